Context: an optimization exercise on an open-source flow, tuned for small area, a short achievable clock period and few clock cycles per item. The choices shown serve that exercise and are no tape-out recipe.
The RTL was checked by simulation tests, not by an equivalence proof against the original design.
The runs stand in the order in which they began. Some may have run side by side, so a run need not build on the results above it, and the first need not be the original design.
The series may have gaps, and a smaller design here may also do less where the tests do not look.

==> design.v <==
module sha256_compress (
    input  wire         clk,
    input  wire         rst,         
    input  wire         in_valid,
    output wire         in_ready,
    input  wire [255:0] in_state,
    input  wire [511:0] in_block,
    output wire         out_valid,
    input  wire         out_ready,
    output wire [255:0] out_state
);
    localparam [1:0] S_IDLE = 2'd0,
                     S_RUN  = 2'd1,
                     S_DONE = 2'd2;
    reg [1:0]   fsm;
    reg [5:0]   rnd;                 
    reg [255:0] h_in;                
    reg [31:0]  a, b, c, d, e, f, g, h;
    reg [511:0] w;                   
    assign in_ready  = (fsm == S_IDLE);
    assign out_valid = (fsm == S_DONE);
    assign out_state = {h_in[255:224] + a, h_in[223:192] + b,
                        h_in[191:160] + c, h_in[159:128] + d,
                        h_in[127:96]  + e, h_in[95:64]   + f,
                        h_in[63:32]   + g, h_in[31:0]    + h};
    reg [31:0] k;
    always @(*) begin
        case (rnd)
            6'd0: k = 32'h428a2f98;
            6'd1: k = 32'h71374491;
            6'd2: k = 32'hb5c0fbcf;
            6'd3: k = 32'he9b5dba5;
            6'd4: k = 32'h3956c25b;
            6'd5: k = 32'h59f111f1;
            6'd6: k = 32'h923f82a4;
            6'd7: k = 32'hab1c5ed5;
            6'd8: k = 32'hd807aa98;
            6'd9: k = 32'h12835b01;
            6'd10: k = 32'h243185be;
            6'd11: k = 32'h550c7dc3;
            6'd12: k = 32'h72be5d74;
            6'd13: k = 32'h80deb1fe;
            6'd14: k = 32'h9bdc06a7;
            6'd15: k = 32'hc19bf174;
            6'd16: k = 32'he49b69c1;
            6'd17: k = 32'hefbe4786;
            6'd18: k = 32'h0fc19dc6;
            6'd19: k = 32'h240ca1cc;
            6'd20: k = 32'h2de92c6f;
            6'd21: k = 32'h4a7484aa;
            6'd22: k = 32'h5cb0a9dc;
            6'd23: k = 32'h76f988da;
            6'd24: k = 32'h983e5152;
            6'd25: k = 32'ha831c66d;
            6'd26: k = 32'hb00327c8;
            6'd27: k = 32'hbf597fc7;
            6'd28: k = 32'hc6e00bf3;
            6'd29: k = 32'hd5a79147;
            6'd30: k = 32'h06ca6351;
            6'd31: k = 32'h14292967;
            6'd32: k = 32'h27b70a85;
            6'd33: k = 32'h2e1b2138;
            6'd34: k = 32'h4d2c6dfc;
            6'd35: k = 32'h53380d13;
            6'd36: k = 32'h650a7354;
            6'd37: k = 32'h766a0abb;
            6'd38: k = 32'h81c2c92e;
            6'd39: k = 32'h92722c85;
            6'd40: k = 32'ha2bfe8a1;
            6'd41: k = 32'ha81a664b;
            6'd42: k = 32'hc24b8b70;
            6'd43: k = 32'hc76c51a3;
            6'd44: k = 32'hd192e819;
            6'd45: k = 32'hd6990624;
            6'd46: k = 32'hf40e3585;
            6'd47: k = 32'h106aa070;
            6'd48: k = 32'h19a4c116;
            6'd49: k = 32'h1e376c08;
            6'd50: k = 32'h2748774c;
            6'd51: k = 32'h34b0bcb5;
            6'd52: k = 32'h391c0cb3;
            6'd53: k = 32'h4ed8aa4a;
            6'd54: k = 32'h5b9cca4f;
            6'd55: k = 32'h682e6ff3;
            6'd56: k = 32'h748f82ee;
            6'd57: k = 32'h78a5636f;
            6'd58: k = 32'h84c87814;
            6'd59: k = 32'h8cc70208;
            6'd60: k = 32'h90befffa;
            6'd61: k = 32'ha4506ceb;
            6'd62: k = 32'hbef9a3f7;
            6'd63: k = 32'hc67178f2;
            default: k = 32'h00000000;
        endcase
    end
    wire [31:0] w_t = w[511:480];
    wire [31:0] bsig1 = {e[5:0], e[31:6]} ^ {e[10:0], e[31:11]} ^ {e[24:0], e[31:25]};
    wire [31:0] bsig0 = {a[1:0], a[31:2]} ^ {a[12:0], a[31:13]} ^ {a[21:0], a[31:22]};
    wire [31:0] ch    = (e & f) ^ (~e & g);
    wire [31:0] maj   = (a & b) ^ (a & c) ^ (b & c);
    wire [31:0] t1    = h + bsig1 + ch + k + w_t;
    wire [31:0] t2    = bsig0 + maj;
    wire [31:0] w_1  = w[479:448];
    wire [31:0] w_9  = w[223:192];
    wire [31:0] w_14 = w[63:32];
    wire [31:0] ssig0 = {w_1[6:0], w_1[31:7]} ^ {w_1[17:0], w_1[31:18]} ^ {3'b000, w_1[31:3]};
    wire [31:0] ssig1 = {w_14[16:0], w_14[31:17]} ^ {w_14[18:0], w_14[31:19]} ^ {10'b0, w_14[31:10]};
    wire [31:0] w_new = ssig1 + w_9 + ssig0 + w_t;
    always @(posedge clk) begin
        if (rst) begin
            fsm <= S_IDLE;
        end else begin
            case (fsm)
                S_IDLE: begin
                    if (in_valid) begin
                        h_in <= in_state;
                        {a, b, c, d, e, f, g, h} <= in_state;
                        w    <= in_block;
                        rnd  <= 6'd0;
                        fsm  <= S_RUN;
                    end
                end
                S_RUN: begin
                    h   <= g;
                    g   <= f;
                    f   <= e;
                    e   <= d + t1;
                    d   <= c;
                    c   <= b;
                    b   <= a;
                    a   <= t1 + t2;
                    w   <= {w[479:0], w_new};
                    rnd <= rnd + 6'd1;
                    if (rnd == 6'd63)
                        fsm <= S_DONE;
                end
                S_DONE: begin
                    if (out_ready)
                        fsm <= S_IDLE;
                end
                default: fsm <= S_IDLE;
            endcase
        end
    end
endmodule
==> run.sh <==
#!/bin/bash
# synth_recipe.tcl (not shown) runs the flow's synth.tcl, then flattens the netlist and writes it again
# the make line also repeats each setting of config.mk as NAME=value (left out here)
make -C /OpenROAD-flow-scripts/flow DESIGN_CONFIG=/design/flow/config.mk WORK_HOME=/design/flow/orfs CLKGATE_MAP_FILE= SYNTH_SCRIPT=/design/flow/synth_recipe.tcl finish
==> config.mk <==
export PLATFORM = sky130hd
export DESIGN_NAME = sha256_compress
export DESIGN_NICKNAME = sha256_compress
export VERILOG_FILES = /design/flow/design.v
export SDC_FILE = /design/flow/constraint.sdc
export NUM_CORES = 4
export LEC_CHECK = 0
export CAP_MARGIN = 20
export CORE_MARGIN = 2
export CORE_UTILIZATION = 40
export PLACE_DENSITY = 0.6
export SLEW_MARGIN = 20
==> constraint.sdc <==
create_clock -name core_clock -period 8.0 [get_ports {clk}]
set_input_delay 1.6000 -clock core_clock [delete_from_list [all_inputs] [get_ports {clk}]]
set_output_delay 1.6000 -clock core_clock [all_outputs]
set_load 0.01 [all_outputs]
==> results_dict.tcl, run 1 <==
set metrics [dict create \
    rsz0062_at_grt "false" \
    via_per_inst 5.53 \
    critPathLaunchType "flip-flop" \
    hp-start "w[154]$_DFFE_PP_" \
    drc_errors 0 \
    start_util 0.402 \
    routedWlPerCell_um 27.6 \
    die_area_mm2 0.178 \
    drt_iter0_markers 7039 \
    root_buffer "clkbuf_16" \
    reg2regPathDepth 28 \
    cp.required_ns 8.52 \
    fmax_mhz 133 \
    synth_edf_count 1030 \
    hold_path_depth 2 \
    critical-path-slowest-cell "edfxtp_1" \
    hold_end "w[186]$_DFFE_PP_" \
    arrival_ns 8.07 \
    period_share 0.943 \
    gp_congestion 0.973 \
    port_buffers 1029 \
    post_route_cells_drive_above_1_share 0.0383 \
    grt.overflow.total 0 \
    design_area_mm2 0.0870 \
    syn_area_per_cell_um2 9.41 \
    cts_inserted_buffers 133 \
    slowest_delay_ns 0.54 \
    ant_nets 0 \
    ys_seq_area_frac 0.452 \
    fin_tns_setup_ns 0 \
    area_delta_synth_final_pct 24.4 \
    ys_seq_elements 1064 \
    cp_max_fo 7 \
    first_pass_iters 6 \
    ys.flop_type "edfxtp_1" \
    grt_max_degree 166 \
    hold_class "reg2reg" \
    postSynth.asyncResetShare 0 \
    multi_input_area_mm2 0.0354 \
    die_x_um 422 \
    max-clock-path-buffers 3 \
    dp_hpwl_mm 236 \
    fill_cells 16374 \
    crit_type "reg2reg" \
    yosysWarnings 1 \
    cts_tree "built" \
    worstSetupEndpointType "flip-flop" \
    rows 153 \
    die_h_um 422 \
    synth_fp_nets 8787 \
    mostFrequentLayoutCells "nand2_1, edfxtp_1, clkdlybuf4s50_1" \
    worstReg2RegStart "e[12]$_DFFE_PP_" \
    drt-total-wl_mm 298 \
    reg2reg_to "a[30]$_DFFE_PP_" \
    setup_viol 0 \
    grt_pass1_wl_mm 415 \
    coreArea_mm2 0.174 \
    clk_pin_slew_ns 0.07 \
    yosysUniqueCellTypes 96 \
    drv_cap 0 \
    nets 9704 \
    antenna_found_initial 44 \
    crit_buf_inv 2 \
    place_ws_ns 0.534 \
    period_needed_ns 7.54 \
    io_pins 1030 \
    skew_ns 0.0604 \
    status "finished clean" \
    htree_levels 4 \
    track_usage 0.323 \
    via_count 59789 \
    grt_pass1_vias 57069 \
    cts.sinks 1064 \
    path_delay_family "compound AO/OA/AOI/OAI gates" \
    relSlewSlack 0.184 \
    ff_latch_area_mm2 0.0316 \
    hold_violations 0 \
    maxSlewViolCount 0 \
    placed_area_mm2 0.0826 \
    syn_inst 7431 \
    r2r_setup_slack_ns 0.46 \
    fin_ws_ns 0.456 \
    final_common_cell "nand2_1" \
    clock_latency_ns 0.82 \
    netlist_area_mm2 0.0699 \
    worst_pin_slew_ns 1.22 \
]
[final cells by class]
cell class	count	share of cell area
Multi-Input combinational cell	5586	0.407
Clock inverter	75	0.00958
Inverter	452	0.0198
Antenna cell	28	0.000806
Clock buffer	166	0.0398
Tap cell	2325	0.0334
Sequential cell	1064	0.363
Timing Repair Buffer	1111	0.126
[worst reg2reg max path, delay by kind of cell, from the launching register on]
family	cells	cell delay, ns
AO/OA/AOI/OAI	15	3.08
adder cells (fa/ha/maj)	6	2.31
XOR/XNOR	4	1.15
flip-flops	1	0.54
buffers and inverters	2	0.13
AND/OR/NAND/NOR	1	0.06
[cell usage after synthesis, drive strengths merged, types with 10 or more instances]
| library cell | instances | area share |
|---|---|---|
| nand4 | 31 | 0.0028 |
| a21boi | 20 | 0.0021 |
| edfxtp | 1030 | 0.44 |
| a211oi | 54 | 0.0059 |
| maj3 | 23 | 0.0033 |
| nand2b | 49 | 0.0044 |
| clkbuf | 286 | 0.015 |
| fa | 195 | 0.056 |
| nor3 | 88 | 0.0063 |
| mux2 | 11 | 0.0018 |
| o2111ai | 10 | 0.0013 |
| o31ai | 26 | 0.0028 |
| o32ai | 10 | 0.0013 |
| o311ai | 10 | 0.0013 |
| a2111oi | 12 | 0.0017 |
| dfxtp | 34 | 0.0097 |
| and2 | 19 | 0.0017 |
| o21bai | 43 | 0.0046 |
| a31oi | 42 | 0.0038 |
| nor2 | 301 | 0.016 |
| o211ai | 47 | 0.0051 |
| a311oi | 10 | 0.0013 |
| nor3b | 13 | 0.0015 |
| and3 | 24 | 0.0022 |
| nand2 | 2285 | 0.12 |
| xor2 | 195 | 0.024 |
| buf | 43 | 0.0031 |
| nand3 | 85 | 0.0062 |
| mux2i | 27 | 0.0039 |
| xnor2 | 384 | 0.048 |
| o21ai | 374 | 0.027 |
| ha | 389 | 0.070 |
| or3 | 24 | 0.0021 |
| a211o | 11 | 0.0014 |
| nor2b | 41 | 0.0038 |
| a21oi | 351 | 0.025 |
| o21a | 60 | 0.0064 |
| a41oi | 17 | 0.0025 |
| a221oi | 12 | 0.0018 |
| inv | 452 | 0.024 |
| o221ai | 16 | 0.0020 |
| nor4 | 10 | 0.0011 |
| a21o | 173 | 0.019 |
[per-layer routing]
metal	vias to the layer above	track usage	wire [µm]
met1	29355	0.450	128000
li1	27330	-	-
met2	2650	0.499	135000
met4	12	0.106	9760
met5	-	0	75
met3	442	0.0715	25600
[how the worst max path moves through the flow]
| stage | depth (start not counted) | slack, ns | start | end |
|---|---|---|---|---|
| finish | 28 | 0.46 | e[12]$_DFFE_PP_ | a[30]$_DFFE_PP_ |
| global route | 27 | 0.01 | e[12]$_DFFE_PP_ | a[29]$_DFFE_PP_ |
| CTS | 27 | 0.49 | e[12]$_DFFE_PP_ | a[29]$_DFFE_PP_ |
| detailed placement | 27 | 0.53 | e[12]$_DFFE_PP_ | a[31]$_DFFE_PP_ |
| global placement | 28 | 0.62 | w[481]$_DFFE_PP_ | a[30]$_DFFE_PP_ |
| floorplan | 13 | 0.26 | rst | k[26]$_DFF_P_ |
[flip-flops by register name, indices dropped and copies added (netlist names), 6 cells and up]
| register | count |
|---|---|
| g | 32 |
| e | 32 |
| h_in | 256 |
| b | 32 |
| rnd | 6 |
| c | 32 |
| f | 32 |
| d | 32 |
| h | 32 |
| k | 32 |
| w | 512 |
| a | 32 |
[timing repair]
item | in CTS | in global routing
hold buffers | 0 | 0
setup endpoints to repair | 0 | 1
gates resized for setup | 0 | 1
setup buffers | 0 | 0
[per-stage QoR]
step | util | hold slack, ns | instances
2_1_floorplan | - | 0.484 | 7431
3_3_place_gp | 0.475 | 0.488 | 10538
3_5_place_dp | 0.475 | 0.491 | 10538
4_1_cts | 0.500 | 0.439 | 10779
5_1_grt | 0.500 | 0.500 | 10804
6_report | 0.500 | 0.454 | 10807
[cells by family after synthesis]
logic type / Yosys count / share of synthesized area
AOI/OAI and AO/OA: 1356 / 0.123
buffers and inverters: 781 / 0.0428
DFF: 1064 / 0.452
xor gates and xnor gates: 581 / 0.0732
and+or+nand+nor: 3004 / 0.175
adders and majority gates: 607 / 0.129
muxes: 38 / 0.00564
Testbench counts, summed over its fixed seeds: cycles 33,792, blocks 512.
Power of run 1 is left out: the tool's default activity adds up to more than one toggle a clock period on the data nets, which glitch-free logic cannot reach.
==> inputs of run 2 (changes only) <==
==> design.v (replaced) <==
module sha256_compress (
    input  wire         clk,
    input  wire         rst,         
    input  wire         in_valid,
    output wire         in_ready,
    input  wire [255:0] in_state,
    input  wire [511:0] in_block,
    output wire         out_valid,
    input  wire         out_ready,
    output wire [255:0] out_state
);
    reg         run;                 
    reg         outv;                
    reg  [6:0]  kidx;                
    reg  [31:0] a, b, c, d, e, f, g, p;
    reg  [31:0] win [0:15];          
    wire fin = kidx[6];              
    wire j63 = (kidx == 7'd63);      
    wire en  = run | ~outv | out_ready;
    assign in_ready  = run & fin;
    assign out_valid = outv;
    assign out_state = {a, b, c, d, e, f, g, p};
    wire [31:0] H0 = in_state[255:224], H1 = in_state[223:192],
                H2 = in_state[191:160], H3 = in_state[159:128],
                H4 = in_state[127:96],  H5 = in_state[95:64],
                H6 = in_state[63:32],   H7 = in_state[31:0];
    reg [31:0] k;
    always @(*) begin
        case (kidx)
            7'd0: k = 32'h428a2f98;
            7'd1: k = 32'h71374491;
            7'd2: k = 32'hb5c0fbcf;
            7'd3: k = 32'he9b5dba5;
            7'd4: k = 32'h3956c25b;
            7'd5: k = 32'h59f111f1;
            7'd6: k = 32'h923f82a4;
            7'd7: k = 32'hab1c5ed5;
            7'd8: k = 32'hd807aa98;
            7'd9: k = 32'h12835b01;
            7'd10: k = 32'h243185be;
            7'd11: k = 32'h550c7dc3;
            7'd12: k = 32'h72be5d74;
            7'd13: k = 32'h80deb1fe;
            7'd14: k = 32'h9bdc06a7;
            7'd15: k = 32'hc19bf174;
            7'd16: k = 32'he49b69c1;
            7'd17: k = 32'hefbe4786;
            7'd18: k = 32'h0fc19dc6;
            7'd19: k = 32'h240ca1cc;
            7'd20: k = 32'h2de92c6f;
            7'd21: k = 32'h4a7484aa;
            7'd22: k = 32'h5cb0a9dc;
            7'd23: k = 32'h76f988da;
            7'd24: k = 32'h983e5152;
            7'd25: k = 32'ha831c66d;
            7'd26: k = 32'hb00327c8;
            7'd27: k = 32'hbf597fc7;
            7'd28: k = 32'hc6e00bf3;
            7'd29: k = 32'hd5a79147;
            7'd30: k = 32'h06ca6351;
            7'd31: k = 32'h14292967;
            7'd32: k = 32'h27b70a85;
            7'd33: k = 32'h2e1b2138;
            7'd34: k = 32'h4d2c6dfc;
            7'd35: k = 32'h53380d13;
            7'd36: k = 32'h650a7354;
            7'd37: k = 32'h766a0abb;
            7'd38: k = 32'h81c2c92e;
            7'd39: k = 32'h92722c85;
            7'd40: k = 32'ha2bfe8a1;
            7'd41: k = 32'ha81a664b;
            7'd42: k = 32'hc24b8b70;
            7'd43: k = 32'hc76c51a3;
            7'd44: k = 32'hd192e819;
            7'd45: k = 32'hd6990624;
            7'd46: k = 32'hf40e3585;
            7'd47: k = 32'h106aa070;
            7'd48: k = 32'h19a4c116;
            7'd49: k = 32'h1e376c08;
            7'd50: k = 32'h2748774c;
            7'd51: k = 32'h34b0bcb5;
            7'd52: k = 32'h391c0cb3;
            7'd53: k = 32'h4ed8aa4a;
            7'd54: k = 32'h5b9cca4f;
            7'd55: k = 32'h682e6ff3;
            7'd56: k = 32'h748f82ee;
            7'd57: k = 32'h78a5636f;
            7'd58: k = 32'h84c87814;
            7'd59: k = 32'h8cc70208;
            7'd60: k = 32'h90befffa;
            7'd61: k = 32'ha4506ceb;
            7'd62: k = 32'hbef9a3f7;
            7'd63: k = 32'hc67178f2;
            default: k = 32'h00000000;
        endcase
    end
    reg [31:0] wport;
    always @(*) begin
        case (kidx[3:0])
            4'd0:  wport = in_block[479:448];
            4'd1:  wport = in_block[447:416];
            4'd2:  wport = in_block[415:384];
            4'd3:  wport = in_block[383:352];
            4'd4:  wport = in_block[351:320];
            4'd5:  wport = in_block[319:288];
            4'd6:  wport = in_block[287:256];
            4'd7:  wport = in_block[255:224];
            4'd8:  wport = in_block[223:192];
            4'd9:  wport = in_block[191:160];
            4'd10: wport = in_block[159:128];
            4'd11: wport = in_block[127:96];
            4'd12: wport = in_block[95:64];
            4'd13: wport = in_block[63:32];
            default: wport = in_block[31:0];
        endcase
    end
    wire [31:0] w1 = win[1], w6 = win[6], w14 = win[14], w15 = win[15];
    wire [31:0] ssig1 = {w1[16:0], w1[31:17]} ^ {w1[18:0], w1[31:19]} ^ {10'b0, w1[31:10]};
    wire [31:0] ssig0 = {w14[6:0], w14[31:7]} ^ {w14[17:0], w14[31:18]} ^ {3'b000, w14[31:3]};
    wire [31:0] wsch  = ssig1 + w6 + ssig0 + w15;
    wire [31:0] wnext = (kidx < 7'd15) ? wport : wsch;
    integer i;
    always @(posedge clk) begin
        win[0] <= wnext;
        win[1] <= run ? win[0] : in_block[511:480];
        for (i = 2; i < 16; i = i + 1)
            win[i] <= win[i-1];
    end
    wire [31:0] bsig1 = {e[5:0], e[31:6]} ^ {e[10:0], e[31:11]} ^ {e[24:0], e[31:25]};
    wire [31:0] bsig0 = {a[1:0], a[31:2]} ^ {a[12:0], a[31:13]} ^ {a[21:0], a[31:22]};
    wire [31:0] ch    = (e & f) ^ (~e & g);
    wire [31:0] maj   = (a & b) ^ (a & c) ^ (b & c);
    wire [31:0] xa1 = bsig0 ^ maj ^ p;
    wire [31:0] ya1 = {(bsig0[30:0] & maj[30:0]) | (bsig0[30:0] & p[30:0]) | (maj[30:0] & p[30:0]), 1'b0};
    wire [31:0] xa2 = xa1 ^ ya1 ^ bsig1;
    wire [31:0] ya2 = {(xa1[30:0] & ya1[30:0]) | (xa1[30:0] & bsig1[30:0]) | (ya1[30:0] & bsig1[30:0]), 1'b0};
    wire [31:0] xa3 = xa2 ^ ya2 ^ ch;
    wire [31:0] ya3 = {(xa2[30:0] & ya2[30:0]) | (xa2[30:0] & ch[30:0]) | (ya2[30:0] & ch[30:0]), 1'b0};
    wire [31:0] a_rnd = xa3 + ya3;
    wire [31:0] xe1 = bsig1 ^ ch ^ p;
    wire [31:0] ye1 = {(bsig1[30:0] & ch[30:0]) | (bsig1[30:0] & p[30:0]) | (ch[30:0] & p[30:0]), 1'b0};
    wire [31:0] xe2 = xe1 ^ ye1 ^ d;
    wire [31:0] ye2 = {(xe1[30:0] & ye1[30:0]) | (xe1[30:0] & d[30:0]) | (ye1[30:0] & d[30:0]), 1'b0};
    wire [31:0] e_rnd = xe2 + ye2;
    wire [31:0] pg = run ? g : H7;
    wire [31:0] pw = run ? (fin ? 32'd0 : win[0]) : in_block[511:480];
    wire [31:0] ph = j63 ? H0 : (fin ? H7 : 32'd0);
    wire [31:0] p_nxt = pg + k + pw + ph;
    wire        ld = fin | ~run;
    wire [31:0] b_nxt = (run ? a : 32'd0) + (ld ? H1 : 32'd0);
    wire [31:0] c_nxt = (run ? b : 32'd0) + (ld ? H2 : 32'd0);
    wire [31:0] f_nxt = (run ? e : 32'd0) + (ld ? H5 : 32'd0);
    wire [31:0] g_nxt = (run ? f : 32'd0) + (ld ? H6 : 32'd0);
    wire [31:0] d_nxt = (run ? c : 32'd0) + (j63 ? H4 : (ld ? H3 : 32'd0))
                      + (j63 ? ~H0 : 32'd0) + {31'd0, j63};
    always @(posedge clk) begin
        if (en) begin
            a <= run ? a_rnd : H0;
            e <= run ? e_rnd : H4;
            b <= b_nxt;
            c <= c_nxt;
            d <= d_nxt;
            f <= f_nxt;
            g <= g_nxt;
            p <= p_nxt;
        end
    end
    wire start = in_valid & ~run & (~outv | out_ready);
    always @(posedge clk) begin
        if (rst) begin
            run  <= 1'b0;
            outv <= 1'b0;
            kidx <= 7'd0;
        end else begin
            if (run) begin
                kidx <= fin ? 7'd0 : kidx + 7'd1;
                if (fin) begin
                    run  <= 1'b0;
                    outv <= 1'b1;
                end
            end else begin
                if (out_ready)
                    outv <= 1'b0;
                if (start) begin
                    run  <= 1'b1;
                    kidx <= 7'd1;
                end
            end
        end
    end
endmodule
==> run 2 against run 1 <==
  * Worst setup slack improved by 1.3 ns
  * Clock skew decreased by 0.024 ns
  * Critical path depth decreased by 8
  * Count of clock-buffer cells in the layout decreased by 63
  * Fmax increased by 20%
  * Global-route usage increased by 7.8 points
  * Non-clock buffer count increased by 18
  * Final cell count decreased by 22%
  * Still clean on timing, DRC and antenna
==> results_dict.tcl, run 2 <==
set metrics [dict create \
    postCtsSetupBuffers 0 \
    coreArea_mm2 0.133 \
    drv_cap 0 \
    synth_commonest_cells "dfxtp_1, inv_1, nand2_1" \
    cp_max_fo 37 \
    via_per_inst 5.90 \
    critical-path-slowest-cell "inv_2" \
    holdBufCountCts 0 \
    fin_tns_setup_ns 0 \
    max-clock-path-buffers 3 \
    yosysWarnings 2 \
    final_common_cell "clkdlybuf4s50_1" \
    die_h_um 370 \
    routedWlPerCell_um 33.9 \
    first_pass_iters 8 \
    antenna_found_initial 39 \
    hold_violations 0 \
    die_area_mm2 0.137 \
    mostFrequentLayoutCells "clkdlybuf4s50_1, dfxtp_1, inv_1" \
    placed_area_mm2 0.0659 \
    dp_hpwl_mm 231 \
    synth_fa_ha_area_frac 0.193 \
    ys.flop_type "dfxtp_1" \
    rsz0062_at_grt "false" \
    maxSlewViolCount 0 \
    worstSetupEndpointType "flip-flop" \
    clk_pin_slew_ns 0.08 \
    synthSimpleGateAreaFrac 0.128 \
    ys_seq_elements 809 \
    yosysUniqueCellTypes 92 \
    crit_type "reg2reg" \
    yosys.area.top_type "dfxtp_1" \
    synth_edf_count 256 \
    postSynth.asyncResetShare 0 \
    skew_ns 0.0359 \
    die_x_um 370 \
    gp_congestion 1.06 \
    arrival_ns 6.74 \
    cts.sinks 809 \
    grt.overflow.total 0 \
    slowest_delay_ns 0.56 \
    final_util 0.517 \
    drt_iter0_markers 6499 \
    cts_inserted_buffers 83 \
    syn_inst 5614 \
    via_count 49549 \
    hold_class "reg2reg" \
    synthDominantCellAreaShare 0.206 \
    placedCellCount 8223 \
    synth_most_common_cell "dfxtp_1" \
    synthTopCellsByArea "dfxtp_1, edfxtp_1, fa_1" \
    path_cells "ha_1 -> and3_1 -> and3_1 -> nand2b_1 -> inv_2 -> buf_4 -> nand2b_1 -> fa_1 -> inv_1 -> ha_1 -> a221o_1 -> a211oi_1 -> a21o_1 -> a31oi_1 -> o31ai_1 -> a31oi_1 -> o31ai_1 -> o21ai_0 -> a21oi_1 -> xnor2_1" \
    synth_comb_area_leader "adder cells" \
    worst_pin_slew_ns 1.29 \
    netlist_area_mm2 0.0537 \
    period_needed_ns 6.28 \
    status "finished clean" \
    setup_viol 0 \
    synth_fp_nets 7001 \
    cp.required_ns 8.46 \
    synthXorXnorAreaFrac 0.0803 \
    design_area_mm2 0.0690 \
    top_register "win" \
    port_buffers 1029 \
    area_delta_synth_final_pct 28.5 \
    cts_tree "built" \
    drc_errors 0 \
    finalNonFillerCells 8395 \
    io_pins 1030 \
    ant_nets 0 \
    clock_latency_ns 0.72 \
    htree_levels 3 \
    grt_pass1_wl_mm 381 \
    rows 134 \
    syn_area_per_cell_um2 9.56 \
    relSlewSlack 0.134 \
    fmax_mhz 159 \
    start_util 0.403 \
    ys_seq_area_frac 0.349 \
    root_buffer "clkbuf_16" \
    synth_compound_area_frac 0.170 \
    ctsResizeCount 0 \
    track_usage 0.402 \
    nets 7927 \
    largest_reg_flops 512 \
    period_share 0.785 \
    critPathLaunchType "flip-flop" \
    grt_pass1_vias 46842 \
    grt_max_degree 122 \
    muxShareOfSynthArea 0.0238 \
    drt-total-wl_mm 284 \
    post_route_cells_drive_above_1_share 0.0576 \
]
## run 2: cell type report
class / instances / area, µm²
diodes: 18 / 45.0
clock buffers: 103 / 2340
clock inverters: 51 / 637
fillers: 12174 / 64300
inverters: 489 / 1840
multi-input cells: 4028 / 32000
flip-flops and latches: 809 / 18800
well taps: 1768 / 2210
repair buffers: 1129 / 11100
## run 2: path summary, 6_finish.rpt
| path | start | end | slack, ns | cells after the start |
|---|---|---|---|---|
| hold / removal | win[5][2]$_DFF_P_ | win[6][2]$_DFF_P_ | 0.30 | 0 |
| hold reg to reg | win[5][2]$_DFF_P_ | win[6][2]$_DFF_P_ | 0.30 | 0 |
| setup reg to reg | kidx[1]$_SDFFE_PP0N_ | d[31]$_DFFE_PP_ | 1.72 | 20 |
| setup / recovery | kidx[1]$_SDFFE_PP0N_ | d[31]$_DFFE_PP_ | 1.72 | 20 |
## run 2: routing by layer
metal  GRT usage  up-vias  share of wire
met5           0        -        0.00026
met4       0.137       10          0.039
met3       0.107      546           0.11
met2       0.600     3082           0.43
met1       0.559    24559           0.43
li1            -    21352              -
## run 2: critical path, delay by kind of cell (launching register included)
| kind | cells | cell delay, ns |
|---|---|---|
| xor+xnor | 1 | 0.08 |
| compound gates | 9 | 2.30 |
| fa+ha+maj | 3 | 1.27 |
| flops | 1 | 0.44 |
| buf+inv | 3 | 1.03 |
| simple gates | 4 | 0.87 |
## run 2: through the flow
stage | hold WS [ns] | setup slack (ns)
2_1_floorplan | 0.310 | 2.52
3_3_place_gp | 0.310 | 1.27
3_5_place_dp | 0.312 | 1.25
4_1_cts | 0.305 | 1.89
5_1_grt | 0.319 | 1.48
6_report | 0.299 | 1.72
## run 2: cell families (layout without fill, tap and decap cells)
logic type | after synthesis | after routing
other | 0 | 18
muxes | 118 | 118
buffers and inverters | 777 | 1772
xor gates and xnor gates | 492 | 492
and+or+nand+nor | 1386 | 1386
AOI/OAI and AO/OA | 1386 | 1386
adders and majority gates | 646 | 646
DFF | 809 | 809
Testbench counts for the RTL of run 2, summed over its fixed seeds: cycles 33,288, blocks 512.
Power of run 2 is left out for the same reason.
==> inputs of run 3 (changes only) <==
--- a/design.v
+++ b/design.v
@@ -14,12 +14,15 @@
     reg  [6:0]  kidx;                
     reg  [31:0] a, b, c, d, e, f, g, p;
     reg  [31:0] win [0:15];          
-    wire fin = kidx[6];              
-    wire j63 = (kidx == 7'd63);      
-    wire en  = run | ~outv | out_ready;
-    assign in_ready  = run & fin;
+    wire fin  = (kidx == 7'd64);     
+    wire rot1 = (kidx == 7'd65);
+    wire rot2 = (kidx == 7'd66);
+    wire rot3 = (kidx == 7'd67);
+    wire rnd  = run & ~(kidx[6] & (kidx[1] | kidx[0]));    
+    wire en   = run | ~outv | out_ready;
+    assign in_ready  = run & rot3;
     assign out_valid = outv;
-    assign out_state = {a, b, c, d, e, f, g, p};
+    assign out_state = {d, a, b, c, p, e, f, g};
     wire [31:0] H0 = in_state[255:224], H1 = in_state[223:192],
                 H2 = in_state[191:160], H3 = in_state[159:128],
                 H4 = in_state[127:96],  H5 = in_state[95:64],
@@ -143,25 +146,21 @@
     wire [31:0] ye2 = {(xe1[30:0] & ye1[30:0]) | (xe1[30:0] & d[30:0]) | (ye1[30:0] & d[30:0]), 1'b0};
     wire [31:0] e_rnd = xe2 + ye2;
     wire [31:0] pg = run ? g : H7;
-    wire [31:0] pw = run ? (fin ? 32'd0 : win[0]) : in_block[511:480];
-    wire [31:0] ph = j63 ? H0 : (fin ? H7 : 32'd0);
+    wire [31:0] pw = run ? (kidx[6] ? 32'd0 : win[0]) : in_block[511:480];
+    wire [31:0] ph = fin ? H7 : rot1 ? H6 : rot2 ? H5 : rot3 ? H4 : 32'd0;
     wire [31:0] p_nxt = pg + k + pw + ph;
-    wire        ld = fin | ~run;
-    wire [31:0] b_nxt = (run ? a : 32'd0) + (ld ? H1 : 32'd0);
-    wire [31:0] c_nxt = (run ? b : 32'd0) + (ld ? H2 : 32'd0);
-    wire [31:0] f_nxt = (run ? e : 32'd0) + (ld ? H5 : 32'd0);
-    wire [31:0] g_nxt = (run ? f : 32'd0) + (ld ? H6 : 32'd0);
-    wire [31:0] d_nxt = (run ? c : 32'd0) + (j63 ? H4 : (ld ? H3 : 32'd0))
-                      + (j63 ? ~H0 : 32'd0) + {31'd0, j63};
+    wire [31:0] dc = run ? c : 32'd0;
+    wire [31:0] dh = (fin | ~run) ? H3 : rot1 ? H2 : rot2 ? H1 : rot3 ? H0 : 32'd0;
+    wire [31:0] d_nxt = dc + dh;
     always @(posedge clk) begin
         if (en) begin
-            a <= run ? a_rnd : H0;
-            e <= run ? e_rnd : H4;
-            b <= b_nxt;
-            c <= c_nxt;
+            a <= rnd ? a_rnd : (run ? d : H0);
+            e <= rnd ? e_rnd : (run ? p : H4);
+            b <= run ? a : H1;
+            c <= run ? b : H2;
             d <= d_nxt;
-            f <= f_nxt;
-            g <= g_nxt;
+            f <= run ? e : H5;
+            g <= run ? f : H6;
             p <= p_nxt;
         end
     end
@@ -173,8 +172,8 @@
             kidx <= 7'd0;
         end else begin
             if (run) begin
-                kidx <= fin ? 7'd0 : kidx + 7'd1;
-                if (fin) begin
+                kidx <= rot3 ? 7'd0 : kidx + 7'd1;
+                if (rot3) begin
                     run  <= 1'b0;
                     outv <= 1'b1;
                 end
==> run 3 against run 2 <==
  * Still clean on timing, DRC and antenna
  * Via count fell by 11%
  * First-iteration DRC count fell by 8.5%
  * Register-to-register slack got worse by 0.18 ns
  * Sequential share of layout area rose by 2.6 points
  * Fmax fell by 2.8%
  * Global-route usage fell by 1.4 points
  * Non-clock buffer count fell by 28
  * Synthesized cell count fell by 13%
  * Critical path type unchanged
  * Largest cell class unchanged
==> results_dict.tcl, run 3 <==
set metrics [dict create \
    synth_commonest_cells "dfxtp_1, inv_1, o21ai_0" \
    skew_ns 0.0524 \
    max-clock-path-buffers 3 \
    first_pass_iters 7 \
    final_util 0.525 \
    start_util 0.404 \
    mostFrequentLayoutCells "clkdlybuf4s50_1, dfxtp_1, inv_1" \
    die_x_um 352 \
    reg2reg_to "p[31]$_DFFE_PP_" \
    ff_latch_area_mm2 0.0188 \
    track_usage 0.387 \
    final_common_cell "clkdlybuf4s50_1" \
    syn_inst 4876 \
    syn_area_per_cell_um2 9.94 \
    routedWlPerCell_um 33.4 \
    status "finished clean" \
    postCtsSetupBuffers 0 \
    grt_pass1_vias 41599 \
    synthTopCellsByArea "dfxtp_1, edfxtp_1, fa_1" \
    die_h_um 352 \
    grt_pass1_wl_mm 339 \
    yosysWarnings 2 \
    hold_end "win[6][12]$_DFF_P_" \
    reg2regPathDepth 16 \
    fill_cells 10947 \
    arrival_ns 6.85 \
    synth_edf_count 256 \
    htree_levels 3 \
    dp_hpwl_mm 201 \
    top_register "win" \
    setup_viol 0 \
    coreArea_mm2 0.120 \
    crit_type "reg2reg" \
    synthXorXnorAreaFrac 0.0681 \
    synth_most_common_cell "dfxtp_1" \
    synth_comb_area_leader "compound AO/OA/AOI/OAI gates" \
    root_buffer "clkbuf_16" \
    fmax_mhz 155 \
    ys_seq_elements 809 \
    ys.flop_type "dfxtp_1" \
    synth_fp_nets 6103 \
    nets 6968 \
    cts_inserted_buffers 82 \
    postSynth.asyncResetShare 0 \
    post_route_cells_drive_above_1_share 0.0732 \
    period_needed_ns 6.46 \
    r2r_setup_slack_ns 1.54 \
    ys_seq_area_frac 0.387 \
    synthDominantCellAreaShare 0.228 \
    clk_pin_slew_ns 0.06 \
    worstSetupEndpointType "flip-flop" \
    relSlewSlack 0.199 \
    largest_reg_flops 512 \
    drt_iter0_markers 5947 \
    grt.overflow.total 0 \
    die_area_mm2 0.124 \
    clock_latency_ns 0.68 \
    cts_tree "built" \
    via_per_inst 5.93 \
    fin_tns_setup_ns 0 \
    hold_path_depth 0 \
    multi_input_area_mm2 0.0270 \
    worst_pin_slew_ns 1.19 \
    rows 127 \
    period_share 0.807 \
    rsz0062_at_grt "false" \
    area_delta_synth_final_pct 29.9 \
    antenna_found_initial 56 \
    cts.sinks 809 \
    drc_errors 0 \
    cp.required_ns 8.39 \
    grt_max_degree 139 \
    via_count 44172 \
    hold_violations 0 \
    maxSlewViolCount 0 \
    synthSimpleGateAreaFrac 0.0926 \
    hold_class "reg2reg" \
    drt-total-wl_mm 248 \
    hp-start "win[5][12]$_DFF_P_" \
    holdBufCountCts 0 \
    yosys.area.top_type "dfxtp_1" \
    synth_compound_area_frac 0.181 \
    critPathLaunchType "flip-flop" \
    io_pins 1030 \
    worstReg2RegStart "kidx[2]$_SDFFE_PP0N_" \
    drv_cap 0 \
    synth_fa_ha_area_frac 0.167 \
    port_buffers 1029 \
    ant_nets 0 \
    cp_max_fo 56 \
    yosysUniqueCellTypes 100 \
    ctsResizeCount 0 \
    hold_slack_ns 0.304 \
    gp_congestion 1.01 \
    netlist_area_mm2 0.0485 \
    muxShareOfSynthArea 0.0475 \
]
## run 3: cell types whose count changed after synthesis, moves of 74 or more
cell,previous run,this run
inv_1,484,382
xnor2_1,363,265
mux2_2,78,166
nand2_1,411,337
a21oi_1,367,277
o21ai_0,284,366
ha_1,301,176
and2_1,259,47
## run 3: per-layer routing
metal | vias up | part of all wire | track usage
met3 | 361 | 0.12 | 0.121
met4 | 30 | 0.026 | 0.0914
li1 | 18942 | - | -
met5 | - | 0.00079 | 0
met1 | 22131 | 0.45 | 0.581
met2 | 2708 | 0.40 | 0.535
## run 3: area by class of cell
| cell class | count | area share |
|---|---|---|
| Clock buffer | 105 | 0.0358 |
| Timing Repair Buffer | 1101 | 0.173 |
| Clock inverter | 46 | 0.00751 |
| Tap cell | 1612 | 0.0320 |
| Sequential cell | 809 | 0.298 |
| Antenna cell | 23 | 0.000914 |
| Inverter | 388 | 0.0231 |
| Multi-Input combinational cell | 3359 | 0.429 |
## run 3: worst max-delay path by stage
stage	end	depth (start not counted)	startpoint	slack [ns]
floorplan	a[0]$_DFFE_PP_	2	out_ready	2.61
global placement	p[31]$_DFFE_PP_	17	in_block[481]	1.55
detailed placement	p[31]$_DFFE_PP_	17	in_block[481]	1.64
CTS	p[31]$_DFFE_PP_	16	kidx[2]$_SDFFE_PP0N_	1.77
global route	p[31]$_DFFE_PP_	16	kidx[2]$_SDFFE_PP0N_	1.25
finish	p[31]$_DFFE_PP_	16	kidx[2]$_SDFFE_PP0N_	1.54
## run 3: per-stage QoR
stage	instances	cell area, µm²	setup WS [ns]
2_1_floorplan	4876	48500	2.61
3_3_place_gp	7269	60200	1.55
3_5_place_dp	7269	60200	1.64
4_1_cts	7420	62900	1.77
5_1_grt	7436	62900	1.25
6_report	7443	62900	1.54
## run 3: logic make-up after synthesis
| family | after synthesis |
|---|---|
| AO/OA/AOI/OAI | 1335 |
| XOR/XNOR | 377 |
| adder cells (fa/ha/maj) | 486 |
| buffers and inverters | 708 |
| flip-flops | 809 |
| multiplexers | 209 |
| AND/OR/NAND/NOR | 952 |
## run 3: worst max-delay path: stages, from the launching register on
cell	delay (ns)
dfxtp_1	0.89
nor2_1	0.23
and2_2	0.29
nor2_4	0.52
buf_12	0.40
a221o_1	0.24
o21ai_0	0.14
o21ai_0	0.74
fa_1	0.53
ha_1	0.41
a21oi_1	0.28
nand3_1	0.11
nor3_1	0.61
nor3_1	0.22
nor2_1	0.27
o21ai_0	0.13
o311a_1	0.12
Testbench counts for the RTL of run 3, summed over its fixed seeds: cycles 34,824, blocks 512.
Power of run 3 is left out for the same reason.
==> inputs of run 4 (changes only) <==
--- a/design.v
+++ b/design.v
@@ -14,13 +14,13 @@
     reg  [6:0]  kidx;                
     reg  [31:0] a, b, c, d, e, f, g, p;
     reg  [31:0] win [0:15];          
-    wire fin  = (kidx == 7'd64);     
-    wire rot1 = (kidx == 7'd65);
-    wire rot2 = (kidx == 7'd66);
-    wire rot3 = (kidx == 7'd67);
-    wire rnd  = run & ~(kidx[6] & (kidx[1] | kidx[0]));    
-    wire en   = run | ~outv | out_ready;
-    assign in_ready  = run & rot3;
+    reg         rnd;                 
+    reg         fin;                 
+    reg         rot1, rot2, rot3;    
+    reg         wport_sel;           
+    reg         nok;                 
+    wire        en   = run | ~outv | out_ready;
+    assign in_ready  = rot3;
     assign out_valid = outv;
     assign out_state = {d, a, b, c, p, e, f, g};
     wire [31:0] H0 = in_state[255:224], H1 = in_state[223:192],
@@ -121,7 +121,7 @@
     wire [31:0] ssig1 = {w1[16:0], w1[31:17]} ^ {w1[18:0], w1[31:19]} ^ {10'b0, w1[31:10]};
     wire [31:0] ssig0 = {w14[6:0], w14[31:7]} ^ {w14[17:0], w14[31:18]} ^ {3'b000, w14[31:3]};
     wire [31:0] wsch  = ssig1 + w6 + ssig0 + w15;
-    wire [31:0] wnext = (kidx < 7'd15) ? wport : wsch;
+    wire [31:0] wnext = wport_sel ? wport : wsch;
     integer i;
     always @(posedge clk) begin
         win[0] <= wnext;
@@ -146,7 +146,7 @@
     wire [31:0] ye2 = {(xe1[30:0] & ye1[30:0]) | (xe1[30:0] & d[30:0]) | (ye1[30:0] & d[30:0]), 1'b0};
     wire [31:0] e_rnd = xe2 + ye2;
     wire [31:0] pg = run ? g : H7;
-    wire [31:0] pw = run ? (kidx[6] ? 32'd0 : win[0]) : in_block[511:480];
+    wire [31:0] pw = run ? (nok ? 32'd0 : win[0]) : in_block[511:480];
     wire [31:0] ph = fin ? H7 : rot1 ? H6 : rot2 ? H5 : rot3 ? H4 : 32'd0;
     wire [31:0] p_nxt = pg + k + pw + ph;
     wire [31:0] dc = run ? c : 32'd0;
@@ -170,9 +170,24 @@
             run  <= 1'b0;
             outv <= 1'b0;
             kidx <= 7'd0;
+            rnd  <= 1'b0;
+            fin  <= 1'b0;
+            rot1 <= 1'b0;
+            rot2 <= 1'b0;
+            rot3 <= 1'b0;
+            wport_sel <= 1'b1;
+            nok  <= 1'b0;
         end else begin
+            fin  <= rnd & (kidx == 7'd63);
+            rot1 <= fin;
+            rot2 <= rot1;
+            rot3 <= rot2;
             if (run) begin
                 kidx <= rot3 ? 7'd0 : kidx + 7'd1;
+                wport_sel <= rot3 | (kidx < 7'd14);
+                nok  <= ~rot3 & (kidx >= 7'd63);
+                if (fin)
+                    rnd <= 1'b0;
                 if (rot3) begin
                     run  <= 1'b0;
                     outv <= 1'b1;
@@ -182,6 +197,7 @@
                     outv <= 1'b0;
                 if (start) begin
                     run  <= 1'b1;
+                    rnd  <= 1'b1;
                     kidx <= 7'd1;
                 end
             end
--- a/config.mk
+++ b/config.mk
@@ -5,6 +5,7 @@
 export SDC_FILE = /design/flow/constraint.sdc
 export NUM_CORES = 4
 export LEC_CHECK = 0
+export ABC_AREA = 1
 export CAP_MARGIN = 20
 export CORE_MARGIN = 2
 export CORE_UTILIZATION = 40
==> run 4 against run 3 <==
  * Sequential share of layout area is 1.6 points lower
  * Worst setup slack better by 0.54 ns
  * Synthesized cell count is 37% higher
  * Cell area is 6.4% higher
  * Register-to-register slack gained 0.54 ns
  * Fmax rose by 9.2%
  * Global-route usage increased by 6.4 points
  * Die area increased by 7.3%
  * Core utilization shrank 0.67 points
==> results_dict.tcl, run 4 <==
set metrics [dict create \
    status "finished clean" \
    cts.sinks 816 \
    skew_ns 0.0350 \
    syn_area_per_cell_um2 7.78 \
    postCtsSetupBuffers 0 \
    port_buffers 1029 \
    die_x_um 365 \
    coreArea_mm2 0.129 \
    first_pass_iters 7 \
    arrival_ns 6.37 \
    top_register "win" \
    ys.flop_type "dfxtp_1" \
    synth_edf_count 256 \
    critical-path-slowest-cell "o31ai_1" \
    drv_cap 0 \
    rows 132 \
    htree_levels 3 \
    mostFrequentLayoutCells "nand2_1, clkdlybuf4s50_1, inv_1" \
    multi_input_area_mm2 0.0287 \
    worstSetupEndpointType "flip-flop" \
    cp_max_fo 91 \
    synth_most_common_cell "nand2_1" \
    grt_max_degree 138 \
    grt_pass1_vias 51962 \
    ctsResizeCount 0 \
    ys_seq_area_frac 0.363 \
    cp.required_ns 8.46 \
    slowest_delay_ns 1.07 \
    path_cells "inv_8 -> buf_4 -> o31ai_1 -> fa_1 -> fa_1 -> ha_1 -> nand2_1 -> nor2_1 -> o21ai_0 -> nand3_1 -> nand3_1 -> nand2_1 -> xor2_1" \
    yosys.area.top_type "dfxtp_1" \
    root_buffer "clkbuf_16" \
    antenna_found_initial 35 \
    clk_pin_slew_ns 0.07 \
    period_share 0.739 \
    synth_fp_nets 7917 \
    rsz0062_at_grt "false" \
    path_delay_family "compound AO/OA/AOI/OAI gates" \
    via_count 54882 \
    yosysUniqueCellTypes 54 \
    crit_type "reg2reg" \
    die_area_mm2 0.133 \
    synthTopCellsByArea "dfxtp_1, edfxtp_1, nand2_1" \
    die_h_um 365 \
    netlist_area_mm2 0.0521 \
    post_route_cells_drive_above_1_share 0.0348 \
    cts_inserted_buffers 86 \
    period_needed_ns 5.91 \
    fin_tns_setup_ns 0 \
    maxSlewViolCount 0 \
    largest_reg_flops 512 \
    setup_viol 0 \
    clock_latency_ns 0.74 \
    crit_buf_inv 2 \
    syn_inst 6689 \
    drc_errors 0 \
    hold_violations 0 \
    yosysWarnings 2 \
    grt_pass1_wl_mm 414 \
    max-clock-path-buffers 3 \
    ff_latch_area_mm2 0.0189 \
    drt_iter0_markers 8360 \
    ant_nets 0 \
    fmax_mhz 169 \
    gp_congestion 1.09 \
    final_common_cell "nand2_1" \
    ys_seq_elements 816 \
    via_per_inst 5.84 \
    worst_pin_slew_ns 1.26 \
    relSlewSlack 0.154 \
    holdBufCountCts 0 \
    grt.overflow.total 0 \
    hold_class "reg2reg" \
    routedWlPerCell_um 32.9 \
    drt-total-wl_mm 309 \
    dp_hpwl_mm 255 \
    fill_cells 12478 \
    cts_tree "built" \
    postSynth.asyncResetShare 0 \
    synthDominantCellAreaShare 0.215 \
    nets 8794 \
    start_util 0.403 \
    synth_commonest_cells "nand2_1, inv_1, nand3_1" \
    io_pins 1030 \
    area_delta_synth_final_pct 28.7 \
    critPathLaunchType "flip-flop" \
    track_usage 0.451 \
]
run 4: cell types whose count changed after synthesis, sizes merged, moves of 63 or more:
cell   previous run  this run
inv             386       863
mux2            166         0
nor2            221       418
nand3            84       596
a21oi           280       369
nand2           340      1717
nor2b            63         0
xor2            112       178
a22oi           164        12
a221o            67         0
xnor2           265       131
run 4: final timing paths:
kind,from,cells after the start,endpoint,slack (ns)
worst max-delay path,run$_SDFF_PP0_,13,p[30]$_DFFE_PP_,2.09
worst min-delay path,win[3][7]$_DFF_P_,0,win[4][7]$_DFF_P_,0.31
worst max register to register,run$_SDFF_PP0_,13,p[30]$_DFFE_PP_,2.09
worst min register to register,win[3][7]$_DFF_P_,0,win[4][7]$_DFF_P_,0.31
run 4: final cells by class:
type                       instances  share of cell area
clock buffer                     115              0.0372
clock inverter                    44             0.00818
inverter                         864              0.0485
tap                             1742              0.0325
timing repair buffer            1100               0.162
antenna                           16            0.000598
multi-input combinational       4698               0.429
sequential                       816               0.282
run 4: routing by layer:
metal  vias to the layer above  wire length (µm)  track usage  share of wire
met5                         -               116            0        0.00037
met4                        18             19600        0.241          0.063
met3                       752             42300        0.159           0.14
met2                      4063            125000        0.634           0.40
met1                     26643            122000        0.604           0.39
li1                      23406                 -            -              -
run 4: metrics by stage:
stage / hold WS [ns] / cell area (µm²) / worst slack (ns) / instances / utilization
global route: 0.311 / 67000 / 1.93 / 9389 / 0.518
global placement: 0.310 / 63900 / 1.96 / 9219 / 0.494
finish: 0.313 / 67000 / 2.09 / 9395 / 0.518
CTS: 0.307 / 66900 / 2.40 / 9378 / 0.517
detailed placement: 0.312 / 63900 / 2.00 / 9219 / 0.494
floorplan: 0.310 / 52100 / 1.39 / 6689 / -
run 4: cell families (layout without fill, tap and decap cells):
kind of cell    Yosys count  after routing  synth area share
fa+ha+maj               486            486             0.156
compound gates         1004           1004             0.109
mux                       1              1          0.000192
other cells               0             16                 0
simple gates           2898           2898             0.232
buf+inv                1175           2123            0.0875
xor+xnor                309            309            0.0520
flops                   816            816             0.363
run 4: worst register-to-register path: cells and delay by family (launching register included):
| family | cells | cell delay, ns |
|---|---|---|
| AO/OA/AOI/OAI | 2 | 1.53 |
| adder cells (fa/ha/maj) | 3 | 1.39 |
| buffers and inverters | 2 | 0.96 |
| flip-flops | 1 | 0.88 |
| AND/OR/NAND/NOR | 5 | 0.73 |
| XOR/XNOR | 1 | 0.15 |
Testbench counts for the RTL of run 4, summed over its fixed seeds: cycles 34,824, blocks 512.
Power of run 4 is left out for the same reason.
==> inputs of run 5 (changes only) <==
--- a/design.v
+++ b/design.v
@@ -146,9 +146,9 @@
     wire [31:0] ye2 = {(xe1[30:0] & ye1[30:0]) | (xe1[30:0] & d[30:0]) | (ye1[30:0] & d[30:0]), 1'b0};
     wire [31:0] e_rnd = xe2 + ye2;
     wire [31:0] pg = run ? g : H7;
-    wire [31:0] pw = run ? (nok ? 32'd0 : win[0]) : in_block[511:480];
-    wire [31:0] ph = fin ? H7 : rot1 ? H6 : rot2 ? H5 : rot3 ? H4 : 32'd0;
-    wire [31:0] p_nxt = pg + k + pw + ph;
+    wire [31:0] ph = fin ? H7 : rot1 ? H6 : rot2 ? H5 : H4;
+    wire [31:0] pw = run ? (nok ? ph : win[0]) : in_block[511:480];
+    wire [31:0] p_nxt = pg + k + pw;
     wire [31:0] dc = run ? c : 32'd0;
     wire [31:0] dh = (fin | ~run) ? H3 : rot1 ? H2 : rot2 ? H1 : rot3 ? H0 : 32'd0;
     wire [31:0] d_nxt = dc + dh;
--- a/config.mk
+++ b/config.mk
@@ -5,9 +5,9 @@
 export SDC_FILE = /design/flow/constraint.sdc
 export NUM_CORES = 4
 export LEC_CHECK = 0
-export ABC_AREA = 1
 export CAP_MARGIN = 20
 export CORE_MARGIN = 2
 export CORE_UTILIZATION = 40
 export PLACE_DENSITY = 0.6
+export SETUP_SLACK_MARGIN = 3.5
 export SLEW_MARGIN = 20
==> run 5 against run 4 <==
  * Sequential share of layout area down 0.38 points
  * Routed wire length is 16% lower
  * Core utilization increased by 5.0 points
  * Flip-flop and latch count is the same
  * Clock skew increased by 0.0095 ns
  * Die area decreased by 7.0%
  * First-iteration DRC count is 28% lower
  * Fmax grew 16%
  * Final cell count is 18% lower
==> results_dict.tcl, run 5 <==
set metrics [dict create \
    cts_inserted_buffers 88 \
    multi_input_area_mm2 0.0294 \
    fill_cells 10519 \
    synth_most_common_cell "dfxtp_1" \
    placedCellCount 7265 \
    critPathLaunch "a[9]$_DFFE_PP_" \
    post_route_cells_drive_above_1_share 0.180 \
    rsz0062_at_grt "true" \
    path_delay_family "adder cells" \
    ys_seq_elements 816 \
    grt.overflow.total 0 \
    postSynth.asyncResetShare 0 \
    syn_area_per_cell_um2 9.97 \
    critPathLaunchType "flip-flop" \
    root_buffer "clkbuf_16" \
    skew_ns 0.0445 \
    yosysUniqueCellTypes 85 \
    max-clock-path-buffers 3 \
    drt-total-wl_mm 259 \
    via_count 45777 \
    hp-start "win[5][26]$_DFF_P_" \
    worst_pin_slew_ns 1.18 \
    crit_buf_inv 4 \
    die_h_um 352 \
    maxSlewViolCount 0 \
    final_common_cell "clkdlybuf4s50_1" \
    critical-path-slowest-cell "edfxtp_1" \
    coreArea_mm2 0.120 \
    rows 127 \
    design_area_mm2 0.0682 \
    area_delta_synth_final_pct 41.0 \
    antenna_found_initial 70 \
    path_cells "xnor2_1 -> xnor2_2 -> fa_1 -> inv_1 -> fa_1 -> inv_1 -> fa_1 -> ha_4 -> o21ai_2 -> a2111o_1 -> a211o_2 -> a32oi_4 -> buf_4 -> buf_6 -> a21o_1 -> a21oi_2 -> xnor2_1 -> nand2_1 -> o21ai_1" \
    status "finished clean" \
    grt_pass1_vias 42372 \
    synthDominantCellAreaShare 0.232 \
    placed_area_mm2 0.0607 \
    htree_levels 3 \
    finalNonFillerCells 7727 \
    cts.sinks 816 \
    cts_tree "built" \
    netlist_area_mm2 0.0484 \
    synthTopCellsByArea "dfxtp_1, edfxtp_1, fa_1" \
    nets 7193 \
    worstReg2RegStart "a[9]$_DFFE_PP_" \
    arrival_ns 5.52 \
    top_register "win" \
    yosysWarnings 2 \
    synth_edf_count 256 \
    crit_type "reg2reg" \
    drv_cap 0 \
    worstSetupEndpointType "flip-flop" \
    dp_hpwl_mm 204 \
    mostFrequentLayoutCells "clkdlybuf4s50_1, dfxtp_1, inv_1" \
    setup_viol 0 \
    hold_class "reg2reg" \
    fin_tns_setup_ns 0 \
    yosys.area.top_type "dfxtp_1" \
    relSlewSlack 0.215 \
    ant_nets 0 \
    die_area_mm2 0.124 \
    die_x_um 352 \
    holdBufCountCts 0 \
    fmax_mhz 196 \
    via_per_inst 5.92 \
    synth_fp_nets 6048 \
    clock_latency_ns 0.70 \
    largest_reg_flops 512 \
    ys_seq_area_frac 0.391 \
    period_needed_ns 5.11 \
    cp_max_fo 5 \
    grt_max_degree 149 \
    io_pins 1030 \
    cp.required_ns 8.40 \
    drc_errors 0 \
    start_util 0.403 \
    period_share 0.639 \
    hold_violations 0 \
    ys.flop_type "dfxtp_1" \
    port_buffers 1029 \
    syn_inst 4851 \
    clk_pin_slew_ns 0.06 \
    drt_iter0_markers 6014 \
    synth_commonest_cells "dfxtp_1, inv_1, nand2_1" \
    gp_congestion 1.08 \
    crit_top_cell "fa_1" \
    grt_pass1_wl_mm 342 \
    final_util 0.568 \
    ff_latch_area_mm2 0.0190 \
    slowest_delay_ns 0.52 \
    track_usage 0.399 \
    first_pass_iters 8 \
    routedWlPerCell_um 33.5 \
]
## run 5: final cells by class
class / count / area share
antenna: 50 / 0.00184
clock buffer: 107 / 0.0344
clock inverter: 52 / 0.00826
inverter: 386 / 0.0213
multi-input combinational: 3329 / 0.432
sequential: 816 / 0.278
tap: 1612 / 0.0296
timing repair buffer: 1375 / 0.194
## run 5: per-layer routing
layer | part of all wire | vias to the layer above | track usage
li1 | - | 19493 | -
met1 | 0.44 | 23045 | 0.586
met2 | 0.40 | 2818 | 0.540
met3 | 0.13 | 377 | 0.154
met4 | 0.024 | 44 | 0.0904
met5 | 0.0027 | - | 0.0604
## run 5: per-stage QoR
step | setup slack [ns] | hold slack, ns
2_1_floorplan | 2.99 | 0.310
3_3_place_gp | 1.92 | 0.310
3_5_place_dp | 1.86 | 0.312
4_1_cts | 2.95 | 0.292
5_1_grt | 2.77 | 0.304
6_report | 2.89 | 0.298
## run 5: timing repair
action,in CTS,in global routing
pin swaps,151,212
setup endpoints to repair,111,89
endpoints found under the hold margin,0,0
cloned,1,2
resized for setup,368,279
setup buffers,174,75
## run 5: final timing paths
check                  endpoint  cells past startpoint  slack [ns]
max reg2reg     a[19]$_DFFE_PP_                     19        2.89
min          win[6][26]$_DFF_P_                      0        0.30
max             a[19]$_DFFE_PP_                     19        2.89
min reg2reg  win[6][26]$_DFF_P_                      0        0.30
## run 5: cells by family after synthesis
group           after synthesis  synth area share
compound gates             1281             0.176
xor+xnor                    389            0.0705
fa+ha+maj                   456             0.155
buf+inv                     707            0.0550
flops                       816             0.391
mux                         295            0.0655
simple gates                907            0.0876
Testbench counts for the RTL of run 5, summed over its fixed seeds: cycles 34,824, blocks 512.
Power of run 5 is left out for the same reason.
==> inputs of run 6 (changes only) <==
--- a/design.v
+++ b/design.v
@@ -27,76 +27,79 @@
                 H2 = in_state[191:160], H3 = in_state[159:128],
                 H4 = in_state[127:96],  H5 = in_state[95:64],
                 H6 = in_state[63:32],   H7 = in_state[31:0];
-    reg [31:0] k;
+    reg  [6:0]  kidx_nxt;
+    reg  [31:0] k, k_nxt;
     always @(*) begin
-        case (kidx)
-            7'd0: k = 32'h428a2f98;
-            7'd1: k = 32'h71374491;
-            7'd2: k = 32'hb5c0fbcf;
-            7'd3: k = 32'he9b5dba5;
-            7'd4: k = 32'h3956c25b;
-            7'd5: k = 32'h59f111f1;
-            7'd6: k = 32'h923f82a4;
-            7'd7: k = 32'hab1c5ed5;
-            7'd8: k = 32'hd807aa98;
-            7'd9: k = 32'h12835b01;
-            7'd10: k = 32'h243185be;
-            7'd11: k = 32'h550c7dc3;
-            7'd12: k = 32'h72be5d74;
-            7'd13: k = 32'h80deb1fe;
-            7'd14: k = 32'h9bdc06a7;
-            7'd15: k = 32'hc19bf174;
-            7'd16: k = 32'he49b69c1;
-            7'd17: k = 32'hefbe4786;
-            7'd18: k = 32'h0fc19dc6;
-            7'd19: k = 32'h240ca1cc;
-            7'd20: k = 32'h2de92c6f;
-            7'd21: k = 32'h4a7484aa;
-            7'd22: k = 32'h5cb0a9dc;
-            7'd23: k = 32'h76f988da;
-            7'd24: k = 32'h983e5152;
-            7'd25: k = 32'ha831c66d;
-            7'd26: k = 32'hb00327c8;
-            7'd27: k = 32'hbf597fc7;
-            7'd28: k = 32'hc6e00bf3;
-            7'd29: k = 32'hd5a79147;
-            7'd30: k = 32'h06ca6351;
-            7'd31: k = 32'h14292967;
-            7'd32: k = 32'h27b70a85;
-            7'd33: k = 32'h2e1b2138;
-            7'd34: k = 32'h4d2c6dfc;
-            7'd35: k = 32'h53380d13;
-            7'd36: k = 32'h650a7354;
-            7'd37: k = 32'h766a0abb;
-            7'd38: k = 32'h81c2c92e;
-            7'd39: k = 32'h92722c85;
-            7'd40: k = 32'ha2bfe8a1;
-            7'd41: k = 32'ha81a664b;
-            7'd42: k = 32'hc24b8b70;
-            7'd43: k = 32'hc76c51a3;
-            7'd44: k = 32'hd192e819;
-            7'd45: k = 32'hd6990624;
-            7'd46: k = 32'hf40e3585;
-            7'd47: k = 32'h106aa070;
-            7'd48: k = 32'h19a4c116;
-            7'd49: k = 32'h1e376c08;
-            7'd50: k = 32'h2748774c;
-            7'd51: k = 32'h34b0bcb5;
-            7'd52: k = 32'h391c0cb3;
-            7'd53: k = 32'h4ed8aa4a;
-            7'd54: k = 32'h5b9cca4f;
-            7'd55: k = 32'h682e6ff3;
-            7'd56: k = 32'h748f82ee;
-            7'd57: k = 32'h78a5636f;
-            7'd58: k = 32'h84c87814;
-            7'd59: k = 32'h8cc70208;
-            7'd60: k = 32'h90befffa;
-            7'd61: k = 32'ha4506ceb;
-            7'd62: k = 32'hbef9a3f7;
-            7'd63: k = 32'hc67178f2;
-            default: k = 32'h00000000;
+        case (kidx_nxt)
+            7'd0: k_nxt = 32'h428a2f98;
+            7'd1: k_nxt = 32'h71374491;
+            7'd2: k_nxt = 32'hb5c0fbcf;
+            7'd3: k_nxt = 32'he9b5dba5;
+            7'd4: k_nxt = 32'h3956c25b;
+            7'd5: k_nxt = 32'h59f111f1;
+            7'd6: k_nxt = 32'h923f82a4;
+            7'd7: k_nxt = 32'hab1c5ed5;
+            7'd8: k_nxt = 32'hd807aa98;
+            7'd9: k_nxt = 32'h12835b01;
+            7'd10: k_nxt = 32'h243185be;
+            7'd11: k_nxt = 32'h550c7dc3;
+            7'd12: k_nxt = 32'h72be5d74;
+            7'd13: k_nxt = 32'h80deb1fe;
+            7'd14: k_nxt = 32'h9bdc06a7;
+            7'd15: k_nxt = 32'hc19bf174;
+            7'd16: k_nxt = 32'he49b69c1;
+            7'd17: k_nxt = 32'hefbe4786;
+            7'd18: k_nxt = 32'h0fc19dc6;
+            7'd19: k_nxt = 32'h240ca1cc;
+            7'd20: k_nxt = 32'h2de92c6f;
+            7'd21: k_nxt = 32'h4a7484aa;
+            7'd22: k_nxt = 32'h5cb0a9dc;
+            7'd23: k_nxt = 32'h76f988da;
+            7'd24: k_nxt = 32'h983e5152;
+            7'd25: k_nxt = 32'ha831c66d;
+            7'd26: k_nxt = 32'hb00327c8;
+            7'd27: k_nxt = 32'hbf597fc7;
+            7'd28: k_nxt = 32'hc6e00bf3;
+            7'd29: k_nxt = 32'hd5a79147;
+            7'd30: k_nxt = 32'h06ca6351;
+            7'd31: k_nxt = 32'h14292967;
+            7'd32: k_nxt = 32'h27b70a85;
+            7'd33: k_nxt = 32'h2e1b2138;
+            7'd34: k_nxt = 32'h4d2c6dfc;
+            7'd35: k_nxt = 32'h53380d13;
+            7'd36: k_nxt = 32'h650a7354;
+            7'd37: k_nxt = 32'h766a0abb;
+            7'd38: k_nxt = 32'h81c2c92e;
+            7'd39: k_nxt = 32'h92722c85;
+            7'd40: k_nxt = 32'ha2bfe8a1;
+            7'd41: k_nxt = 32'ha81a664b;
+            7'd42: k_nxt = 32'hc24b8b70;
+            7'd43: k_nxt = 32'hc76c51a3;
+            7'd44: k_nxt = 32'hd192e819;
+            7'd45: k_nxt = 32'hd6990624;
+            7'd46: k_nxt = 32'hf40e3585;
+            7'd47: k_nxt = 32'h106aa070;
+            7'd48: k_nxt = 32'h19a4c116;
+            7'd49: k_nxt = 32'h1e376c08;
+            7'd50: k_nxt = 32'h2748774c;
+            7'd51: k_nxt = 32'h34b0bcb5;
+            7'd52: k_nxt = 32'h391c0cb3;
+            7'd53: k_nxt = 32'h4ed8aa4a;
+            7'd54: k_nxt = 32'h5b9cca4f;
+            7'd55: k_nxt = 32'h682e6ff3;
+            7'd56: k_nxt = 32'h748f82ee;
+            7'd57: k_nxt = 32'h78a5636f;
+            7'd58: k_nxt = 32'h84c87814;
+            7'd59: k_nxt = 32'h8cc70208;
+            7'd60: k_nxt = 32'h90befffa;
+            7'd61: k_nxt = 32'ha4506ceb;
+            7'd62: k_nxt = 32'hbef9a3f7;
+            7'd63: k_nxt = 32'hc67178f2;
+            default: k_nxt = 32'h00000000;
         endcase
     end
+    always @(posedge clk)
+        k <= k_nxt;
     reg [31:0] wport;
     always @(*) begin
         case (kidx[3:0])
@@ -165,11 +168,19 @@
         end
     end
     wire start = in_valid & ~run & (~outv | out_ready);
+    always @(*) begin
+        if (rst)
+            kidx_nxt = 7'd0;
+        else if (run)
+            kidx_nxt = rot3 ? 7'd0 : kidx + 7'd1;
+        else
+            kidx_nxt = start ? 7'd1 : 7'd0;
+    end
     always @(posedge clk) begin
+        kidx <= kidx_nxt;
         if (rst) begin
             run  <= 1'b0;
             outv <= 1'b0;
-            kidx <= 7'd0;
             rnd  <= 1'b0;
             fin  <= 1'b0;
             rot1 <= 1'b0;
@@ -183,7 +194,6 @@
             rot2 <= rot1;
             rot3 <= rot2;
             if (run) begin
-                kidx <= rot3 ? 7'd0 : kidx + 7'd1;
                 wport_sel <= rot3 | (kidx < 7'd14);
                 nok  <= ~rot3 & (kidx >= 7'd63);
                 if (fin)
@@ -198,7 +208,6 @@
                 if (start) begin
                     run  <= 1'b1;
                     rnd  <= 1'b1;
-                    kidx <= 7'd1;
                 end
             end
         end
==> flow/run.sh (new file) <==
#!/bin/bash
# Layout flow: the standard flow (standard synthesis unchanged), with
# the port buffers made as sky130_fd_sc_hd__buf_1 instead of the default
# delay buffer. Every ORFS step still writes its own log under orfs/logs/;
# make's own output goes to flow_make.log here.
set -euo pipefail
export BUFFER_PORTS_ARGS="-buffer_cell sky130_fd_sc_hd__buf_1"
bash standard.sh > flow_make.log 2>&1 || { tail -50 flow_make.log; exit 1; }
tail -5 flow_make.log
==> standard.sh (new file) <==
#!/bin/bash
# synth_recipe.tcl (not shown) runs the flow's synth.tcl, then flattens the netlist and writes it again
# the make line also repeats each setting of config.mk as NAME=value (left out here)
make -C /OpenROAD-flow-scripts/flow DESIGN_CONFIG=/design/flow/config.mk WORK_HOME=/design/flow/orfs CLKGATE_MAP_FILE= SYNTH_SCRIPT=/design/flow/synth_recipe.tcl "${@:-finish}"
--- a/config.mk
+++ b/config.mk
@@ -5,9 +5,9 @@
 export SDC_FILE = /design/flow/constraint.sdc
 export NUM_CORES = 4
 export LEC_CHECK = 0
+export ABC_AREA = 1
 export CAP_MARGIN = 20
 export CORE_MARGIN = 2
 export CORE_UTILIZATION = 40
 export PLACE_DENSITY = 0.6
-export SETUP_SLACK_MARGIN = 3.5
 export SLEW_MARGIN = 20
removed: run.sh
==> run 6 against run 5 <==
  * Non-clock buffer count shrank 291
  * Clock skew grew 0.017 ns
  * Core utilization is 10 points lower
  * Area after synthesis increased by 6.4%
  * Worst setup slack lost 0.51 ns
  * Fmax shrank 9.1%
  * Count of clock-buffer cells in the layout is 2 lower
  * Hold slack better by 0.016 ns
  * Die area grew 6.3%
  * Final cell count rose by 20%
  * Highest routed layer unchanged
==> results_dict.tcl, run 6 <==
set metrics [dict create \
    nets 8717 \
    yosys.area.top_type "dfxtp_1" \
    synthDominantCellAreaShare 0.218 \
    slowest_delay_ns 0.87 \
    cts.sinks 816 \
    mostFrequentLayoutCells "nand2_1, buf_1, inv_1" \
    drc_errors 0 \
    ys_seq_elements 816 \
    skew_ns 0.0612 \
    ant_nets 0 \
    first_pass_iters 7 \
    die_h_um 363 \
    crit_type "reg2reg" \
    path_depth 15 \
    holdBufCountCts 0 \
    post_route_cells_drive_above_1_share 0.0347 \
    cts_tree "built" \
    ctsResizeCount 0 \
    syn_inst 6654 \
    setup_viol 0 \
    dp_hpwl_mm 258 \
    multi_input_area_mm2 0.0281 \
    grt_pass1_vias 51073 \
    synth_fp_nets 7851 \
    drv_cap 0 \
    worstReg2RegStart "rot2$_SDFF_PP0_" \
    relSlewSlack 0.293 \
    hold_class "reg2reg" \
    grt_pass1_wl_mm 416 \
    r2r_setup_slack_ns 2.38 \
    cts_inserted_buffers 84 \
    arrival_ns 6.11 \
    synth_edf_count 256 \
    ff_latch_area_mm2 0.0189 \
    reg2reg_to "p[30]$_DFFE_PP_" \
    crit_buf_inv 2 \
    clk_pin_slew_ns 0.07 \
    track_usage 0.460 \
    yosysUniqueCellTypes 53 \
    grt.overflow.total 0 \
    fin_tns_setup_ns 0 \
    drt-total-wl_mm 312 \
    crit_end "p[30]$_DFFE_PP_" \
    die_area_mm2 0.131 \
    clock_latency_ns 0.76 \
    period_needed_ns 5.62 \
    routedWlPerCell_um 33.6 \
    critPathLaunch "rot2$_SDFF_PP0_" \
    via_count 54780 \
    finalNonFillerCells 9285 \
    max-clock-path-buffers 3 \
    fill_cells 13134 \
    crit_top_cell "nand2_1" \
    coreArea_mm2 0.128 \
    ys_seq_area_frac 0.367 \
    worst_pin_slew_ns 1.06 \
    path_cells "clkinv_1 -> buf_4 -> nand2_1 -> nand3_1 -> o211ai_1 -> a41oi_1 -> fa_1 -> ha_1 -> nand2_1 -> nor2_1 -> nand2_1 -> o21ai_0 -> nand2_1 -> nand3_1 -> nand2_1" \
    via_per_inst 5.90 \
    period_share 0.703 \
    critPathLaunchType "flip-flop" \
    synthTopCellsByArea "dfxtp_1, edfxtp_1, nand2_1" \
    rows 131 \
    reg2regPathDepth 15 \
    root_buffer "clkbuf_16" \
    cp.required_ns 8.48 \
    cp_max_fo 44 \
    port_buffers 1029 \
    grt_max_degree 99 \
    antenna_found_initial 56 \
    critical-path-slowest-cell "dfxtp_4" \
    yosysWarnings 2 \
    largest_reg_flops 512 \
    ys.flop_type "dfxtp_1" \
    path_delay_family "buffers and inverters" \
    start_util 0.403 \
    maxSlewViolCount 0 \
    top_register "win" \
    netlist_area_mm2 0.0514 \
    fmax_mhz 178 \
    postCtsSetupBuffers 0 \
    htree_levels 3 \
    synth_most_common_cell "nand2_1" \
    status "finished clean" \
    rsz0062_at_grt "false" \
    io_pins 1030 \
    placedCellCount 9096 \
    syn_area_per_cell_um2 7.73 \
    postSynth.asyncResetShare 0 \
    area_delta_synth_final_pct 16.0 \
    final_common_cell "nand2_1" \
    synth_commonest_cells "nand2_1, inv_1, nand3_1" \
    gp_congestion 1.09 \
    hold_violations 0 \
    die_x_um 363 \
    drt_iter0_markers 8665 \
    worstSetupEndpointType "flip-flop" \
]
==> run 6: cell types whose count changed in the layout (fill, tap and decap cells not counted), moves of 108 or more <==
cell,delta
nor2_1,+162
mux2_2,-169
nand2_1,+1377
nand3_1,+506
mux2i_1,-108
buf_1,+1029
a22oi_1,-143
clkdlybuf4s50_1,-949
a21oi_1,+164
buf_4,-243
inv_1,+467
o21ai_0,+225
==> run 6: worst min-delay path by stage <==
stage | cells after the start | from | slack (ns) | endpoint
floorplan | 0 | win[9][0]$_DFF_P_ | 0.31 | win[10][0]$_DFF_P_
global placement | 0 | win[2][1]$_DFF_P_ | 0.31 | win[3][1]$_DFF_P_
detailed placement | 0 | win[9][21]$_DFF_P_ | 0.31 | win[10][21]$_DFF_P_
CTS | 0 | win[11][22]$_DFF_P_ | 0.31 | win[12][22]$_DFF_P_
global route | 0 | win[11][22]$_DFF_P_ | 0.32 | win[12][22]$_DFF_P_
finish | 0 | win[9][1]$_DFF_P_ | 0.31 | win[10][1]$_DFF_P_
==> run 6: final cells by class <==
cell class / count / share of cell area
clock inverters: 49 / 0.0101
diodes: 35 / 0.00147
well taps: 1662 / 0.0349
multi-input cells: 4680 / 0.471
inverters: 854 / 0.0539
flip-flops and latches: 816 / 0.317
clock buffers: 105 / 0.0391
repair buffers: 1084 / 0.0725
==> run 6: kinds of logic (layout without fill, tap and decap cells) <==
kind of cell	after synthesis	in the layout	share of synthesized area
AOI/OAI and AO/OA	1081	1081	0.116
xor gates and xnor gates	311	311	0.0530
adders and majority gates	455	455	0.146
buffers and inverters	1158	2092	0.0879
DFF	816	816	0.367
muxes	1	1	0.000195
other	0	35	0
and+or+nand+nor	2832	2832	0.230
==> run 6: stage by stage <==
stage	area [µm²]	hold WS (ns)	setup slack [ns]	util
3_5_place_dp	56600	0.312	2.61	0.444
6_report	59700	0.313	2.38	0.468
5_1_grt	59600	0.315	2.29	0.467
4_1_cts	59600	0.315	2.64	0.467
3_3_place_gp	56600	0.310	2.65	0.444
2_1_floorplan	51400	0.310	1.39	-
==> run 6: metal layers <==
metal | routed length [µm] | GRT usage | part of all wire | vias to the layer above
li1 | - | - | - | 23316
met1 | 127000 | 0.634 | 0.41 | 26452
met2 | 123000 | 0.631 | 0.39 | 4231
met3 | 43800 | 0.170 | 0.14 | 743
met4 | 18000 | 0.216 | 0.058 | 38
met5 | 239 | 0 | 0.00077 | -
Testbench counts for the RTL of run 6, summed over its fixed seeds: cycles 34,824, blocks 512.
Power of run 6 is left out for the same reason.
==> inputs of run 7 (changes only) <==
==> run.sh (new file) <==
#!/bin/bash
# synth_recipe.tcl (not shown) runs the flow's synth.tcl, then flattens the netlist and writes it again
# the make line also repeats each setting of config.mk as NAME=value (left out here)
make -C /OpenROAD-flow-scripts/flow DESIGN_CONFIG=/design/flow/config.mk WORK_HOME=/design/flow/orfs CLKGATE_MAP_FILE= SYNTH_SCRIPT=/design/flow/synth_recipe.tcl finish
--- a/config.mk
+++ b/config.mk
@@ -10,4 +10,5 @@
 export CORE_MARGIN = 2
 export CORE_UTILIZATION = 40
 export PLACE_DENSITY = 0.6
+export SETUP_SLACK_MARGIN = 3.5
 export SLEW_MARGIN = 20
removed: flow/run.sh
removed: standard.sh
==> run 7 against run 6 <==
  * Core utilization rose by 6.8 points
  * First-iteration DRC count fell by 2.8%
  * Global-route usage fell by 0.22 points
  * Critical path type unchanged
  * Largest cell class unchanged
==> results_dict.tcl, run 7 <==
set metrics [dict create \
    status "finished clean" \
    period_needed_ns 4.55 \
    ys_seq_elements 816 \
    hp-start "win[8][18]$_DFF_P_" \
    coreArea_mm2 0.128 \
    track_usage 0.458 \
    worstSetupEndpointType "flip-flop" \
    fin_tns_setup_ns 0 \
    rows 131 \
    clock_latency_ns 0.77 \
    routedWlPerCell_um 33.4 \
    root_buffer "clkbuf_16" \
    syn_inst 6654 \
    yosys.area.top_type "dfxtp_1" \
    postSynth.asyncResetShare 0 \
    grt_max_degree 167 \
    nets 8832 \
    netlist_area_mm2 0.0514 \
    antenna_found_initial 44 \
    syn_area_per_cell_um2 7.73 \
    post_route_cells_drive_above_1_share 0.0783 \
    hold_class "reg2reg" \
    reg2regPathDepth 21 \
    path_cells "buf_6 -> xnor2_4 -> xor2_2 -> inv_1 -> fa_1 -> inv_1 -> fa_1 -> inv_1 -> fa_1 -> ha_4 -> nand3_1 -> nand2_2 -> inv_1 -> o21ai_4 -> nand2_1 -> nand2_2 -> nand2_1 -> nand2_1 -> nand2_1 -> nand3_1 -> nand2_1" \
    critical-path-slowest-cell "fa_1" \
    design_area_mm2 0.0683 \
    hold_violations 0 \
    holdBufCountCts 0 \
    path_delay_family "adder cells" \
    multi_input_area_mm2 0.0295 \
    die_area_mm2 0.131 \
    grt.overflow.total 0 \
    top_register "win" \
    arrival_ns 5.02 \
    first_pass_iters 8 \
    fill_cells 12032 \
    cts.sinks 816 \
    start_util 0.403 \
    yosysWarnings 2 \
    cts_tree "built" \
    gp_congestion 1.08 \
    drv_cap 0 \
    drt-total-wl_mm 313 \
    mostFrequentLayoutCells "nand2_1, clkdlybuf4s50_1, inv_1" \
    crit_type "reg2reg" \
    synthTopCellsByArea "dfxtp_1, edfxtp_1, nand2_1" \
    synthDominantCellAreaShare 0.218 \
    cp.required_ns 8.47 \
    rsz0062_at_grt "true" \
    htree_levels 3 \
    critPathLaunchType "flip-flop" \
    crit_top_cell "nand2_1" \
    die_h_um 363 \
    period_share 0.569 \
    skew_ns 0.0841 \
    grt_pass1_vias 51617 \
    path_depth 21 \
    via_per_inst 5.93 \
    final_common_cell "nand2_1" \
    dp_hpwl_mm 255 \
    setup_viol 0 \
    synth_fp_nets 7851 \
    hold_path_depth 0 \
    drc_errors 0 \
    slowest_delay_ns 0.54 \
    yosysUniqueCellTypes 53 \
    max-clock-path-buffers 3 \
    cts_inserted_buffers 84 \
    crit_buf_inv 5 \
    largest_reg_flops 512 \
    relSlewSlack 0.173 \
    ff_latch_area_mm2 0.0189 \
    critPathLaunch "a[16]$_DFFE_PP_" \
    port_buffers 1029 \
    placed_area_mm2 0.0631 \
    area_delta_synth_final_pct 32.9 \
    worstReg2RegStart "a[16]$_DFFE_PP_" \
    die_x_um 363 \
    clk_pin_slew_ns 0.06 \
    drt_iter0_markers 8421 \
    synth_most_common_cell "nand2_1" \
    ant_nets 0 \
    fmax_mhz 220 \
    synth_commonest_cells "nand2_1, inv_1, nand3_1" \
    ys.flop_type "dfxtp_1" \
    maxSlewViolCount 0 \
    ys_seq_area_frac 0.367 \
    cp_max_fo 6 \
    via_count 55638 \
    worst_pin_slew_ns 1.23 \
    grt_pass1_wl_mm 416 \
    io_pins 1030 \
    synth_edf_count 256 \
]
## run 7: what timing repair did
| action | in CTS | in global routing |
|---|---|---|
| pin swaps | 8 | 48 |
| cloned | 0 | 0 |
| gates resized for setup | 86 | 246 |
| hold endpoints to repair | 0 | 0 |
| setup buffers | 60 | 54 |
| setup endpoints to repair | 83 | 79 |
## run 7: path summary, 6_finish.rpt
path | end | slack, ns
max | a[30]$_DFFE_PP_ | 3.45
min reg2reg | win[9][18]$_DFF_P_ | 0.31
max reg2reg | a[30]$_DFFE_PP_ | 3.45
min | win[9][18]$_DFF_P_ | 0.31
## run 7: metrics by stage
stage | utilization | hold WS [ns] | cells | setup slack (ns)
2_1_floorplan | - | 0.310 | 6654 | 3.51
4_1_cts | 0.523 | 0.315 | 9311 | 3.44
5_1_grt | 0.536 | 0.327 | 9376 | 3.37
6_report | 0.536 | 0.310 | 9390 | 3.45
3_3_place_gp | 0.495 | 0.310 | 9097 | 2.08
3_5_place_dp | 0.495 | 0.312 | 9097 | 2.09
## run 7: cell families (layout without fill, tap and decap cells)
group / count (synthesis) / count (layout) / synth area share
xor+xnor: 311 / 311 / 0.0530
fa+ha+maj: 455 / 455 / 0.146
mux: 1 / 1 / 0.000195
simple gates: 2832 / 2832 / 0.230
flops: 816 / 816 / 0.367
buf+inv: 1158 / 2207 / 0.0879
other cells: 0 / 25 / 0
compound gates: 1081 / 1081 / 0.116
## run 7: layout make-up
class | count | area share
diodes | 25 | 0.000916
repair buffers | 1199 | 0.171
flip-flops and latches | 816 | 0.277
clock buffers | 108 | 0.0331
inverters | 854 | 0.0472
clock inverters | 46 | 0.00870
well taps | 1662 | 0.0304
multi-input cells | 4680 | 0.431
## run 7: worst reg2reg max path, cell delays in order (launching register included)
cell	delay, ns
edfxtp_1	0.38
buf_6	0.18
xnor2_4	0.20
xor2_2	0.24
inv_1	0.10
fa_1	0.50
inv_1	0.07
fa_1	0.53
inv_1	0.07
fa_1	0.54
ha_4	0.33
nand3_1	0.10
nand2_2	0.15
inv_1	0.09
o21ai_4	0.20
nand2_1	0.09
nand2_2	0.13
nand2_1	0.10
nand2_1	0.08
nand2_1	0.04
nand3_1	0.12
nand2_1	0.07
## run 7: metal layers
| layer | wire [µm] | vias to the layer above | track usage |
|---|---|---|---|
| met3 | 46600 | 775 | 0.181 |
| met1 | 125000 | 26838 | 0.626 |
| li1 | - | 23541 | - |
| met5 | 195 | - | 0 |
| met2 | 122000 | 4458 | 0.624 |
| met4 | 18700 | 26 | 0.215 |
Power of run 7 is left out for the same reason.
==> inputs of run 8 (changes only) <==
==> flow/run.sh (new file) <==
#!/bin/bash
# Layout flow: the standard flow (standard synthesis unchanged), with
# the port buffers made as sky130_fd_sc_hd__buf_1 instead of the default
# delay buffer. Every ORFS step still writes its own log under orfs/logs/;
# make's own output goes to flow_make.log here.
set -euo pipefail
export BUFFER_PORTS_ARGS="-buffer_cell sky130_fd_sc_hd__buf_1"
bash standard.sh > flow_make.log 2>&1 || { tail -50 flow_make.log; exit 1; }
tail -5 flow_make.log
==> standard.sh (new file) <==
#!/bin/bash
# synth_recipe.tcl (not shown) runs the flow's synth.tcl, then flattens the netlist and writes it again
# the make line also repeats each setting of config.mk as NAME=value (left out here)
make -C /OpenROAD-flow-scripts/flow DESIGN_CONFIG=/design/flow/config.mk WORK_HOME=/design/flow/orfs CLKGATE_MAP_FILE= SYNTH_SCRIPT=/design/flow/synth_recipe.tcl "${@:-finish}"
removed: run.sh
==> run 8 against run 7 <==
  * Still clean on timing, DRC and antenna
  * Routed wire length is essentially flat
  * Die area is the same
  * Global-route usage shrank 0.10 points
  * Core utilization shrank 5.1 points
  * Area after synthesis is the same
  * Sequential share of layout area grew 2.9 points
  * Clock skew shrank 0.022 ns
  * Via count shrank 0.24%
  * Hold slack lost 0.00064 ns
  * Worst setup slack lost 0.085 ns
  * Critical path type unchanged
  * Highest routed layer unchanged
==> results_dict.tcl, run 8 <==
set metrics [dict create \
    placedCellCount 9088 \
    synth_comb_area_leader "simple AND/OR/NAND/NOR gates" \
    cp.required_ns 8.42 \
    drt-total-wl_mm 314 \
    finalNonFillerCells 9395 \
    htree_levels 3 \
    root_buffer "clkbuf_16" \
    synth_most_common_cell "nand2_1" \
    critPathLaunchType "flip-flop" \
    yosysWarnings 2 \
    ys.flop_type "dfxtp_1" \
    cts.sinks 816 \
    post_route_cells_drive_above_1_share 0.0778 \
    routedWlPerCell_um 33.4 \
    io_pins 1030 \
    synthSimpleGateAreaFrac 0.230 \
    final_util 0.485 \
    gp_congestion 1.10 \
    postSynth.asyncResetShare 0 \
    die_area_mm2 0.131 \
    track_usage 0.457 \
    skew_ns 0.0621 \
    ys_seq_area_frac 0.367 \
    synthTopCellsByArea "dfxtp_1, edfxtp_1, nand2_1" \
    synth_compound_area_frac 0.116 \
    die_x_um 363 \
    grt.overflow.total 0 \
    synthXorXnorAreaFrac 0.0530 \
    synthDominantCellAreaShare 0.218 \
    first_pass_iters 6 \
    yosys.area.top_type "dfxtp_1" \
    area_delta_synth_final_pct 20.3 \
    die_h_um 363 \
    synth_fa_ha_area_frac 0.146 \
    arrival_ns 5.06 \
    via_count 55502 \
    worstSetupEndpointType "flip-flop" \
    grt_max_degree 133 \
    drt_iter0_markers 7976 \
    rsz0062_at_grt "true" \
    fin_tns_setup_ns 0 \
    start_util 0.403 \
    nets 8844 \
    muxShareOfSynthArea 0.000195 \
    port_buffers 1029 \
    hold_violations 0 \
    mostFrequentLayoutCells "nand2_1, buf_1, inv_1" \
    via_per_inst 5.91 \
    fmax_mhz 216 \
    dp_hpwl_mm 255 \
    ant_nets 0 \
    grt_pass1_wl_mm 413 \
    drv_cap 0 \
    clk_pin_slew_ns 0.06 \
    final_common_cell "nand2_1" \
    synth_commonest_cells "nand2_1, inv_1, nand3_1" \
    period_share 0.579 \
    cts_inserted_buffers 83 \
    holdBufCountCts 0 \
    ys_seq_elements 816 \
    hold_class "reg2reg" \
    synth_fp_nets 7851 \
    max-clock-path-buffers 3 \
    drc_errors 0 \
    worst_pin_slew_ns 1.25 \
    coreArea_mm2 0.128 \
    top_register "win" \
    crit_type "reg2reg" \
    cts_tree "built" \
    netlist_area_mm2 0.0514 \
    rows 131 \
    grt_pass1_vias 51200 \
    synth_edf_count 256 \
    relSlewSlack 0.158 \
    status "finished clean" \
    syn_inst 6654 \
    maxSlewViolCount 0 \
    yosysUniqueCellTypes 53 \
    period_needed_ns 4.63 \
    setup_viol 0 \
    cp_max_fo 3 \
    syn_area_per_cell_um2 7.73 \
    antenna_found_initial 40 \
    largest_reg_flops 512 \
    clock_latency_ns 0.73 \
]
-- run 8: cell count changes in the layout (fill, tap and decap cells not counted), sizes merged, moves of 4 or more --
cell           previous run  this run
clkinvlp                  2         6
buf                     170      1207
clkinv                   31        35
bufinv                    6         2
clkdlybuf4s50          1026         0
clkbuf                  108       112
diode                    25        16
-- run 8: cells by family (layout without fill, tap and decap cells) --
| group | count (synthesis) | after routing |
|---|---|---|
| AO/OA/AOI/OAI | 1081 | 1081 |
| XOR/XNOR | 311 | 311 |
| adder cells (fa/ha/maj) | 455 | 455 |
| buffers and inverters | 1158 | 2221 |
| flip-flops | 816 | 816 |
| multiplexers | 1 | 1 |
| other | 0 | 16 |
| AND/OR/NAND/NOR | 2832 | 2832 |
-- run 8: per-layer routing --
layer	wire [µm]	track usage
met1	125000	0.621
met2	124000	0.631
met3	45600	0.176
met4	18400	0.215
met5	112	0
-- run 8: final cells by class --
cell class              instances  area [µm²]
fillers                     12982       65700
multi-input cells            4680       29300
inverters                     854        3230
flip-flops and latches        816       18900
repair buffers               1212        5500
well taps                    1662        2080
clock buffers                 107        2320
diodes                         16        40.0
clock inverters                48         488
-- run 8: worst max-delay path: stages (launching register included) --
cell	delay [ns]
edfxtp_1	0.47
xnor2_1	0.21
xor2_1	0.31
inv_1	0.10
fa_1	0.55
inv_2	0.05
fa_1	0.58
inv_2	0.05
fa_1	0.62
ha_4	0.17
inv_2	0.04
fa_2	0.40
inv_2	0.09
nand2_2	0.07
nand3_4	0.11
buf_6	0.11
nand4_1	0.09
nand2_1	0.12
nand2_1	0.05
nand2_1	0.05
o21ai_1	0.07
-- run 8: timing repair --
| action | in CTS | in global routing |
|---|---|---|
| hold endpoints to repair | 0 | 0 |
| gates cloned | 0 | 1 |
| setup buffers | 67 | 68 |
| setup endpoints to repair | 94 | 74 |
| gates resized for setup | 126 | 193 |
| pin swaps | 18 | 44 |
-- run 8: worst paths after layout --
kind	endpoint	slack, ns	cells past startpoint	start
setup / recovery	a[23]$_DFFE_PP_	3.37	20	a[3]$_DFFE_PP_
setup reg to reg	a[23]$_DFFE_PP_	3.37	20	a[3]$_DFFE_PP_
hold reg to reg	win[10][0]$_DFF_P_	0.31	0	win[9][0]$_DFF_P_
hold / removal	win[10][0]$_DFF_P_	0.31	0	win[9][0]$_DFF_P_
-- run 8: stage by stage --
stage          worst slack (ns)  hold WS (ns)  instance area (µm²)
2_1_floorplan              3.51         0.310                51400
3_3_place_gp               2.63         0.310                56600
3_5_place_dp               2.61         0.312                56600
4_1_cts                    3.38         0.308                60500
5_1_grt                    3.28         0.317                61800
6_report                   3.37         0.310                61900
Power of run 8 is left out for the same reason.
==> inputs of run 9 (changes only) <==
--- a/design.v
+++ b/design.v
@@ -132,22 +132,26 @@
         for (i = 2; i < 16; i = i + 1)
             win[i] <= win[i-1];
     end
-    wire [31:0] bsig1 = {e[5:0], e[31:6]} ^ {e[10:0], e[31:11]} ^ {e[24:0], e[31:25]};
+    reg  [31:0] s1r, chr;
     wire [31:0] bsig0 = {a[1:0], a[31:2]} ^ {a[12:0], a[31:13]} ^ {a[21:0], a[31:22]};
-    wire [31:0] ch    = (e & f) ^ (~e & g);
     wire [31:0] maj   = (a & b) ^ (a & c) ^ (b & c);
-    wire [31:0] xa1 = bsig0 ^ maj ^ p;
-    wire [31:0] ya1 = {(bsig0[30:0] & maj[30:0]) | (bsig0[30:0] & p[30:0]) | (maj[30:0] & p[30:0]), 1'b0};
-    wire [31:0] xa2 = xa1 ^ ya1 ^ bsig1;
-    wire [31:0] ya2 = {(xa1[30:0] & ya1[30:0]) | (xa1[30:0] & bsig1[30:0]) | (ya1[30:0] & bsig1[30:0]), 1'b0};
-    wire [31:0] xa3 = xa2 ^ ya2 ^ ch;
-    wire [31:0] ya3 = {(xa2[30:0] & ya2[30:0]) | (xa2[30:0] & ch[30:0]) | (ya2[30:0] & ch[30:0]), 1'b0};
+    wire [31:0] xt = s1r ^ chr ^ p;
+    wire [31:0] yt = {(s1r[30:0] & chr[30:0]) | (s1r[30:0] & p[30:0]) | (chr[30:0] & p[30:0]), 1'b0};
+    wire [31:0] xe = xt ^ yt ^ d;
+    wire [31:0] ye = {(xt[30:0] & yt[30:0]) | (xt[30:0] & d[30:0]) | (yt[30:0] & d[30:0]), 1'b0};
+    wire [31:0] e_rnd = xe + ye;
+    wire [31:0] xa2 = xt ^ yt ^ bsig0;
+    wire [31:0] ya2 = {(xt[30:0] & yt[30:0]) | (xt[30:0] & bsig0[30:0]) | (yt[30:0] & bsig0[30:0]), 1'b0};
+    wire [31:0] xa3 = xa2 ^ ya2 ^ maj;
+    wire [31:0] ya3 = {(xa2[30:0] & ya2[30:0]) | (xa2[30:0] & maj[30:0]) | (ya2[30:0] & maj[30:0]), 1'b0};
     wire [31:0] a_rnd = xa3 + ya3;
-    wire [31:0] xe1 = bsig1 ^ ch ^ p;
-    wire [31:0] ye1 = {(bsig1[30:0] & ch[30:0]) | (bsig1[30:0] & p[30:0]) | (ch[30:0] & p[30:0]), 1'b0};
-    wire [31:0] xe2 = xe1 ^ ye1 ^ d;
-    wire [31:0] ye2 = {(xe1[30:0] & ye1[30:0]) | (xe1[30:0] & d[30:0]) | (ye1[30:0] & d[30:0]), 1'b0};
-    wire [31:0] e_rnd = xe2 + ye2;
+    wire [31:0] e_nxt = rnd ? e_rnd : (run ? p : H4);
+    wire [31:0] f_nxt = run ? e : H5;
+    wire [31:0] g_nxt = run ? f : H6;
+    always @(posedge clk) begin
+        s1r <= {e_nxt[5:0], e_nxt[31:6]} ^ {e_nxt[10:0], e_nxt[31:11]} ^ {e_nxt[24:0], e_nxt[31:25]};
+        chr <= (e_nxt & f_nxt) ^ (~e_nxt & g_nxt);
+    end
     wire [31:0] pg = run ? g : H7;
     wire [31:0] ph = fin ? H7 : rot1 ? H6 : rot2 ? H5 : H4;
     wire [31:0] pw = run ? (nok ? ph : win[0]) : in_block[511:480];
@@ -158,12 +162,12 @@
     always @(posedge clk) begin
         if (en) begin
             a <= rnd ? a_rnd : (run ? d : H0);
-            e <= rnd ? e_rnd : (run ? p : H4);
+            e <= e_nxt;
             b <= run ? a : H1;
             c <= run ? b : H2;
             d <= d_nxt;
-            f <= run ? e : H5;
-            g <= run ? f : H6;
+            f <= f_nxt;
+            g <= g_nxt;
             p <= p_nxt;
         end
     end
==> run 9 against run 8 <==
  * First-iteration DRC count decreased by 0.16%
  * Sequential share of layout area increased by 2.8 points
  * Routed wire length decreased by 6.2%
  * Area after synthesis decreased by 0.99%
  * Flip-flop and latch count increased by 64
  * Core utilization decreased by 0.47 points
  * Critical path depth decreased by 6
  * Synthesized cell count decreased by 3.2%
  * Global-route usage decreased by 2.1 points
  * Hold slack got worse by 0.014 ns
  * Largest cell class unchanged
==> results_dict.tcl, run 9 <==
set metrics [dict create \
    status "finished clean" \
    critPathLaunchType "primary input" \
    track_usage 0.436 \
    syn_inst 6441 \
    antenna_found_initial 72 \
    synthDominantCellAreaShare 0.245 \
    rsz0062_at_grt "true" \
    crit_type "in2reg" \
    mostFrequentLayoutCells "nand2_1, buf_1, inv_1" \
    clk_pin_slew_ns 0.07 \
    drt_iter0_markers 7963 \
    design_area_mm2 0.0605 \
    io_pins 1030 \
    period_needed_ns 4.48 \
    nets 8552 \
    synth_fa_ha_area_frac 0.125 \
    fill_cells 12867 \
    synth_comb_area_leader "simple AND/OR/NAND/NOR gates" \
    critPathLaunch "in_state[39]" \
    root_buffer "clkbuf_16" \
    ant_nets 0 \
    arrival_ns 4.97 \
    holdBufCountCts 0 \
    die_x_um 361 \
    synthTopCellsByArea "dfxtp_1, edfxtp_1, nand2_1" \
    postSynth.asyncResetShare 0 \
    period_share 0.560 \
    maxSlewViolCount 0 \
    muxShareOfSynthArea 0.000197 \
    synthXorXnorAreaFrac 0.0538 \
    max-clock-path-buffers 3 \
    ys.flop_type "dfxtp_1" \
    post_route_cells_drive_above_1_share 0.0551 \
    hold_path_depth 0 \
    area_delta_synth_final_pct 18.8 \
    drv_cap 0 \
    port_buffers 1029 \
    die_area_mm2 0.130 \
    hold_violations 0 \
    worst_pin_slew_ns 1.14 \
    grt.overflow.total 0 \
    ys_seq_elements 880 \
    largest_reg_flops 512 \
    hp-start "win[2][23]$_DFF_P_" \
    worstReg2RegStart "p[22]$_DFFE_PP_" \
    yosys.area.top_type "dfxtp_1" \
    hold_class "reg2reg" \
    hold_end "win[3][23]$_DFF_P_" \
    top_register "win" \
    yosysWarnings 2 \
    gp_congestion 1.09 \
    fmax_mhz 223 \
    cts.sinks 880 \
    synth_fp_nets 7581 \
    via_per_inst 5.78 \
    cts_inserted_buffers 92 \
    relSlewSlack 0.230 \
    start_util 0.404 \
    cp.required_ns 8.49 \
    synth_compound_area_frac 0.127 \
    drt-total-wl_mm 294 \
    netlist_area_mm2 0.0509 \
    synth_edf_count 256 \
    synthSimpleGateAreaFrac 0.220 \
    placed_area_mm2 0.0563 \
    synth_most_common_cell "nand2_1" \
    grt_pass1_vias 48795 \
    dp_hpwl_mm 242 \
    final_common_cell "nand2_1" \
    routedWlPerCell_um 32.1 \
    yosysUniqueCellTypes 65 \
    cp_max_fo 5 \
    ys_seq_area_frac 0.396 \
    fin_tns_setup_ns 0 \
    skew_ns 0.0561 \
    htree_levels 3 \
    die_h_um 361 \
    syn_area_per_cell_um2 7.91 \
    first_pass_iters 7 \
    reg2regPathDepth 15 \
    grt_max_degree 134 \
    coreArea_mm2 0.126 \
    worstSetupEndpointType "flip-flop" \
    cts_tree "built" \
    setup_viol 0 \
    synth_commonest_cells "nand2_1, inv_1, dfxtp_1" \
    drc_errors 0 \
    r2r_setup_slack_ns 3.53 \
    grt_pass1_wl_mm 393 \
    reg2reg_to "s1r[12]$_DFF_P_" \
    rows 130 \
    clock_latency_ns 0.74 \
    via_count 53037 \
]
[run 9: cell count changes after synthesis, moves of 41 or more]
cell / before / now
clkbuf_1: 192 / 151
dfxtp_1: 560 / 624
fa_1: 249 / 190
inv_1: 841 / 740
nand2_1: 1683 / 1751
nand3_1: 585 / 397
[run 9: logic make-up (layout without fill, tap and decap cells)]
logic type               Yosys count  after routing
buffers and inverters           1018           2068
multiplexers                       1              1
other                              0             34
XOR/XNOR                         313            313
adder cells (fa/ha/maj)          399            399
flip-flops                       880            880
AND/OR/NAND/NOR                 2701           2701
AO/OA/AOI/OAI                   1129           1129
[run 9: area by class of cell]
type,count,area (µm²),area share
multi-input combinational,4543,27100,0.448
sequential,880,20200,0.334
timing repair buffer,1140,4800,0.0794
inverter,755,2860,0.0473
clock buffer,117,2580,0.0427
tap,1650,2060,0.0341
clock inverter,56,796,0.0132
antenna,34,85.1,0.00141
[run 9: worst max path at each step]
stage	to	slack, ns	cells past startpoint
finish	p[20]$_DFFE_PP_	3.52	14
global route	a[26]$_DFFE_PP_	3.40	15
CTS	win[0][13]$_DFF_P_	3.45	18
detailed placement	p[31]$_DFFE_PP_	2.40	17
global placement	p[31]$_DFFE_PP_	2.43	17
floorplan	a[0]$_DFFE_PP_	3.50	2
[run 9: timing repair]
item	in CTS	in global routing
hold endpoints to repair	0	0
setup buffers	12	35
resized for setup	32	70
pin swaps	2	5
cloned	0	0
endpoints found under the setup margin	55	84
[run 9: critical path, stage by stage]
cell      delay [ns]
buf_1           0.13
o211ai_1        0.61
a32o_1          0.26
o21ai_0         0.15
fa_1            0.51
ha_1            0.36
a21oi_1         0.26
o21ai_0         0.16
a21oi_2         0.31
o21ai_1         0.18
nand2_1         0.10
nand2_1         0.08
a21oi_1         0.18
xnor2_1         0.08
[run 9: per-stage QoR]
| stage | instances | hold slack, ns | worst slack (ns) | utilization |
|---|---|---|---|---|
| after floorplan | 6441 | 0.310 | 3.50 | - |
| after global placement | 8921 | 0.310 | 2.43 | 0.447 |
| after detailed placement | 8921 | 0.312 | 2.40 | 0.447 |
| after CTS | 9106 | 0.299 | 3.45 | 0.476 |
| after global routing | 9158 | 0.296 | 3.40 | 0.480 |
| final | 9175 | 0.296 | 3.52 | 0.480 |
[run 9: layer usage]
metal | routed length (µm) | GRT usage | vias up
met3 | 35000 | 0.139 | 742
met1 | 116000 | 0.567 | 25632
met4 | 19600 | 0.243 | 30
li1 | - | - | 23074
met5 | 197 | 0 | -
met2 | 123000 | 0.639 | 3559
Testbench counts for the RTL of run 9, summed over its fixed seeds: cycles 34,824, blocks 512.
Power of run 9 is left out for the same reason.
==> inputs of run 10 (changes only) <==
--- a/design.v
+++ b/design.v
@@ -153,11 +153,12 @@
         chr <= (e_nxt & f_nxt) ^ (~e_nxt & g_nxt);
     end
     wire [31:0] pg = run ? g : H7;
-    wire [31:0] ph = fin ? H7 : rot1 ? H6 : rot2 ? H5 : H4;
-    wire [31:0] pw = run ? (nok ? ph : win[0]) : in_block[511:480];
+    wire        sw = run & ~nok;
+    wire [31:0] pw = ({32{sw}} & win[0]) | ({32{~run}} & in_block[511:480])
+                   | ({32{fin}} & H7) | ({32{rot1}} & H6) | ({32{rot2}} & H5) | ({32{rot3}} & H4);
     wire [31:0] p_nxt = pg + k + pw;
     wire [31:0] dc = run ? c : 32'd0;
-    wire [31:0] dh = (fin | ~run) ? H3 : rot1 ? H2 : rot2 ? H1 : rot3 ? H0 : 32'd0;
+    wire [31:0] dh = ({32{fin | ~run}} & H3) | ({32{rot1}} & H2) | ({32{rot2}} & H1) | ({32{rot3}} & H0);
     wire [31:0] d_nxt = dc + dh;
     always @(posedge clk) begin
         if (en) begin
==> flow/run.sh (replaced) <==
#!/bin/bash
# Layout flow: the standard flow (standard synthesis unchanged), with
#  - the port buffers made as sky130_fd_sc_hd__buf_1 instead of the default
#    delay buffer,
#  - the clock tree built from sky130_fd_sc_hd__clkbuf_8 without dummy loads.
# Every ORFS step still writes its own log under orfs/logs/; make's own
# output goes to flow_make.log here.
set -euo pipefail
export BUFFER_PORTS_ARGS="-buffer_cell sky130_fd_sc_hd__buf_1"
export CTS_ARGS="-sink_clustering_enable -repair_clock_nets -buf_list sky130_fd_sc_hd__clkbuf_8 -dont_use_dummy_load"
bash standard.sh > flow_make.log 2>&1 || { tail -50 flow_make.log; exit 1; }
tail -5 flow_make.log
--- a/config.mk
+++ b/config.mk
@@ -10,5 +10,5 @@
 export CORE_MARGIN = 2
 export CORE_UTILIZATION = 40
 export PLACE_DENSITY = 0.6
-export SETUP_SLACK_MARGIN = 3.5
+export SETUP_SLACK_MARGIN = 4.0
 export SLEW_MARGIN = 20
==> run 10 against run 9 <==
  * Area after synthesis decreased by 1.3%
  * Global-route usage grew 0.095 points
  * Worst setup slack better by 0.39 ns
  * Count of clock-buffer cells in the layout increased by 26
  * Clock skew grew 0.059 ns
  * Core utilization rose by 1.1 points
  * Cell area is 1.7% higher
  * Final cell count about the same
  * Routed wire length is 0.38% lower
  * Register-to-register slack gained 0.38 ns
  * Sequential share of layout area shrank 0.49 points
==> results_dict.tcl, run 10 <==
set metrics [dict create \
    drv_cap 0 \
    yosysWarnings 2 \
    start_util 0.401 \
    dp_hpwl_mm 237 \
    cts_tree "built" \
    grt_pass1_vias 47906 \
    critPathLaunchType "flip-flop" \
    die_h_um 359 \
    critPathLaunch "a[6]$_DFFE_PP_" \
    antenna_found_initial 46 \
    die_x_um 359 \
    cp_max_fo 5 \
    synth_most_common_cell "nand2_1" \
    design_area_mm2 0.0615 \
    coreArea_mm2 0.125 \
    fill_cells 12656 \
    worstSetupEndpointType "flip-flop" \
    clock_latency_ns 0.91 \
    crit_type "reg2reg" \
    reg2regPathDepth 16 \
    synthTopCellsByArea "dfxtp_1, edfxtp_1, nand2_1" \
    max-clock-path-buffers 3 \
    grt.overflow.total 0 \
    drt-total-wl_mm 293 \
    nets 8649 \
    io_pins 1030 \
    netlist_area_mm2 0.0503 \
    post_route_cells_drive_above_1_share 0.118 \
    largest_reg_flops 512 \
    drt_iter0_markers 7627 \
    gp_congestion 1.20 \
    via_count 53442 \
    grt_max_degree 146 \
    syn_inst 6361 \
    grt_pass1_wl_mm 384 \
    crit_end "a[19]$_DFFE_PP_" \
    cts_inserted_buffers 143 \
    synthDominantCellAreaShare 0.248 \
    setup_viol 0 \
    maxSlewViolCount 0 \
    relSlewSlack 0.150 \
    placed_area_mm2 0.0558 \
    port_buffers 1029 \
    htree_levels 4 \
    root_buffer "clkbuf_8" \
    fin_tns_setup_ns 0 \
    ant_nets 0 \
    first_pass_iters 8 \
    routedWlPerCell_um 31.9 \
    fmax_mhz 244 \
    status "finished clean" \
    ys_seq_elements 880 \
    yosys.area.top_type "dfxtp_1" \
    rows 130 \
    period_share 0.512 \
    yosysUniqueCellTypes 63 \
    cp.required_ns 8.56 \
    die_area_mm2 0.129 \
    holdBufCountCts 0 \
    hold_violations 0 \
    hold_path_depth 0 \
    cts.sinks 880 \
    ff_latch_area_mm2 0.0203 \
    worst_pin_slew_ns 1.26 \
    area_delta_synth_final_pct 22.4 \
    arrival_ns 4.65 \
    syn_area_per_cell_um2 7.90 \
    final_common_cell "nand2_1" \
    postSynth.asyncResetShare 0 \
    ys.flop_type "dfxtp_1" \
    synth_fp_nets 7501 \
    ys_seq_area_frac 0.401 \
    skew_ns 0.115 \
    track_usage 0.437 \
    worstReg2RegStart "a[6]$_DFFE_PP_" \
    via_per_inst 5.82 \
    rsz0062_at_grt "true" \
    r2r_setup_slack_ns 3.91 \
    synth_commonest_cells "nand2_1, inv_1, dfxtp_1" \
    period_needed_ns 4.09 \
    mostFrequentLayoutCells "nand2_1, buf_1, inv_1" \
    top_register "win" \
    drc_errors 0 \
    clk_pin_slew_ns 0.06 \
    hold_class "reg2reg" \
    reg2reg_to "a[19]$_DFFE_PP_" \
    multi_input_area_mm2 0.0287 \
    synth_edf_count 256 \
]
[run 10: area by class of cell]
| cell class | instances | share of cell area |
|---|---|---|
| antenna | 20 | 0.000813 |
| clock buffer | 143 | 0.0320 |
| inverter | 750 | 0.0469 |
| multi-input combinational | 4497 | 0.466 |
| sequential | 880 | 0.329 |
| tap | 1650 | 0.0336 |
| timing repair buffer | 1236 | 0.0915 |
| timing repair inverter | 1 | 0.000142 |
[run 10: through the flow]
stage / util / worst slack, ns / cells / hold slack (ns)
4_1_cts: 0.473 / 3.79 / 9083 / 0.268
2_1_floorplan: - / 3.47 / 6361 / 0.310
3_3_place_gp: 0.445 / 2.58 / 8862 / 0.310
5_1_grt: 0.491 / 3.81 / 9167 / 0.261
6_report: 0.491 / 3.91 / 9177 / 0.269
3_5_place_dp: 0.445 / 2.65 / 8862 / 0.312
[run 10: how the worst min path moves through the flow]
stage | startpoint | endpoint
finish | win[9][27]$_DFF_P_ | win[10][27]$_DFF_P_
global route | win[3][12]$_DFF_P_ | win[4][12]$_DFF_P_
CTS | win[3][12]$_DFF_P_ | win[4][12]$_DFF_P_
detailed placement | win[13][5]$_DFF_P_ | win[14][5]$_DFF_P_
global placement | win[12][20]$_DFF_P_ | win[13][20]$_DFF_P_
floorplan | win[9][0]$_DFF_P_ | win[10][0]$_DFF_P_
[run 10: kinds of logic (layout without fill, tap and decap cells)]
group / count (synthesis) / count (layout) / synth area share
compound gates: 946 / 946 / 0.110
xor+xnor: 311 / 311 / 0.0542
fa+ha+maj: 398 / 398 / 0.126
buf+inv: 985 / 2130 / 0.0762
flops: 880 / 880 / 0.401
mux: 2 / 2 / 0.000398
other cells: 0 / 20 / 0
simple gates: 2839 / 2840 / 0.232
[run 10: layer usage]
metal,vias up,part of all wire,GRT usage
met5,-,0.00040,0
met4,20,0.037,0.137
met3,582,0.16,0.198
met2,4090,0.39,0.582
met1,25846,0.42,0.622
li1,22904,-,-
[run 10: worst max-delay path, stage by stage (launching register included)]
cell and delay [ns]:
edfxtp_1 0.52, buf_6 0.18, xnor2_2 0.15, xor2_1 0.23
inv_1 0.09, fa_1 0.48, fa_1 0.51, ha_4 0.32
nand2_2 0.09, nor2_4 0.10, inv_2 0.06, nor3_4 0.25
nand4_1 0.36, nand3_2 0.20, a21oi_1 0.08, o21ai_1 0.11
o21ai_1 0.07
[run 10: what timing repair did]
| item | CTS | global route |
|---|---|---|
| setup endpoints to repair | 155 | 143 |
| gates cloned | 2 | 0 |
| gates resized for setup | 219 | 410 |
| pin swaps | 35 | 106 |
| setup buffers | 76 | 74 |
| hold endpoints to repair | 0 | 0 |
Testbench counts for the RTL of run 10, summed over its fixed seeds: cycles 34,824, blocks 512.
Power of run 10 is left out for the same reason.
==> inputs of run 11 (changes only) <==
==> flow/run.sh (replaced) <==
#!/bin/bash
# Layout flow: the standard flow (standard synthesis unchanged), with
# the port buffers made as sky130_fd_sc_hd__buf_1 instead of the default
# delay buffer. Every ORFS step still writes its own log under orfs/logs/;
# make's own output goes to flow_make.log here.
set -euo pipefail
export BUFFER_PORTS_ARGS="-buffer_cell sky130_fd_sc_hd__buf_1"
bash standard.sh > flow_make.log 2>&1 || { tail -50 flow_make.log; exit 1; }
tail -5 flow_make.log
==> run 11 against run 10 <==
  * Still clean
  * Cell area up 2.1%
  * Hold slack better by 0.036 ns
  * Critical path depth down 1
  * First-iteration DRC count up 3.2%
  * Sequential share of layout area down 0.67 points
  * Worst setup slack worse by 0.032 ns
  * Critical endpoint unchanged
==> results_dict.tcl, run 11 <==
set metrics [dict create \
    final_common_cell "nand2_1" \
    fin_ws_ns 3.88 \
    fmax_mhz 242 \
    drc_errors 0 \
    grt_pass1_vias 47743 \
    via_per_inst 5.81 \
    nets 8601 \
    netlist_area_mm2 0.0503 \
    status "finished clean" \
    fin_tns_setup_ns 0 \
    synth_most_common_cell "nand2_1" \
    drt_iter0_markers 7872 \
    yosysWarnings 2 \
    synth_commonest_cells "nand2_1, inv_1, dfxtp_1" \
    cp_max_fo 4 \
    coreArea_mm2 0.125 \
    root_buffer "clkbuf_16" \
    maxSlewViolCount 0 \
    crit_type "reg2reg" \
    die_h_um 359 \
    clock_latency_ns 0.76 \
    ys_seq_area_frac 0.401 \
    rows 130 \
    via_count 53494 \
    period_share 0.516 \
    place_ws_ns 2.65 \
    grt_pass1_wl_mm 384 \
    post_route_cells_drive_above_1_share 0.121 \
    synthXorXnorAreaFrac 0.0542 \
    worst_pin_slew_ns 1.29 \
    clk_pin_slew_ns 0.08 \
    dp_hpwl_mm 237 \
    htree_levels 3 \
    ys_seq_elements 880 \
    grt.overflow.total 0 \
    first_pass_iters 9 \
    holdBufCountCts 0 \
    largest_reg_flops 512 \
    die_x_um 359 \
    muxShareOfSynthArea 0.000398 \
    synth_fa_ha_area_frac 0.126 \
    hold_class "reg2reg" \
    ant_nets 0 \
    hold_violations 0 \
    grt_max_degree 146 \
    top_register "win" \
    synth_edf_count 256 \
    synthDominantCellAreaShare 0.248 \
    ys.flop_type "dfxtp_1" \
    synth_comb_area_leader "simple AND/OR/NAND/NOR gates" \
    routedWlPerCell_um 32.0 \
    antenna_found_initial 49 \
    cp.required_ns 8.44 \
    yosys.area.top_type "dfxtp_1" \
    postSynth.asyncResetShare 0 \
    r2r_setup_slack_ns 3.88 \
    drv_cap 0 \
    io_pins 1030 \
    synth_fp_nets 7501 \
    arrival_ns 4.57 \
    yosysUniqueCellTypes 63 \
    port_buffers 1029 \
    cts.sinks 880 \
    fill_cells 12507 \
    syn_inst 6361 \
    synthTopCellsByArea "dfxtp_1, edfxtp_1, nand2_1" \
    relSlewSlack 0.132 \
    skew_ns 0.0809 \
    max-clock-path-buffers 3 \
    drt-total-wl_mm 295 \
    area_delta_synth_final_pct 25.0 \
    syn_area_per_cell_um2 7.90 \
    die_area_mm2 0.129 \
    worstSetupEndpointType "flip-flop" \
    start_util 0.401 \
    cts_tree "built" \
    synth_compound_area_frac 0.110 \
    gp_congestion 1.20 \
    cts_inserted_buffers 90 \
    track_usage 0.436 \
    synthSimpleGateAreaFrac 0.232 \
    period_needed_ns 4.12 \
    mostFrequentLayoutCells "nand2_1, buf_1, inv_1" \
    setup_viol 0 \
    rsz0062_at_grt "true" \
    critPathLaunchType "flip-flop" \
]
[run 11: logic make-up after synthesis]
kind of cell	count (synthesis)
AO/OA/AOI/OAI	946
XOR/XNOR	311
adder cells (fa/ha/maj)	398
buffers and inverters	985
flip-flops	880
multiplexers	2
AND/OR/NAND/NOR	2839
[run 11: worst max-delay path: stages (launching register included)]
cell      delay [ns]
edfxtp_1        0.57
xnor2_2         0.23
xor2_1          0.22
inv_1           0.08
fa_1            0.48
fa_1            0.51
ha_4            0.33
nand2_4         0.07
nor2_4          0.14
inv_4           0.07
nor3_4          0.33
nand4_1         0.34
nand3_2         0.17
a21oi_1         0.07
o21ai_1         0.11
o21ai_1         0.07
[run 11: cell type report]
| type | count | area [µm²] | share of cell area |
|---|---|---|---|
| Inverter | 750 | 2890 | 0.0460 |
| Tap cell | 1650 | 2060 | 0.0329 |
| Sequential cell | 880 | 20300 | 0.322 |
| Antenna cell | 20 | 50.0 | 0.000797 |
| Timing Repair inverter | 2 | 20.0 | 0.000319 |
| Clock inverter | 55 | 724 | 0.0115 |
| Clock buffer | 115 | 2520 | 0.0401 |
| Multi-Input combinational cell | 4497 | 28700 | 0.456 |
| Timing Repair Buffer | 1240 | 5630 | 0.0896 |
[run 11: final timing paths]
check	startpoint	to	depth (start not counted)
worst min register to register	win[11][14]$_DFF_P_	win[12][14]$_DFF_P_	0
worst max-delay path	a[6]$_DFFE_PP_	a[19]$_DFFE_PP_	15
worst max register to register	a[6]$_DFFE_PP_	a[19]$_DFFE_PP_	15
worst min-delay path	win[11][14]$_DFF_P_	win[12][14]$_DFF_P_	0
[run 11: routing by layer]
metal,track usage,part of all wire,wire [µm]
met5,0,0.00061,179
met4,0.131,0.037,10900
met3,0.214,0.16,48200
met1,0.614,0.41,122000
met2,0.579,0.39,114000
[run 11: what timing repair did]
action                     CTS  global route
setup buffers               75            79
setup endpoints to repair  159           154
pin swaps                   42           132
resized for setup          237           412
gates cloned                 1             2
[run 11: metrics by stage]
step / hold WS [ns] / util / cell area (µm²) / instances
floorplan: 0.310 / - / 50300 / 6361
global placement: 0.310 / 0.445 / 55800 / 8862
detailed placement: 0.312 / 0.445 / 55800 / 8862
CTS: 0.309 / 0.484 / 60600 / 9108
global route: 0.306 / 0.501 / 62800 / 9197
finish: 0.305 / 0.502 / 62800 / 9209
Power of run 11 is left out for the same reason.
==> inputs of run 12 (changes only) <==
--- a/design.v
+++ b/design.v
@@ -98,8 +98,17 @@
             default: k_nxt = 32'h00000000;
         endcase
     end
+    reg [31:0] kh_nxt;
+    always @(*) begin
+        case (kidx_nxt[1:0])
+            2'd0:    kh_nxt = H7;
+            2'd1:    kh_nxt = H6;
+            2'd2:    kh_nxt = H5;
+            default: kh_nxt = H4;
+        endcase
+    end
     always @(posedge clk)
-        k <= k_nxt;
+        k <= kidx_nxt[6] ? kh_nxt : k_nxt;
     reg [31:0] wport;
     always @(*) begin
         case (kidx[3:0])
@@ -154,8 +163,7 @@
     end
     wire [31:0] pg = run ? g : H7;
     wire        sw = run & ~nok;
-    wire [31:0] pw = ({32{sw}} & win[0]) | ({32{~run}} & in_block[511:480])
-                   | ({32{fin}} & H7) | ({32{rot1}} & H6) | ({32{rot2}} & H5) | ({32{rot3}} & H4);
+    wire [31:0] pw = ({32{sw}} & win[0]) | ({32{~run}} & in_block[511:480]);
     wire [31:0] p_nxt = pg + k + pw;
     wire [31:0] dc = run ? c : 32'd0;
     wire [31:0] dh = ({32{fin | ~run}} & H3) | ({32{rot1}} & H2) | ({32{rot2}} & H1) | ({32{rot3}} & H0);
==> flow/run.sh (replaced) <==
#!/bin/bash
# Layout flow: the standard flow (standard synthesis unchanged), with
#  - the port buffers made as sky130_fd_sc_hd__buf_1 instead of the default
#    delay buffer,
#  - the clock tree built from sky130_fd_sc_hd__clkbuf_8 without dummy loads.
# Every ORFS step still writes its own log under orfs/logs/; make's own
# output goes to flow_make.log here.
set -euo pipefail
export BUFFER_PORTS_ARGS="-buffer_cell sky130_fd_sc_hd__buf_1"
export CTS_ARGS="-sink_clustering_enable -repair_clock_nets -buf_list sky130_fd_sc_hd__clkbuf_8 -dont_use_dummy_load"
bash standard.sh > flow_make.log 2>&1 || { tail -50 flow_make.log; exit 1; }
tail -5 flow_make.log
==> run 12 against run 11 <==
  * Still clean on timing, DRC and antenna
  * Via count increased by 2.0%
  * Sequential share of layout area increased by 0.37 points
  * Fmax is 1.5% higher
  * Register-to-register slack better by 0.06 ns
  * Final cell count grew 1.8%
  * First-iteration DRC count is 1.9% lower
  * Worst setup slack better by 0.060 ns
  * Flip-flop and latch count did not move
  * Critical path type unchanged
==> results_dict.tcl, run 12 <==
set metrics [dict create \
    final_common_cell "nand2_1" \
    synth_most_common_cell "nand2_1" \
    root_buffer "clkbuf_8" \
    synthDominantCellAreaShare 0.246 \
    max-clock-path-buffers 3 \
    largest_reg_flops 512 \
    post_route_cells_drive_above_1_share 0.108 \
    maxSlewViolCount 0 \
    synthTopCellsByArea "dfxtp_1, nand2_1, edfxtp_1" \
    arrival_ns 4.61 \
    path_delay_family "adder cells" \
    critPathLaunch "chr[2]$_DFF_P_" \
    gp_congestion 1.10 \
    grt_pass1_vias 50831 \
    multi_input_area_mm2 0.0288 \
    area_delta_synth_final_pct 22.1 \
    mostFrequentLayoutCells "nand2_1, buf_1, inv_1" \
    grtUsageMet1 0.587 \
    fin_tns_setup_ns 0 \
    reg2reg_to "a[23]$_DFFE_PP_" \
    grt_use_met2 0.636 \
    place_ws_ns 2.74 \
    worstSetupEndpointType "flip-flop" \
    routedWlPerCell_um 32.2 \
    hold_class "reg2reg" \
    grt_pass1_wl_mm 402 \
    drt_iter0_markers 7725 \
    worstReg2RegStart "chr[2]$_DFF_P_" \
    status "finished clean" \
    crit_buf_inv 3 \
    antenna_found_initial 81 \
    synth_fp_nets 7658 \
    cts_inserted_buffers 145 \
    ys.flop_type "dfxtp_1" \
    nets 8810 \
    io_pins 1030 \
    synth_commonest_cells "nand2_1, inv_1, dfxtp_1" \
    first_pass_iters 7 \
    cp_max_fo 4 \
    r2r_setup_slack_ns 3.93 \
    fmax_mhz 246 \
    ff_latch_area_mm2 0.0202 \
    cts.sinks 880 \
    setup_viol 0 \
    drv_cap 0 \
    reg2regPathDepth 20 \
    worst_pin_slew_ns 1.21 \
    hp-start "win[7][20]$_DFF_P_" \
    critPathLaunchType "flip-flop" \
    grt_max_degree 139 \
    slowest_delay_ns 0.55 \
    syn_inst 6521 \
    period_share 0.508 \
    hold_violations 0 \
    hold_end "win[8][20]$_DFF_P_" \
    coreArea_mm2 0.126 \
    clock_latency_ns 0.90 \
    period_needed_ns 4.07 \
    hold_path_depth 0 \
    drc_errors 0 \
    grt.overflow.total 0 \
    clk_pin_slew_ns 0.06 \
    critical-path-slowest-cell "fa_1" \
    relSlewSlack 0.189 \
    yosys.area.top_type "dfxtp_1" \
    via_per_inst 5.82 \
    yosysWarnings 2 \
    path_cells "inv_1 -> fa_2 -> or2_2 -> nand2_1 -> xor2_1 -> fa_1 -> inv_1 -> fa_2 -> inv_2 -> nand2_2 -> o21ai_4 -> a21oi_4 -> o21ai_4 -> nand2_1 -> nand2_2 -> nand2_2 -> nand2_1 -> nand2_1 -> nand3_1 -> nand2_1" \
    met3_usage 0.169 \
    drt-total-wl_mm 302 \
    top_usage_layer "met2" \
    dp_hpwl_mm 243 \
    die_h_um 360 \
    skew_ns 0.124 \
    fin_ws_ns 3.93 \
    yosysUniqueCellTypes 54 \
    netlist_area_mm2 0.0508 \
    track_usage 0.445 \
    synth_edf_count 256 \
    syn_area_per_cell_um2 7.79 \
    die_x_um 360 \
    start_util 0.404 \
    port_buffers 1029 \
    via_count 54562 \
    rsz0062_at_grt "true" \
    ys_seq_elements 880 \
    fill_cells 12656 \
    ys_seq_area_frac 0.397 \
    crit_top_cell "nand2_1" \
    rows 130 \
    die_area_mm2 0.130 \
    crit_type "reg2reg" \
    htree_levels 4 \
    top_register "win" \
    ant_nets 0 \
    postSynth.asyncResetShare 0 \
    cp.required_ns 8.55 \
    cts_tree "built" \
]
## run 12: cell types whose count changed after synthesis, sizes merged, moves of 26 or more
cell / previous run / this run
nand3: 334 / 436
nand2: 1984 / 2071
a21oi: 347 / 281
clkbuf: 140 / 177
o21ai: 324 / 289
nor2: 297 / 331
o2111ai: 46 / 12
mux2i: 2 / 32
a31oi: 40 / 66
## run 12: repair_timing
item	in CTS	in global routing
setup endpoints to repair	191	146
cloned	1	2
pin swaps	50	90
hold buffers	0	0
setup buffers	85	78
gates resized for setup	280	261
## run 12: stage by stage
| stage | hold slack, ns | cell area [µm²] | instances | util |
|---|---|---|---|---|
| final | 0.251 | 62100 | 9375 | 0.493 |
| after global routing | 0.248 | 62000 | 9340 | 0.492 |
| after CTS | 0.258 | 60200 | 9240 | 0.478 |
| after detailed placement | 0.312 | 56300 | 9009 | 0.448 |
| after global placement | 0.309 | 56300 | 9009 | 0.448 |
| after floorplan | 0.310 | 50900 | 6521 | - |
## run 12: kinds of logic (layout without fill, tap and decap cells)
group	count (synthesis)	count (layout)	synth area share
compound gates	832	832	0.0948
xor+xnor	313	313	0.0540
fa+ha+maj	396	396	0.124
buf+inv	1011	2160	0.0760
flops	880	880	0.397
mux	32	32	0.00630
other cells	0	54	0
simple gates	3057	3058	0.248
## run 12: worst max path at each step
stage                 endpoint  slack, ns  cells after the start
5_1_grt        a[23]$_DFFE_PP_       3.87                     24
2_1_floorplan   a[0]$_DFFE_PP_       3.52                      2
3_5_place_dp     k[23]$_DFF_P_       2.74                     16
4_1_cts        s1r[25]$_DFF_P_       3.94                     21
3_3_place_gp      k[7]$_DFF_P_       2.77                     14
6_report       a[23]$_DFFE_PP_       3.93                     20
## run 12: area by class of cell
| class | count | share of cell area |
|---|---|---|
| repair buffers | 1254 | 0.0948 |
| repair inverters | 1 | 0.000181 |
| multi-input cells | 4631 | 0.464 |
| clock buffers | 145 | 0.0322 |
| flip-flops and latches | 880 | 0.326 |
| well taps | 1650 | 0.0333 |
| diodes | 54 | 0.00218 |
| inverters | 760 | 0.0470 |
## run 12: per-layer routing
metal  up-vias  wire length (µm)  part of all wire
li1      23407                 -                 -
met1     26274            119000              0.39
met2      4056            122000              0.41
met3       787             41800              0.14
met4        38             18500             0.061
met5         -               332            0.0011
Testbench counts for the RTL of run 12, summed over its fixed seeds: cycles 34,824, blocks 512.
Power of run 12 is left out for the same reason.
==> inputs of run 13 (changes only) <==
--- a/config.mk
+++ b/config.mk
@@ -10,5 +10,5 @@
 export CORE_MARGIN = 2
 export CORE_UTILIZATION = 40
 export PLACE_DENSITY = 0.6
-export SETUP_SLACK_MARGIN = 4.0
+export SETUP_SLACK_MARGIN = 4.5
 export SLEW_MARGIN = 20
==> run 13 against run 12 <==
  * First-iteration DRC count is 4.1% higher
  * Flip-flop and latch count unchanged
  * Sequential share of layout area fell by 2.4 points
  * Worst setup slack worse by 0.090 ns
  * Area after synthesis unchanged
  * Largest cell class unchanged
  * Critical path depth increased by 1
  * Synthesized cell count unchanged
  * Still clean
  * Fmax shrank 2.2%
  * Via count is 4.0% higher
==> results_dict.tcl, run 13 <==
set metrics [dict create \
    htree_levels 4 \
    rsz0062_at_grt "true" \
    area_delta_synth_final_pct 32.2 \
    drt_iter0_markers 8038 \
    r2r_setup_slack_ns 3.85 \
    yosysWarnings 2 \
    largest_reg_flops 512 \
    grt_max_degree 143 \
    post_route_cells_drive_above_1_share 0.194 \
    arrival_ns 4.73 \
    worstReg2RegStart "p[1]$_DFFE_PP_" \
    synth_commonest_cells "nand2_1, inv_1, dfxtp_1" \
    crit_type "reg2reg" \
    reg2regPathDepth 21 \
    skew_ns 0.0916 \
    relSlewSlack 0.194 \
    first_pass_iters 7 \
    hold_violations 0 \
    fmax_mhz 241 \
    drt-total-wl_mm 328 \
    synthDominantCellAreaShare 0.246 \
    track_usage 0.485 \
    period_share 0.519 \
    hold_path_depth 0 \
    syn_area_per_cell_um2 7.79 \
    fill_cells 12112 \
    root_buffer "clkbuf_8" \
    grt.overflow.total 0 \
    yosysUniqueCellTypes 54 \
    syn_inst 6521 \
    critPathLaunch "p[1]$_DFFE_PP_" \
    grt_pass1_vias 52656 \
    io_pins 1030 \
    worstSetupEndpointType "flip-flop" \
    mostFrequentLayoutCells "nand2_1, buf_1, inv_1" \
    yosys.area.top_type "dfxtp_1" \
    cts.sinks 880 \
    cts_inserted_buffers 147 \
    postSynth.asyncResetShare 0 \
    via_per_inst 5.96 \
    ys.flop_type "dfxtp_1" \
    worst_pin_slew_ns 1.20 \
    netlist_area_mm2 0.0508 \
    holdBufCountCts 0 \
    drv_cap 0 \
    maxSlewViolCount 0 \
    clock_latency_ns 0.90 \
    die_area_mm2 0.130 \
    start_util 0.404 \
    top_register "win" \
    final_common_cell "nand2_1" \
    setup_viol 0 \
    max-clock-path-buffers 3 \
    fin_tns_setup_ns 0 \
    ys_seq_area_frac 0.397 \
    rows 130 \
    routedWlPerCell_um 34.4 \
    nets 8981 \
    cp_max_fo 3 \
    port_buffers 1029 \
    die_x_um 360 \
    dp_hpwl_mm 258 \
    die_h_um 360 \
    status "finished clean" \
    hold_end "win[11][29]$_DFF_P_" \
    via_count 56766 \
    critPathLaunchType "flip-flop" \
    cts_tree "built" \
    final_util 0.534 \
    synth_most_common_cell "nand2_1" \
    reg2reg_to "a[24]$_DFFE_PP_" \
    ant_nets 0 \
    antenna_found_initial 59 \
    hold_class "reg2reg" \
    hp-start "win[10][29]$_DFF_P_" \
    synthTopCellsByArea "dfxtp_1, nand2_1, edfxtp_1" \
    gp_congestion 1.09 \
    grt_pass1_wl_mm 433 \
    drc_errors 0 \
    coreArea_mm2 0.126 \
    ys_seq_elements 880 \
    period_needed_ns 4.15 \
    synth_edf_count 256 \
    synth_fp_nets 7658 \
    cp.required_ns 8.57 \
    clk_pin_slew_ns 0.05 \
]
run 13: cell types whose count changed in the layout (fill, tap and decap cells not counted), moves of 55 or more:
cell and delta:
nand2_1 -120, ha_1 -58, nand2_2 +70, o21ai_0 -61
buf_6 +55, buf_4 +101, a21oi_1 -62, ha_4 +56
run 13: area by class of cell:
| cell class | count | area, µm² | share of cell area |
|---|---|---|---|
| repair inverters | 2 | 17.5 | 0.000261 |
| well taps | 1650 | 2060 | 0.0307 |
| flip-flops and latches | 880 | 20300 | 0.302 |
| inverters | 760 | 2950 | 0.0439 |
| multi-input cells | 4632 | 32000 | 0.477 |
| diodes | 39 | 97.6 | 0.00145 |
| clock buffers | 147 | 2020 | 0.0301 |
| repair buffers | 1421 | 7680 | 0.114 |
run 13: cells by family (layout without fill, tap and decap cells):
kind of cell / after synthesis / after routing / synth area share
buffers and inverters: 1011 / 2330 / 0.0760
xor gates and xnor gates: 313 / 313 / 0.0540
other: 0 / 39 / 0
AOI/OAI and AO/OA: 832 / 832 / 0.0948
and+or+nand+nor: 3057 / 3059 / 0.248
adders and majority gates: 396 / 396 / 0.124
muxes: 32 / 32 / 0.00630
DFF: 880 / 880 / 0.397
run 13: metrics by stage:
stage | cells | cell area (µm²) | hold slack, ns | setup WS (ns)
2_1_floorplan | 6521 | 51400 | 0.310 | 3.52
3_3_place_gp | 9015 | 56900 | 0.310 | 2.30
3_5_place_dp | 9015 | 56900 | 0.312 | 2.24
4_1_cts | 9381 | 64100 | 0.256 | 3.92
5_1_grt | 9514 | 67100 | 0.260 | 3.72
6_report | 9531 | 67200 | 0.263 | 3.85
run 13: repair_timing:
action | CTS | global route
endpoints found under the hold margin | 0 | 0
gates cloned | 11 | 1
pin swaps | 165 | 164
setup endpoints to repair | 267 | 213
resized for setup | 850 | 485
setup buffers | 208 | 110
run 13: critical path, cell delays in order, from the launching register on:
cell      delay (ns)
edfxtp_1        0.37
buf_6           0.15
inv_2           0.06
fa_1            0.42
inv_2           0.12
nor2_4          0.04
buf_4           0.13
buf_4           0.14
o21ai_4         0.27
fa_2            0.54
buf_4           0.16
buf_6           0.11
ha_4            0.26
nand2_4         0.08
nor3_4          0.16
nor2_2          0.08
o21ai_2         0.24
nand4_1         0.18
nand3_2         0.17
nand2_1         0.07
nand2_1         0.06
o21ai_1         0.07
run 13: how the worst max path moves through the flow:
stage / end / slack [ns] / cells past startpoint
2_1_floorplan: a[0]$_DFFE_PP_ / 3.52 / 2
3_3_place_gp: k[27]$_DFF_P_ / 2.30 / 12
3_5_place_dp: k[27]$_DFF_P_ / 2.24 / 12
4_1_cts: a[29]$_DFFE_PP_ / 3.92 / 15
5_1_grt: a[21]$_DFFE_PP_ / 3.72 / 21
6_report: a[24]$_DFFE_PP_ / 3.85 / 21
run 13: per-layer routing:
metal / GRT usage / vias to the layer above / wire, µm
met5: 0 / - / 240
met4: 0.350 / 34 / 29200
met3: 0.182 / 1074 / 45200
met2: 0.675 / 4410 / 130000
met1: 0.614 / 27527 / 123000
li1: - / 23721 / -
Power of run 13 is left out for the same reason.
==> inputs of run 14 (changes only) <==
--- a/design.v
+++ b/design.v
@@ -98,17 +98,8 @@
             default: k_nxt = 32'h00000000;
         endcase
     end
-    reg [31:0] kh_nxt;
-    always @(*) begin
-        case (kidx_nxt[1:0])
-            2'd0:    kh_nxt = H7;
-            2'd1:    kh_nxt = H6;
-            2'd2:    kh_nxt = H5;
-            default: kh_nxt = H4;
-        endcase
-    end
     always @(posedge clk)
-        k <= kidx_nxt[6] ? kh_nxt : k_nxt;
+        k <= k_nxt;
     reg [31:0] wport;
     always @(*) begin
         case (kidx[3:0])
@@ -163,7 +154,8 @@
     end
     wire [31:0] pg = run ? g : H7;
     wire        sw = run & ~nok;
-    wire [31:0] pw = ({32{sw}} & win[0]) | ({32{~run}} & in_block[511:480]);
+    wire [31:0] pw = ({32{sw}} & win[0]) | ({32{~run}} & in_block[511:480])
+                   | ({32{fin}} & H7) | ({32{rot1}} & H6) | ({32{rot2}} & H5) | ({32{rot3}} & H4);
     wire [31:0] p_nxt = pg + k + pw;
     wire [31:0] dc = run ? c : 32'd0;
     wire [31:0] dh = ({32{fin | ~run}} & H3) | ({32{rot1}} & H2) | ({32{rot2}} & H1) | ({32{rot3}} & H0);
--- a/config.mk
+++ b/config.mk
@@ -10,5 +10,6 @@
 export CORE_MARGIN = 2
 export CORE_UTILIZATION = 40
 export PLACE_DENSITY = 0.6
-export SETUP_SLACK_MARGIN = 4.5
+export SETUP_SLACK_MARGIN = 4.0
 export SLEW_MARGIN = 20
+export TNS_END_PERCENT = 10
==> run 14 against run 13 <==
  * Still clean
  * Global-route usage decreased by 4.7 points
  * Via count decreased by 5.8%
  * Cell area decreased by 9.6%
  * Sequential share of layout area increased by 3.2 points
  * First-iteration DRC count increased by 0.60%
  * Highest routed layer unchanged
==> results_dict.tcl, run 14 <==
set metrics [dict create \
    status "finished clean" \
    first_pass_iters 9 \
    start_util 0.401 \
    fin_tns_setup_ns 0 \
    area_delta_synth_final_pct 20.8 \
    skew_ns 0.0991 \
    worstReg2RegStart "rot1$_SDFF_PP0_" \
    die_h_um 359 \
    hold_violations 0 \
    ys_seq_elements 880 \
    port_buffers 1029 \
    final_common_cell "nand2_1" \
    synth_edf_count 256 \
    grt_pass1_vias 47765 \
    synth_most_common_cell "nand2_1" \
    path_delay_family "buffers and inverters" \
    die_area_mm2 0.129 \
    yosys.area.top_type "dfxtp_1" \
    mostFrequentLayoutCells "nand2_1, buf_1, inv_1" \
    path_cells "buf_4 -> clkinv_4 -> o22ai_1 -> a21oi_1 -> o2111ai_1 -> fa_1 -> ha_1 -> a21oi_1 -> nor2_1 -> nor2_1 -> nand4_1 -> buf_4 -> xor2_1" \
    critPathLaunch "rot1$_SDFF_PP0_" \
    track_usage 0.439 \
    setup_viol 0 \
    max-clock-path-buffers 3 \
    post_route_cells_drive_above_1_share 0.102 \
    clock_latency_ns 0.87 \
    top_register "win" \
    ant_nets 0 \
    grt.overflow.total 0 \
    r2r_setup_slack_ns 3.80 \
    crit_type "reg2reg" \
    netlist_area_mm2 0.0503 \
    ys.flop_type "dfxtp_1" \
    root_buffer "clkbuf_8" \
    rsz0062_at_grt "true" \
    critical-path-slowest-cell "fa_1" \
    synth_fp_nets 7501 \
    holdBufCountCts 0 \
    syn_area_per_cell_um2 7.90 \
    fmax_mhz 238 \
    cp.required_ns 8.61 \
    period_needed_ns 4.20 \
    maxSlewViolCount 0 \
    die_x_um 359 \
    yosysUniqueCellTypes 63 \
    cts_tree "built" \
    drc_errors 0 \
    nets 8635 \
    crit_buf_inv 3 \
    relSlewSlack 0.237 \
    drt-total-wl_mm 294 \
    placedCellCount 8869 \
    grt_pass1_wl_mm 386 \
    htree_levels 4 \
    yosysWarnings 2 \
    rows 130 \
    critPathLaunchType "flip-flop" \
    grt_max_degree 123 \
    ys_seq_area_frac 0.401 \
    drv_cap 0 \
    postSynth.asyncResetShare 0 \
    synthDominantCellAreaShare 0.248 \
    largest_reg_flops 512 \
    coreArea_mm2 0.125 \
    slowest_delay_ns 0.56 \
    io_pins 1030 \
    synth_commonest_cells "nand2_1, inv_1, dfxtp_1" \
    syn_inst 6361 \
    finalNonFillerCells 9165 \
    hold_class "reg2reg" \
    cp_max_fo 21 \
    worstSetupEndpointType "flip-flop" \
    hp-start "win[4][18]$_DFF_P_" \
    dp_hpwl_mm 241 \
    clk_pin_slew_ns 0.06 \
    cts_inserted_buffers 144 \
    via_count 53468 \
    worst_pin_slew_ns 1.14 \
    arrival_ns 4.81 \
    cts.sinks 880 \
    drt_iter0_markers 8086 \
    period_share 0.525 \
    antenna_found_initial 57 \
    routedWlPerCell_um 32.1 \
    synthTopCellsByArea "dfxtp_1, edfxtp_1, nand2_1" \
    via_per_inst 5.83 \
    gp_congestion 1.08 \
]
run 14: changes by cell type after synthesis, moves of 18 or more:
cell,change
a21oi_1,+65
a31oi_1,-26
buf_2,+21
clkbuf_1,-36
mux2i_1,-30
nand2_1,-91
nand3_1,-105
nor2_1,-35
o2111ai_1,+34
o21ai_0,+18
run 14: through the flow:
stage          worst slack (ns)   util  hold WS [ns]  instance area, µm²
2_1_floorplan              3.47      -         0.310               50300
3_3_place_gp               2.44  0.445         0.310               55800
3_5_place_dp               2.56  0.445         0.312               55800
4_1_cts                    3.86  0.470         0.267               58800
5_1_grt                    3.77  0.485         0.271               60700
6_report                   3.80  0.485         0.267               60700
run 14: layout make-up:
type / instances / area (µm²)
timing repair buffer: 1222 / 5460
clock buffer: 144 / 1980
timing repair inverter: 1 / 8.76
fill: 12737 / 64500
multi-input combinational: 4496 / 28000
antenna: 22 / 55.1
sequential: 880 / 20300
tap: 1650 / 2060
inverter: 750 / 2870
run 14: repair_timing:
action / 4_1_cts / 5_1_grt
setup endpoints to repair: 169 / 171
pin swaps: 15 / 82
gates resized for setup: 181 / 322
setup buffers: 57 / 72
gates cloned: 1 / 0
run 14: cells by family (layout without fill, tap and decap cells):
kind of cell | after synthesis | after routing | share of synthesized area
AOI/OAI and AO/OA | 946 | 946 | 0.110
buffers and inverters | 985 | 2117 | 0.0762
other | 0 | 22 | 0
adders and majority gates | 398 | 398 | 0.126
muxes | 2 | 2 | 0.000398
xor gates and xnor gates | 311 | 311 | 0.0542
DFF | 880 | 880 | 0.401
and+or+nand+nor | 2839 | 2839 | 0.232
run 14: routing by layer:
| layer | vias to the layer above | part of all wire | track usage |
|---|---|---|---|
| met4 | 34 | 0.038 | 0.138 |
| met1 | 25887 | 0.42 | 0.639 |
| met5 | - | 0.0021 | 0 |
| li1 | 22921 | - | - |
| met2 | 4063 | 0.37 | 0.561 |
| met3 | 563 | 0.16 | 0.205 |
run 14: path summary, 6_finish.rpt:
check,to,cells after the start
hold reg to reg,win[5][18]$_DFF_P_,0
setup reg to reg,p[24]$_DFFE_PP_,13
hold / removal,win[5][18]$_DFF_P_,0
setup / recovery,p[24]$_DFFE_PP_,13
Testbench counts for the RTL of run 14, summed over its fixed seeds: cycles 34,824, blocks 512.
Power of run 14 is left out for the same reason.
==> inputs of run 15 (changes only) <==
--- a/config.mk
+++ b/config.mk
@@ -10,6 +10,6 @@
 export CORE_MARGIN = 2
 export CORE_UTILIZATION = 40
 export PLACE_DENSITY = 0.6
-export SETUP_SLACK_MARGIN = 4.0
+export SETUP_SLACK_MARGIN = 4.2
 export SLEW_MARGIN = 20
-export TNS_END_PERCENT = 10
+export TNS_END_PERCENT = 5
==> run 15 against run 14 <==
  * Global-route usage is 0.49 points higher
  * First-iteration DRC count is 3.7% higher
  * Sequential share of layout area is 0.38 points lower
  * Core utilization is 0.55 points higher
  * Flip-flop and latch count stayed put
  * Register-to-register slack worse by 0.03 ns
==> results_dict.tcl, run 15 <==
set metrics [dict create \
    max-clock-path-buffers 3 \
    crit_type "reg2reg" \
    r2r_setup_slack_ns 3.77 \
    yosys.area.top_type "dfxtp_1" \
    die_area_mm2 0.129 \
    fill_cells 12645 \
    grt_use_met2 0.572 \
    root_buffer "clkbuf_8" \
    antenna_found_initial 58 \
    clk_pin_slew_ns 0.06 \
    hold_path_depth 0 \
    yosysWarnings 2 \
    grtUsageMet1 0.645 \
    first_pass_iters 9 \
    synth_commonest_cells "nand2_1, inv_1, dfxtp_1" \
    track_usage 0.444 \
    routedWlPerCell_um 32.3 \
    synth_edf_count 256 \
    drv_cap 0 \
    relSlewSlack 0.256 \
    ys_seq_elements 880 \
    via_count 53637 \
    port_buffers 1029 \
    drc_errors 0 \
    design_area_mm2 0.0614 \
    reg2regPathDepth 11 \
    postSynth.asyncResetShare 0 \
    fmax_mhz 236 \
    mostFrequentLayoutCells "nand2_1, buf_1, inv_1" \
    period_share 0.529 \
    fin_tns_setup_ns 0 \
    grt.overflow.total 0 \
    arrival_ns 4.95 \
    multi_input_area_mm2 0.0285 \
    largest_reg_flops 512 \
    ys.flop_type "dfxtp_1" \
    start_util 0.401 \
    die_x_um 359 \
    synth_fp_nets 7501 \
    grt_pass1_vias 48411 \
    cts_inserted_buffers 144 \
    hold_violations 0 \
    via_per_inst 5.84 \
    synthTopCellsByArea "dfxtp_1, edfxtp_1, nand2_1" \
    cp_max_fo 35 \
    coreArea_mm2 0.125 \
    worstSetupEndpointType "flip-flop" \
    drt-total-wl_mm 297 \
    maxSlewViolCount 0 \
    rows 130 \
    cts.sinks 880 \
    ff_latch_area_mm2 0.0203 \
    post_route_cells_drive_above_1_share 0.113 \
    yosysUniqueCellTypes 63 \
    status "finished clean" \
    setup_viol 0 \
    hp-start "win[4][18]$_DFF_P_" \
    cts_tree "built" \
    ys_seq_area_frac 0.401 \
    period_needed_ns 4.23 \
    synthDominantCellAreaShare 0.248 \
    top_usage_layer "met1" \
    worst_pin_slew_ns 1.12 \
    skew_ns 0.0969 \
    worstReg2RegStart "kidx[0]$_DFF_P_" \
    cp.required_ns 8.72 \
    ant_nets 0 \
    final_common_cell "nand2_1" \
    clock_latency_ns 0.88 \
    critPathLaunchType "flip-flop" \
    netlist_area_mm2 0.0503 \
    gp_congestion 1.08 \
    placed_area_mm2 0.0558 \
    dp_hpwl_mm 241 \
    top_register "win" \
    area_delta_synth_final_pct 22.2 \
    met3_usage 0.205 \
    grt_max_degree 123 \
    reg2reg_to "win[0][19]$_DFF_P_" \
    synth_most_common_cell "nand2_1" \
    syn_area_per_cell_um2 7.90 \
    drt_iter0_markers 8382 \
    hold_end "win[5][18]$_DFF_P_" \
    syn_inst 6361 \
    hold_class "reg2reg" \
    io_pins 1030 \
    holdBufCountCts 0 \
    rsz0062_at_grt "true" \
    grt_pass1_wl_mm 390 \
    die_h_um 359 \
    htree_levels 4 \
    nets 8660 \
]
==> run 15: critical path: stages (launching register included) <==
cell and delay [ns]:
dfxtp_1 0.42, inv_1 0.15, ha_1 0.22, buf_4 0.30, inv_1 0.23, nor2_4 0.05
buf_4 0.28, a22oi_1 0.76, nand4_1 0.52, nor3_2 0.64, a21boi_1 0.39, o21ai_1 0.10
==> run 15: layer usage <==
layer  wire [µm]  up-vias
li1            -    22956
met1      126000    26065
met5         152        -
met2      112000     4037
met3       47800      555
met4       10300       24
==> run 15: cell families after synthesis <==
family | share of synthesized area
and+or+nand+nor | 0.232
xor gates and xnor gates | 0.0542
muxes | 0.000398
AOI/OAI and AO/OA | 0.110
adders and majority gates | 0.126
buffers and inverters | 0.0762
DFF | 0.401
==> run 15: worst max-delay path by stage <==
stage	end	from	slack, ns	cells past startpoint
final	win[0][19]$_DFF_P_	kidx[0]$_DFF_P_	3.77	11
after global routing	a[19]$_DFFE_PP_	a[8]$_DFFE_PP_	3.74	16
after CTS	a[26]$_DFFE_PP_	p[19]$_DFFE_PP_	4.07	13
after detailed placement	p[30]$_DFFE_PP_	in_block[507]	2.56	13
after global placement	p[30]$_DFFE_PP_	in_block[507]	2.44	13
after floorplan	a[0]$_DFFE_PP_	out_ready	3.47	2
==> run 15: repair_timing <==
| item | CTS | global route |
|---|---|---|
| pin swaps | 92 | 69 |
| cloned | 3 | 0 |
| endpoints found under the setup margin | 201 | 188 |
| gates resized for setup | 383 | 205 |
| setup buffers | 120 | 32 |
==> run 15: through the flow <==
stage,hold WS [ns],util,instances,worst slack (ns)
6_report,0.279,0.490,9188,3.77
2_1_floorplan,0.310,-,6361,3.47
5_1_grt,0.273,0.490,9176,3.74
4_1_cts,0.267,0.482,9136,4.07
3_5_place_dp,0.312,0.445,8869,2.56
3_3_place_gp,0.310,0.445,8869,2.44
==> run 15: layout make-up <==
| type | instances | share of cell area |
|---|---|---|
| multi-input cells | 4496 | 0.463 |
| flip-flops and latches | 880 | 0.330 |
| repair buffers | 1246 | 0.0928 |
| inverters | 750 | 0.0467 |
| well taps | 1650 | 0.0336 |
| clock buffers | 144 | 0.0323 |
| diodes | 20 | 0.000815 |
| repair inverters | 2 | 0.000285 |
Power of run 15 is left out for the same reason.
==> inputs of run 16 (changes only) <==
==> flow/run.sh (replaced) <==
#!/bin/bash
# Layout flow: the standard flow (standard synthesis unchanged), with
#  - the port buffers made as sky130_fd_sc_hd__buf_1 instead of the default
#    delay buffer,
#  - the clock tree built from sky130_fd_sc_hd__clkbuf_4 without dummy loads.
# Every ORFS step still writes its own log under orfs/logs/; make's own
# output goes to flow_make.log here.
set -euo pipefail
export BUFFER_PORTS_ARGS="-buffer_cell sky130_fd_sc_hd__buf_1"
export CTS_ARGS="-sink_clustering_enable -repair_clock_nets -buf_list sky130_fd_sc_hd__clkbuf_4 -dont_use_dummy_load"
bash standard.sh > flow_make.log 2>&1 || { tail -50 flow_make.log; exit 1; }
tail -5 flow_make.log
--- a/config.mk
+++ b/config.mk
@@ -10,6 +10,5 @@
 export CORE_MARGIN = 2
 export CORE_UTILIZATION = 40
 export PLACE_DENSITY = 0.6
-export SETUP_SLACK_MARGIN = 4.2
+export SETUP_SLACK_MARGIN = 4.0
 export SLEW_MARGIN = 20
-export TNS_END_PERCENT = 5
==> run 16 against run 15 <==
  * Critical path type unchanged
  * Area after synthesis unchanged
  * Critical path depth is 5 higher
  * Final cell count increased by 1.0%
  * Core utilization is essentially flat
  * Fmax up 1.5%
  * Still clean
  * Via count up 0.84%
  * Sequential share of layout area hardly changed
  * Routed wire length shrank 0.63%
  * First-iteration DRC count shrank 8.5%
  * Die area unchanged
  * Flip-flop and latch count unchanged
==> results_dict.tcl, run 16 <==
set metrics [dict create \
    dp_hpwl_mm 237 \
    top_register "win" \
    io_pins 1030 \
    die_area_mm2 0.129 \
    cts_tree "built" \
    die_h_um 359 \
    cp.required_ns 8.90 \
    via_per_inst 5.83 \
    cts_inserted_buffers 218 \
    multi_input_area_mm2 0.0286 \
    yosysUniqueCellTypes 63 \
    antenna_found_initial 53 \
    ys_seq_elements 880 \
    synthTopCellsByArea "dfxtp_1, edfxtp_1, nand2_1" \
    worstSetupEndpointType "flip-flop" \
    rows 130 \
    drt-total-wl_mm 295 \
    fmax_mhz 240 \
    path_cells "buf_4 -> buf_6 -> xnor2_2 -> xor2_1 -> inv_1 -> fa_1 -> fa_2 -> ha_4 -> buf_4 -> nand4_1 -> nor3_2 -> nand4_1 -> nand3_2 -> nand2_1 -> nand2_1 -> o21ai_0" \
    final_util 0.490 \
    synth_fp_nets 7501 \
    htree_levels 4 \
    ys.flop_type "dfxtp_1" \
    critPathLaunchType "flip-flop" \
    synthDominantCellAreaShare 0.248 \
    largest_reg_flops 512 \
    relSlewSlack 0.114 \
    ys_seq_area_frac 0.401 \
    maxSlewViolCount 0 \
    worst_pin_slew_ns 1.32 \
    area_delta_synth_final_pct 22.1 \
    period_needed_ns 4.17 \
    hold_class "reg2reg" \
    hold_end "win[3][31]$_DFF_P_" \
    ant_nets 0 \
    hp-start "win[2][31]$_DFF_P_" \
    port_buffers 1029 \
    grt.overflow.total 0 \
    yosysWarnings 2 \
    synth_commonest_cells "nand2_1, inv_1, dfxtp_1" \
    drv_cap 0 \
    clock_latency_ns 1.29 \
    hold_path_depth 0 \
    synth_edf_count 256 \
    max-clock-path-buffers 3 \
    drc_errors 0 \
    grt_pass1_vias 48651 \
    mostFrequentLayoutCells "nand2_1, buf_1, inv_1" \
    arrival_ns 5.06 \
    worstReg2RegStart "a[6]$_DFFE_PP_" \
    netlist_area_mm2 0.0503 \
    ff_latch_area_mm2 0.0203 \
    clk_pin_slew_ns 0.06 \
    grt_pass1_wl_mm 387 \
    post_route_cells_drive_above_1_share 0.127 \
    period_share 0.521 \
    path_delay_family "adder cells" \
    nets 8743 \
    root_buffer "clkbuf_4" \
    skew_ns 0.171 \
    via_count 54087 \
    start_util 0.401 \
    syn_area_per_cell_um2 7.90 \
    holdBufCountCts 0 \
    hold_violations 0 \
    critical-path-slowest-cell "fa_1" \
    grt_max_degree 146 \
    first_pass_iters 15 \
    slowest_delay_ns 0.54 \
    crit_type "reg2reg" \
    yosys.area.top_type "dfxtp_1" \
    r2r_setup_slack_ns 3.83 \
    status "finished clean" \
    hold_slack_ns 0.197 \
    routedWlPerCell_um 31.7 \
    fin_tns_setup_ns 0 \
    rsz0062_at_grt "true" \
    setup_viol 0 \
    cp_max_fo 4 \
    reg2reg_to "a[24]$_DFFE_PP_" \
    crit_buf_inv 4 \
    coreArea_mm2 0.125 \
    drt_iter0_markers 7669 \
    fill_cells 12740 \
    final_common_cell "nand2_1" \
    path_depth 16 \
    die_x_um 359 \
    syn_inst 6361 \
    gp_congestion 1.20 \
    reg2regPathDepth 16 \
    postSynth.asyncResetShare 0 \
    track_usage 0.440 \
    synth_most_common_cell "nand2_1" \
    cts.sinks 880 \
]
-- run 16: cell types whose count changed in the layout (fill, tap and decap cells not counted), moves of 8 or more --
| cell | change |
|---|---|
| clkbuf_8 | -144 |
| a21oi_1 | -11 |
| o21ai_0 | -17 |
| clkbuf_4 | +218 |
| buf_12 | +8 |
| o21ai_1 | +11 |
| nor2_2 | +12 |
| diode_2 | +10 |
| nor2_1 | -13 |
| ha_2 | +11 |
-- run 16: kinds of logic after synthesis --
| kind of cell | synth area share |
|---|---|
| AND/OR/NAND/NOR | 0.232 |
| adder cells (fa/ha/maj) | 0.126 |
| XOR/XNOR | 0.0542 |
| multiplexers | 0.000398 |
| flip-flops | 0.401 |
| buffers and inverters | 0.0762 |
| AO/OA/AOI/OAI | 0.110 |
-- run 16: how the worst max path moves through the flow --
stage / end / slack [ns] / start
global route: a[28]$_DFFE_PP_ / 3.73 / a[5]$_DFFE_PP_
detailed placement: p[31]$_DFFE_PP_ / 2.65 / run$_SDFF_PP0_
finish: a[24]$_DFFE_PP_ / 3.83 / a[6]$_DFFE_PP_
global placement: p[18]$_DFFE_PP_ / 2.58 / run$_SDFF_PP0_
floorplan: a[0]$_DFFE_PP_ / 3.47 / out_ready
CTS: a[19]$_DFFE_PP_ / 3.95 / a[6]$_DFFE_PP_
-- run 16: metal layers --
layer	GRT usage	share of wire	up-vias	wire (µm)
met5	0	0.0014	-	399
met1	0.622	0.41	26115	122000
met4	0.137	0.036	34	10500
li1	-	-	23203	-
met3	0.208	0.16	625	47700
met2	0.583	0.39	4110	114000
-- run 16: through the flow --
| stage | cells | cell area, µm² | setup WS (ns) |
|---|---|---|---|
| floorplan | 6361 | 50300 | 3.47 |
| global placement | 8862 | 55800 | 2.58 |
| detailed placement | 8862 | 55800 | 2.65 |
| CTS | 9171 | 59200 | 3.95 |
| global route | 9267 | 61400 | 3.73 |
| finish | 9281 | 61400 | 3.83 |
-- run 16: final cells by class --
type	instances	area share
Clock buffer	218	0.0267
Inverter	750	0.0471
Timing Repair inverter	1	0.000143
Timing Repair Buffer	1255	0.0951
Sequential cell	880	0.330
Antenna cell	30	0.00122
Multi-Input combinational cell	4497	0.466
Tap cell	1650	0.0336
-- run 16: worst reg2reg max path, stage by stage (launching register included) --
cell and delay (ns):
edfxtp_1 0.52, buf_4 0.20, buf_6 0.11, xnor2_2 0.14, xor2_1 0.23, inv_1 0.09
fa_1 0.54, fa_2 0.46, ha_4 0.31, buf_4 0.12, nand4_1 0.27, nor3_2 0.34
nand4_1 0.19, nand3_2 0.18, nand2_1 0.07, nand2_1 0.06, o21ai_0 0.07
-- run 16: timing repair --
item / 4_1_cts / 5_1_grt
endpoints found under the setup margin: 159 / 134
resized for setup: 260 / 370
pin swaps: 51 / 106
cloned: 2 / 0
setup buffers: 89 / 80
Power of run 16 is left out for the same reason.

==> separate check: timing with driven ports <==
In the flow no input, the clock included, has a driving cell. The finished layouts below were timed again as built, in two steps.
Step 1 (the two cells are an assumption about what drives the block):
set clk [get_ports {clk}]
set_driving_cell -lib_cell sky130_fd_sc_hd__clkbuf_16 $clk
set_driving_cell -lib_cell sky130_fd_sc_hd__buf_2 [delete_from_list [all_inputs] $clk]
Step 2, shift: input delay + t, output delay - t, t = (earliest + latest rising clock arrival at the registers) / 2. This alone moves slack from input paths to output paths.
Three values: no drivers, after step 1, after step 2; two values: the first two.
run	shift t [ns]	setup WS [ns]	hold slack, ns	worst setup path at the end	slew at the worst register clock pin (ns)
run 1	0.877	0.456 / 0.456 / 0.456	0.454 / 0.454 / 0.454	register to register	0.07 / 0.07
run 2	0.780	1.723 / 1.723 / 1.089	0.299 / 0.299 / 0.299	input to register	0.08 / 0.08
run 3	0.724	1.545 / 1.545 / 1.473	0.304 / 0.304 / 0.304	input to register	0.07 / 0.07
run 4	0.802	2.088 / 2.088 / 1.816	0.313 / 0.313 / 0.313	input to register	0.07 / 0.07
run 5	0.760	2.889 / 2.889 / 2.189	0.298 / 0.298 / 0.298	input to register	0.07 / 0.07
run 6	0.808	2.380 / 2.380 / 2.380	0.313 / 0.313 / 0.313	register to register	0.08 / 0.08
run 7	0.810	3.452 / 3.405 / 2.595	0.310 / 0.310 / 0.310	input to register	0.08 / 0.08
run 8	0.790	3.367 / 3.367 / 2.713	0.310 / 0.310 / 0.310	input to register	0.08 / 0.08
run 9	0.792	3.518 / 3.532 / 2.777	0.296 / 0.296 / 0.296	input to register	0.08 / 0.08
run 10	0.926	3.908 / 3.908 / 3.068	0.269 / 0.269 / 0.269	input to register	0.07 / 0.07
run 11	0.800	3.875 / 3.875 / 3.220	0.305 / 0.305 / 0.305	input to register	0.08 / 0.08
run 12	0.924	3.935 / 3.935 / 3.147	0.251 / 0.251 / 0.251	input to register	0.07 / 0.07
run 13	0.941	3.845 / 3.845 / 3.410	0.263 / 0.263 / 0.263	input to register	0.08 / 0.08
run 14	0.905	3.800 / 3.800 / 2.949	0.267 / 0.267 / 0.267	input to register	0.07 / 0.07
run 15	0.913	3.770 / 3.770 / 3.039	0.279 / 0.279 / 0.279	input to register	0.08 / 0.08
run 16	1.273	3.831 / 3.831 / 3.046	0.197 / 0.197 / 0.197	input to register	0.08 / 0.08
After both steps setup and hold are still met in every run listed. The setup slack of run 7, which loses most, moves by -0.047 ns with the drivers and by -0.857 ns with both steps.
